Context: an optimization exercise on an open-source flow, tuned for small area. The choices shown serve that exercise and are no tape-out recipe.
The RTL was checked by simulation tests, not by an equivalence proof against the original design.
Order is by start time. A run may have started before the one above it ended, and the first run may already hold edits.
Not every run is shown, and edits may drop behaviour that the tests do not exercise.
Power and IR drop assume default switching activity.

### run.sh
#!/bin/bash
# synth_recipe.tcl (not shown) runs the flow's synth.tcl, then flattens the netlist and writes it again
# the make line also repeats each setting of config.mk as NAME=value (left out here)
make -C /OpenROAD-flow-scripts/flow DESIGN_CONFIG=/design/flow/config.mk WORK_HOME=/design/flow/orfs CLKGATE_MAP_FILE= SYNTH_SCRIPT=/design/flow/synth_recipe.tcl finish
### config.mk
export PLATFORM = sky130hd
export DESIGN_NAME = eave_curve
export DESIGN_NICKNAME = eave_curve
export VERILOG_FILES = /design/flow/design.v
export SDC_FILE = /design/flow/constraint.sdc
export NUM_CORES = 4
export LEC_CHECK = 0
export CAP_MARGIN = 20
export CORE_MARGIN = 2
export CORE_UTILIZATION = 40
export SLEW_MARGIN = 20
### constraint.sdc
create_clock -name core_clock -period 20.0 [get_ports {clk}]
set_input_delay 4.0000 -clock core_clock [delete_from_list [all_inputs] [get_ports {clk}]]
set_output_delay 4.0000 -clock core_clock [all_outputs]
set_load 0.01 [all_outputs]
### design.v
module eave_curve (
    input  wire         clk,
    input  wire         rst,         
    input  wire         tick,        
    input  wire [15:0]  i_ma,        
    input  wire         open_sw,     
    input  wire [1:0]   cool,        
    input  wire [255:0] mult,        
    input  wire [15:0]  iref,        
    input  wire [3:0]   acc_sel,     
    output reg          valid,       
    output reg          trip,
    output reg  [3:0]   point,
    output reg  [15:0]  over,        
    output reg  [28:0]  acc_rd       
);
    function [28:0] tmax;
        input [3:0] k;
        begin
            case (k)
                4'd0:  tmax = 29'd10       * 29'd32;
                4'd1:  tmax = 29'd25       * 29'd32;
                4'd2:  tmax = 29'd63       * 29'd32;
                4'd3:  tmax = 29'd158      * 29'd32;
                4'd4:  tmax = 29'd398      * 29'd32;
                4'd5:  tmax = 29'd1000     * 29'd32;
                4'd6:  tmax = 29'd2512     * 29'd32;
                4'd7:  tmax = 29'd6310     * 29'd32;
                4'd8:  tmax = 29'd15849    * 29'd32;
                4'd9:  tmax = 29'd39811    * 29'd32;
                4'd10: tmax = 29'd100000   * 29'd32;
                4'd11: tmax = 29'd251189   * 29'd32;
                4'd12: tmax = 29'd630957   * 29'd32;
                4'd13: tmax = 29'd1584893  * 29'd32;
                4'd14: tmax = 29'd3981072  * 29'd32;
                default: tmax = 29'd10000000 * 29'd32;
            endcase
        end
    endfunction
    reg  [5:0] cool_amt;
    always @* begin
        case (cool)
            2'd0: cool_amt = 6'd32;
            2'd1: cool_amt = 6'd16;
            2'd2: cool_amt = 6'd4;
            default: cool_amt = 6'd1;
        endcase
    end
    reg  [28:0] acc [0:15];
    reg  [28:0] acc_n [0:15];
    reg  [15:0] ov_n;
    reg  [15:0] hit_n;
    integer k;
    always @* begin
        for (k = 0; k < 16; k = k + 1) begin
            ov_n[k] = {16'd0, i_ma} > ((mult[16*k +: 16] * {16'd0, iref}) >> 12);
            if (ov_n[k])
                acc_n[k] = (acc[k] + 29'd32 > tmax(k)) ? tmax(k) : acc[k] + 29'd32;
            else
                acc_n[k] = (acc[k] > {23'd0, cool_amt}) ? acc[k] - {23'd0, cool_amt} : 29'd0;
            hit_n[k] = (acc_n[k] >= tmax(k));
        end
    end
    reg  [3:0] first_hit;
    integer j;
    always @* begin
        first_hit = 4'd0;
        for (j = 15; j >= 0; j = j - 1)
            if (hit_n[j]) first_hit = j[3:0];
    end
    integer m;
    always @(posedge clk) begin
        if (rst) begin
            for (m = 0; m < 16; m = m + 1) acc[m] <= 29'd0;
            valid <= 1'b0;
            trip  <= 1'b0;
            point <= 4'd0;
            over  <= 16'd0;
            acc_rd <= 29'd0;
        end else begin
            valid <= 1'b0;
            if (tick) begin
                valid <= 1'b1;
                if (open_sw) begin
                    for (m = 0; m < 16; m = m + 1) acc[m] <= 29'd0;
                    trip  <= 1'b0;
                    point <= 4'd0;
                    over  <= 16'd0;
                    acc_rd <= 29'd0;
                end else begin
                    for (m = 0; m < 16; m = m + 1) acc[m] <= acc_n[m];
                    trip  <= |hit_n;
                    point <= first_hit;
                    over  <= ov_n;
                    acc_rd <= acc_n[acc_sel];
                end
            end
        end
    end
endmodule
==> out/qor.yml, run 1 <==
setup_path:
  worstSetupStartpointType: "input pin"
  path_class: "in -> reg"
  slowest_stage: "a2111oi_0"
  arrival_ps: 16410
  cp-end-kind: "flop"
  critPathMaxFanout: 59
  crit_path_frequent_cell: "fa_1"
  slowest_delay_ps: 750
  required_ps: 20580
hold_path:
  hp-class: "reg -> reg"
sta:
  setup_viol: 0
  rsz0062_at_grt: "no"
  final-hold-violation-count: 0
  slew-limit-headroom: 0.120
  finClkSkew_ps: 55.4
  fin_crit_ps: 15840
  finalCritPeriodShare: 0.792
  tightest_slew_ps: 1300
  maxClockFrequency_mhz: 63.1
  final_max_slew_viol_count: 0
  fin_tns_setup_ps: 0
  whs_ps: 480
place:
  io_buffers: 348
  dp_hpwl_um: 492000
  gp_congestion: 1.00
global_route:
  grt-ovfl-total: 0
  grt_max_degree: 171
  track_usage: 0.274
  grt_first_pass_wirelength_um: 1000000
  antenna_found_initial: 69
  grt_pass1_vias: 163732
floorplanning:
  rows: 249
  ios: 349
  core_area_mm2: 0.460
  die_w_um: 684
  dieArea_mm2: 0.468
  start_util: 0.402
  die_y_um: 684
yosys:
  synth_seq_cells: 515
  ys_types: 121
  syn_nets: 28426
  yosys_warnings: 3
  synth_cells: 23070
  synth_edf_count: 0
  postSynth.asyncResetShare: 0
  synth.avg_cell_area_um2: 8.03
  yosys_most_used_dff: "dfxtp_1"
  syn_area_mm2: 0.185
  seq_area_frac_synth: 0.0557
cells_and_area:
  nNetsFinal: 27744
  drive_above_1_share: 0.0303
  fillers: 46702
  areaGrowthSynthToFinish_pct: 5.86
routing:
  dr.pass1.iters: 8
  drt_iter0_markers: 13213
  antenna_left: 0
  routed_via_density: 5.61
  wl_per_cell_um: 22.4
  drc_errors: 0
  via_count: 160673
  routed_wirelength_um: 641000
clock_tree:
  htreeDepth: 3
  cts_resized: 0
  numCtsBuffers: 72
  insertion_delay_ps: 730
  cts_hold_buf: 0
  cts.sinks: 515
  cts_tree: "built"
  cts_setup_buffers: 0
  clkTransAtPathRegs_ps: 60
  clockBufferDepth: 3
  root_buffer: "clkbuf_16"
status:
  outcome: "complete, no violations"
flow_run:
  cap_violations: 0
-- critical path, delay by kind of cell --
kind / cells / cell delay [ps]
buffers and inverters: 6 / 1530
AOI/OAI and AO/OA: 13 / 4400
xor gates and xnor gates: 1 / 230
adders and majority gates: 8 / 3460
and+or+nand+nor: 13 / 2540
-- worst paths after layout --
path / cells past startpoint / from / slack [ps] / to
hold reg to reg: 2 / acc_rd[5] / 480 / acc_rd[5]
setup reg to reg: 15 / acc[12][6] / 13250 / acc_rd[12]
setup / recovery: 41 / iref[7] / 4160 / acc_rd[12]
hold / removal: 2 / acc_rd[5] / 480 / acc_rd[5]
-- layout make-up --
type	count	area, µm²	share of cell area
well taps	6149	7690	0.0393
inverters	3852	14500	0.0738
multi-input cells	17336	155000	0.792
repair buffers	611	5580	0.0285
diodes	41	103	0.000523
clock buffers	97	2070	0.0106
flip-flops and latches	515	10300	0.0526
clock inverters	33	473	0.00241
-- placed cells by master, fill, tap and decap left out, types with 134 or more instances in the layout --
master / synthesis / layout
a21o_1: 214 / 214
a21oi_1: 795 / 795
a22oi_1: 306 / 306
and2_1: 1543 / 1542
and3_1: 141 / 141
buf_4: 6 / 253
clkdlybuf4s50_1: 0 / 314
dfxtp_1: 515 / 515
fa_1: 3088 / 3088
ha_1: 1970 / 1970
inv_1: 3850 / 3849
nand2_1: 3455 / 3455
nand3_1: 325 / 325
nand4_1: 250 / 250
nor2_1: 1254 / 1247
nor2b_1: 156 / 156
nor3_1: 402 / 400
nor4_1: 192 / 189
o21ai_0: 453 / 452
or3_1: 134 / 134
xnor2_1: 449 / 446
xor2_1: 302 / 301
-- per-stage QoR --
| stage | utilization | setup slack (ps) | instances | cell area, µm² |
|---|---|---|---|---|
| floorplan | - | 6250 | 23070 | 185000 |
| global placement | 0.420 | 3790 | 28461 | 193000 |
| detailed placement | 0.420 | 3650 | 28462 | 193000 |
| CTS | 0.425 | 4360 | 28592 | 196000 |
| global route | 0.426 | 3600 | 28618 | 196000 |
| finish | 0.426 | 4160 | 28634 | 196000 |
-- layer usage --
layer / global-route usage / vias to the layer above / part of all wire
li1: - / 72569 / -
met1: 0.369 / 81241 / 0.43
met2: 0.443 / 5729 / 0.45
met3: 0.0402 / 1100 / 0.073
met4: 0.109 / 34 / 0.046
met5: 0 / - / 0.00035
-- sequential cells by signal (all words and copies together), names as in the netlist --
register,cells
trip,1
acc,464
point,4
acc_rd,29
over,16
valid,1
-- kinds of logic after synthesis --
logic type / share of synthesized area
AO/OA/AOI/OAI: 0.111
XOR/XNOR: 0.0355
adder cells (fa/ha/maj): 0.467
buffers and inverters: 0.106
flip-flops: 0.0557
multiplexers: 0.00612
AND/OR/NAND/NOR: 0.218
-- cell usage after synthesis, types with 49 or more instances --
| library cell | instances | area [µm²] |
|---|---|---|
| nand2b_1 | 120 | 751 |
| buf_2 | 65 | 325 |
| a22oi_1 | 306 | 2300 |
| o31ai_1 | 84 | 631 |
| buf_1 | 51 | 191 |
| inv_1 | 3850 | 14500 |
| nor2_1 | 1254 | 4710 |
| nor3_1 | 402 | 2010 |
| nand4_1 | 250 | 1560 |
| and2_1 | 1543 | 9650 |
| a211oi_1 | 103 | 773 |
| o211ai_1 | 83 | 623 |
| mux2i_1 | 66 | 661 |
| nor4_1 | 192 | 1200 |
| dfxtp_1 | 515 | 10300 |
| and4_1 | 55 | 482 |
| a21o_1 | 214 | 1610 |
| o21a_1 | 99 | 743 |
| a31oi_1 | 133 | 832 |
| o22ai_1 | 90 | 563 |
| a221oi_1 | 49 | 429 |
| nor2b_1 | 156 | 976 |
| clkbuf_1 | 1242 | 4660 |
| and3_1 | 141 | 882 |
| o21ai_0 | 453 | 2270 |
| xor2_1 | 302 | 2650 |
| a21oi_1 | 795 | 3980 |
| nand3_1 | 325 | 1630 |
| or2_2 | 90 | 563 |
| fa_1 | 3088 | 61800 |
| xnor2_1 | 449 | 3930 |
| nand2_1 | 3455 | 13000 |
| ha_1 | 1970 | 24600 |
| or3_1 | 134 | 838 |
| or4_1 | 57 | 428 |
Power of run 1 is not shown: default switching activity piles up to over one toggle a cycle in this logic, so the estimate is an artifact.
==> run 2: changes to the inputs <==
==> design.v (replaced) <==
module eave_curve (
    input  wire         clk,
    input  wire         rst,         
    input  wire         tick,        
    input  wire [15:0]  i_ma,        
    input  wire         open_sw,     
    input  wire [1:0]   cool,        
    input  wire [255:0] mult,        
    input  wire [15:0]  iref,        
    input  wire [3:0]   acc_sel,     
    output reg          valid,       
    output reg          trip,
    output reg  [3:0]   point,
    output reg  [15:0]  over,        
    output wire [28:0]  acc_rd       
);
    function [28:0] tmax;
        input [3:0] k;
        begin
            case (k)
                4'd0:  tmax = 29'd10       * 29'd32;
                4'd1:  tmax = 29'd25       * 29'd32;
                4'd2:  tmax = 29'd63       * 29'd32;
                4'd3:  tmax = 29'd158      * 29'd32;
                4'd4:  tmax = 29'd398      * 29'd32;
                4'd5:  tmax = 29'd1000     * 29'd32;
                4'd6:  tmax = 29'd2512     * 29'd32;
                4'd7:  tmax = 29'd6310     * 29'd32;
                4'd8:  tmax = 29'd15849    * 29'd32;
                4'd9:  tmax = 29'd39811    * 29'd32;
                4'd10: tmax = 29'd100000   * 29'd32;
                4'd11: tmax = 29'd251189   * 29'd32;
                4'd12: tmax = 29'd630957   * 29'd32;
                4'd13: tmax = 29'd1584893  * 29'd32;
                4'd14: tmax = 29'd3981072  * 29'd32;
                default: tmax = 29'd10000000 * 29'd32;
            endcase
        end
    endfunction
    function integer rlen;
        input integer b;
        begin
            if (b <= 17)      rlen = 16;
            else if (b <= 22) rlen = 8;
            else if (b <= 25) rlen = 4;
            else if (b <= 26) rlen = 2;
            else              rlen = 1;
        end
    endfunction
    function bmask;
        input integer b;
        input [3:0] k;
        begin
            if (b <= 17)      bmask = 1'b1;
            else if (b <= 22) bmask = k[3];
            else if (b <= 25) bmask = &k[3:2];
            else if (b <= 26) bmask = &k[3:1];
            else              bmask = &k;
        end
    endfunction
    reg  [3:0]  ph;          
    reg         clr;         
    reg         act;         
    reg  [3:0]  cnt;         
    reg         wt;          
    reg  [15:0] i_q;
    reg         open_q;
    reg  [3:0]  sel_q;
    wire [3:0]  kc   = ~ph;                  
    wire        last = act & (cnt == 4'd15);
    wire [3:0]  psel = ph + sel_q;
    wire        algn = (psel[2:0] == 3'd0);
    always @(posedge clk) begin
        if (rst) begin
            ph    <= 4'd0;
            clr   <= 1'b1;
            act   <= 1'b0;
            wt    <= 1'b0;
            valid <= 1'b0;
        end else begin
            ph    <= ph + 4'd1;
            if (ph == 4'd15) clr <= 1'b0;
            act   <= tick | (act & ~last);
            wt    <= (last | wt) & ~algn;
            valid <= (last | wt) & algn;
        end
        cnt <= tick ? 4'd0 : cnt + 4'd1;
        if (tick) begin
            i_q    <= i_ma;
            open_q <= open_sw;
            sel_q  <= acc_sel;
        end
    end
    wire [28:0] head;
    wire [28:0] nw;
    wire        wr = act | clr | rst;
    wire [28:0] tap_a;       
    wire [28:0] tap_b;       
    genvar b;
    generate
        for (b = 0; b < 29; b = b + 1) begin : g_ring
            localparam integer L = rlen(b);
            reg  [L-1:0] r;
            wire in = (wr & bmask(b, kc)) ? nw[b] : r[L-1];
            assign head[b] = r[L-1] & bmask(b, kc);
            if (L == 1) begin : g1
                always @(posedge clk) r <= in;
                assign tap_a[b] = r[0] & bmask(b, sel_q);
                assign tap_b[b] = r[0] & bmask(b, sel_q);
            end else begin : gn
                always @(posedge clk) r <= {r[L-2:0], in};
                assign tap_a[b] = r[1] & bmask(b, sel_q);
                if (L == 16) begin : g16
                    assign tap_b[b] = r[9];
                end else begin : gs
                    assign tap_b[b] = r[1] & bmask(b, sel_q);
                end
            end
        end
    endgenerate
    assign acc_rd = psel[3] ? tap_b : tap_a;
    wire [15:0] m_k  = mult[16*kc +: 16];
    wire [31:0] prod = m_k * iref;
    wire        ov   = {i_q, 12'd0} > prod;
    reg  [5:0] cool_amt;
    always @* begin
        case (cool)
            2'd0: cool_amt = 6'd32;
            2'd1: cool_amt = 6'd16;
            2'd2: cool_amt = 6'd4;
            default: cool_amt = 6'd1;
        endcase
    end
    wire [28:0] t_k  = tmax(kc);
    wire [28:0] up   = head + 29'd32;
    wire        sat  = up >= t_k;
    wire        gtc  = head > {23'd0, cool_amt};
    wire [28:0] dn   = head - {23'd0, cool_amt};
    wire        kill = open_q | clr | rst;
    assign nw = kill ? 29'd0 :
                ov   ? (sat ? t_k : up) :
                       (gtc ? dn : 29'd0);
    wire hit = act & ~open_q & ov & sat;
    always @(posedge clk) begin
        if (tick) begin
            trip  <= 1'b0;
            point <= 4'd0;
        end else if (hit & (~trip | (kc < point))) begin
            trip  <= 1'b1;
            point <= kc;
        end
        if (act) over[kc] <= ov & ~open_q;
    end
endmodule
==> out/qor.yml, run 2 <==
sta:
  finClkSkew_ps: 11.3  # -44.0 ps
  fin_tns_setup_ps: 0  # unchanged
  final-hold-violation-count: 0  # unchanged
  tightest_slew_ps: 1040  # -265 ps
  slew-limit-headroom: 0.302  # +0.182
  finalCritPeriodShare: 0.735  # -0.0571
  rsz0062_at_grt: "no"
  maxClockFrequency_mhz: 68.0  # +7.8%
  setup_viol: 0  # unchanged
  final_max_slew_viol_count: 0  # unchanged
  fin_crit_ps: 14700  # -1140 ps
yosys:
  synth.largest_area_cell: "dfxtp_1"
  yosys_most_used_dff: "dfxtp_1"
  postSynth.asyncResetShare: 0  # unchanged
  syn_nets: 2886  # -90%
  synth_edf_count: 39  # +39
  synth_top_area_share: 0.305  # -0.0285
  synthTopCellsByArea: "dfxtp_1 (31%), fa_1 (17%), ha_1 (8.7%)"
  synth.avg_cell_area_um2: 10.6  # +32%
  yosys_warnings: 1  # -2
  synth_cells: 2229  # -90%
  seq_area_frac_synth: 0.355  # +0.299
  synth_seq_cells: 398  # -23%
  syn_area_mm2: 0.0235  # -87%
  synth_common_cells: "dfxtp_1 (359), inv_1 (271), nand2_1 (268)"
  synth_most_common_cell: "dfxtp_1"
  ys_types: 80  # -34%
setup_path:
  rrSetupSlack_ps: 7680  # -5570 ps
  path_delay_family: "adder cells"
  timing.rr.start: "ph[1]"
  r2r_cells: 32  # +17
  arrival_ps: 15100  # -1310 ps
  r2r_end: "g_ring[4].r[0]"
  path_class: "in -> reg"
  critPathMaxFanout: 19  # -68%
  cp-end-kind: "flop"
  cp_num_buf_inv: 5  # -1
  required_ps: 20400  # -180 ps
  slowest_stage: "mux4_2"
  crit_path_frequent_cell: "fa_1"
  slowest_delay_ps: 690  # -60 ps
  worstSetupStartpointType: "input pin"
floorplanning:
  start_util: 0.406  # +0.00431
  rows: 88  # -65%
  ios: 349  # unchanged
  core_area_mm2: 0.0579  # -87%
  dieArea_mm2: 0.0608  # -87%
  die_y_um: 247  # -64%
  die_w_um: 247  # -64%
clock_tree:
  clockBufferDepth: 3  # unchanged
  root_buffer: "clkbuf_16"
  cts_hold_buf: 0  # unchanged
  insertion_delay_ps: 530  # -200 ps
  cts_tree: "built"
  cts_resized: 0  # unchanged
  htreeDepth: 2  # -1
  cts_setup_buffers: 0  # unchanged
  numCtsBuffers: 35  # -51%
  clkTransAtPathRegs_ps: 70  # about the same
  cts.sinks: 398  # -23%
hold_path:
  worstHoldEndpoint: "g_ring[17].r[9]"
  hold_start: "g_ring[17].r[8]"
  hp-class: "reg -> reg"
  worstHoldPathCells: 0  # -2
cells_and_area:
  largest_register: "g_ring.r"
  largest_reg_flops: 344  # -26%
  nNetsFinal: 3183  # -89%
  areaGrowthSynthToFinish_pct: 22.5
  multi_input_area_mm2: 0.0137  # -91%
  fillers: 5322  # -89%
  final_cell_mix: "dfxtp_1 (357), clkdlybuf4s50_1 (347), inv_1 (271)"
  reg_top3: "g_ring.r x344, i_q x16, over x16"
  seq_area_mm2: 0.00837  # -19%
  layout_commonest_cell: "dfxtp_1"
  drive_above_1_share: 0.0776  # +0.0474
routing:
  routed_wirelength_um: 67600  # -89%
  via_count: 17137  # -89%
  dr.pass1.iters: 4  # -4
  wl_per_cell_um: 20.4  # -9.0%
  routed_via_density: 5.17  # -7.9%
  antenna_left: 0  # unchanged
  drt_iter0_markers: 945  # -93%
  drc_errors: 0  # unchanged
place:
  io_buffers: 348  # unchanged
  dp_hpwl_um: 54300  # -89%
  gp_congestion: 0.899  # -10%
flow_run:
  cap_violations: 0  # unchanged
global_route:
  track_usage: 0.223  # -0.0515
  grt_max_degree: 63  # -63%
  grt-ovfl-total: 0  # unchanged
  grt_pass1_vias: 17959  # -89%
  grt_first_pass_wirelength_um: 105000  # -90%
  antenna_found_initial: 5  # -93%
status:
  outcome: "complete, no violations"
## run 2: cell count changes in the layout (fill, tap and decap cells not counted), moves of 306 or more
cell / delta
a21oi_1: -731
a22oi_1: -306
and2_1: -1408
fa_1: -2893
ha_1: -1806
inv_1: -3578
nand2_1: -3187
nor2_1: -1172
nor3_1: -376
o21ai_0: -401
xnor2_1: -407
## run 2: per-layer routing
metal  vias up  global-route usage  share of wire
li1       8067                   -              -
met1      8541               0.287           0.42
met2       415               0.388           0.51
met3       106              0.0351          0.051
met4         8              0.0586          0.022
met5         -                   0        0.00075
## run 2: worst max-delay path by stage
stage | start | end | slack [ps] | cells after the start
floorplan | mult[131] | g_ring[8].r[0] | 7170 | 32
global placement | mult[3] | g_ring[4].r[0] | 4880 | 32
detailed placement | mult[3] | g_ring[4].r[0] | 4750 | 32
CTS | mult[3] | g_ring[4].r[0] | 5290 | 32
global route | mult[3] | g_ring[4].r[0] | 4670 | 32
finish | mult[3] | g_ring[4].r[0] | 5300 | 32
## run 2: worst register-to-register path, delay by kind of cell (launching register included)
kind                       cells  cell delay (ps)
xor gates and xnor gates       1              160
buffers and inverters          5             1030
adders and majority gates      8             3910
AOI/OAI and AO/OA              7             2430
DFF                            1              680
and+or+nand+nor                9             2630
muxes                          2             1360
## run 2: stage by stage
step | area (µm²) | utilization | hold WS (ps) | setup slack [ps] | instances
floorplan | 23500 | - | 310 | 7170 | 2229
global placement | 27700 | 0.478 | 310 | 4880 | 3254
detailed placement | 27700 | 0.478 | 312 | 4750 | 3254
CTS | 28800 | 0.498 | 317 | 5290 | 3315
global route | 28800 | 0.498 | 319 | 4670 | 3316
finish | 28800 | 0.498 | 317 | 5300 | 3316
## run 2: cell type report
type / instances / share of cell area
timing repair buffer: 361 / 0.124
clock inverter: 10 / 0.00252
inverter: 273 / 0.0356
sequential: 398 / 0.290
multi-input combinational: 1457 / 0.477
antenna: 1 / 0.0000868
tap: 765 / 0.0332
clock buffer: 51 / 0.0375
## run 2: kinds of logic after synthesis
logic type                 share of synthesized area
adders and majority gates                      0.253
muxes                                         0.0938
buffers and inverters                         0.0615
AOI/OAI and AO/OA                             0.0791
xor gates and xnor gates                      0.0234
DFF                                            0.355
and+or+nand+nor                                0.134
Power of run 2 is left out for the same reason.
==> run 3: changes to the inputs <==
==> design.v (replaced) <==
module eave_curve (
    input  wire         clk,
    input  wire         rst,         
    input  wire         tick,        
    input  wire [15:0]  i_ma,        
    input  wire         open_sw,     
    input  wire [1:0]   cool,        
    input  wire [255:0] mult,        
    input  wire [15:0]  iref,        
    input  wire [3:0]   acc_sel,     
    output reg          valid,       
    output reg          trip,
    output reg  [3:0]   point,
    output reg  [15:0]  over,        
    output reg  [28:0]  acc_rd       
);
    function [28:0] tmax;
        input [3:0] k;
        begin
            case (k)
                4'd0:  tmax = 29'd10       * 29'd32;
                4'd1:  tmax = 29'd25       * 29'd32;
                4'd2:  tmax = 29'd63       * 29'd32;
                4'd3:  tmax = 29'd158      * 29'd32;
                4'd4:  tmax = 29'd398      * 29'd32;
                4'd5:  tmax = 29'd1000     * 29'd32;
                4'd6:  tmax = 29'd2512     * 29'd32;
                4'd7:  tmax = 29'd6310     * 29'd32;
                4'd8:  tmax = 29'd15849    * 29'd32;
                4'd9:  tmax = 29'd39811    * 29'd32;
                4'd10: tmax = 29'd100000   * 29'd32;
                4'd11: tmax = 29'd251189   * 29'd32;
                4'd12: tmax = 29'd630957   * 29'd32;
                4'd13: tmax = 29'd1584893  * 29'd32;
                4'd14: tmax = 29'd3981072  * 29'd32;
                default: tmax = 29'd10000000 * 29'd32;
            endcase
        end
    endfunction
    function [23:0] tmax1;
        input [3:0] k;
        begin
            case (k)
                4'd0:    tmax1 = 24'd9;
                4'd1:    tmax1 = 24'd24;
                4'd2:    tmax1 = 24'd62;
                4'd3:    tmax1 = 24'd157;
                4'd4:    tmax1 = 24'd397;
                4'd5:    tmax1 = 24'd999;
                4'd6:    tmax1 = 24'd2511;
                4'd7:    tmax1 = 24'd6309;
                4'd8:    tmax1 = 24'd15848;
                4'd9:    tmax1 = 24'd39810;
                4'd10:   tmax1 = 24'd99999;
                4'd11:   tmax1 = 24'd251188;
                4'd12:   tmax1 = 24'd630956;
                4'd13:   tmax1 = 24'd1584892;
                4'd14:   tmax1 = 24'd3981071;
                default: tmax1 = 24'd9999999;
            endcase
        end
    endfunction
    function [16:0] dstep;           
        input [15:0] r;
        input        n;
        input [15:0] d;
        reg   [16:0] t;
        reg   [16:0] s;
        reg          bw;
        integer      i;
        begin
            t  = {r, n};
            bw = 1'b0;
            for (i = 0; i < 17; i = i + 1) begin
                s[i] = t[i] ^ (i < 16 ? d[i] : 1'b0) ^ bw;
                bw   = (~t[i] & (i < 16 ? d[i] : 1'b0)) | (~t[i] & bw) | ((i < 16 ? d[i] : 1'b0) & bw);
            end
            dstep = bw ? {1'b0, t[15:0]} : {1'b1, s[15:0]};
        end
    endfunction
    function ltc;
        input [15:0] a;
        input [15:0] b;
        input        ci;
        reg          c;
        integer      i;
        begin
            c = ci;
            for (i = 0; i < 16; i = i + 1)
                c = (b[i] & ~a[i]) | (b[i] & c) | (~a[i] & c);
            ltc = c;
        end
    endfunction
    reg  [3:0]  ph;          
    reg         clr;         
    reg         run;         
    reg  [4:0]  cnt;         
    reg         open_q;
    reg  [3:0]  sel_q;
    wire [3:0]  kc   = ~ph;                  
    wire        dv   = run & ~cnt[4] & ~cnt[3];      
    wire        act  = run & (cnt[4] | cnt[3]);      
    wire        last = cnt == 5'd23;
    always @(posedge clk) begin
        if (rst) begin
            ph    <= 4'd0;
            clr   <= 1'b1;
            run   <= 1'b0;
            valid <= 1'b0;
        end else begin
            ph    <= ph + 4'd1;
            if (ph == 4'd15) clr <= 1'b0;
            run   <= tick | (run & ~last);
            valid <= run & last;
        end
        cnt <= tick ? 5'd0 : cnt + 5'd1;
        if (tick) begin
            open_q <= open_sw;
            sel_q  <= acc_sel;
        end
    end
    reg  [15:0] rem;         
    reg  [15:0] quo;         
    reg         ovf;         
    reg         inz;         
    reg         rnz;         
    wire [16:0] s1 = dstep(rem, quo[15], iref);
    wire [16:0] s2 = dstep(s1[15:0], quo[14], iref);
    always @(posedge clk) begin
        if (tick) begin
            rem <= {4'd0, i_ma[15:4]};
            quo <= {i_ma[3:0], 12'd0};
            ovf <= ~ltc({4'd0, i_ma[15:4]}, iref, 1'b0);
            inz <= |i_ma;
        end else begin
            rem <= s2[15:0];
            if (dv) begin
                quo <= {quo[13:0], s1[16], s2[16]};
                rnz <= |s2[15:0];
            end
        end
    end
    wire [28:0] head;
    wire [28:0] nw;
    wire        wr = act | clr | rst;
    wire m1_0 = ph[3:0] == 4'd0;
    wire m1_12 = ph[3:0] == 4'd12;
    wire m1_4 = ph[3:0] == 4'd4;
    wire m1_8 = ph[3:0] == 4'd8;
    wire m2_0 = ph[3:1] == 3'd0;
    wire m2_12 = ph[3:1] == 3'd6;
    wire m2_4 = ph[3:1] == 3'd2;
    wire m2_8 = ph[3:1] == 3'd4;
    wire m4_0 = ph[3:2] == 2'd0;
    wire m4_8 = ph[3:2] == 2'd2;
    wire m8_0 = ph[3:3] == 1'd0;
    reg  [15:0] r0_0;
    always @(posedge clk) r0_0 <= {r0_0[14:0], (wr & 1'b1) ? nw[0] : r0_0[15]};
    reg  [15:0] r1_0;
    always @(posedge clk) r1_0 <= {r1_0[14:0], (wr & 1'b1) ? nw[1] : r1_0[15]};
    reg  [15:0] r2_0;
    always @(posedge clk) r2_0 <= {r2_0[14:0], (wr & 1'b1) ? nw[2] : r2_0[15]};
    reg  [15:0] r3_0;
    always @(posedge clk) r3_0 <= {r3_0[14:0], (wr & 1'b1) ? nw[3] : r3_0[15]};
    reg  [15:0] r4_0;
    always @(posedge clk) r4_0 <= {r4_0[14:0], (wr & 1'b1) ? nw[4] : r4_0[15]};
    reg  [15:0] r5_0;
    always @(posedge clk) r5_0 <= {r5_0[14:0], (wr & 1'b1) ? nw[5] : r5_0[15]};
    reg  [15:0] r6_0;
    always @(posedge clk) r6_0 <= {r6_0[14:0], (wr & 1'b1) ? nw[6] : r6_0[15]};
    reg  [15:0] r7_0;
    always @(posedge clk) r7_0 <= {r7_0[14:0], (wr & 1'b1) ? nw[7] : r7_0[15]};
    reg  [15:0] r8_0;
    always @(posedge clk) r8_0 <= {r8_0[14:0], (wr & 1'b1) ? nw[8] : r8_0[15]};
    reg  [15:0] r9_0;
    always @(posedge clk) r9_0 <= {r9_0[14:0], (wr & 1'b1) ? nw[9] : r9_0[15]};
    reg  [7:0] r10_0;
    always @(posedge clk) r10_0 <= {r10_0[6:0], (wr & m8_0) ? nw[10] : r10_0[7]};
    reg  [3:0] r10_1;
    always @(posedge clk) r10_1 <= {r10_1[2:0], (wr & m4_8) ? nw[10] : r10_1[3]};
    reg  [1:0] r10_2;
    always @(posedge clk) r10_2 <= {r10_2[0:0], (wr & m2_12) ? nw[10] : r10_2[1]};
    reg  [7:0] r11_0;
    always @(posedge clk) r11_0 <= {r11_0[6:0], (wr & m8_0) ? nw[11] : r11_0[7]};
    reg  [3:0] r11_1;
    always @(posedge clk) r11_1 <= {r11_1[2:0], (wr & m4_8) ? nw[11] : r11_1[3]};
    reg  [0:0] r11_2;
    always @(posedge clk) r11_2 <= (wr & m1_12) ? nw[11] : r11_2[0];
    reg  [7:0] r12_0;
    always @(posedge clk) r12_0 <= {r12_0[6:0], (wr & m8_0) ? nw[12] : r12_0[7]};
    reg  [3:0] r12_1;
    always @(posedge clk) r12_1 <= {r12_1[2:0], (wr & m4_8) ? nw[12] : r12_1[3]};
    reg  [0:0] r12_2;
    always @(posedge clk) r12_2 <= (wr & m1_12) ? nw[12] : r12_2[0];
    reg  [7:0] r13_0;
    always @(posedge clk) r13_0 <= {r13_0[6:0], (wr & m8_0) ? nw[13] : r13_0[7]};
    reg  [3:0] r13_1;
    always @(posedge clk) r13_1 <= {r13_1[2:0], (wr & m4_8) ? nw[13] : r13_1[3]};
    reg  [7:0] r14_0;
    always @(posedge clk) r14_0 <= {r14_0[6:0], (wr & m8_0) ? nw[14] : r14_0[7]};
    reg  [3:0] r14_1;
    always @(posedge clk) r14_1 <= {r14_1[2:0], (wr & m4_8) ? nw[14] : r14_1[3]};
    reg  [7:0] r15_0;
    always @(posedge clk) r15_0 <= {r15_0[6:0], (wr & m8_0) ? nw[15] : r15_0[7]};
    reg  [1:0] r15_1;
    always @(posedge clk) r15_1 <= {r15_1[0:0], (wr & m2_8) ? nw[15] : r15_1[1]};
    reg  [7:0] r16_0;
    always @(posedge clk) r16_0 <= {r16_0[6:0], (wr & m8_0) ? nw[16] : r16_0[7]};
    reg  [1:0] r16_1;
    always @(posedge clk) r16_1 <= {r16_1[0:0], (wr & m2_8) ? nw[16] : r16_1[1]};
    reg  [7:0] r17_0;
    always @(posedge clk) r17_0 <= {r17_0[6:0], (wr & m8_0) ? nw[17] : r17_0[7]};
    reg  [0:0] r17_1;
    always @(posedge clk) r17_1 <= (wr & m1_8) ? nw[17] : r17_1[0];
    reg  [7:0] r18_0;
    always @(posedge clk) r18_0 <= {r18_0[6:0], (wr & m8_0) ? nw[18] : r18_0[7]};
    reg  [7:0] r19_0;
    always @(posedge clk) r19_0 <= {r19_0[6:0], (wr & m8_0) ? nw[19] : r19_0[7]};
    reg  [7:0] r20_0;
    always @(posedge clk) r20_0 <= {r20_0[6:0], (wr & m8_0) ? nw[20] : r20_0[7]};
    reg  [3:0] r21_0;
    always @(posedge clk) r21_0 <= {r21_0[2:0], (wr & m4_0) ? nw[21] : r21_0[3]};
    reg  [1:0] r21_1;
    always @(posedge clk) r21_1 <= {r21_1[0:0], (wr & m2_4) ? nw[21] : r21_1[1]};
    reg  [3:0] r22_0;
    always @(posedge clk) r22_0 <= {r22_0[2:0], (wr & m4_0) ? nw[22] : r22_0[3]};
    reg  [0:0] r22_1;
    always @(posedge clk) r22_1 <= (wr & m1_4) ? nw[22] : r22_1[0];
    reg  [3:0] r23_0;
    always @(posedge clk) r23_0 <= {r23_0[2:0], (wr & m4_0) ? nw[23] : r23_0[3]};
    reg  [3:0] r24_0;
    always @(posedge clk) r24_0 <= {r24_0[2:0], (wr & m4_0) ? nw[24] : r24_0[3]};
    reg  [3:0] r25_0;
    always @(posedge clk) r25_0 <= {r25_0[2:0], (wr & m4_0) ? nw[25] : r25_0[3]};
    reg  [1:0] r26_0;
    always @(posedge clk) r26_0 <= {r26_0[0:0], (wr & m2_0) ? nw[26] : r26_0[1]};
    reg  [0:0] r27_0;
    always @(posedge clk) r27_0 <= (wr & m1_0) ? nw[27] : r27_0[0];
    reg  [0:0] r28_0;
    always @(posedge clk) r28_0 <= (wr & m1_0) ? nw[28] : r28_0[0];
    assign head[0] = r0_0[15];
    assign head[1] = r1_0[15];
    assign head[2] = r2_0[15];
    assign head[3] = r3_0[15];
    assign head[4] = r4_0[15];
    assign head[5] = r5_0[15];
    assign head[6] = r6_0[15];
    assign head[7] = r7_0[15];
    assign head[8] = r8_0[15];
    assign head[9] = r9_0[15];
    assign head[10] = (r10_0[7] & m8_0) | (r10_1[3] & m4_8) | (r10_2[1] & m2_12);
    assign head[11] = (r11_0[7] & m8_0) | (r11_1[3] & m4_8) | (r11_2[0] & m1_12);
    assign head[12] = (r12_0[7] & m8_0) | (r12_1[3] & m4_8) | (r12_2[0] & m1_12);
    assign head[13] = (r13_0[7] & m8_0) | (r13_1[3] & m4_8);
    assign head[14] = (r14_0[7] & m8_0) | (r14_1[3] & m4_8);
    assign head[15] = (r15_0[7] & m8_0) | (r15_1[1] & m2_8);
    assign head[16] = (r16_0[7] & m8_0) | (r16_1[1] & m2_8);
    assign head[17] = (r17_0[7] & m8_0) | (r17_1[0] & m1_8);
    assign head[18] = (r18_0[7] & m8_0);
    assign head[19] = (r19_0[7] & m8_0);
    assign head[20] = (r20_0[7] & m8_0);
    assign head[21] = (r21_0[3] & m4_0) | (r21_1[1] & m2_4);
    assign head[22] = (r22_0[3] & m4_0) | (r22_1[0] & m1_4);
    assign head[23] = (r23_0[3] & m4_0);
    assign head[24] = (r24_0[3] & m4_0);
    assign head[25] = (r25_0[3] & m4_0);
    assign head[26] = (r26_0[1] & m2_0);
    assign head[27] = (r27_0[0] & m1_0);
    assign head[28] = (r28_0[0] & m1_0);
    wire [15:0] onehot = 16'd1 << kc;
    reg  [15:0] m_k;
    integer     mi, mj;
    always @* begin
        m_k = 16'd0;
        for (mj = 0; mj < 16; mj = mj + 1)
            for (mi = 0; mi < 16; mi = mi + 1)
                m_k[mi] = m_k[mi] | (onehot[mj] & mult[16*mj + mi]);
    end
    wire [28:0] t_k  = tmax(kc);
    wire [23:0] tk1  = tmax1(kc);
    reg  [5:0] cool_amt;
    always @* begin
        case (cool)
            2'd0: cool_amt = 6'd32;
            2'd1: cool_amt = 6'd16;
            2'd2: cool_amt = 6'd4;
            default: cool_amt = 6'd1;
        endcase
    end
    wire        ov   = inz & (ovf | ltc(m_k, quo, rnz)) & ~open_q;
    wire [5:0]  hl   = head[5:0];
    wire [22:0] hu   = head[28:6];
    reg  [5:0]  lo_dn;
    reg         bw_lo;
    reg  [22:0] u_up, u_dn;
    reg         c_up, b_dn;
    reg         sat;
    reg         cs;
    integer     i;
    always @* begin
        bw_lo = 1'b0;
        for (i = 0; i < 6; i = i + 1) begin
            lo_dn[i] = hl[i] ^ cool_amt[i] ^ bw_lo;
            bw_lo    = (~hl[i] & cool_amt[i]) | (~hl[i] & bw_lo) | (cool_amt[i] & bw_lo);
        end
        c_up = hl[5];
        b_dn = bw_lo;
        for (i = 0; i < 23; i = i + 1) begin
            u_up[i] = hu[i] ^ c_up;
            u_dn[i] = hu[i] ^ b_dn;
            c_up    = c_up & hu[i];
            b_dn    = b_dn & ~hu[i];
        end
        cs  = 1'b1;
        for (i = 0; i < 24; i = i + 1)
            cs = (head[5+i] & ~tk1[i]) | (head[5+i] & cs) | (~tk1[i] & cs);
        sat = cs;
    end
    wire [28:0] up   = {u_up, ~hl[5], hl[4:0]};
    wire [28:0] dn   = {u_dn, lo_dn};
    wire        kill = open_q | clr | rst | (~ov & b_dn);
    assign nw = kill     ? 29'd0 :
                ov & sat ? t_k :
                ov       ? up : dn;
    wire hit = act & ov & sat;
    always @(posedge clk) begin
        if (tick) begin
            trip  <= 1'b0;
            point <= 4'd0;
        end else if (hit & (~trip | (kc < point))) begin
            trip  <= 1'b1;
            point <= kc;
        end
        if (act) over[kc] <= ov;
        if (act & (kc == sel_q)) acc_rd <= nw;
    end
endmodule
--- a/config.mk
+++ b/config.mk
@@ -6,4 +6,5 @@
 export NUM_CORES = 4
 export LEC_CHECK = 0
+export ABC_AREA = 1
 export CAP_MARGIN = 20
 export CORE_MARGIN = 2
==> out/qor.yml, run 3 <==
hold_path:
  worstHoldEndpoint: "r6_0[13]"
  worstHoldPathCells: 0  # unchanged
  hold_start: "r6_0[12]"
  hp-class: "reg -> reg"
sta:
  maxClockFrequency_mhz: 52.0  # -24%
  finClkSkew_ps: 30.7  # +19.3 ps
  whs_ps: 317  # +0.397 ps
  finalCritPeriodShare: 0.962  # +0.227
  setup_viol: 0  # unchanged
  tightest_slew_ps: 1220  # +178 ps
  final_max_slew_viol_count: 0  # unchanged
  fin_tns_setup_ps: 0  # unchanged
  fin_crit_ps: 19230  # +4540 ps
  final-hold-violation-count: 0  # unchanged
  slew-limit-headroom: 0.186  # -0.116
cells_and_area:
  largest_register: "acc_rd"
  areaGrowthSynthToFinish_pct: 32.6
  drive_above_1_share: 0.0530  # -0.0246
  final_cell_mix: "nand2_1 (662), clkdlybuf4s50_1 (348), dfxtp_1 (343)"
  layout_commonest_cell: "nand2_1"
  nNetsFinal: 2658  # -16%
  instances_no_fill: 2876  # -13%
  largest_reg_flops: 29  # -92%
flow_run:
  cap_violations: 0  # unchanged
setup_path:
  slowest_delay_ps: 550  # -140 ps
  path_class: "in -> reg"
  critPathMaxFanout: 19  # unchanged
  crit_path_frequent_cell: "fa_1"
  arrival_ps: 19530  # +4430 ps
  path_delay_family: "adder cells"
  rrSetupSlack_ps: 4210  # -3470 ps
  cp-end-kind: "flop"
  r2r_cells: 47  # +47%
  r2r_end: "rnz"
  slowest_stage: "clkdlybuf4s50_1"
  worstSetupStartpointType: "input pin"
  timing.rr.start: "quo[15]"
  cp_num_buf_inv: 6  # +1
  required_ps: 20300  # -100 ps
global_route:
  grt_pass1_vias: 14308  # -20%
  track_usage: 0.271  # +0.0484
  antenna_found_initial: 8  # +3
  grt_first_pass_wirelength_um: 85700  # -18%
  grt-ovfl-total: 0  # unchanged
  grt_max_degree: 38  # -40%
status:
  outcome: "complete, no violations"
clock_tree:
  cts_resized: 0  # unchanged
  cts_hold_buf: 0  # unchanged
  numCtsBuffers: 39  # +11%
  cts_tree: "built"
  htreeDepth: 2  # unchanged
  root_buffer: "clkbuf_16"
  clkTransAtPathRegs_ps: 60  # about the same
  cts_setup_buffers: 0  # unchanged
  insertion_delay_ps: 570  # +40 ps
  cts.sinks: 406  # +2.0%
  clockBufferDepth: 3  # unchanged
routing:
  routed_via_density: 5.10  # -1.3%
  dr.pass1.iters: 5  # +1
  via_count: 14674  # -14%
  wl_per_cell_um: 20.2  # -0.96%
  drt_iter0_markers: 1190  # +26%
  antenna_left: 0  # unchanged
  drc_errors: 0  # unchanged
  routed_wirelength_um: 58000  # -14%
yosys:
  synth_seq_cells: 406  # +2.0%
  postSynth.asyncResetShare: 0  # unchanged
  ys_types: 49  # -39%
  seq_area_frac_synth: 0.533  # +0.178
  synth_common_cells: "nand2_1 (662), dfxtp_1 (343), inv_1 (179)"
  syn_area_mm2: 0.0164  # -30%
  synth_cells: 1965  # -12%
  yosys_most_used_dff: "dfxtp_1"
  syn_nets: 2316  # -20%
  synthTopCellsByArea: "dfxtp_1 (42%), nand2_1 (15%), edfxtp_1 (12%)"
  synth.largest_area_cell: "dfxtp_1"
  yosys_warnings: 1  # unchanged
  synth.avg_cell_area_um2: 8.36  # -21%
  synth_top_area_share: 0.418  # +0.113
  synth_edf_count: 63  # +62%
  synth_most_common_cell: "nand2_1"
floorplanning:
  dieArea_mm2: 0.0427  # -30%
  die_y_um: 207  # -16%
  core_area_mm2: 0.0406  # -30%
  rows: 74  # -16%
  start_util: 0.404  # -0.00234
  ios: 349  # unchanged
  die_w_um: 207  # -16%
place:
  dp_hpwl_um: 43900  # -19%
  place_inst: 2798  # -14%
  gp_congestion: 0.981  # +9.2%
  io_buffers: 348  # unchanged
power_and_ir_drop:
  leakage_nw: 9.24
  finalPower_mw: 2.13
  p_per_area_mw_per_mm2: 97.6
  ir_drop_mv: 0.0608
## run 3: changes by cell type after synthesis, sizes merged, moves of 79 or more
cell   delta
inv      -83
ha      -144
and2    -135
nand2   +397
nor2     +88
fa      -162
mux4     -79
## run 3: layout make-up
type                       count  area [µm²]
inverter                     190         713
tap                          532         666
sequential                   406        8760
multi-input combinational   1300        6640
timing repair buffer         370        3650
clock inverter                15         199
clock buffer                  57        1150
fill                        3790       18900
antenna                        6        15.0
## run 3: metrics by stage
step	area, µm²	setup WS [ps]	utilization
finish	21800	767	0.536
global route	21800	-34.7	0.536
CTS	21800	745	0.536
detailed placement	20400	227	0.502
global placement	20400	366	0.502
floorplan	16400	1650	-
## run 3: logic make-up after synthesis
group / synth area share
AO/OA/AOI/OAI: 0.0705
flip-flops: 0.533
AND/OR/NAND/NOR: 0.275
buffers and inverters: 0.0629
XOR/XNOR: 0.00213
multiplexers: 0.000610
adder cells (fa/ha/maj): 0.0555
## run 3: layer usage
metal,global-route usage,share of wire,vias up
met3,0.0755,0.099,96
met1,0.381,0.45,6881
met2,0.404,0.42,625
met5,0,0.00016,-
li1,-,-,7070
met4,0.0837,0.027,2
## run 3: worst max path at each step
stage	slack [ps]	cells after the start	from	endpoint
after detailed placement	230	47	iref[0]	rnz
after global routing	-30	47	iref[0]	rnz
after global placement	370	47	iref[0]	rnz
final	770	47	iref[0]	rnz
after floorplan	1650	45	iref[0]	rnz
after CTS	740	47	iref[0]	rnz
## run 3: power breakdown
| part | switching (mW) | internal (mW) |
|---|---|---|
| Sequential | 0.0182 | 0.850 |
| Clock | 0.318 | 0.432 |
| Combinational | 0.302 | 0.205 |
==> run 4: changes to the inputs <==
==> flow/run.sh (new file) <==
#!/bin/bash
# The standard layout, with plain buf_1 cells as the port buffers.
set -euo pipefail
bash standard.sh 'BUFFER_PORTS_ARGS=-buffer_cell sky130_fd_sc_hd__buf_1' finish > flow.log 2>&1
==> standard.sh (new file) <==
#!/bin/bash
# synth_recipe.tcl (not shown) runs the flow's synth.tcl, then flattens the netlist and writes it again
# the make line also repeats each setting of config.mk as NAME=value (left out here)
make -C /OpenROAD-flow-scripts/flow DESIGN_CONFIG=/design/flow/config.mk WORK_HOME=/design/flow/orfs CLKGATE_MAP_FILE= SYNTH_SCRIPT=/design/flow/synth_recipe.tcl "${@:-finish}"
removed: run.sh
==> out/qor.yml, run 4 <==
sta:
  finalCritPeriodShare: 0.922  # -0.0395
  setup_viol: 0  # unchanged
  finClkSkew_ps: 41.6  # +11.0 ps
  final_max_slew_viol_count: 0  # unchanged
  fin_crit_ps: 18440  # -790 ps
  fin_tns_setup_ps: 0  # unchanged
  final-hold-violation-count: 0  # unchanged
  maxClockFrequency_mhz: 54.2  # +4.3%
  worst_slack_ps: 1560  # +790 ps
  slew-limit-headroom: 0.279  # +0.0929
  rsz0062_at_grt: "no"
  tightest_slew_ps: 1080  # -139 ps
clock_tree:
  cts_hold_buf: 0  # unchanged
  root_buffer: "clkbuf_16"
  cts.sinks: 406  # unchanged
  cts_resized: 0  # unchanged
  clkTransAtPathRegs_ps: 70  # about the same
  cts_tree: "built"
  numCtsBuffers: 40  # +2.6%
  insertion_delay_ps: 570  # about the same
  clockBufferDepth: 3  # unchanged
  htreeDepth: 2  # unchanged
  cts_setup_buffers: 0  # unchanged
cells_and_area:
  largest_register: "acc_rd"
  drive_above_1_share: 0.0551  # +0.00207
  areaGrowthSynthToFinish_pct: 19.6
  largest_reg_flops: 29  # unchanged
  layout_commonest_cell: "nand2_1"
  nNetsFinal: 2660  # +0.075%
  final_cell_mix: "nand2_1 (662), buf_1 (348), dfxtp_1 (343)"
  fillers: 4035  # +6.5%
  final_area_mm2: 0.0196  # -9.8%
floorplanning:
  dieArea_mm2: 0.0427  # unchanged
  rows: 74  # unchanged
  start_util: 0.404  # unchanged
  die_y_um: 207  # unchanged
  ios: 349  # unchanged
  core_area_mm2: 0.0406  # unchanged
  die_w_um: 207  # unchanged
global_route:
  grt-ovfl-total: 0  # unchanged
  track_usage: 0.257  # -0.0136
  grt_pass1_vias: 14043  # -1.9%
  grt_first_pass_wirelength_um: 82000  # -4.3%
  grt_max_degree: 38  # unchanged
  antenna_found_initial: 6  # -2
yosys:
  synthTopCellsByArea: "dfxtp_1 (42%), nand2_1 (15%), edfxtp_1 (12%)"
  synth_most_common_cell: "nand2_1"
  synth_common_cells: "nand2_1 (662), dfxtp_1 (343), inv_1 (179)"
  syn_nets: 2316  # unchanged
  yosys_most_used_dff: "dfxtp_1"
  synth.largest_area_cell: "dfxtp_1"
  synth.avg_cell_area_um2: 8.36  # unchanged
  synth_edf_count: 63  # unchanged
  postSynth.asyncResetShare: 0  # unchanged
  ys_types: 49  # unchanged
  synth_cells: 1965  # unchanged
  syn_area_mm2: 0.0164  # unchanged
  seq_area_frac_synth: 0.533  # unchanged
  synth_top_area_share: 0.418  # unchanged
  synth_seq_cells: 406  # unchanged
  yosys_warnings: 1  # unchanged
power_and_ir_drop:
  p_sw_frac: 0.305  # +0.00449
  leakage_nw: 8.32  # -10%
  pwr-share-clk: 0.366  # +0.013
  finalPower_mw: 2.10  # -1.1%
  power.switching_mw: 0.640  # +0.42%
  p_per_area_mw_per_mm2: 107  # +9.7%
  ir_drop_mv: 0.0920  # +51%
  power_frac_seq: 0.413  # +0.004
  p_int_mw: 1.46  # -1.7%
  combPwrFrac: 0.221  # -0.017
status:
  outcome: "complete, no violations"
place:
  dp_hpwl_um: 41800  # -4.7%
  placed_area_mm2: 0.0183  # -11%
  io_buffers: 348  # unchanged
  gp_congestion: 1.01  # +3.4%
  place_ws_ps: 961  # +734 ps
routing:
  routed_via_density: 5.14  # +0.80%
  via_count: 14792  # +0.80%
  antenna_left: 0  # unchanged
  dr.pass1.iters: 6  # +1
  routed_wirelength_um: 55400  # -4.6%
  drt_iter0_markers: 1342  # +13%
  wl_per_cell_um: 19.3  # -4.6%
  drc_errors: 0  # unchanged
setup_path:
  slowest_delay_ps: 450  # -100 ps
  cp-end-kind: "flop"
  critPathMaxFanout: 20  # +1
  path_class: "in -> reg"
  slowest_stage: "fa_1"
  worstSetupStartpointType: "input pin"
  crit_path_frequent_cell: "fa_1"
  arrival_ps: 18750  # -780 ps
  required_ps: 20310  # about the same
flow_run:
  cap_violations: 0  # unchanged
hold_path:
  hp-class: "reg -> reg"
[run 4: cell counts after synthesis]
No cell type changed its count.
[run 4: cell families (layout without fill, tap and decap cells)]
family	after synthesis	in the layout	share of synthesized area
AO/OA/AOI/OAI	183	183	0.0705
XOR/XNOR	4	4	0.00213
adder cells (fa/ha/maj)	53	53	0.0555
buffers and inverters	259	635	0.0629
flip-flops	406	406	0.533
multiplexers	1	1	0.000610
other	0	3	0
AND/OR/NAND/NOR	1059	1059	0.275
[run 4: worst paths after layout]
check | start | to | slack [ps] | cells after the start
worst max-delay path | iref[0] | rnz | 1560 | 46
worst min-delay path | r6_0[2] | r6_0[3] | 320 | 0
worst max register to register | quo[15] | rnz | 4600 | 46
worst min register to register | r6_0[2] | r6_0[3] | 320 | 0
[run 4: area by class of cell]
class	count	area [µm²]	area share
flip-flops and latches	406	8760	0.446
multi-input cells	1300	6640	0.338
repair buffers	371	1480	0.0753
clock buffers	56	1170	0.0598
inverters	190	713	0.0363
well taps	532	666	0.0339
clock inverters	18	214	0.0109
diodes	3	7.51	0.000382
[run 4: layer usage]
layer	global-route usage	share of wire	vias up	wire length, µm
met4	0.0852	0.032	4	1760
li1	-	-	7084	-
met2	0.362	0.40	694	22400
met3	0.0837	0.11	131	5940
met1	0.370	0.46	6879	25200
met5	0	0.00049	-	27
[run 4: worst max-delay path: cells and delay by family]
family | cells | cell delay, ps
AOI/OAI and AO/OA | 4 | 490
adders and majority gates | 31 | 12530
buffers and inverters | 5 | 720
and+or+nand+nor | 6 | 990
[run 4: power by group through the flow]
stage | sequential, mW | clock [mW] | combinational [mW]
floorplan | 0.881 | 0 | 0.328
finish | 0.870 | 0.769 | 0.464
CTS | 0.869 | 0.788 | 0.460
global placement | 0.887 | 0 | 0.444
global route | 0.872 | 0.822 | 0.531
detailed placement | 0.887 | 0 | 0.458
[run 4: through the flow]
stage | std cells | utilization | hold slack [ps]
floorplan | 1965 | - | 310
global placement | 2799 | 0.449 | 310
detailed placement | 2799 | 0.449 | 312
CTS | 2873 | 0.483 | 322
global route | 2873 | 0.483 | 319
finish | 2876 | 0.483 | 319
==> run 5: changes to the inputs <==
--- a/config.mk
+++ b/config.mk
@@ -10,3 +10,4 @@
 export CORE_MARGIN = 2
 export CORE_UTILIZATION = 40
+export CTS_BUF_LIST = sky130_fd_sc_hd__clkbuf_4
 export SLEW_MARGIN = 20
==> out/qor.yml, run 5 <==
status:
  outcome: "complete, no violations"
yosys:
  synth.largest_area_cell: "dfxtp_1"
  synth_common_cells: "nand2_1 (662), dfxtp_1 (343), inv_1 (179)"
  syn_nets: 2316  # unchanged
  synthTopCellsByArea: "dfxtp_1 (42%), nand2_1 (15%), edfxtp_1 (12%)"
  ys_types: 49  # unchanged
  synth_most_common_cell: "nand2_1"
  synth_top_area_share: 0.418  # unchanged
  yosys_most_used_dff: "dfxtp_1"
  synth.avg_cell_area_um2: 8.36  # unchanged
  seq_area_frac_synth: 0.533  # unchanged
  syn_area_mm2: 0.0164  # unchanged
  synth_seq_cells: 406  # unchanged
  yosys_warnings: 1  # unchanged
  synth_edf_count: 63  # unchanged
  synth_cells: 1965  # unchanged
  postSynth.asyncResetShare: 0  # unchanged
place:
  io_buffers: 348  # unchanged
  dp_hpwl_um: 41800  # unchanged
  gp_congestion: 1.01  # unchanged
sta:
  maxClockFrequency_mhz: 54.9  # +1.3%
  final_max_slew_viol_count: 0  # unchanged
  setup_viol: 0  # unchanged
  final-hold-violation-count: 0  # unchanged
  fin_tns_setup_ps: 0  # unchanged
  tightest_slew_ps: 1070  # -4.55 ps
  finalCritPeriodShare: 0.911  # -0.0114
  fin_crit_ps: 18210  # -229 ps
  slew-limit-headroom: 0.282  # +0.00305
  finClkSkew_ps: 103  # +61.1 ps
  rsz0062_at_grt: "no"
clock_tree:
  cts_resized: 0  # unchanged
  cts_setup_buffers: 0  # unchanged
  insertion_delay_ps: 810  # +240 ps
  numCtsBuffers: 97  # +140%
  cts_tree: "built"
  cts.sinks: 406  # unchanged
  htreeDepth: 3  # +1
  cts_hold_buf: 0  # unchanged
  clkTransAtPathRegs_ps: 70  # about the same
  root_buffer: "clkbuf_4"
  clockBufferDepth: 3  # unchanged
power_and_ir_drop:
  finalPower_mw: 2.01  # -4.3%
  power.switching_mw: 0.633  # -1.2%
  pwr-share-clk: 0.339  # -0.027
  ir_drop_mv: 0.0917  # -0.28%
  p_sw_frac: 0.314  # +0.00965
  power_frac_seq: 0.432  # +0.019
  leakage_nw: 8.42  # +1.1%
  p_int_mw: 1.38  # -5.6%
  p_per_area_mw_per_mm2: 103  # -3.9%
  combPwrFrac: 0.230  # +0.009
setup_path:
  r2r_cells: 46  # unchanged
  slowest_delay_ps: 460  # about the same
  cp-end-kind: "flop"
  required_ps: 20550  # +240 ps
  path_delay_family: "adder cells"
  r2r_end: "rnz"
  timing.rr.start: "quo[15]"
  cp_num_buf_inv: 6  # +1
  slowest_stage: "fa_1"
  critPathMaxFanout: 20  # unchanged
  worstSetupStartpointType: "input pin"
  path_class: "in -> reg"
  arrival_ps: 18760  # about the same
  crit_path_frequent_cell: "fa_1"
  rrSetupSlack_ps: 4570  # -30 ps
hold_path:
  hold_start: "r6_0[6]"
  worstHoldEndpoint: "r6_0[7]"
  hp-class: "reg -> reg"
  worstHoldPathCells: 0  # unchanged
flow_run:
  cap_violations: 0  # unchanged
global_route:
  grt_first_pass_wirelength_um: 83300  # +1.6%
  antenna_found_initial: 7  # +1
  track_usage: 0.260  # +0.00301
  grt-ovfl-total: 0  # unchanged
  grt_max_degree: 38  # unchanged
  grt_pass1_vias: 14437  # +2.8%
cells_and_area:
  drive_above_1_share: 0.0900  # +0.0349
  areaGrowthSynthToFinish_pct: 19.1
  largest_register: "acc_rd"
  nNetsFinal: 2717  # +2.1%
  largest_reg_flops: 29  # unchanged
  final_cell_mix: "nand2_1 (662), buf_1 (348), dfxtp_1 (343)"
  layout_commonest_cell: "nand2_1"
floorplanning:
  dieArea_mm2: 0.0427  # unchanged
  ios: 349  # unchanged
  rows: 74  # unchanged
  start_util: 0.404  # unchanged
  die_w_um: 207  # unchanged
  die_y_um: 207  # unchanged
  core_area_mm2: 0.0406  # unchanged
routing:
  routed_wirelength_um: 55600  # +0.50%
  dr.pass1.iters: 8  # +2
  routed_via_density: 5.13  # -0.22%
  antenna_left: 0  # unchanged
  drt_iter0_markers: 1363  # +1.6%
  wl_per_cell_um: 18.7  # -3.1%
  via_count: 15304  # +3.5%
  drc_errors: 0  # unchanged
[run 5: cell counts after synthesis]
Identical to the previous run, type by type.
[run 5: through the flow]
stage	cells	cell area, µm²	worst slack [ps]	util	hold slack, ps
final	2982	19600	1790	0.481	279
after global routing	2978	19600	1080	0.481	286
after CTS	2977	19600	1840	0.481	274
after detailed placement	2799	18300	961	0.449	312
after global placement	2799	18300	1130	0.449	310
after floorplan	1965	16400	1650	-	310
[run 5: layer usage]
metal | vias to the layer above | track usage | wire length, µm
met5 | - | 0 | 27
met4 | 4 | 0.0722 | 1320
met3 | 109 | 0.0702 | 5750
met2 | 746 | 0.374 | 22900
met1 | 7171 | 0.383 | 25600
li1 | 7274 | - | -
[run 5: how the worst max path moves through the flow]
| stage | from | to | slack (ps) | cells after the start |
|---|---|---|---|---|
| 6_report | iref[0] | rnz | 1790 | 46 |
| 5_1_grt | iref[0] | rnz | 1080 | 46 |
| 4_1_cts | iref[0] | rnz | 1840 | 46 |
| 3_5_place_dp | iref[0] | rnz | 960 | 46 |
| 3_3_place_gp | iref[0] | rnz | 1130 | 46 |
| 2_1_floorplan | iref[0] | rnz | 1650 | 45 |
[run 5: power groups by stage]
| stage | Combinational (mW) | Clock [mW] | Sequential (mW) |
|---|---|---|---|
| 6_report | 0.462 | 0.682 | 0.869 |
| 2_1_floorplan | 0.328 | 0 | 0.881 |
| 3_5_place_dp | 0.458 | 0 | 0.887 |
| 4_1_cts | 0.459 | 0.707 | 0.869 |
| 3_3_place_gp | 0.444 | 0 | 0.887 |
| 5_1_grt | 0.530 | 0.750 | 0.872 |
[run 5: final cells by class]
cell class,count,area [µm²]
Tap cell,532,666
Timing Repair Buffer,371,1480
Antenna cell,5,12.5
Inverter,190,713
Clock buffer,147,1100
Multi-Input combinational cell,1300,6640
Sequential cell,406,8760
Clock inverter,31,195
Fill cell,4097,21100
[run 5: cell families after synthesis]
family                   synth area share
XOR/XNOR                          0.00213
flip-flops                          0.533
buffers and inverters              0.0629
adder cells (fa/ha/maj)            0.0555
multiplexers                     0.000610
AND/OR/NAND/NOR                     0.275
AO/OA/AOI/OAI                      0.0705
==> run 6: changes to the inputs <==
==> flow/run.sh (replaced) <==
#!/bin/bash
# The standard layout, with plain buf_1 cells as the port buffers and a
# clock tree of smaller buffers without dummy loads.
set -euo pipefail
bash standard.sh 'BUFFER_PORTS_ARGS=-buffer_cell sky130_fd_sc_hd__buf_1' \
  'CTS_ARGS=-sink_clustering_enable -repair_clock_nets -buf_list sky130_fd_sc_hd__clkbuf_8 -root_buf sky130_fd_sc_hd__clkbuf_8 -sink_clustering_size 16 -sink_clustering_max_diameter 60 -dont_use_dummy_load' \
  finish > flow.log 2>&1
--- a/config.mk
+++ b/config.mk
@@ -10,4 +10,3 @@
 export CORE_MARGIN = 2
 export CORE_UTILIZATION = 40
-export CTS_BUF_LIST = sky130_fd_sc_hd__clkbuf_4
 export SLEW_MARGIN = 20
==> out/qor.yml, run 6 <==
status:
  outcome: "complete, no violations"
place:
  placed_area_mm2: 0.0183  # unchanged
  place_inst: 2799  # unchanged
  place_ws_ps: 961  # unchanged
  dp_hpwl_um: 41800  # unchanged
  gp_congestion: 1.01  # unchanged
  io_buffers: 348  # unchanged
yosys:
  synth_edf_count: 63  # unchanged
  postSynth.asyncResetShare: 0  # unchanged
  synth_common_cells: "nand2_1 (662), dfxtp_1 (343), inv_1 (179)"
  syn_nets: 2316  # unchanged
  yosys_warnings: 1  # unchanged
  seq_area_frac_synth: 0.533  # unchanged
  synth_seq_cells: 406  # unchanged
  syn_area_mm2: 0.0164  # unchanged
  synth.avg_cell_area_um2: 8.36  # unchanged
  synth_most_common_cell: "nand2_1"
  synthTopCellsByArea: "dfxtp_1 (42%), nand2_1 (15%), edfxtp_1 (12%)"
  synth.largest_area_cell: "dfxtp_1"
  yosys_most_used_dff: "dfxtp_1"
  synth_cells: 1965  # unchanged
  ys_types: 49  # unchanged
  synth_top_area_share: 0.418  # unchanged
sta:
  slew-limit-headroom: 0.281  # -0.00104
  whs_ps: 287  # +7.51 ps
  finalCritPeriodShare: 0.922  # +0.0114
  fin_crit_ps: 18440  # +227 ps
  setup_viol: 0  # unchanged
  finClkSkew_ps: 84.8  # -18.0 ps
  fin_tns_setup_ps: 0  # unchanged
  maxClockFrequency_mhz: 54.2  # -1.2%
  tightest_slew_ps: 1070  # +1.55 ps
  worst_slack_ps: 1560  # -227 ps
  final-hold-violation-count: 0  # unchanged
  rsz0062_at_grt: "no"
  final_max_slew_viol_count: 0  # unchanged
floorplanning:
  die_w_um: 207  # unchanged
  die_y_um: 207  # unchanged
  rows: 74  # unchanged
  start_util: 0.404  # unchanged
  ios: 349  # unchanged
  dieArea_mm2: 0.0427  # unchanged
  core_area_mm2: 0.0406  # unchanged
cells_and_area:
  largest_reg_flops: 29  # unchanged
  final_util: 0.462  # -0.0194
  nNetsFinal: 2657  # -2.2%
  areaGrowthSynthToFinish_pct: 14.3
  drive_above_1_share: 0.0434  # -0.0466
  largest_register: "acc_rd"
  instances_no_fill: 2841  # -4.7%
  final_area_mm2: 0.0188  # -4.0%
  layout_commonest_cell: "nand2_1"
  final_cell_mix: "nand2_1 (662), buf_1 (348), dfxtp_1 (343)"
power_and_ir_drop:
  p_int_mw: 1.18  # -14%
  p_sw_frac: 0.321  # +0.00680
  combPwrFrac: 0.265  # +0.035
  ir_drop_mv: 0.0906  # -1.3%
  p_per_area_mw_per_mm2: 92.7  # -9.9%
  pwr-share-clk: 0.236  # -0.103
  leakage_nw: 7.91  # -6.0%
  power_frac_seq: 0.499  # +0.067
  power.switching_mw: 0.559  # -12%
  finalPower_mw: 1.74  # -14%
clock_tree:
  cts_tree: "built"
  insertion_delay_ps: 570  # -240 ps
  root_buffer: "clkbuf_8"
  htreeDepth: 2  # -1
  cts.sinks: 406  # unchanged
  cts_setup_buffers: 0  # unchanged
  clkTransAtPathRegs_ps: 90  # +20 ps
  cts_hold_buf: 0  # unchanged
  clockBufferDepth: 3  # unchanged
  cts_resized: 0  # unchanged
  numCtsBuffers: 37  # -62%
global_route:
  grt-ovfl-total: 0  # unchanged
  grt_max_degree: 38  # unchanged
  grt_first_pass_wirelength_um: 81200  # -2.5%
  antenna_found_initial: 7  # unchanged
  grt_pass1_vias: 13897  # -3.7%
  track_usage: 0.255  # -0.00542
setup_path:
  arrival_ps: 18710  # -50 ps
  critPathMaxFanout: 20  # unchanged
  path_class: "in -> reg"
  crit_path_frequent_cell: "fa_1"
  worstSetupStartpointType: "input pin"
  slowest_delay_ps: 450  # about the same
  rrSetupSlack_ps: 4640  # +70 ps
  required_ps: 20270  # -280 ps
  cp-end-kind: "flop"
  slowest_stage: "fa_1"
routing:
  via_count: 14742  # -3.7%
  antenna_left: 0  # unchanged
  routed_via_density: 5.19  # +1.1%
  routed_wirelength_um: 55100  # -0.91%
  drt_iter0_markers: 1259  # -7.6%
  dr.pass1.iters: 6  # -2
  wl_per_cell_um: 19.4  # +4.0%
  drc_errors: 0  # unchanged
hold_path:
  hp-class: "reg -> reg"
flow_run:
  cap_violations: 0  # unchanged
[run 6: cell counts after synthesis]
Identical to the previous run, type by type.
[run 6: power by group through the flow]
stage / logic (mW) / clock network [mW] / registers (mW)
6_report: 0.461 / 0.411 / 0.869
5_1_grt: 0.530 / 0.456 / 0.872
4_1_cts: 0.459 / 0.428 / 0.869
3_5_place_dp: 0.458 / 0 / 0.887
3_3_place_gp: 0.444 / 0 / 0.887
2_1_floorplan: 0.328 / 0 / 0.881
[run 6: critical path: cells and delay by family]
| family | cells | cell delay, ps |
|---|---|---|
| AOI/OAI and AO/OA | 4 | 480 |
| adders and majority gates | 31 | 12510 |
| buffers and inverters | 6 | 950 |
| and+or+nand+nor | 5 | 730 |
[run 6: worst paths after layout]
path                 start  endpoint  depth (start not counted)
setup / recovery   iref[0]       rnz                         46
hold / removal    r11_0[2]  r11_0[3]                          0
setup reg to reg   quo[15]       rnz                         46
hold reg to reg   r11_0[2]  r11_0[3]                          0
[run 6: layout make-up]
type,instances,area (µm²)
Timing Repair Buffer,371,1480
Multi-Input combinational cell,1300,6640
Inverter,190,713
Fill cell,4110,21900
Tap cell,532,666
Sequential cell,406,8760
Antenna cell,5,12.5
Clock buffer,37,509
[run 6: cell families after synthesis]
group / synth area share
and+or+nand+nor: 0.275
DFF: 0.533
buffers and inverters: 0.0629
AOI/OAI and AO/OA: 0.0705
adders and majority gates: 0.0555
xor gates and xnor gates: 0.00213
muxes: 0.000610
[run 6: routing by layer]
metal	vias up	global-route usage	wire length, µm
met2	674	0.361	22300
met5	-	0.0150	113
met4	6	0.0814	1670
li1	7040	-	-
met1	6896	0.367	25000
met3	126	0.0801	6100
==> run 7: changes to the inputs <==
==> flow/run.sh (replaced) <==
#!/bin/bash
# The standard layout, with plain buf_1 cells as the port buffers and a
# clock tree of smaller buffers without dummy loads.
set -euo pipefail
bash standard.sh 'BUFFER_PORTS_ARGS=-buffer_cell sky130_fd_sc_hd__buf_1' \
  'CTS_ARGS=-sink_clustering_enable -repair_clock_nets -buf_list sky130_fd_sc_hd__clkbuf_4 -root_buf sky130_fd_sc_hd__clkbuf_8 -sink_clustering_size 8 -sink_clustering_max_diameter 50 -dont_use_dummy_load' \
  finish > flow.log 2>&1
==> out/qor.yml, run 7 <==
status:
  outcome: "complete, no violations"
routing:
  wl_met1_um: 25000  # about the same
  wl_per_cell_um: 19.3  # -0.39%
  met2_length_um: 22100  # -0.80%
  routed_via_density: 5.22  # +0.53%
  antenna_left: 0  # unchanged
  wl_met3_um: 6320  # +3.7%
  via_count: 14935  # +1.3%
  routed_wirelength_um: 55300  # +0.38%
  dr.pass1.iters: 7  # +1
  drc_errors: 0  # unchanged
  highest_layer: "met5"
  drt_iter0_markers: 1356  # +7.7%
clock_tree:
  cts_resized: 0  # unchanged
  cts_setup_buffers: 0  # unchanged
  cts_hold_buf: 0  # unchanged
  root_buffer: "clkbuf_8"
  clockBufferDepth: 3  # unchanged
  cts_tree: "built"
  numCtsBuffers: 59  # +59%
  htreeDepth: 2  # unchanged
  cts.sinks: 406  # unchanged
  clkTransAtPathRegs_ps: 100  # about the same
  insertion_delay_ps: 640  # +70 ps
setup_path:
  slowest_stage: "fa_1"
  worstSetupStartpointType: "input pin"
  required_ps: 20360  # +90 ps
  path_class: "in -> reg"
  arrival_ps: 18720  # about the same
  critPathMaxFanout: 20  # unchanged
  cp-end-kind: "flop"
  crit_path_frequent_cell: "fa_1"
  rrSetupSlack_ps: 4590  # -50 ps
  slowest_delay_ps: 460  # about the same
place:
  place_ws_ps: 961  # unchanged
  place_inst: 2799  # unchanged
  dp_hpwl_um: 41800  # unchanged
  gp_congestion: 1.01  # unchanged
  placed_area_mm2: 0.0183  # unchanged
  io_buffers: 348  # unchanged
yosys:
  synth_cells: 1965  # unchanged
  synth_edf_count: 63  # unchanged
  synthTopCellsByArea: "dfxtp_1 (42%), nand2_1 (15%), edfxtp_1 (12%)"
  synth_common_cells: "nand2_1 (662), dfxtp_1 (343), inv_1 (179)"
  seq_area_frac_synth: 0.533  # unchanged
  yosys_most_used_dff: "dfxtp_1"
  synth_most_common_cell: "nand2_1"
  syn_nets: 2316  # unchanged
  ys_types: 49  # unchanged
  synth_seq_cells: 406  # unchanged
  postSynth.asyncResetShare: 0  # unchanged
  synth_top_area_share: 0.418  # unchanged
  synth.largest_area_cell: "dfxtp_1"
  syn_area_mm2: 0.0164  # unchanged
  yosys_warnings: 1  # unchanged
  synth.avg_cell_area_um2: 8.36  # unchanged
floorplanning:
  die_y_um: 207  # unchanged
  rows: 74  # unchanged
  dieArea_mm2: 0.0427  # unchanged
  core_area_mm2: 0.0406  # unchanged
  die_w_um: 207  # unchanged
  ios: 349  # unchanged
  start_util: 0.404  # unchanged
power_and_ir_drop:
  power.switching_mw: 0.566  # +1.3%
  p_per_area_mw_per_mm2: 92.3  # -0.47%
  combPwrFrac: 0.267  # +0.002
  pwr-share-clk: 0.231  # -0.005
  power_frac_seq: 0.502  # +0.003
  finalPower_mw: 1.73  # -0.66%
  ir_drop_mv: 0.0909  # +0.41%
  p_sw_frac: 0.327  # +0.00629
  p_int_mw: 1.16  # -1.6%
  leakage_nw: 7.93  # +0.23%
cells_and_area:
  largest_reg_flops: 29  # unchanged
  final_cell_mix: "nand2_1 (662), buf_1 (348), dfxtp_1 (343)"
  instances_no_fill: 2863  # +0.77%
  layout_commonest_cell: "nand2_1"
  drive_above_1_share: 0.0525  # +0.00905
  nNetsFinal: 2679  # +0.83%
  areaGrowthSynthToFinish_pct: 14.1
  largest_register: "acc_rd"
  fillers: 4152  # +1.0%
  final_util: 0.461  # -0.000862
  final_area_mm2: 0.0187  # -0.19%
sta:
  maxClockFrequency_mhz: 54.5  # +0.43%
  final-hold-violation-count: 0  # unchanged
  whs_ps: 275  # -11.2 ps
  fin_tns_setup_ps: 0  # unchanged
  slew-limit-headroom: 0.264  # -0.0175
  final_max_slew_viol_count: 0  # unchanged
  finalCritPeriodShare: 0.918  # -0.00397
  finClkSkew_ps: 103  # +18.3 ps
  setup_viol: 0  # unchanged
  rsz0062_at_grt: "no"
  fin_crit_ps: 18360  # -79.3 ps
  tightest_slew_ps: 1100  # +26.1 ps
  worst_slack_ps: 1640  # +79.3 ps
global_route:
  antenna_found_initial: 7  # unchanged
  grt_max_degree: 38  # unchanged
  grt-ovfl-total: 0  # unchanged
  grt_pass1_vias: 14119  # +1.6%
  track_usage: 0.258  # +0.00264
  grt_first_pass_wirelength_um: 81800  # +0.74%
hold_path:
  hp-class: "reg -> reg"
flow_run:
  cap_violations: 0  # unchanged
-- run 7: final timing paths --
path	endpoint	cells past startpoint	from
setup / recovery	rnz	46	iref[0]
hold / removal	r10_1[2]	0	r10_1[1]
setup reg to reg	rnz	46	quo[15]
hold reg to reg	r10_1[2]	0	r10_1[1]
-- run 7: final cells by class --
type / instances / area, µm² / area share
Inverter: 190 / 713 / 0.0381
Multi-Input combinational cell: 1300 / 6640 / 0.354
Timing Repair Buffer: 371 / 1480 / 0.0789
Antenna cell: 5 / 12.5 / 0.000668
Tap cell: 532 / 666 / 0.0355
Sequential cell: 406 / 8760 / 0.467
Clock buffer: 59 / 474 / 0.0253
-- run 7: kinds of logic (layout without fill, tap and decap cells) --
| group | after synthesis | in the layout | share of synthesized area |
|---|---|---|---|
| other | 0 | 5 | 0 |
| multiplexers | 1 | 1 | 0.000610 |
| buffers and inverters | 259 | 620 | 0.0629 |
| XOR/XNOR | 4 | 4 | 0.00213 |
| AND/OR/NAND/NOR | 1059 | 1059 | 0.275 |
| adder cells (fa/ha/maj) | 53 | 53 | 0.0555 |
| flip-flops | 406 | 406 | 0.533 |
| AO/OA/AOI/OAI | 183 | 183 | 0.0705 |
-- run 7: critical path, delay by kind of cell --
| family | cells | cell delay, ps |
|---|---|---|
| AO/OA/AOI/OAI | 4 | 500 |
| AND/OR/NAND/NOR | 5 | 730 |
| buffers and inverters | 6 | 950 |
| adder cells (fa/ha/maj) | 31 | 12540 |
-- run 7: routing by layer --
metal,vias to the layer above,GRT usage
met2,709,0.359
li1,7100,-
met5,-,0.0150
met3,130,0.0907
met1,6990,0.366
met4,6,0.0888
-- run 7: power by group through the flow --
| stage | combinational, mW | clock [mW] | sequential, mW |
|---|---|---|---|
| 2_1_floorplan | 0.328 | 0 | 0.881 |
| 3_3_place_gp | 0.444 | 0 | 0.887 |
| 3_5_place_dp | 0.458 | 0 | 0.887 |
| 4_1_cts | 0.459 | 0.419 | 0.868 |
| 5_1_grt | 0.530 | 0.450 | 0.872 |
| 6_report | 0.461 | 0.400 | 0.869 |
==> run 8: changes to the inputs <==
--- a/design.v
+++ b/design.v
@@ -64,17 +64,18 @@
         input [15:0] r;
         input        n;
-        input [15:0] d;
+        input [15:0] nd;
         reg   [16:0] t;
-        reg   [16:0] s;
-        reg          bw;
+        reg   [15:0] s;
+        reg          c;
         integer      i;
         begin
-            t  = {r, n};
-            bw = 1'b0;
-            for (i = 0; i < 17; i = i + 1) begin
-                s[i] = t[i] ^ (i < 16 ? d[i] : 1'b0) ^ bw;
-                bw   = (~t[i] & (i < 16 ? d[i] : 1'b0)) | (~t[i] & bw) | ((i < 16 ? d[i] : 1'b0) & bw);
+            t = {r, n};
+            c = 1'b1;
+            for (i = 0; i < 16; i = i + 1) begin
+                s[i] = t[i] ^ nd[i] ^ c;
+                c    = (t[i] & nd[i]) | (t[i] & c) | (nd[i] & c);
             end
-            dstep = bw ? {1'b0, t[15:0]} : {1'b1, s[15:0]};
+            c = c | t[16];
+            dstep = c ? {1'b1, s} : {1'b0, t[15:0]};
         end
     endfunction
@@ -125,6 +126,7 @@
     reg         inz;         
     reg         rnz;         
-    wire [16:0] s1 = dstep(rem, quo[15], iref);
-    wire [16:0] s2 = dstep(s1[15:0], quo[14], iref);
+    wire [15:0] niref = ~iref;
+    wire [16:0] s1 = dstep(rem, quo[15], niref);
+    wire [16:0] s2 = dstep(s1[15:0], quo[14], niref);
     always @(posedge clk) begin
         if (tick) begin
==> flow/run.sh (replaced) <==
#!/bin/bash
# The standard layout (standard.sh), except:
#  - synthesis is flow/synth.tcl: the standard synthesis with an area-recovering
#    ABC script (flow/abc.script) for the logic; registers are mapped as usual;
#  - the port buffers are plain buf_1 cells;
#  - the clock tree uses clkbuf_4 leaves and a clkbuf_8 root, no dummy loads.
# make's output goes to flow.log; ORFS keeps each step's log under orfs/logs/.
set -euo pipefail
here=$(pwd)
sed "s#SYNTH_SCRIPT=[^ ]*#SYNTH_SCRIPT=$here/flow/synth.tcl#" standard.sh > own_standard.sh
grep -q "SYNTH_SCRIPT=$here/flow/synth.tcl" own_standard.sh
bash own_standard.sh 'BUFFER_PORTS_ARGS=-buffer_cell sky130_fd_sc_hd__buf_1' \
  'CTS_ARGS=-sink_clustering_enable -repair_clock_nets -buf_list sky130_fd_sc_hd__clkbuf_4 -root_buf sky130_fd_sc_hd__clkbuf_8 -sink_clustering_size 8 -sink_clustering_max_diameter 50 -dont_use_dummy_load' \
  finish > flow.log 2>&1
==> flow/abc.script (new file) <==
strash
dch
map -a
strash
dch
map -a
topo
dnsize -c
==> flow/synth.tcl (new file) <==
# The standard synthesis (synth_recipe.tcl), except that ABC maps the logic
# with abc.script beside this file. Registers are mapped before ABC runs, by
# the standard steps, so they come out as in the standard synthesis.
set my_abc_script [file join [file dirname [file normalize [info script]]] abc.script]
proc synth {args} { yosys synth -nofsm -noshare {*}$args }
proc abc {args} {
  set i [lsearch -exact $args -script]
  if { $i >= 0 } { lset args [expr { $i + 1 }] $::my_abc_script }
  yosys abc {*}$args
}
source $::env(SCRIPTS_DIR)/synth.tcl
# left out here: clear keep_hierarchy, flatten, clean up, hide names made inside functions, write 1_2_yosys.v
==> out/qor.yml, run 8 <==
status:
  outcome: "complete, no violations"
floorplanning:
  ios: 349  # unchanged
  die_y_um: 197  # -4.8%
  dieArea_mm2: 0.0387  # -9.3%
  start_util: 0.406  # +0.00213
  rows: 70  # -5.4%
  die_w_um: 197  # -4.8%
  core_area_mm2: 0.0366  # -9.9%
sta:
  finalCritPeriodShare: 0.928  # +0.00979
  slew-limit-headroom: 0.402  # +0.139
  fin_crit_ps: 18560  # +196 ps
  rsz0062_at_grt: "no"
  finClkSkew_ps: 69.3  # -33.7 ps
  setup_viol: 0  # unchanged
  final_max_slew_viol_count: 0  # unchanged
  fin_tns_setup_ps: 0  # unchanged
  final-hold-violation-count: 0  # unchanged
  maxClockFrequency_mhz: 53.9  # -1.1%
  tightest_slew_ps: 893  # -207 ps
cells_and_area:
  largest_reg_flops: 29  # unchanged
  instances_no_fill: 2400  # -16%
  fillers: 3582  # -14%
  layout_commonest_cell: "buf_1"
  areaGrowthSynthToFinish_pct: 17.3
  final_cell_mix: "buf_1 (348), dfxtp_1 (343), nand2_1 (238)"
  drive_above_1_share: 0.0503  # -0.00217
  largest_register: "acc_rd"
  nNetsFinal: 2282  # -15%
setup_path:
  cp-end-kind: "flop"
  endpoint: "rnz"
  critPathMaxFanout: 30  # +50%
  slowest_delay_ps: 510  # +50 ps
  crit_start: "iref[0]"
  r2r_end: "rnz"
  worstSetupStartpointType: "input pin"
  crit_path_frequent_cell: "fa_1"
  r2r_cells: 44  # -4.3%
  required_ps: 20290  # -70 ps
  timing.rr.start: "quo[15]"
  arrival_ps: 18840  # +120 ps
  path_class: "in -> reg"
  rrSetupSlack_ps: 4580  # about the same
  slowest_stage: "clkinv_1"
yosys:
  synth.avg_cell_area_um2: 9.93  # +19%
  synth_seq_cells: 406  # unchanged
  synth_most_common_cell: "dfxtp_1"
  synth.largest_area_cell: "dfxtp_1"
  synth_common_cells: "dfxtp_1 (343), nand2_1 (238), clkinv_1 (156)"
  synth_top_area_share: 0.462  # +0.0437
  synthTopCellsByArea: "dfxtp_1 (46%), edfxtp_1 (13%), nand2_1 (6.0%)"
  yosys_most_used_dff: "dfxtp_1"
  seq_area_frac_synth: 0.589  # +0.0557
  syn_area_mm2: 0.0149  # -9.5%
  synth_edf_count: 63  # unchanged
  yosys_warnings: 1  # unchanged
  synth_cells: 1498  # -24%
  postSynth.asyncResetShare: 0  # unchanged
  ys_types: 36  # -27%
  syn_nets: 1849  # -20%
global_route:
  gr-usage-met3: 0.0832  # -0.00758
  use_met1: 0.343  # -0.0232
  track_usage: 0.239  # -0.0184
  grt_max_degree: 37  # -2.6%
  grt_pass1_vias: 12052  # -15%
  grt-ovfl-total: 0  # unchanged
  met2_usage: 0.336  # -0.0232
  antenna_found_initial: 13  # +6
  grt_first_pass_wirelength_um: 70600  # -14%
  top_usage_layer: "met1"
hold_path:
  hp-class: "reg -> reg"
  worstHoldPathCells: 0  # unchanged
clock_tree:
  insertion_delay_ps: 590  # -50 ps
  root_buffer: "clkbuf_8"
  htreeDepth: 2  # unchanged
  cts.sinks: 406  # unchanged
  clkTransAtPathRegs_ps: 90  # about the same
  cts_tree: "built"
  cts_hold_buf: 0  # unchanged
  cts_setup_buffers: 0  # unchanged
  clockBufferDepth: 3  # unchanged
  cts_resized: 0  # unchanged
  numCtsBuffers: 57  # -3.4%
routing:
  routed_via_density: 5.39  # +3.3%
  wl_per_cell_um: 19.9  # +3.1%
  dr.pass1.iters: 6  # -1
  via_count: 12933  # -13%
  routed_wirelength_um: 47900  # -14%
  drc_errors: 0  # unchanged
  drt_iter0_markers: 1134  # -16%
  antenna_left: 0  # unchanged
power_and_ir_drop:
  combPwrFrac: 0.238  # -0.029
  leakage_nw: 6.22  # -22%
  power.switching_mw: 0.506  # -11%
  p_per_area_mw_per_mm2: 94.5  # +2.4%
  p_sw_frac: 0.307  # -0.0204
  pwr-share-clk: 0.235  # +0.004
  power_frac_seq: 0.527  # +0.025
  p_int_mw: 1.14  # -1.8%
  ir_drop_mv: 0.0469  # -48%
place:
  gp_congestion: 0.899  # -11%
  dp_hpwl_um: 36500  # -13%
  place_inst: 2340  # -16%
  io_buffers: 348  # unchanged
flow_run:
  cap_violations: 0  # unchanged
## run 8: changes by cell type in the layout (fill, tap and decap cells not counted), sizes merged, moves of 15 or more
| cell | delta |
|---|---|
| nand3 | -67 |
| nand2 | -429 |
| nand4 | -59 |
| o21ai | +57 |
| nor2 | -26 |
| a221oi | +25 |
| inv | -188 |
| a22oi | +77 |
| xor2 | +15 |
| clkinv | +154 |
## run 8: metrics by stage
stage	total power, mW	worst slack [ps]	hold WS (ps)	area (µm²)	utilization
after detailed placement	1.28	845	312	17000	0.464
after floorplan	1.16	1080	310	14900	-
final	1.65	1440	269	17400	0.476
after CTS	1.67	1450	247	17400	0.476
after global placement	1.27	960	310	17000	0.464
after global routing	1.76	918	274	17400	0.476
## run 8: power by group through the flow
| stage | combinational, mW | sequential (mW) | clock [mW] |
|---|---|---|---|
| floorplan | 0.273 | 0.882 | 0 |
| global placement | 0.381 | 0.889 | 0 |
| detailed placement | 0.391 | 0.888 | 0 |
| CTS | 0.390 | 0.869 | 0.406 |
| global route | 0.449 | 0.873 | 0.441 |
| finish | 0.392 | 0.869 | 0.387 |
## run 8: logic make-up after synthesis
group / Yosys count / share of synthesized area
simple gates: 483 / 0.135
flops: 406 / 0.589
compound gates: 376 / 0.161
buf+inv: 156 / 0.0394
fa+ha+maj: 55 / 0.0621
xor+xnor: 21 / 0.0124
mux: 1 / 0.000673
## run 8: how the worst min path moves through the flow
stage | startpoint | to | slack [ps]
floorplan | r0_0[9] | r0_0[10] | 310
global placement | r4_0[8] | r4_0[9] | 310
detailed placement | r10_1[0] | r10_1[1] | 310
CTS | r7_0[12] | r7_0[13] | 250
global route | r7_0[12] | r7_0[13] | 270
finish | r7_0[12] | r7_0[13] | 270
## run 8: area by class of cell
| type | count | area [µm²] | share of cell area |
|---|---|---|---|
| Antenna cell | 3 | 7.51 | 0.000430 |
| Inverter | 156 | 586 | 0.0336 |
| Multi-Input combinational cell | 936 | 5540 | 0.318 |
| Sequential cell | 406 | 8760 | 0.502 |
| Timing Repair Buffer | 374 | 1500 | 0.0861 |
| Clock buffer | 57 | 459 | 0.0263 |
| Tap cell | 468 | 586 | 0.0336 |
## run 8: worst max-delay path: cells and delay by family
kind / cells / cell delay [ps]
buffers and inverters: 4 / 1010
adders and majority gates: 30 / 12170
AOI/OAI and AO/OA: 2 / 270
and+or+nand+nor: 8 / 1380
## run 8: metal layers
metal	up-vias	share of wire
met1	6013	0.44
met3	146	0.11
met2	632	0.41
met5	-	0.0027
met4	20	0.034
li1	6122	-
==> run 9: changes to the inputs <==
==> flow/abc.script (replaced) <==
strash
dch
map -a
strash
dch
map -a
topo
stime -c
buffer -c
upsize -c
dnsize -c
==> out/qor.yml, run 9 <==
place:
  io_buffers: 348  # unchanged
  gp_congestion: 0.943  # +4.9%
  place_inst: 2375  # +1.5%
  dp_hpwl_um: 34500  # -5.4%
power_and_ir_drop:
  leakage_nw: 6.64  # +6.8%
  p_per_area_mw_per_mm2: 94.1  # -0.43%
  ir_drop_mv: 0.0474  # +1.0%
yosys:
  yosys_warnings: 1  # unchanged
  ys_types: 53  # +47%
  synth_top_area_share: 0.451  # -0.0107
  seq_area_frac_synth: 0.575  # -0.0137
  syn_area_mm2: 0.0152  # +2.4%
  synth_cells: 1550  # +3.5%
  synth_edf_count: 63  # unchanged
  synth_most_common_cell: "dfxtp_1"
  postSynth.asyncResetShare: 0  # unchanged
  synth.avg_cell_area_um2: 9.82  # -1.1%
  synth.largest_area_cell: "dfxtp_1"
  synth_common_cells: "dfxtp_1 (343), nand2_1 (238), inv_1 (145)"
  syn_nets: 1901  # +2.8%
  synth_seq_cells: 406  # unchanged
  synthTopCellsByArea: "dfxtp_1 (45%), edfxtp_1 (12%), nand2_1 (5.9%)"
  yosys_most_used_dff: "dfxtp_1"
routing:
  via_count: 12722  # -1.6%
  wl_per_cell_um: 18.5  # -7.0%
  dr.pass1.iters: 8  # +2
  antenna_left: 0  # unchanged
  drt_iter0_markers: 922  # -19%
  drc_errors: 0  # unchanged
  routed_via_density: 5.21  # -3.3%
  routed_wirelength_um: 45300  # -5.4%
hold_path:
  hold_start: "r7_0[7]"
  worstHoldPathCells: 0  # unchanged
  hp-class: "reg -> reg"
  worstHoldEndpoint: "r7_0[8]"
clock_tree:
  cts_tree: "built"
  numCtsBuffers: 59  # +3.5%
  cts.sinks: 406  # unchanged
  htreeDepth: 2  # unchanged
  cts_hold_buf: 0  # unchanged
  cts_resized: 0  # unchanged
  root_buffer: "clkbuf_8"
  cts_setup_buffers: 0  # unchanged
  clockBufferDepth: 3  # unchanged
  clkTransAtPathRegs_ps: 80  # about the same
  insertion_delay_ps: 600  # about the same
setup_path:
  crit_path_frequent_cell: "fa_1"
  critPathMaxFanout: 25  # -17%
  timing.rr.start: "quo[15]"
  worstSetupStartpointType: "input pin"
  r2r_end: "rnz"
  cp-end-kind: "flop"
  slowest_stage: "fa_1"
  arrival_ps: 18770  # -70 ps
  path_class: "in -> reg"
  cp_num_buf_inv: 3  # -1
  required_ps: 20290  # about the same
  path_delay_family: "adder cells"
  r2r_cells: 44  # unchanged
  rrSetupSlack_ps: 4570  # about the same
  slowest_delay_ps: 460  # -50 ps
sta:
  tightest_slew_ps: 1090  # +193 ps
  final-hold-violation-count: 0  # unchanged
  fin_tns_setup_ps: 0  # unchanged
  slew-limit-headroom: 0.275  # -0.127
  maxClockFrequency_mhz: 54.1  # +0.45%
  rsz0062_at_grt: "no"
  finClkSkew_ps: 79.9  # +10.6 ps
  setup_viol: 0  # unchanged
  final_max_slew_viol_count: 0  # unchanged
  fin_crit_ps: 18480  # -82.3 ps
  finalCritPeriodShare: 0.924  # -0.00411
global_route:
  grt-ovfl-total: 0  # unchanged
  antenna_found_initial: 9  # -4
  track_usage: 0.221  # -0.0184
  grt_first_pass_wirelength_um: 66900  # -5.2%
  grt_pass1_vias: 12169  # +0.97%
  grt_max_degree: 37  # unchanged
cells_and_area:
  final_util: 0.468  # -0.00817
  drive_above_1_share: 0.0640  # +0.0137
  largest_reg_flops: 29  # unchanged
  nNetsFinal: 2276  # -0.26%
  areaGrowthSynthToFinish_pct: 15.6
  layout_commonest_cell: "buf_1"
  largest_register: "acc_rd"
  final_cell_mix: "buf_1 (348), dfxtp_1 (343), nand2_1 (238)"
  instances_no_fill: 2441  # +1.7%
status:
  outcome: "complete, no violations"
floorplanning:
  rows: 71  # +1.4%
  dieArea_mm2: 0.0396  # +2.3%
  core_area_mm2: 0.0376  # +2.6%
  die_y_um: 199  # +1.2%
  start_util: 0.405  # -0.00103
  ios: 349  # unchanged
  die_w_um: 199  # +1.2%
flow_run:
  cap_violations: 0  # unchanged
run 9: cell types whose count changed in the layout (fill, tap and decap cells not counted), moves of 8 or more:
cell	change
buf_4	-8
clkinv_1	-153
inv_1	+145
inv_2	+8
nor2_1	-13
nor2_2	+9
run 9: cell type report:
class | count | area (µm²)
sequential | 406 | 8760
clock buffer | 59 | 474
multi-input combinational | 936 | 5680
tap | 511 | 639
antenna | 7 | 17.5
timing repair buffer | 366 | 1440
fill | 3702 | 20000
inverter | 156 | 586
run 9: through the flow:
| stage | cell area (µm²) | hold WS (ps) | setup slack (ps) | power (mW) |
|---|---|---|---|---|
| 2_1_floorplan | 15200 | 310 | 2230 | 1.16 |
| 3_3_place_gp | 17100 | 310 | 1150 | 1.27 |
| 3_5_place_dp | 17100 | 312 | 982 | 1.28 |
| 4_1_cts | 17600 | 295 | 1530 | 1.67 |
| 5_1_grt | 17600 | 302 | 805 | 1.77 |
| 6_report | 17600 | 275 | 1520 | 1.66 |
run 9: routing by layer:
metal	track usage	wire [µm]	vias to the layer above
met1	0.280	18800	5954
met2	0.351	20700	550
met4	0.121	2360	4
met5	0	26	-
met3	0.0484	3450	125
li1	-	-	6089
run 9: worst max path at each step:
stage / startpoint / endpoint / slack [ps] / cells after the start
after floorplan: iref[0] / rnz / 2230 / 43
after global placement: iref[0] / rnz / 1150 / 44
after detailed placement: iref[0] / rnz / 980 / 44
after CTS: iref[0] / rnz / 1530 / 44
after global routing: iref[0] / rnz / 800 / 44
final: iref[0] / rnz / 1520 / 44
run 9: where the power goes:
group | switching [mW] | internal [mW]
clock network | 0.247 | 0.148
logic | 0.243 | 0.150
registers | 0.0188 | 0.850
run 9: logic make-up (layout without fill, tap and decap cells):
family                   after synthesis  count (layout)  synth area share
multiplexers                           1               1          0.000657
buffers and inverters                208             581            0.0528
adder cells (fa/ha/maj)               55              55            0.0607
XOR/XNOR                              21              21            0.0121
AO/OA/AOI/OAI                        376             376             0.160
other                                  0               7                 0
AND/OR/NAND/NOR                      483             483             0.138
flip-flops                           406             406             0.575
==> run 10: changes to the inputs <==
--- a/flow/run.sh
+++ b/flow/run.sh
@@ -11,4 +11,4 @@
 grep -q "SYNTH_SCRIPT=$here/flow/synth.tcl" own_standard.sh
 bash own_standard.sh 'BUFFER_PORTS_ARGS=-buffer_cell sky130_fd_sc_hd__buf_1' \
-  'CTS_ARGS=-sink_clustering_enable -repair_clock_nets -buf_list sky130_fd_sc_hd__clkbuf_4 -root_buf sky130_fd_sc_hd__clkbuf_8 -sink_clustering_size 8 -sink_clustering_max_diameter 50 -dont_use_dummy_load' \
+  'CTS_ARGS=-sink_clustering_enable -repair_clock_nets -buf_list sky130_fd_sc_hd__clkbuf_2 -root_buf sky130_fd_sc_hd__clkbuf_8 -sink_clustering_size 6 -sink_clustering_max_diameter 40 -dont_use_dummy_load' \
   finish > flow.log 2>&1
==> flow/abc.script (replaced) <==
strash
dch
map -a
strash
dch
map -a
topo
dnsize -c
==> out/qor.yml, run 10 <==
status:
  outcome: "complete, no violations"
power_and_ir_drop:
  power_frac_seq: 0.525  # about the same
  pwr-share-clk: 0.238  # about the same
  p_sw_frac: 0.315  # +0.00774
  ir_drop_mv: 0.0458  # -3.4%
  combPwrFrac: 0.237  # about the same
  p_int_mw: 1.14  # -1.1%
  p_per_area_mw_per_mm2: 94.9  # +0.83%
  finalPower_mw: 1.66  # about the same
  leakage_nw: 6.31  # -5.1%
  power.switching_mw: 0.522  # +2.6%
setup_path:
  crit_path_frequent_cell: "fa_1"
  critPathMaxFanout: 30  # +20%
  worstSetupStartpointType: "input pin"
  slowest_delay_ps: 510  # +50 ps
  arrival_ps: 18870  # +100 ps
  path_class: "in -> reg"
  slowest_stage: "clkinv_1"
  cp-end-kind: "flop"
  required_ps: 20280  # about the same
cells_and_area:
  largest_register: "acc_rd"
  nNetsFinal: 2305  # +1.3%
  areaGrowthSynthToFinish_pct: 17.4
  fillers: 3611  # -2.5%
  layout_commonest_cell: "buf_1"
  final_cell_mix: "buf_1 (348), dfxtp_1 (343), nand2_1 (238)"
  drive_above_1_share: 0.0615  # -0.00249
  instances_no_fill: 2423  # -0.74%
  largest_reg_flops: 29  # unchanged
sta:
  finalCritPeriodShare: 0.930  # +0.00578
  tightest_slew_ps: 951  # -135 ps
  maxClockFrequency_mhz: 53.8  # -0.62%
  rsz0062_at_grt: "no"
  finClkSkew_ps: 76.1  # -3.75 ps
  final_max_slew_viol_count: 0  # unchanged
  whs_ps: 285  # +10.1 ps
  final-hold-violation-count: 0  # unchanged
  fin_tns_setup_ps: 0  # unchanged
  fin_crit_ps: 18590  # +116 ps
  slew-limit-headroom: 0.364  # +0.0887
  setup_viol: 0  # unchanged
global_route:
  grt_pass1_vias: 12224  # +0.45%
  grt_first_pass_wirelength_um: 70900  # +6.0%
  gr-usage-met3: 0.0876  # +0.0392
  antenna_found_initial: 12  # +3
  grt_max_degree: 37  # unchanged
  met2_usage: 0.339  # -0.0121
  top_usage_layer: "met1"
  use_met1: 0.340  # +0.0606
  track_usage: 0.242  # +0.0208
  grt-ovfl-total: 0  # unchanged
yosys:
  synth.largest_area_cell: "dfxtp_1"
  synth_seq_cells: 406  # unchanged
  muxShareOfSynthArea: 0.000673  # +0.0000157
  synth_xor_area_frac: 0.0124  # +0.000288
  synth_compound_gate_area_share: 0.161  # +0.00129
  synth_common_cells: "dfxtp_1 (343), nand2_1 (238), clkinv_1 (156)"
  ys_types: 36  # -32%
  synth.avg_cell_area_um2: 9.93  # +1.1%
  syn_nets: 1849  # -2.7%
  syn_area_mm2: 0.0149  # -2.3%
  synth_edf_count: 63  # unchanged
  synth_most_common_cell: "dfxtp_1"
  synthTopCellsByArea: "dfxtp_1 (46%), edfxtp_1 (13%), nand2_1 (6.0%)"
  synth_fa_ha_area_frac: 0.0621  # +0.00136
  synthSimpleGateAreaFrac: 0.135  # -0.00319
  yosys_most_used_dff: "dfxtp_1"
  synth_cells: 1498  # -3.4%
  yosys_warnings: 1  # unchanged
  synth_comb_area_leader: "compound AO/OA/AOI/OAI gates"
  synth_top_area_share: 0.462  # +0.0107
  postSynth.asyncResetShare: 0  # unchanged
  seq_area_frac_synth: 0.589  # +0.0137
routing:
  drt_iter0_markers: 1143  # +24%
  antenna_left: 0  # unchanged
  routed_wirelength_um: 48100  # +6.2%
  dr.pass1.iters: 10  # +2
  via_count: 13050  # +2.6%
  routed_via_density: 5.39  # +3.3%
  drc_errors: 0  # unchanged
  wl_per_cell_um: 19.8  # +7.0%
hold_path:
  hp-class: "reg -> reg"
floorplanning:
  die_w_um: 197  # -1.1%
  die_y_um: 197  # -1.1%
  dieArea_mm2: 0.0387  # -2.3%
  core_area_mm2: 0.0366  # -2.6%
  ios: 349  # unchanged
  start_util: 0.406  # +0.00103
  rows: 70  # -1.4%
flow_run:
  cap_violations: 0  # unchanged
clock_tree:
  clkTransAtPathRegs_ps: 110  # +30 ps
  cts_hold_buf: 0  # unchanged
  cts.sinks: 406  # unchanged
  clockBufferDepth: 3  # unchanged
  cts_tree: "built"
  htreeDepth: 3  # +1
  cts_setup_buffers: 0  # unchanged
  insertion_delay_ps: 560  # -40 ps
  cts_resized: 0  # unchanged
  root_buffer: "clkbuf_8"
  numCtsBuffers: 80  # +36%
place:
  dp_hpwl_um: 36500  # +5.7%
  io_buffers: 348  # unchanged
  place_inst: 2340  # -1.5%
  gp_congestion: 0.899  # -4.7%
-- run 10: layer usage --
| layer | up-vias | share of wire |
|---|---|---|
| met5 | - | 0.0023 |
| li1 | 6169 | - |
| met2 | 604 | 0.42 |
| met1 | 6121 | 0.44 |
| met4 | 18 | 0.033 |
| met3 | 138 | 0.10 |
-- run 10: kinds of logic (layout without fill, tap and decap cells) --
group,Yosys count,count (layout)
adder cells (fa/ha/maj),55,55
AND/OR/NAND/NOR,483,483
buffers and inverters,156,610
multiplexers,1,1
flip-flops,406,406
XOR/XNOR,21,21
other,0,3
AO/OA/AOI/OAI,376,376
-- run 10: area by class of cell --
class | instances | area (µm²) | share of cell area
Sequential cell | 406 | 8760 | 0.502
Multi-Input combinational cell | 936 | 5540 | 0.317
Timing Repair Buffer | 374 | 1500 | 0.0860
Inverter | 156 | 586 | 0.0335
Tap cell | 468 | 586 | 0.0335
Clock buffer | 80 | 479 | 0.0274
Antenna cell | 3 | 7.51 | 0.000430
-- run 10: critical path, delay by kind of cell --
family | cells | cell delay (ps)
buf+inv | 4 | 1010
compound gates | 2 | 270
fa+ha+maj | 30 | 12140
simple gates | 8 | 1410
-- run 10: power by group through the flow --
stage          registers [mW]  clock network [mW]  logic, mW
3_5_place_dp            0.888                   0      0.391
5_1_grt                 0.874               0.454      0.449
2_1_floorplan           0.882                   0      0.273
6_report                0.870               0.395      0.392
4_1_cts                 0.870               0.416      0.390
3_3_place_gp            0.889                   0      0.381
-- run 10: path summary, 6_finish.rpt --
path / startpoint / endpoint / slack (ps) / depth (start not counted)
max: iref[0] / rnz / 1410 / 44
min: r7_0[13] / r7_0[14] / 280 / 0
max reg2reg: quo[15] / rnz / 4530 / 44
min reg2reg: r7_0[13] / r7_0[14] / 280 / 0
-- run 10: stage by stage --
stage           util  setup WS [ps]  cell area [µm²]
3_5_place_dp   0.464            845            17000
4_1_cts        0.477           1440            17500
6_report       0.477           1410            17500
3_3_place_gp   0.464            960            17000
2_1_floorplan      -           1080            14900
5_1_grt        0.477            917            17500
==> run 11: changes to the inputs <==
--- a/design.v
+++ b/design.v
@@ -121,5 +121,5 @@
         end
     end
-    reg  [15:0] rem;         
+    wire [15:0] rem = acc_rd[15:0];
     reg  [15:0] quo;         
     reg         ovf;         
@@ -131,14 +131,10 @@
     always @(posedge clk) begin
         if (tick) begin
-            rem <= {4'd0, i_ma[15:4]};
             quo <= {i_ma[3:0], 12'd0};
             ovf <= ~ltc({4'd0, i_ma[15:4]}, iref, 1'b0);
             inz <= |i_ma;
-        end else begin
-            rem <= s2[15:0];
-            if (dv) begin
-                quo <= {quo[13:0], s1[16], s2[16]};
-                rnz <= |s2[15:0];
-            end
+        end else if (dv) begin
+            quo <= {quo[13:0], s1[16], s2[16]};
+            rnz <= |s2[15:0];
         end
     end
@@ -158,87 +154,87 @@
     wire m8_0 = ph[3:3] == 1'd0;
     reg  [15:0] r0_0;
-    always @(posedge clk) r0_0 <= {r0_0[14:0], (wr & 1'b1) ? nw[0] : r0_0[15]};
+    always @(posedge clk) r0_0 <= {r0_0[14:0], nw[0]};
     reg  [15:0] r1_0;
-    always @(posedge clk) r1_0 <= {r1_0[14:0], (wr & 1'b1) ? nw[1] : r1_0[15]};
+    always @(posedge clk) r1_0 <= {r1_0[14:0], nw[1]};
     reg  [15:0] r2_0;
-    always @(posedge clk) r2_0 <= {r2_0[14:0], (wr & 1'b1) ? nw[2] : r2_0[15]};
+    always @(posedge clk) r2_0 <= {r2_0[14:0], nw[2]};
     reg  [15:0] r3_0;
-    always @(posedge clk) r3_0 <= {r3_0[14:0], (wr & 1'b1) ? nw[3] : r3_0[15]};
+    always @(posedge clk) r3_0 <= {r3_0[14:0], nw[3]};
     reg  [15:0] r4_0;
-    always @(posedge clk) r4_0 <= {r4_0[14:0], (wr & 1'b1) ? nw[4] : r4_0[15]};
+    always @(posedge clk) r4_0 <= {r4_0[14:0], nw[4]};
     reg  [15:0] r5_0;
-    always @(posedge clk) r5_0 <= {r5_0[14:0], (wr & 1'b1) ? nw[5] : r5_0[15]};
+    always @(posedge clk) r5_0 <= {r5_0[14:0], nw[5]};
     reg  [15:0] r6_0;
-    always @(posedge clk) r6_0 <= {r6_0[14:0], (wr & 1'b1) ? nw[6] : r6_0[15]};
+    always @(posedge clk) r6_0 <= {r6_0[14:0], nw[6]};
     reg  [15:0] r7_0;
-    always @(posedge clk) r7_0 <= {r7_0[14:0], (wr & 1'b1) ? nw[7] : r7_0[15]};
+    always @(posedge clk) r7_0 <= {r7_0[14:0], nw[7]};
     reg  [15:0] r8_0;
-    always @(posedge clk) r8_0 <= {r8_0[14:0], (wr & 1'b1) ? nw[8] : r8_0[15]};
+    always @(posedge clk) r8_0 <= {r8_0[14:0], nw[8]};
     reg  [15:0] r9_0;
-    always @(posedge clk) r9_0 <= {r9_0[14:0], (wr & 1'b1) ? nw[9] : r9_0[15]};
+    always @(posedge clk) r9_0 <= {r9_0[14:0], nw[9]};
     reg  [7:0] r10_0;
-    always @(posedge clk) r10_0 <= {r10_0[6:0], (wr & m8_0) ? nw[10] : r10_0[7]};
+    always @(posedge clk) r10_0 <= {r10_0[6:0], m8_0 ? nw[10] : r10_0[7]};
     reg  [3:0] r10_1;
-    always @(posedge clk) r10_1 <= {r10_1[2:0], (wr & m4_8) ? nw[10] : r10_1[3]};
+    always @(posedge clk) r10_1 <= {r10_1[2:0], m4_8 ? nw[10] : r10_1[3]};
     reg  [1:0] r10_2;
-    always @(posedge clk) r10_2 <= {r10_2[0:0], (wr & m2_12) ? nw[10] : r10_2[1]};
+    always @(posedge clk) r10_2 <= {r10_2[0:0], m2_12 ? nw[10] : r10_2[1]};
     reg  [7:0] r11_0;
-    always @(posedge clk) r11_0 <= {r11_0[6:0], (wr & m8_0) ? nw[11] : r11_0[7]};
+    always @(posedge clk) r11_0 <= {r11_0[6:0], m8_0 ? nw[11] : r11_0[7]};
     reg  [3:0] r11_1;
-    always @(posedge clk) r11_1 <= {r11_1[2:0], (wr & m4_8) ? nw[11] : r11_1[3]};
+    always @(posedge clk) r11_1 <= {r11_1[2:0], m4_8 ? nw[11] : r11_1[3]};
     reg  [0:0] r11_2;
-    always @(posedge clk) r11_2 <= (wr & m1_12) ? nw[11] : r11_2[0];
+    always @(posedge clk) r11_2 <= m1_12 ? nw[11] : r11_2[0];
     reg  [7:0] r12_0;
-    always @(posedge clk) r12_0 <= {r12_0[6:0], (wr & m8_0) ? nw[12] : r12_0[7]};
+    always @(posedge clk) r12_0 <= {r12_0[6:0], m8_0 ? nw[12] : r12_0[7]};
     reg  [3:0] r12_1;
-    always @(posedge clk) r12_1 <= {r12_1[2:0], (wr & m4_8) ? nw[12] : r12_1[3]};
+    always @(posedge clk) r12_1 <= {r12_1[2:0], m4_8 ? nw[12] : r12_1[3]};
     reg  [0:0] r12_2;
-    always @(posedge clk) r12_2 <= (wr & m1_12) ? nw[12] : r12_2[0];
+    always @(posedge clk) r12_2 <= m1_12 ? nw[12] : r12_2[0];
     reg  [7:0] r13_0;
-    always @(posedge clk) r13_0 <= {r13_0[6:0], (wr & m8_0) ? nw[13] : r13_0[7]};
+    always @(posedge clk) r13_0 <= {r13_0[6:0], m8_0 ? nw[13] : r13_0[7]};
     reg  [3:0] r13_1;
-    always @(posedge clk) r13_1 <= {r13_1[2:0], (wr & m4_8) ? nw[13] : r13_1[3]};
+    always @(posedge clk) r13_1 <= {r13_1[2:0], m4_8 ? nw[13] : r13_1[3]};
     reg  [7:0] r14_0;
-    always @(posedge clk) r14_0 <= {r14_0[6:0], (wr & m8_0) ? nw[14] : r14_0[7]};
+    always @(posedge clk) r14_0 <= {r14_0[6:0], m8_0 ? nw[14] : r14_0[7]};
     reg  [3:0] r14_1;
-    always @(posedge clk) r14_1 <= {r14_1[2:0], (wr & m4_8) ? nw[14] : r14_1[3]};
+    always @(posedge clk) r14_1 <= {r14_1[2:0], m4_8 ? nw[14] : r14_1[3]};
     reg  [7:0] r15_0;
-    always @(posedge clk) r15_0 <= {r15_0[6:0], (wr & m8_0) ? nw[15] : r15_0[7]};
+    always @(posedge clk) r15_0 <= {r15_0[6:0], m8_0 ? nw[15] : r15_0[7]};
     reg  [1:0] r15_1;
-    always @(posedge clk) r15_1 <= {r15_1[0:0], (wr & m2_8) ? nw[15] : r15_1[1]};
+    always @(posedge clk) r15_1 <= {r15_1[0:0], m2_8 ? nw[15] : r15_1[1]};
     reg  [7:0] r16_0;
-    always @(posedge clk) r16_0 <= {r16_0[6:0], (wr & m8_0) ? nw[16] : r16_0[7]};
+    always @(posedge clk) r16_0 <= {r16_0[6:0], m8_0 ? nw[16] : r16_0[7]};
     reg  [1:0] r16_1;
-    always @(posedge clk) r16_1 <= {r16_1[0:0], (wr & m2_8) ? nw[16] : r16_1[1]};
+    always @(posedge clk) r16_1 <= {r16_1[0:0], m2_8 ? nw[16] : r16_1[1]};
     reg  [7:0] r17_0;
-    always @(posedge clk) r17_0 <= {r17_0[6:0], (wr & m8_0) ? nw[17] : r17_0[7]};
+    always @(posedge clk) r17_0 <= {r17_0[6:0], m8_0 ? nw[17] : r17_0[7]};
     reg  [0:0] r17_1;
-    always @(posedge clk) r17_1 <= (wr & m1_8) ? nw[17] : r17_1[0];
+    always @(posedge clk) r17_1 <= m1_8 ? nw[17] : r17_1[0];
     reg  [7:0] r18_0;
-    always @(posedge clk) r18_0 <= {r18_0[6:0], (wr & m8_0) ? nw[18] : r18_0[7]};
+    always @(posedge clk) r18_0 <= {r18_0[6:0], m8_0 ? nw[18] : r18_0[7]};
     reg  [7:0] r19_0;
-    always @(posedge clk) r19_0 <= {r19_0[6:0], (wr & m8_0) ? nw[19] : r19_0[7]};
+    always @(posedge clk) r19_0 <= {r19_0[6:0], m8_0 ? nw[19] : r19_0[7]};
     reg  [7:0] r20_0;
-    always @(posedge clk) r20_0 <= {r20_0[6:0], (wr & m8_0) ? nw[20] : r20_0[7]};
+    always @(posedge clk) r20_0 <= {r20_0[6:0], m8_0 ? nw[20] : r20_0[7]};
     reg  [3:0] r21_0;
-    always @(posedge clk) r21_0 <= {r21_0[2:0], (wr & m4_0) ? nw[21] : r21_0[3]};
+    always @(posedge clk) r21_0 <= {r21_0[2:0], m4_0 ? nw[21] : r21_0[3]};
     reg  [1:0] r21_1;
-    always @(posedge clk) r21_1 <= {r21_1[0:0], (wr & m2_4) ? nw[21] : r21_1[1]};
+    always @(posedge clk) r21_1 <= {r21_1[0:0], m2_4 ? nw[21] : r21_1[1]};
     reg  [3:0] r22_0;
-    always @(posedge clk) r22_0 <= {r22_0[2:0], (wr & m4_0) ? nw[22] : r22_0[3]};
+    always @(posedge clk) r22_0 <= {r22_0[2:0], m4_0 ? nw[22] : r22_0[3]};
     reg  [0:0] r22_1;
-    always @(posedge clk) r22_1 <= (wr & m1_4) ? nw[22] : r22_1[0];
+    always @(posedge clk) r22_1 <= m1_4 ? nw[22] : r22_1[0];
     reg  [3:0] r23_0;
-    always @(posedge clk) r23_0 <= {r23_0[2:0], (wr & m4_0) ? nw[23] : r23_0[3]};
+    always @(posedge clk) r23_0 <= {r23_0[2:0], m4_0 ? nw[23] : r23_0[3]};
     reg  [3:0] r24_0;
-    always @(posedge clk) r24_0 <= {r24_0[2:0], (wr & m4_0) ? nw[24] : r24_0[3]};
+    always @(posedge clk) r24_0 <= {r24_0[2:0], m4_0 ? nw[24] : r24_0[3]};
     reg  [3:0] r25_0;
-    always @(posedge clk) r25_0 <= {r25_0[2:0], (wr & m4_0) ? nw[25] : r25_0[3]};
+    always @(posedge clk) r25_0 <= {r25_0[2:0], m4_0 ? nw[25] : r25_0[3]};
     reg  [1:0] r26_0;
-    always @(posedge clk) r26_0 <= {r26_0[0:0], (wr & m2_0) ? nw[26] : r26_0[1]};
+    always @(posedge clk) r26_0 <= {r26_0[0:0], m2_0 ? nw[26] : r26_0[1]};
     reg  [0:0] r27_0;
-    always @(posedge clk) r27_0 <= (wr & m1_0) ? nw[27] : r27_0[0];
+    always @(posedge clk) r27_0 <= m1_0 ? nw[27] : r27_0[0];
     reg  [0:0] r28_0;
-    always @(posedge clk) r28_0 <= (wr & m1_0) ? nw[28] : r28_0[0];
+    always @(posedge clk) r28_0 <= m1_0 ? nw[28] : r28_0[0];
     assign head[0] = r0_0[15];
     assign head[1] = r1_0[15];
@@ -290,11 +286,12 @@
         endcase
     end
-    wire        ov   = inz & (ovf | ltc(m_k, quo, rnz)) & ~open_q;
+    wire        ov   = act & inz & (ovf | ltc(m_k, quo, rnz)) & ~open_q;
+    wire [5:0]  cool_e = act ? cool_amt : 6'd0;
     wire [5:0]  hl   = head[5:0];
     wire [22:0] hu   = head[28:6];
     reg  [5:0]  lo_dn;
     reg         bw_lo;
-    reg  [22:0] u_up, u_dn;
-    reg         c_up, b_dn;
+    reg  [22:0] u;
+    reg         t;
     reg         sat;
     reg         cs;
@@ -303,14 +300,11 @@
         bw_lo = 1'b0;
         for (i = 0; i < 6; i = i + 1) begin
-            lo_dn[i] = hl[i] ^ cool_amt[i] ^ bw_lo;
-            bw_lo    = (~hl[i] & cool_amt[i]) | (~hl[i] & bw_lo) | (cool_amt[i] & bw_lo);
+            lo_dn[i] = hl[i] ^ cool_e[i] ^ bw_lo;
+            bw_lo    = (~hl[i] & cool_e[i]) | (~hl[i] & bw_lo) | (cool_e[i] & bw_lo);
         end
-        c_up = hl[5];
-        b_dn = bw_lo;
+        t = ov ? hl[5] : bw_lo;
         for (i = 0; i < 23; i = i + 1) begin
-            u_up[i] = hu[i] ^ c_up;
-            u_dn[i] = hu[i] ^ b_dn;
-            c_up    = c_up & hu[i];
-            b_dn    = b_dn & ~hu[i];
+            u[i] = hu[i] ^ t;
+            t    = t & (hu[i] ^ ~ov);
         end
         cs  = 1'b1;
@@ -319,11 +313,9 @@
         sat = cs;
     end
-    wire [28:0] up   = {u_up, ~hl[5], hl[4:0]};
-    wire [28:0] dn   = {u_dn, lo_dn};
-    wire        kill = open_q | clr | rst | (~ov & b_dn);
+    wire [5:0]  lo   = ov ? {~hl[5], hl[4:0]} : lo_dn;
+    wire        kill = (act & open_q) | clr | rst | (~ov & t);
     assign nw = kill     ? 29'd0 :
-                ov & sat ? t_k :
-                ov       ? up : dn;
-    wire hit = act & ov & sat;
+                ov & sat ? t_k : {u, lo};
+    wire hit = ov & sat;
     always @(posedge clk) begin
         if (tick) begin
@@ -335,5 +327,10 @@
         end
         if (act) over[kc] <= ov;
-        if (act & (kc == sel_q)) acc_rd <= nw;
+        if (tick)
+            acc_rd[15:0] <= {4'd0, i_ma[15:4]};
+        else if (dv)
+            acc_rd[15:0] <= s2[15:0];
+        else if (act & (kc == sel_q))
+            acc_rd <= nw;
     end
 endmodule
--- a/flow/run.sh
+++ b/flow/run.sh
@@ -11,4 +11,4 @@
 grep -q "SYNTH_SCRIPT=$here/flow/synth.tcl" own_standard.sh
 bash own_standard.sh 'BUFFER_PORTS_ARGS=-buffer_cell sky130_fd_sc_hd__buf_1' \
-  'CTS_ARGS=-sink_clustering_enable -repair_clock_nets -buf_list sky130_fd_sc_hd__clkbuf_2 -root_buf sky130_fd_sc_hd__clkbuf_8 -sink_clustering_size 6 -sink_clustering_max_diameter 40 -dont_use_dummy_load' \
+  'CTS_ARGS=-sink_clustering_enable -repair_clock_nets -buf_list sky130_fd_sc_hd__clkbuf_4 -root_buf sky130_fd_sc_hd__clkbuf_8 -sink_clustering_size 8 -sink_clustering_max_diameter 50 -dont_use_dummy_load' \
   finish > flow.log 2>&1
==> out/qor.yml, run 11 <==
routing:
  routed_wirelength_um: 54800  # +14%
  routed_via_density: 5.45  # +1.1%
  drc_errors: 0  # unchanged
  dr.pass1.iters: 5  # -5
  wl_per_cell_um: 23.3  # +17%
  antenna_left: 0  # unchanged
  drt_iter0_markers: 959  # -16%
  via_count: 12802  # -1.9%
setup_path:
  critPathMaxFanout: 32  # +6.7%
  path_class: "in -> reg"
  slowest_delay_ps: 450  # -60 ps
  worstSetupStartpointType: "input pin"
  cp-end-kind: "flop"
  arrival_ps: 18850  # -20 ps
  crit_path_frequent_cell: "fa_1"
  required_ps: 20290  # about the same
  slowest_stage: "fa_1"
power_and_ir_drop:
  ir_drop_mv: 0.0696  # +52%
  leakage_nw: 6.19  # -1.8%
  p_per_area_mw_per_mm2: 91.1  # -4.0%
yosys:
  syn_area_mm2: 0.0144  # -2.9%
  synth_top_area_share: 0.459  # -0.00291
  synth_common_cells: "dfxtp_1 (331), nand2_1 (222), nor2_1 (153)"
  synth_cells: 1451  # -3.1%
  seq_area_frac_synth: 0.582  # -0.00745
  synth.largest_area_cell: "dfxtp_1"
  yosys_most_used_dff: "dfxtp_1"
  synth_seq_cells: 390  # -3.9%
  ys_types: 41  # +14%
  yosys_warnings: 1  # unchanged
  syn_nets: 1801  # -2.6%
  synth_most_common_cell: "dfxtp_1"
  synth.avg_cell_area_um2: 9.95  # +0.26%
  synthTopCellsByArea: "dfxtp_1 (46%), edfxtp_1 (12%), nand2_1 (5.8%)"
  synth_edf_count: 59  # -6.3%
  postSynth.asyncResetShare: 0  # unchanged
clock_tree:
  cts_resized: 0  # unchanged
  cts_hold_buf: 0  # unchanged
  clockBufferDepth: 3  # unchanged
  cts.sinks: 390  # -3.9%
  numCtsBuffers: 56  # -30%
  insertion_delay_ps: 580  # +20 ps
  htreeDepth: 2  # -1
  root_buffer: "clkbuf_8"
  cts_tree: "built"
  clkTransAtPathRegs_ps: 90  # -20 ps
  cts_setup_buffers: 0  # unchanged
place:
  gp_congestion: 1.02  # +13%
  place_inst: 2288  # -2.2%
  io_buffers: 348  # unchanged
  dp_hpwl_um: 43000  # +18%
  placed_area_mm2: 0.0166  # -2.5%
global_route:
  grt-ovfl-total: 0  # unchanged
  antenna_found_initial: 7  # -5
  track_usage: 0.282  # +0.0406
  grt_max_degree: 35  # -5.4%
  grt_pass1_vias: 12056  # -1.4%
  grt_first_pass_wirelength_um: 78500  # +11%
flow_run:
  cap_violations: 0  # unchanged
cells_and_area:
  largest_register: "acc_rd"
  layout_commonest_cell: "buf_1"
  final_area_mm2: 0.0170  # -2.5%
  final_cell_mix: "buf_1 (347), dfxtp_1 (331), nand2_1 (222)"
  nNetsFinal: 2235  # -3.0%
  largest_reg_flops: 29  # unchanged
  fillers: 3585  # -0.72%
  drive_above_1_share: 0.0526  # -0.00890
  instances_no_fill: 2351  # -3.0%
  areaGrowthSynthToFinish_pct: 17.9
  final_util: 0.479  # +0.00158
hold_path:
  hp-class: "reg -> reg"
sta:
  finClkSkew_ps: 81.6  # +5.47 ps
  rsz0062_at_grt: "no"
  maxClockFrequency_mhz: 53.9  # +0.15%
  fin_crit_ps: 18560  # -28.6 ps
  whs_ps: 280  # -4.91 ps
  setup_viol: 0  # unchanged
  final-hold-violation-count: 0  # unchanged
  fin_tns_setup_ps: 0  # unchanged
  final_max_slew_viol_count: 0  # unchanged
  tightest_slew_ps: 1020  # +66.4 ps
  finalCritPeriodShare: 0.928  # -0.00143
  slew-limit-headroom: 0.304  # -0.0595
floorplanning:
  ios: 349  # unchanged
  die_y_um: 194  # -1.4%
  start_util: 0.406  # about the same
  dieArea_mm2: 0.0376  # -2.8%
  die_w_um: 194  # -1.4%
  core_area_mm2: 0.0356  # -2.8%
  rows: 69  # -1.4%
status:
  outcome: "complete, no violations"
## run 11: cell type report
type / instances / area, µm² / area share
flip-flops and latches: 390 / 8400 / 0.493
multi-input cells: 918 / 5520 / 0.324
repair buffers: 376 / 1520 / 0.0892
well taps: 461 / 577 / 0.0339
inverters: 143 / 537 / 0.0315
clock buffers: 56 / 452 / 0.0265
diodes: 7 / 17.5 / 0.00103
## run 11: routing by layer
metal	global-route usage	vias to the layer above	part of all wire
li1	-	6040	-
met1	0.401	6143	0.45
met2	0.429	529	0.45
met3	0.0644	88	0.077
met4	0.0831	2	0.024
met5	0	-	0.00016
## run 11: final timing paths
| kind | cells after the start | slack (ps) | start | end |
|---|---|---|---|---|
| worst max register to register | 44 | 4570 | quo[15] | rnz |
| worst min register to register | 0 | 280 | r2_0[3] | r2_0[4] |
| worst max-delay path | 44 | 1440 | iref[0] | rnz |
| worst min-delay path | 0 | 280 | r2_0[3] | r2_0[4] |
## run 11: kinds of logic (layout without fill, tap and decap cells)
family	Yosys count	in the layout	share of synthesized area
other	0	7	0
xor gates and xnor gates	14	14	0.00849
adders and majority gates	52	52	0.0617
muxes	1	1	0.000780
buffers and inverters	143	575	0.0372
AOI/OAI and AO/OA	392	392	0.180
and+or+nand+nor	459	459	0.130
DFF	390	390	0.582
## run 11: stage by stage
step / power [mW] / setup slack (ps)
after floorplan: 1.06 / 322
after global placement: 1.19 / 915
after detailed placement: 1.19 / 798
after CTS: 1.56 / 1390
after global routing: 1.64 / 725
final: 1.55 / 1440
## run 11: worst max-delay path, delay by kind of cell
kind                     cells  cell delay [ps]
AO/OA/AOI/OAI                3              660
adder cells (fa/ha/maj)     31            12230
buffers and inverters        5              770
AND/OR/NAND/NOR              5             1170
## run 11: power breakdown
| part | switching [mW] | internal (mW) |
|---|---|---|
| combinational | 0.214 | 0.125 |
| clock | 0.236 | 0.141 |
| sequential | 0.0215 | 0.815 |
| total | 0.471 | 1.08 |
==> run 12: changes to the inputs <==
--- a/flow/synth.tcl
+++ b/flow/synth.tcl
@@ -3,4 +3,6 @@
 # the standard steps, so they come out as in the standard synthesis.
 set my_abc_script [file join [file dirname [file normalize [info script]]] abc.script]
+# No full-adder extraction: ABC maps the adders with the rest of the logic.
+set ::env(ADDER_MAP_FILE) ""
 proc synth {args} { yosys synth -nofsm -noshare {*}$args }
 proc abc {args} {
==> out/qor.yml, run 12 <==
global_route:
  antenna_found_initial: 2  # -5
  grt_pass1_vias: 12485  # +3.6%
  track_usage: 0.266  # -0.0162
  grt_max_degree: 35  # unchanged
  grt-ovfl-total: 0  # unchanged
  grt_first_pass_wirelength_um: 76000  # -3.2%
setup_path:
  path_delay_family: "simple AND/OR/NAND/NOR gates"
  rrSetupSlack_ps: 8790  # +4220 ps
  path_class: "in -> reg"
  crit_path_frequent_cell: "nand2_1"
  timing.rr.start: "ph[2]"
  crit_cells: 52  # +18%
  r2r_end: "acc_rd[10]"
  cp-end-kind: "flop"
  cp_num_buf_inv: 7  # +2
  slowest_delay_ps: 640  # +190 ps
  r2r_cells: 53  # +20%
  required_ps: 20300  # about the same
  critPathMaxFanout: 25  # -22%
  slowest_stage: "nand2_1"
  worstSetupStartpointType: "input pin"
  arrival_ps: 12210  # -6640 ps
routing:
  wl_per_cell_um: 21.1  # -9.5%
  routed_via_density: 5.45  # +0.13%
  dr.pass1.iters: 6  # +1
  antenna_left: 0  # unchanged
  drt_iter0_markers: 1124  # +17%
  via_count: 13320  # +4.0%
  routed_wirelength_um: 51500  # -5.9%
  drc_errors: 0  # unchanged
yosys:
  synth.largest_area_cell: "dfxtp_1"
  synth_seq_cells: 390  # unchanged
  synthTopCellsByArea: "dfxtp_1 (46%), edfxtp_1 (12%), nand2_1 (7.0%)"
  ys_types: 38  # -7.3%
  synth_cells: 1554  # +7.1%
  yosys_most_used_dff: "dfxtp_1"
  synth_edf_count: 59  # unchanged
  synth_most_common_cell: "dfxtp_1"
  synth.avg_cell_area_um2: 9.22  # -7.4%
  synth_top_area_share: 0.463  # +0.00369
  synth_common_cells: "dfxtp_1 (331), nand2_1 (268), nor2_1 (166)"
  yosys_warnings: 1  # unchanged
  syn_nets: 1852  # +2.8%
  postSynth.asyncResetShare: 0  # unchanged
  syn_area_mm2: 0.0143  # -0.80%
  seq_area_frac_synth: 0.586  # +0.00467
cells_and_area:
  nNetsFinal: 2281  # +2.1%
  areaGrowthSynthToFinish_pct: 17.7
  drive_above_1_share: 0.0525  # -0.0000769
  fillers: 3540  # -1.3%
  largest_reg_flops: 29  # unchanged
  layout_commonest_cell: "buf_1"
  largest_register: "acc_rd"
  final_cell_mix: "buf_1 (348), dfxtp_1 (331), nand2_1 (268)"
power_and_ir_drop:
  p_per_area_mw_per_mm2: 96.5  # +5.9%
  ir_drop_mv: 0.0519  # -25%
  leakage_nw: 6.12  # -1.2%
clock_tree:
  cts_hold_buf: 0  # unchanged
  cts_tree: "built"
  cts.sinks: 390  # unchanged
  insertion_delay_ps: 580  # about the same
  cts_resized: 0  # unchanged
  numCtsBuffers: 56  # unchanged
  htreeDepth: 2  # unchanged
  clockBufferDepth: 3  # unchanged
  root_buffer: "clkbuf_8"
  cts_setup_buffers: 0  # unchanged
  clkTransAtPathRegs_ps: 90  # about the same
floorplanning:
  die_w_um: 193  # -0.39%
  ios: 349  # unchanged
  dieArea_mm2: 0.0373  # -0.78%
  rows: 69  # unchanged
  start_util: 0.405  # -0.00127
  die_y_um: 193  # -0.39%
  core_area_mm2: 0.0354  # -0.49%
sta:
  final-hold-violation-count: 0  # unchanged
  setup_viol: 0  # unchanged
  fin_crit_ps: 11900  # -6660 ps
  finalCritPeriodShare: 0.595  # -0.333
  worst_slack_ps: 8100  # +6660 ps
  rsz0062_at_grt: "no"
  finClkSkew_ps: 58.2  # -23.4 ps
  slew-limit-headroom: 0.260  # -0.0443
  tightest_slew_ps: 1110  # +88.6 ps
  fin_tns_setup_ps: 0  # unchanged
  maxClockFrequency_mhz: 84.0  # +56%
  final_max_slew_viol_count: 0  # unchanged
flow_run:
  cap_violations: 0  # unchanged
hold_path:
  hold_start: "r16_0[0]"
  worstHoldPathCells: 0  # unchanged
  worstHoldEndpoint: "r16_0[1]"
  hp-class: "reg -> reg"
place:
  place_ws_ps: 7670  # +6870 ps
  io_buffers: 348  # unchanged
  gp_congestion: 1.02  # about the same
  dp_hpwl_um: 40200  # -6.5%
status:
  outcome: "complete, no violations"
## run 12: changes by cell type after synthesis, moves of 11 or more
| cell | before | now |
|---|---|---|
| nand2_1 | 222 | 268 |
| xor2_1 | 9 | 31 |
| fa_1 | 32 | 0 |
| nor2_1 | 153 | 166 |
| nand3_1 | 23 | 34 |
| ha_1 | 20 | 0 |
| a22oi_1 | 96 | 119 |
| o21ai_0 | 92 | 119 |
| clkinv_1 | 143 | 158 |
## run 12: worst max-delay path by stage
stage	end	from	slack (ps)
2_1_floorplan	acc_rd[10]	mult[17]	9550
3_3_place_gp	rnz	iref[0]	7710
3_5_place_dp	rnz	iref[0]	7670
4_1_cts	rnz	iref[0]	8280
5_1_grt	rnz	iref[0]	6980
6_report	rnz	iref[0]	8100
## run 12: cells by family after synthesis
kind of cell    after synthesis  synth area share
simple gates                535             0.154
compound gates              426             0.191
flops                       390             0.586
buf+inv                     158            0.0414
xor+xnor                     41            0.0251
mux                           4           0.00288
## run 12: final cells by class
class | instances | area (µm²) | area share
clock buffer | 56 | 452 | 0.0268
tap | 461 | 577 | 0.0342
inverter | 158 | 593 | 0.0352
antenna | 1 | 2.50 | 0.000148
sequential | 390 | 8400 | 0.498
timing repair buffer | 371 | 1480 | 0.0877
multi-input combinational | 1006 | 5360 | 0.318
## run 12: layer usage
layer / routed length [µm] / track usage
met5: 0 / 0
met4: 1220 / 0.0789
met3: 5300 / 0.0795
met2: 21900 / 0.387
met1: 23100 / 0.380
## run 12: power breakdown
part	switching (mW)	internal (mW)
Sequential	0.0182	0.813
Combinational	0.278	0.140
Clock	0.237	0.141
Total	0.533	1.09
## run 12: stage by stage
| step | util | instances | hold WS, ps | cell area [µm²] | power [mW] |
|---|---|---|---|---|---|
| global route | 0.476 | 2443 | 279 | 16900 | 1.73 |
| detailed placement | 0.463 | 2386 | 312 | 16400 | 1.26 |
| global placement | 0.463 | 2386 | 310 | 16400 | 1.26 |
| finish | 0.476 | 2443 | 276 | 16900 | 1.63 |
| floorplan | - | 1554 | 310 | 14300 | 1.13 |
| CTS | 0.476 | 2442 | 276 | 16800 | 1.64 |
==> run 13: changes to the inputs <==
--- a/flow/run.sh
+++ b/flow/run.sh
@@ -1,6 +1,7 @@
 #!/bin/bash
 # The standard layout (standard.sh), except:
-#  - synthesis is flow/synth.tcl: the standard synthesis with an area-recovering
-#    ABC script (flow/abc.script) for the logic; registers are mapped as usual;
+#  - synthesis is flow/synth.tcl: the standard synthesis without full-adder
+#    extraction and with an area-recovering ABC script (flow/abc.script) for
+#    the logic; registers are mapped as usual;
 #  - the port buffers are plain buf_1 cells;
 #  - the clock tree uses clkbuf_4 leaves and a clkbuf_8 root, no dummy loads.
==> out/qor.yml, run 13 <==
yosys:
  ys_types: 38  # unchanged
  yosys_most_used_dff: "dfxtp_1"
  synth_seq_cells: 390  # unchanged
  synth_edf_count: 59  # unchanged
  synth_most_common_cell: "dfxtp_1"
  synth_top_area_share: 0.463  # unchanged
  syn_nets: 1852  # unchanged
  synth.largest_area_cell: "dfxtp_1"
  synth_common_cells: "dfxtp_1 (331), nand2_1 (268), nor2_1 (166)"
  syn_area_mm2: 0.0143  # unchanged
  postSynth.asyncResetShare: 0  # unchanged
  synthTopCellsByArea: "dfxtp_1 (46%), edfxtp_1 (12%), nand2_1 (7.0%)"
  synth_cells: 1554  # unchanged
  seq_area_frac_synth: 0.586  # unchanged
  synth.avg_cell_area_um2: 9.22  # unchanged
  yosys_warnings: 1  # unchanged
routing:
  via_count: 13320  # unchanged
  routed_via_density: 5.45  # unchanged
  drt_iter0_markers: 1124  # unchanged
  wl_per_cell_um: 21.1  # unchanged
  dr.pass1.iters: 6  # unchanged
  routed_wirelength_um: 51500  # unchanged
  antenna_left: 0  # unchanged
  drc_errors: 0  # unchanged
status:
  outcome: "complete, no violations"
setup_path:
  crit_path_frequent_cell: "nand2_1"
  cp_num_buf_inv: 7  # unchanged
  r2r_cells: 53  # unchanged
  arrival_ps: 12210  # about the same
  rrSetupSlack_ps: 8790  # about the same
  worstSetupStartpointType: "input pin"
  slowest_delay_ps: 640  # about the same
  cp-end-kind: "flop"
  path_delay_family: "simple AND/OR/NAND/NOR gates"
  slowest_stage: "nand2_1"
  critPathMaxFanout: 25  # unchanged
  path_class: "in -> reg"
  timing.rr.start: "ph[2]"
  required_ps: 20300  # about the same
  r2r_end: "acc_rd[10]"
clock_tree:
  cts_setup_buffers: 0  # unchanged
  cts.sinks: 390  # unchanged
  clockBufferDepth: 3  # unchanged
  root_buffer: "clkbuf_8"
  clkTransAtPathRegs_ps: 90  # about the same
  insertion_delay_ps: 580  # about the same
  numCtsBuffers: 56  # unchanged
  cts_hold_buf: 0  # unchanged
  cts_tree: "built"
  htreeDepth: 2  # unchanged
  cts_resized: 0  # unchanged
sta:
  final_max_slew_viol_count: 0  # unchanged
  whs_ps: 276  # unchanged
  finalCritPeriodShare: 0.595  # unchanged
  rsz0062_at_grt: "no"
  maxClockFrequency_mhz: 84.0  # unchanged
  setup_viol: 0  # unchanged
  fin_tns_setup_ps: 0  # unchanged
  slew-limit-headroom: 0.260  # unchanged
  fin_crit_ps: 11900  # unchanged
  final-hold-violation-count: 0  # unchanged
  tightest_slew_ps: 1110  # unchanged
  worst_slack_ps: 8100  # unchanged
  finClkSkew_ps: 58.2  # unchanged
global_route:
  grt_pass1_vias: 12485  # unchanged
  grt_first_pass_wirelength_um: 76000  # unchanged
  grt_max_degree: 35  # unchanged
  track_usage: 0.266  # unchanged
  antenna_found_initial: 2  # unchanged
  grt-ovfl-total: 0  # unchanged
floorplanning:
  start_util: 0.405  # unchanged
  rows: 69  # unchanged
  core_area_mm2: 0.0354  # unchanged
  die_w_um: 193  # unchanged
  ios: 349  # unchanged
  dieArea_mm2: 0.0373  # unchanged
  die_y_um: 193  # unchanged
cells_and_area:
  final_cell_mix: "buf_1 (348), dfxtp_1 (331), nand2_1 (268)"
  fillers: 3540  # unchanged
  nNetsFinal: 2281  # unchanged
  layout_commonest_cell: "buf_1"
  largest_reg_flops: 29  # unchanged
  drive_above_1_share: 0.0525  # unchanged
  largest_register: "acc_rd"
  areaGrowthSynthToFinish_pct: 17.7  # unchanged
power_and_ir_drop:
  p_per_area_mw_per_mm2: 96.5  # unchanged
  leakage_nw: 6.12  # unchanged
  ir_drop_mv: 0.0519  # unchanged
hold_path:
  hp-class: "reg -> reg"
  hold_start: "r16_0[0]"
  worstHoldEndpoint: "r16_0[1]"
  worstHoldPathCells: 0  # unchanged
place:
  place_ws_ps: 7670  # unchanged
  gp_congestion: 1.02  # unchanged
  dp_hpwl_um: 40200  # unchanged
  io_buffers: 348  # unchanged
flow_run:
  cap_violations: 0  # unchanged
run 13: cell counts after synthesis:
Identical to the previous run, type by type.
run 13: logic make-up after synthesis:
group                  after synthesis  synth area share
AND/OR/NAND/NOR                    535             0.154
buffers and inverters              158            0.0414
XOR/XNOR                            41            0.0251
flip-flops                         390             0.586
multiplexers                         4           0.00288
AO/OA/AOI/OAI                      426             0.191
run 13: per-layer routing:
metal	vias to the layer above	wire length (µm)	global-route usage
li1	6321	-	-
met1	6222	23100	0.380
met2	691	21900	0.387
met3	86	5300	0.0795
met4	0	1220	0.0789
met5	-	0	0
run 13: worst max path at each step:
stage | startpoint | end | slack (ps) | cells past startpoint
after global routing | iref[0] | rnz | 6980 | 52
after detailed placement | iref[0] | rnz | 7670 | 52
after CTS | iref[0] | rnz | 8280 | 52
after floorplan | mult[17] | acc_rd[10] | 9550 | 47
after global placement | iref[0] | rnz | 7710 | 52
final | iref[0] | rnz | 8100 | 52
run 13: area by class of cell:
class / count / area (µm²) / area share
Timing Repair Buffer: 371 / 1480 / 0.0877
Antenna cell: 1 / 2.50 / 0.000148
Multi-Input combinational cell: 1006 / 5360 / 0.318
Clock buffer: 56 / 452 / 0.0268
Inverter: 158 / 593 / 0.0352
Tap cell: 461 / 577 / 0.0342
Sequential cell: 390 / 8400 / 0.498
run 13: power by group:
| part | internal, mW | switching (mW) | leakage, nW |
|---|---|---|---|
| Combinational | 0.140 | 0.278 | 2.61 |
| Sequential | 0.813 | 0.0182 | 3.24 |
| Clock | 0.141 | 0.237 | 0.271 |
run 13: metrics by stage:
step           instance area [µm²]  power [mW]  cells   util
2_1_floorplan                14300        1.13   1554      -
3_3_place_gp                 16400        1.26   2386  0.463
3_5_place_dp                 16400        1.26   2386  0.463
4_1_cts                      16800        1.64   2442  0.476
5_1_grt                      16900        1.73   2443  0.476
6_report                     16900        1.63   2443  0.476
==> run 14: changes to the inputs <==
--- a/flow/run.sh
+++ b/flow/run.sh
@@ -12,4 +12,4 @@
 grep -q "SYNTH_SCRIPT=$here/flow/synth.tcl" own_standard.sh
 bash own_standard.sh 'BUFFER_PORTS_ARGS=-buffer_cell sky130_fd_sc_hd__buf_1' \
-  'CTS_ARGS=-sink_clustering_enable -repair_clock_nets -buf_list sky130_fd_sc_hd__clkbuf_4 -root_buf sky130_fd_sc_hd__clkbuf_8 -sink_clustering_size 8 -sink_clustering_max_diameter 50 -dont_use_dummy_load' \
+  'CTS_ARGS=-sink_clustering_enable -repair_clock_nets -buf_list sky130_fd_sc_hd__clkbuf_4 -root_buf sky130_fd_sc_hd__clkbuf_8 -sink_clustering_size 10 -sink_clustering_max_diameter 60 -dont_use_dummy_load' \
   finish > flow.log 2>&1
==> out/qor.yml, run 14 <==
yosys:
  synth_compound_gate_area_share: 0.191  # unchanged
  synth_xor_area_frac: 0.0251  # unchanged
  synth_edf_count: 59  # unchanged
  yosys_warnings: 1  # unchanged
  seq_area_frac_synth: 0.586  # unchanged
  synth_top_area_share: 0.463  # unchanged
  synthTopCellsByArea: "dfxtp_1 (46%), edfxtp_1 (12%), nand2_1 (7.0%)"
  syn_area_mm2: 0.0143  # unchanged
  synth_cells: 1554  # unchanged
  synth_common_cells: "dfxtp_1 (331), nand2_1 (268), nor2_1 (166)"
  synth.largest_area_cell: "dfxtp_1"
  synth_fa_ha_area_frac: 0  # unchanged
  postSynth.asyncResetShare: 0  # unchanged
  synth_most_common_cell: "dfxtp_1"
  yosys_most_used_dff: "dfxtp_1"
  muxShareOfSynthArea: 0.00288  # unchanged
  synth_seq_cells: 390  # unchanged
  synthSimpleGateAreaFrac: 0.154  # unchanged
  ys_types: 38  # unchanged
  syn_nets: 1852  # unchanged
  synth_comb_area_leader: "compound AO/OA/AOI/OAI gates"
  synth.avg_cell_area_um2: 9.22  # unchanged
clock_tree:
  numCtsBuffers: 46  # -18%
  cts_resized: 0  # unchanged
  clockBufferDepth: 3  # unchanged
  cts.sinks: 390  # unchanged
  cts_setup_buffers: 0  # unchanged
  cts_tree: "built"
  root_buffer: "clkbuf_8"
  cts_hold_buf: 0  # unchanged
  htreeDepth: 2  # unchanged
  insertion_delay_ps: 580  # about the same
  clkTransAtPathRegs_ps: 110  # +20 ps
cells_and_area:
  instances_no_fill: 2433  # -0.41%
  final_util: 0.474  # -0.00212
  largest_register: "acc_rd"
  areaGrowthSynthToFinish_pct: 17.1
  drive_above_1_share: 0.0477  # -0.00481
  final_cell_mix: "buf_1 (348), dfxtp_1 (331), nand2_1 (268)"
  layout_commonest_cell: "buf_1"
  final_area_mm2: 0.0168  # -0.45%
  fillers: 3543  # +0.085%
  largest_reg_flops: 29  # unchanged
  nNetsFinal: 2271  # -0.44%
sta:
  fin_crit_ps: 11840  # -65.6 ps
  fin_tns_setup_ps: 0  # unchanged
  slew-limit-headroom: 0.274  # +0.0139
  final_max_slew_viol_count: 0  # unchanged
  tightest_slew_ps: 1090  # -20.8 ps
  finClkSkew_ps: 82.0  # +23.8 ps
  whs_ps: 298  # +21.9 ps
  final-hold-violation-count: 0  # unchanged
  rsz0062_at_grt: "no"
  setup_viol: 0  # unchanged
  maxClockFrequency_mhz: 84.5  # +0.55%
  finalCritPeriodShare: 0.592  # -0.00328
power_and_ir_drop:
  power.switching_mw: 0.526  # -1.3%
  leakage_nw: 6.07  # -0.75%
  pwr-share-clk: 0.218  # -0.014
  power_frac_seq: 0.521  # +0.010
  ir_drop_mv: 0.0546  # +5.2%
  p_sw_frac: 0.329  # +0.00158
  p_per_area_mw_per_mm2: 95.2  # -1.4%
  combPwrFrac: 0.261  # +0.004
  p_int_mw: 1.07  # -2.0%
setup_path:
  cp_num_buf_inv: 7  # unchanged
  r2r_cells: 53  # unchanged
  critPathMaxFanout: 25  # unchanged
  slowest_delay_ps: 660  # +20 ps
  arrival_ps: 12150  # -60 ps
  slowest_stage: "nand2_1"
  path_class: "in -> reg"
  path_delay_family: "simple AND/OR/NAND/NOR gates"
  required_ps: 20310  # about the same
  worstSetupStartpointType: "input pin"
  cp-end-kind: "flop"
  crit_cells: 52  # unchanged
  crit_path_frequent_cell: "nand2_1"
flow_run:
  cap_violations: 0  # unchanged
floorplanning:
  core_area_mm2: 0.0354  # unchanged
  die_w_um: 193  # unchanged
  ios: 349  # unchanged
  rows: 69  # unchanged
  dieArea_mm2: 0.0373  # unchanged
  start_util: 0.405  # unchanged
  die_y_um: 193  # unchanged
global_route:
  track_usage: 0.265  # -0.00141
  grt-ovfl-total: 0  # unchanged
  grt_pass1_vias: 12315  # -1.4%
  antenna_found_initial: 2  # unchanged
  grt_first_pass_wirelength_um: 75400  # -0.70%
  grt_max_degree: 35  # unchanged
routing:
  routed_wirelength_um: 51300  # -0.43%
  via_count: 13300  # -0.15%
  wl_per_cell_um: 21.1  # about the same
  dr.pass1.iters: 5  # -1
  drc_errors: 0  # unchanged
  antenna_left: 0  # unchanged
  drt_iter0_markers: 1194  # +6.2%
  routed_via_density: 5.47  # +0.26%
hold_path:
  hp-class: "reg -> reg"
  worstHoldPathCells: 0  # unchanged
place:
  gp_congestion: 1.02  # unchanged
  place_inst: 2386  # unchanged
  dp_hpwl_um: 40200  # unchanged
  io_buffers: 348  # unchanged
  placed_area_mm2: 0.0164  # unchanged
status:
  outcome: "complete, no violations"
-- run 14: cell counts after synthesis --
Identical to the previous run, type by type.
-- run 14: final cells by class --
type,instances,area (µm²),area share
Sequential cell,390,8400,0.500
Tap cell,461,577,0.0344
Timing Repair Buffer,371,1480,0.0881
Inverter,158,593,0.0353
Clock buffer,46,377,0.0224
Antenna cell,1,2.50,0.000149
Multi-Input combinational cell,1006,5360,0.319
-- run 14: worst paths after layout --
check                           startpoint  slack (ps)          to
worst max-delay path               iref[0]        8160         rnz
worst min-delay path              r8_0[12]         300    r8_0[13]
worst max register to register       ph[2]        8690  acc_rd[10]
worst min register to register    r8_0[12]         300    r8_0[13]
-- run 14: per-stage QoR --
step	total power, mW	setup slack [ps]
after detailed placement	1.26	7670
final	1.60	8160
after floorplan	1.13	9550
after CTS	1.61	8280
after global placement	1.26	7710
after global routing	1.70	6970
-- run 14: cells by family (layout without fill, tap and decap cells) --
group	Yosys count	in the layout
flops	390	390
other cells	0	1
xor+xnor	41	41
mux	4	4
compound gates	426	426
simple gates	535	535
buf+inv	158	575
-- run 14: metal layers --
metal  GRT usage  up-vias  part of all wire
met1       0.384     6223              0.45
met5           0        -                 0
met4      0.0732        0             0.025
met3      0.0715       98             0.098
li1            -     6291                 -
met2       0.386      688              0.42
-- run 14: power groups by stage --
stage	registers, mW	logic (mW)	clock network [mW]
floorplan	0.845	0.280	0
global placement	0.850	0.405	0
detailed placement	0.848	0.410	0
CTS	0.831	0.413	0.363
global route	0.834	0.468	0.394
finish	0.832	0.418	0.348
==> run 15: changes to the inputs <==
--- a/flow/run.sh
+++ b/flow/run.sh
@@ -12,4 +12,4 @@
 grep -q "SYNTH_SCRIPT=$here/flow/synth.tcl" own_standard.sh
 bash own_standard.sh 'BUFFER_PORTS_ARGS=-buffer_cell sky130_fd_sc_hd__buf_1' \
-  'CTS_ARGS=-sink_clustering_enable -repair_clock_nets -buf_list sky130_fd_sc_hd__clkbuf_4 -root_buf sky130_fd_sc_hd__clkbuf_8 -sink_clustering_size 10 -sink_clustering_max_diameter 60 -dont_use_dummy_load' \
+  'CTS_ARGS=-sink_clustering_enable -repair_clock_nets -buf_list sky130_fd_sc_hd__clkbuf_4 -root_buf sky130_fd_sc_hd__clkbuf_8 -sink_clustering_size 8 -sink_clustering_max_diameter 50 -dont_use_dummy_load' \
   finish > flow.log 2>&1
--- a/config.mk
+++ b/config.mk
@@ -10,3 +10,4 @@
 export CORE_MARGIN = 2
 export CORE_UTILIZATION = 40
+export GPL_TIMING_DRIVEN = 0
 export SLEW_MARGIN = 20
==> out/qor.yml, run 15 <==
yosys:
  synthTopCellsByArea: "dfxtp_1 (46%), edfxtp_1 (12%), nand2_1 (7.0%)"
  synth_common_cells: "dfxtp_1 (331), nand2_1 (268), nor2_1 (166)"
  synth_top_area_share: 0.463  # unchanged
  ys_types: 38  # unchanged
  synth_most_common_cell: "dfxtp_1"
  seq_area_frac_synth: 0.586  # unchanged
  postSynth.asyncResetShare: 0  # unchanged
  synth_cells: 1554  # unchanged
  syn_area_mm2: 0.0143  # unchanged
  synth_edf_count: 59  # unchanged
  synth_seq_cells: 390  # unchanged
  yosys_warnings: 1  # unchanged
  synth.avg_cell_area_um2: 9.22  # unchanged
  synth.largest_area_cell: "dfxtp_1"
  yosys_most_used_dff: "dfxtp_1"
  syn_nets: 1852  # unchanged
sta:
  slew-limit-headroom: 0.259  # -0.0152
  rsz0062_at_grt: "no"
  finClkSkew_ps: 56.8  # -25.2 ps
  final_max_slew_viol_count: 0  # unchanged
  maxClockFrequency_mhz: 78.6  # -6.9%
  worst_slack_ps: 7280  # -882 ps
  setup_viol: 0  # unchanged
  finalCritPeriodShare: 0.636  # +0.0441
  fin_tns_setup_ps: 0  # unchanged
  final-hold-violation-count: 0  # unchanged
  whs_ps: 276  # -21.6 ps
  fin_crit_ps: 12720  # +882 ps
  tightest_slew_ps: 1110  # +22.6 ps
cells_and_area:
  nNetsFinal: 2272  # +0.044%
  areaGrowthSynthToFinish_pct: 18.2
  instances_no_fill: 2436  # +0.12%
  drive_above_1_share: 0.0558  # +0.00809
  final_area_mm2: 0.0169  # +0.92%
  final_util: 0.478  # +0.00438
  final_cell_mix: "buf_1 (347), dfxtp_1 (330), nand2_1 (267)"
  largest_register: "acc_rd"
  largest_reg_flops: 29  # unchanged
  layout_commonest_cell: "buf_1"
  fillers: 3581  # +1.1%
floorplanning:
  die_y_um: 193  # unchanged
  core_area_mm2: 0.0354  # unchanged
  die_w_um: 193  # unchanged
  dieArea_mm2: 0.0373  # unchanged
  start_util: 0.405  # unchanged
  ios: 349  # unchanged
  rows: 69  # unchanged
setup_path:
  worstSetupStartpointType: "flop"
  r2r_cells: 51  # -3.8%
  slowest_delay_ps: 880  # +220 ps
  endpoint: "acc_rd[10]"
  arrival_ps: 13000  # +850 ps
  r2r_end: "acc_rd[10]"
  rrSetupSlack_ps: 7280  # -1410 ps
  timing.rr.start: "ph[3]"
  path_delay_family: "simple AND/OR/NAND/NOR gates"
  critPathMaxFanout: 34  # +36%
  crit_start: "ph[3]"
  required_ps: 20280  # -30 ps
  slowest_stage: "clkinv_1"
  cp-end-kind: "flop"
  crit_cells: 51  # -1.9%
  cp_num_buf_inv: 10  # +3
  path_class: "reg -> reg"
  crit_path_frequent_cell: "nand2_1"
global_route:
  grt_max_degree: 35  # unchanged
  grt_first_pass_wirelength_um: 74200  # -1.6%
  track_usage: 0.260  # -0.00449
  antenna_found_initial: 7  # +5
  grt_pass1_vias: 12417  # +0.83%
  grt-ovfl-total: 0  # unchanged
clock_tree:
  cts_tree: "built"
  cts_setup_buffers: 0  # unchanged
  insertion_delay_ps: 560  # -20 ps
  cts.sinks: 390  # unchanged
  htreeDepth: 2  # unchanged
  cts_hold_buf: 0  # unchanged
  clockBufferDepth: 3  # unchanged
  root_buffer: "clkbuf_8"
  cts_resized: 0  # unchanged
  numCtsBuffers: 57  # +24%
  clkTransAtPathRegs_ps: 80  # -30 ps
routing:
  drc_errors: 0  # unchanged
  wl_per_cell_um: 20.7  # -2.1%
  dr.pass1.iters: 6  # +1
  antenna_left: 0  # unchanged
  routed_via_density: 5.39  # -1.5%
  drt_iter0_markers: 1164  # -2.5%
  via_count: 13118  # -1.4%
  routed_wirelength_um: 50300  # -2.0%
place:
  gp_congestion: 0.993  # -2.6%
  io_buffers: 348  # unchanged
  place_inst: 2376  # -0.42%
  place_ws_ps: 6730  # -944 ps
  dp_hpwl_um: 39100  # -2.7%
  placed_area_mm2: 0.0165  # +0.43%
power_and_ir_drop:
  finalPower_mw: 1.62  # +1.6%
  ir_drop_mv: 0.0532  # -2.6%
  p_per_area_mw_per_mm2: 95.8  # +0.66%
  leakage_nw: 6.10  # +0.43%
hold_path:
  hp-class: "reg -> reg"
  hold_start: "r16_0[0]"
status:
  outcome: "complete, no violations"
flow_run:
  cap_violations: 0  # unchanged
[run 15: cells by family (layout without fill, tap and decap cells)]
family                 Yosys count  in the layout  share of synthesized area
buffers and inverters          158            576                     0.0414
AND/OR/NAND/NOR                535            535                      0.154
multiplexers                     4              4                    0.00288
XOR/XNOR                        41             41                     0.0251
flip-flops                     390            390                      0.586
AO/OA/AOI/OAI                  426            426                      0.191
other                            0              3                          0
[run 15: cell type report]
cell class                 count  area (µm²)  share of cell area
timing repair buffer         361        1490              0.0881
clock buffer                  57         459              0.0271
antenna                        3        7.51            0.000443
sequential                   390        8400               0.496
multi-input combinational   1006        5410               0.319
inverter                     158         593              0.0350
tap                          461         577              0.0341
[run 15: worst min-delay path by stage]
| stage | depth (start not counted) | to | slack, ps |
|---|---|---|---|
| finish | 0 | r16_0[1] | 280 |
| global route | 0 | r16_0[5] | 270 |
| global placement | 0 | r4_0[5] | 310 |
| floorplan | 0 | r0_0[10] | 310 |
| CTS | 0 | r16_0[1] | 280 |
| detailed placement | 0 | r0_0[11] | 310 |
[run 15: routing by layer]
metal / wire length (µm) / part of all wire / vias up / track usage
li1: - / - / 6311 / -
met1: 22900 / 0.46 / 6118 / 0.373
met2: 21500 / 0.43 / 604 / 0.384
met3: 4820 / 0.096 / 79 / 0.0730
met4: 1070 / 0.021 / 6 / 0.0690
met5: 46 / 0.00091 / - / 0
[run 15: power by group]
group | switching (mW) | leakage (nW) | total, mW | internal (mW)
clock | 0.240 | 0.275 | 0.383 | 0.143
sequential | 0.0153 | 3.24 | 0.828 | 0.813
combinational | 0.271 | 2.58 | 0.411 | 0.140
total | 0.527 | 6.10 | 1.62 | 1.10
==> run 16: changes to the inputs <==
--- a/config.mk
+++ b/config.mk
@@ -9,5 +9,4 @@
 export CAP_MARGIN = 20
 export CORE_MARGIN = 2
-export CORE_UTILIZATION = 40
-export GPL_TIMING_DRIVEN = 0
+export CORE_UTILIZATION = 60
 export SLEW_MARGIN = 20
==> out/qor.yml, run 16 <==
status:
  outcome: "complete, no violations"
sta:
  fin_crit_ps: 12040  # -680 ps
  rsz0062_at_grt: "no"
  setup_viol: 0  # unchanged
  whs_ps: 273  # -3.85 ps
  maxClockFrequency_mhz: 83.1  # +5.6%
  final_max_slew_viol_count: 0  # unchanged
  slew-limit-headroom: 0.331  # +0.0719
  final-hold-violation-count: 0  # unchanged
  tightest_slew_ps: 1000  # -107 ps
  finalCritPeriodShare: 0.602  # -0.0340
  worst_slack_ps: 7960  # +680 ps
  finClkSkew_ps: 80.2  # +23.5 ps
  fin_tns_setup_ps: 0  # unchanged
setup_path:
  required_ps: 20270  # about the same
  r2r_cells: 49  # -3.9%
  rrSetupSlack_ps: 8700  # +1420 ps
  path_delay_family: "simple AND/OR/NAND/NOR gates"
  r2r_end: "acc_rd[10]"
  cp_num_buf_inv: 10  # unchanged
  path_class: "in -> reg"
  slowest_stage: "clkinv_1"
  critPathMaxFanout: 27  # -21%
  crit_path_frequent_cell: "nand2_1"
  cp-end-kind: "flop"
  worstSetupStartpointType: "input pin"
  slowest_delay_ps: 640  # -240 ps
  timing.rr.start: "ph[1]"
  arrival_ps: 12310  # -690 ps
global_route:
  grt_pass1_vias: 12732  # +2.5%
  grt-ovfl-total: 0  # unchanged
  track_usage: 0.402  # +0.142
  antenna_found_initial: 13  # +6
  grt_max_degree: 34  # -2.9%
  grt_first_pass_wirelength_um: 73600  # -0.74%
cells_and_area:
  largest_register: "acc_rd"
  seq_area_mm2: 0.00840  # about the same
  areaGrowthSynthToFinish_pct: 16.6
  final_area_mm2: 0.0167  # -1.4%
  nNetsFinal: 2282  # +0.44%
  layout_commonest_cell: "buf_1"
  largest_reg_flops: 29  # unchanged
  fillers: 1858  # -48%
  multi_input_area_mm2: 0.00535  # -1.1%
  final_cell_mix: "buf_1 (348), dfxtp_1 (331), nand2_1 (268)"
  drive_above_1_share: 0.0530  # -0.00280
hold_path:
  worstHoldPathCells: 0  # unchanged
  worstHoldEndpoint: "r9_0[8]"
  hold_start: "r9_0[7]"
  hp-class: "reg -> reg"
place:
  io_buffers: 348  # unchanged
  place_ws_ps: 7750  # +1020 ps
  gp_congestion: 1.06  # +6.3%
  placed_area_mm2: 0.0162  # -1.5%
  dp_hpwl_um: 39700  # +1.7%
flow_run:
  cap_violations: 0  # unchanged
yosys:
  yosys_warnings: 1  # unchanged
  syn_area_mm2: 0.0143  # unchanged
  synth.avg_cell_area_um2: 9.22  # unchanged
  synth_most_common_cell: "dfxtp_1"
  synth_cells: 1554  # unchanged
  synth_common_cells: "dfxtp_1 (331), nand2_1 (268), nor2_1 (166)"
  yosys_most_used_dff: "dfxtp_1"
  synthTopCellsByArea: "dfxtp_1 (46%), edfxtp_1 (12%), nand2_1 (7.0%)"
  postSynth.asyncResetShare: 0  # unchanged
  seq_area_frac_synth: 0.586  # unchanged
  synth.largest_area_cell: "dfxtp_1"
  syn_nets: 1852  # unchanged
  ys_types: 38  # unchanged
  synth_edf_count: 59  # unchanged
  synth_top_area_share: 0.463  # unchanged
  synth_seq_cells: 390  # unchanged
clock_tree:
  htreeDepth: 2  # unchanged
  cts_setup_buffers: 0  # unchanged
  cts_hold_buf: 0  # unchanged
  clockBufferDepth: 3  # unchanged
  clkTransAtPathRegs_ps: 90  # about the same
  numCtsBuffers: 56  # -1.8%
  insertion_delay_ps: 590  # +30 ps
  cts.sinks: 390  # unchanged
  root_buffer: "clkbuf_8"
  cts_resized: 0  # unchanged
  cts_tree: "built"
routing:
  dr.pass1.iters: 6  # unchanged
  routed_wirelength_um: 52600  # +4.5%
  drc_errors: 0  # unchanged
  drt_iter0_markers: 1834  # +58%
  routed_via_density: 6.13  # +14%
  wl_per_cell_um: 22.8  # +10%
  antenna_left: 0  # unchanged
  via_count: 14158  # +7.9%
floorplanning:
  core_area_mm2: 0.0235  # -34%
  rows: 56  # -19%
  die_w_um: 159  # -18%
  start_util: 0.610  # +0.206
  dieArea_mm2: 0.0251  # -33%
  ios: 349  # unchanged
  die_y_um: 159  # -18%
power_and_ir_drop:
  leakage_nw: 6.13  # +0.41%
  p_per_area_mw_per_mm2: 97.6  # +1.9%
  ir_drop_mv: 0.0727  # +37%
==> run 16: kinds of logic (layout without fill, tap and decap cells) <==
family / Yosys count / in the layout / synth area share
flip-flops: 390 / 390 / 0.586
AND/OR/NAND/NOR: 535 / 535 / 0.154
other: 0 / 10 / 0
multiplexers: 4 / 4 / 0.00288
buffers and inverters: 158 / 586 / 0.0414
XOR/XNOR: 41 / 41 / 0.0251
AO/OA/AOI/OAI: 426 / 426 / 0.191
==> run 16: through the flow <==
step	util	std cells	total power, mW
6_report	0.712	2311	1.63
5_1_grt	0.711	2306	1.71
4_1_cts	0.711	2301	1.62
3_5_place_dp	0.691	2245	1.25
3_3_place_gp	0.691	2245	1.24
2_1_floorplan	-	1554	1.13
==> run 16: cell type report <==
cell class,count,share of cell area
sequential,390,0.503
multi-input combinational,1006,0.320
timing repair buffer,372,0.0890
inverter,158,0.0355
clock buffer,56,0.0270
tap,319,0.0239
antenna,10,0.00150
==> run 16: report_power, final <==
group	switching, mW	internal (mW)	leakage [nW]
logic	0.275	0.143	2.61
clock network	0.242	0.141	0.271
registers	0.0179	0.813	3.24
total	0.534	1.10	6.13
==> run 16: worst max path at each step <==
stage / startpoint / end / depth (start not counted)
after floorplan: mult[17] / acc_rd[10] / 47
after global placement: mult[17] / acc_rd[10] / 49
after detailed placement: mult[17] / acc_rd[10] / 49
after CTS: mult[17] / acc_rd[10] / 49
after global routing: mult[1] / acc_rd[10] / 49
final: mult[17] / acc_rd[10] / 49
==> run 16: layer usage <==
layer,wire length (µm),global-route usage
met1,19800,0.509
met2,22100,0.582
met4,3030,0.212
met5,282,0.0600
met3,7410,0.164

## separate check: timing with driven ports
No port has a modelled driver above. Below, the same layouts with a new extraction and two added sets of constraints.
Step 1 (the two cells are an assumption about what drives the block):
set clk [get_ports {clk}]
set_driving_cell -lib_cell sky130_fd_sc_hd__clkbuf_16 $clk
set_driving_cell -lib_cell sky130_fd_sc_hd__buf_2 [delete_from_list [all_inputs] $clk]
Step 2, shift: input delay + t, output delay - t, t = (earliest + latest rising clock arrival at the registers) / 2. This alone moves slack from input paths to output paths.
Three values: ideal ports, drivers, drivers and shift; two values: the first two.
| run | t (ns) | slack for setup (ns) | latest minus earliest clock arrival (ns) | worst data-port slew with drivers (ns) |
|---|---|---|---|---|
| run 1 | 0.784 | 4.160 / 4.187 / 3.402 | 0.055 / 0.055 | 0.25 |
| run 2 | 0.579 | 5.303 / 5.299 / 4.720 | 0.012 / 0.012 | 0.17 |
| run 3 | 0.606 | 0.767 / 0.787 / 0.181 | 0.031 / 0.032 | 0.15 |
| run 4 | 0.597 | 1.557 / 1.574 / 0.977 | 0.042 / 0.041 | 0.15 |
| run 5 | 0.808 | 1.786 / 1.801 / 0.993 | 0.104 / 0.103 | 0.13 |
| run 6 | 0.577 | 1.558 / 1.570 / 0.994 | 0.087 / 0.087 | 0.15 |
| run 7 | 0.624 | 1.638 / 1.655 / 1.031 | 0.140 / 0.140 | 0.14 |
| run 8 | 0.594 | 1.442 / 1.461 / 0.867 | 0.070 / 0.069 | 0.15 |
| run 9 | 0.607 | 1.524 / 1.533 / 0.927 | 0.083 / 0.083 | 0.12 |
| run 10 | 0.571 | 1.408 / 1.427 / 0.857 | 0.098 / 0.099 | 0.15 |
| run 11 | 0.591 | 1.437 / 1.462 / 0.871 | 0.082 / 0.082 | 0.12 |
| run 12 | 0.600 | 8.097 / 8.117 / 7.517 | 0.058 / 0.058 | 0.13 |
| run 13 | 0.600 | 8.097 / 8.117 / 7.517 | 0.058 / 0.058 | 0.13 |
| run 14 | 0.594 | 8.163 / 8.182 / 7.588 | 0.082 / 0.082 | 0.13 |
| run 15 | 0.589 | 7.280 / 7.280 / 7.045 | 0.058 / 0.058 | 0.15 |
| run 16 | 0.587 | 7.960 / 7.979 / 7.392 | 0.086 / 0.086 | 0.14 |
After both steps setup and hold are still met in every run listed. For run 5, which loses most, drivers alone change the setup slack by +0.015 ns; drivers and shift together by -0.793 ns.
